This design comes from an exercise in tuning for small area, a short achievable clock period and few clock cycles on the open sky130 flow, not from production work. Where RTL was checked, it was by simulation tests only, not by an equivalence proof against the original. Order is by start time. A run may have started before the one above it ended, and the first run may already hold edits. Not every run is shown, and edits may drop behaviour that the tests do not exercise. For runs 2 and 3, only the layout was checked, not whether the RTL still works. No activity file was given, so power comes from the tool's default toggle rates.

--- config.mk ---
export PLATFORM = sky130hd
export DESIGN_NAME = kz_flow_policer
export DESIGN_NICKNAME = kz_flow_policer
export VERILOG_FILES = /design/flow/design.v
export SDC_FILE = /design/flow/constraint.sdc
export NUM_CORES = 4
export LEC_CHECK = 0
export CAP_MARGIN = 20
export CORE_MARGIN = 2
export CORE_UTILIZATION = 40
export SETUP_SLACK_MARGIN = 0.3
export SLEW_MARGIN = 20
--- run.sh ---
#!/bin/bash
# synth_recipe.tcl (not shown) runs the flow's synth.tcl, then flattens the netlist and writes it again
# the make line also repeats each setting of config.mk as NAME=value (left out here)
make -C /OpenROAD-flow-scripts/flow DESIGN_CONFIG=/design/flow/config.mk WORK_HOME=/design/flow/orfs CLKGATE_MAP_FILE= SYNTH_SCRIPT=/design/flow/synth_recipe.tcl finish
--- design.v ---
module kz_flow_policer (
    input  wire         clk,
    input  wire         rst,
    input  wire         req_valid,
    output wire         req_ready,
    input  wire [2:0]   req_op,
    input  wire [1:0]   req_idx,
    input  wire [15:0]  req_now,
    input  wire [2:0]   req_cost,
    input  wire [2:0]   req_class,
    input  wire         req_yellow,
    input  wire         req_posted,
    input  wire [127:0] req_data,
    output reg          resp_valid,
    output reg  [2:0]   resp_result,
    output reg  [2:0]   resp_class,
    output reg          resp_never,
    output reg          resp_forgiven,
    output reg  [127:0] resp_ctx
);
    localparam OP_FETCH   = 3'd0;
    localparam OP_ARRIVE  = 3'd1;
    localparam OP_DECIDE  = 3'd2;
    localparam OP_CONFIG  = 3'd3;
    localparam OP_REFRESH = 3'd4;
    localparam RES_DONE    = 3'd0;
    localparam RES_GREEN   = 3'd1;
    localparam RES_YELLOW  = 3'd2;
    localparam RES_SHAPER  = 3'd3;
    localparam RES_RED     = 3'd4;
    localparam RES_DISCARD = 3'd5;
    assign req_ready = 1'b1;
    reg [15:0]        last_q   [0:3];
    reg [26:0]        tc_q     [0:3];    
    reg [26:0]        tp_q     [0:3];
    reg signed [27:0] credit_q [0:3];    
    reg [7:0]         qcount_q [0:3];    
    reg [63:0]        cfg_q    [0:3];    
    wire [15:0]        last   = last_q[req_idx];
    wire [26:0]        tc     = tc_q[req_idx];
    wire [26:0]        tp     = tp_q[req_idx];
    wire signed [27:0] credit = credit_q[req_idx];
    wire [7:0]         qcount = qcount_q[req_idx];
    wire [63:0]        cfg    = cfg_q[req_idx];
    wire [10:0] cir      = cfg[10:0];
    wire [10:0] pir      = cfg[21:11];
    wire [10:0] slope    = cfg[32:22];
    wire [5:0]  cbs      = cfg[38:33];
    wire [5:0]  pbs      = cfg[44:39];
    wire [5:0]  hicredit = cfg[50:45];
    wire [1:0]  shape    = cfg[52:51];
    wire [1:0]  meter    = cfg[54:53];
    wire        red_drop = cfg[55];
    wire [1:0]  yclass   = cfg[58:57];
    wire [1:0]  otag     = cfg[60:59];
    wire shape_credit = (shape == 2'b01);
    wire meter_on     = (meter == 2'b01) || (meter == 2'b10);
    wire meter_aware  = (meter == 2'b10);
    wire [21:0] rc = {15'd0, cir[6:0]}   << cir[10:7];
    wire [21:0] rp = {15'd0, pir[6:0]}   << pir[10:7];
    wire [21:0] rs = {15'd0, slope[6:0]} << slope[10:7];
    wire [26:0] capc = (cbs == 6'd0)      ? 27'd0 : ({7'd0, 1'b1, cbs[2:0], 16'd0} << cbs[5:3]);
    wire [26:0] capp = (pbs == 6'd0)      ? 27'd0 : ({7'd0, 1'b1, pbs[2:0], 16'd0} << pbs[5:3]);
    wire [26:0] caps = (hicredit == 6'd0) ? 27'd0 : ({7'd0, 1'b1, hicredit[2:0], 16'd0} << hicredit[5:3]);
    wire [15:0] dt = req_now - last;                  
    wire [39:0] gc = rc * dt;
    wire [39:0] gp = rp * dt;
    wire [39:0] gs = rs * dt;
    wire [39:0] tc_sum = {13'd0, tc} + gc;
    wire [39:0] tp_sum = {13'd0, tp} + gp;
    wire [26:0] tc_upd = (tc_sum > {13'd0, capc}) ? capc : tc_sum[26:0];
    wire [26:0] tp_upd = (tp_sum > {13'd0, capp}) ? capp : tp_sum[26:0];
    wire signed [41:0] cr_sum = {{14{credit[27]}}, credit} + $signed({2'b00, gs});
    wire signed [41:0] caps_w = $signed({15'd0, caps});
    reg signed [27:0] credit_upd;
    always @(*) begin
        if (!shape_credit)
            credit_upd = credit;
        else if (qcount != 8'd0)
            credit_upd = (cr_sum > caps_w) ? caps_w[27:0] : cr_sum[27:0];
        else if (credit < 0)
            credit_upd = (cr_sum > 42'sd0) ? 28'sd0 : cr_sum[27:0];
        else
            credit_upd = 28'sd0;
    end
    wire [26:0] need = {8'd0, req_cost, 16'd0};
    wire tp_short = (tp_upd < need);
    wire tc_short = (tc_upd < need);
    wire col_red    = meter_on && tp_short;
    wire col_yellow = meter_on && !tp_short && (tc_short || (meter_aware && req_yellow));
    wire shaper_hold = shape_credit && (credit_upd < 0);
    wire as_red      = col_red || (col_yellow && (req_class == 3'd1));
    wire discard     = as_red && req_posted && red_drop;
    wire [26:0] pbs_size = capp;
    wire        never    = (pir[6:0] == 7'd0) || (need > pbs_size);
    wire [2:0] ycls      = (yclass == 2'b00) ? 3'd5 : (yclass == 2'b01) ? 3'd6 : 3'd7;
    wire [2:0] yel_class = (req_class > ycls) ? req_class : ycls;
    wire [26:0] tp_sent = (meter_on) ? (tp_upd - need) : tp_upd;
    wire [26:0] tc_sent = (meter_on && !col_yellow) ? (tc_upd - need) : tc_upd;
    wire signed [27:0] credit_charged = shape_credit ? (credit_upd - $signed({1'b0, need})) : credit_upd;
    wire [7:0]  q_dec = (qcount == 8'd0) ? 8'd0 : (qcount - 8'd1);
    wire signed [27:0] credit_sent = ((q_dec == 8'd0) && (credit_charged > 0)) ? 28'sd0 : credit_charged;
    wire [63:0] new_cfg = {3'b000, req_data[124:64]};
    wire        same_tag = (new_cfg[60:59] == otag);
    wire        shaper_chg = (new_cfg[52:51] != shape) || (new_cfg[32:22] != slope) ||
                             (new_cfg[50:45] != hicredit);
    wire        meter_chg  = (new_cfg[54:53] != meter) || (new_cfg[10:0] != cir) ||
                             (new_cfg[21:11] != pir) || (new_cfg[38:33] != cbs) ||
                             (new_cfg[44:39] != pbs);
    wire        full_reset = new_cfg[56];
    wire [5:0]  n_cbs = new_cfg[38:33];
    wire [5:0]  n_pbs = new_cfg[44:39];
    wire [5:0]  n_hic = new_cfg[50:45];
    wire [26:0] n_capc = (n_cbs == 6'd0) ? 27'd0 : ({7'd0, 1'b1, n_cbs[2:0], 16'd0} << n_cbs[5:3]);
    wire [26:0] n_capp = (n_pbs == 6'd0) ? 27'd0 : ({7'd0, 1'b1, n_pbs[2:0], 16'd0} << n_pbs[5:3]);
    wire [26:0] n_caps = (n_hic == 6'd0) ? 27'd0 : ({7'd0, 1'b1, n_hic[2:0], 16'd0} << n_hic[5:3]);
    reg [15:0]        last_n;
    reg [26:0]        tc_n;
    reg [26:0]        tp_n;
    reg signed [27:0] credit_n;
    reg [7:0]         qcount_n;
    reg [63:0]        cfg_n;
    reg [2:0]         result_n;
    reg [2:0]         class_n;
    reg               never_n;
    reg               forgiven_n;
    always @(*) begin
        last_n     = req_now;
        tc_n       = tc_upd;
        tp_n       = tp_upd;
        credit_n   = credit_upd;
        qcount_n   = qcount;
        cfg_n      = cfg;
        result_n   = RES_DONE;
        class_n    = 3'd0;
        never_n    = 1'b0;
        forgiven_n = 1'b0;
        case (req_op)
            OP_FETCH: begin
                last_n   = req_data[15:0];
                tc_n     = {req_data[29:16], 13'd0};
                tp_n     = {req_data[43:30], 13'd0};
                credit_n = {req_data[58:44], 13'd0};
                qcount_n = 8'd0;
                cfg_n    = {3'b000, req_data[124:64]};
            end
            OP_ARRIVE: begin
                qcount_n = (qcount == 8'hFF) ? 8'hFF : (qcount + 8'd1);
            end
            OP_DECIDE: begin
                if (shaper_hold) begin
                    result_n = RES_SHAPER;
                end else if (as_red) begin
                    if (discard) begin
                        result_n = RES_DISCARD;
                        qcount_n = q_dec;
                    end else begin
                        result_n = RES_RED;
                        never_n  = never;
                    end
                end else begin
                    result_n = col_yellow ? RES_YELLOW : RES_GREEN;
                    class_n  = col_yellow ? yel_class : req_class;
                    tp_n     = tp_sent;
                    tc_n     = tc_sent;
                    credit_n = credit_sent;
                    qcount_n = q_dec;
                end
            end
            OP_CONFIG: begin
                if (same_tag) begin
                    last_n   = last;
                    tc_n     = tc;
                    tp_n     = tp;
                    credit_n = credit;
                end else begin
                    cfg_n = new_cfg;
                    if (shaper_chg) begin
                        forgiven_n = (credit_upd < 0);
                        credit_n   = full_reset ? $signed({1'b0, n_caps}) : 28'sd0;
                    end
                    if (meter_chg) begin
                        tc_n = full_reset ? n_capc : 27'd0;
                        tp_n = full_reset ? n_capp : 27'd0;
                    end
                end
            end
            OP_REFRESH: begin
            end
            default: begin
                last_n   = last;
                tc_n     = tc;
                tp_n     = tp;
                credit_n = credit;
            end
        endcase
    end
    wire [13:0] tc_bank = tc_n[26:13];    
    wire [13:0] tp_bank = tp_n[26:13];
    wire signed [27:0] cr_shift = credit_n >>> 13;    
    wire [14:0] cr_floor = cr_shift[14:0];
    wire [14:0] cr_bank = (cfg_n[52:51] == 2'b10) ? 15'd0 : cr_floor;   
    wire [4:0]  q_bank  = (qcount_n > 8'd31) ? 5'd31 : qcount_n[4:0];
    wire [127:0] ctx_bank = {3'b000, cfg_n[60:0], q_bank, cr_bank, tp_bank, tc_bank, last_n};
    wire accept = req_valid && req_ready;
    always @(posedge clk) begin
        if (accept) begin
            last_q[req_idx]   <= last_n;
            tc_q[req_idx]     <= tc_n;
            tp_q[req_idx]     <= tp_n;
            credit_q[req_idx] <= credit_n;
            qcount_q[req_idx] <= qcount_n;
            cfg_q[req_idx]    <= cfg_n;
        end
    end
    always @(posedge clk) begin
        if (rst) begin
            resp_valid    <= 1'b0;
            resp_result   <= 3'd0;
            resp_class    <= 3'd0;
            resp_never    <= 1'b0;
            resp_forgiven <= 1'b0;
            resp_ctx      <= 128'd0;
        end else begin
            resp_valid <= accept;
            if (accept) begin
                resp_result   <= result_n;
                resp_class    <= class_n;
                resp_never    <= never_n;
                resp_forgiven <= forgiven_n;
                resp_ctx      <= ctx_bank;
            end
        end
    end
endmodule
--- constraint.sdc ---
create_clock -name core_clock -period 20.0 [get_ports {clk}]
set_input_delay 4.0000 -clock core_clock [delete_from_list [all_inputs] [get_ports {clk}]]
set_output_delay 4.0000 -clock core_clock [all_outputs]
set_load 0.01 [all_outputs]
==> flow_metrics.tcl, run 1 <==
set metrics [dict create \
    dieArea_mm2 0.198 \
    hold_path_class "reg2reg" \
    ys_ff_latch 802 \
    synth_edf_count 668 \
    clk_latency_ns 0.74 \
    yosys-top-cells-count "nand2_1, inv_1, fa_1, edfxtp_1, nor2_1" \
    wl_mm 271 \
    worst_slew_pin_slew_ns 1.14 \
    synthCells 7835 \
    hold_viol_final 0 \
    drc 0 \
    rows 161 \
    syn_avg_cell_area_um2 9.91 \
    slowest_stage "or4_4" \
    fin_util 0.462 \
    cts_buffer_depth 3 \
    cts.clk_slew.worst_paths_ns 0.06 \
    cap_viol_max_count 0 \
    synth.most_common_cell "nand2_1" \
    ant_nets 0 \
    n_fill_cell 18026 \
    crit_path_frequent_cell "a21o_1" \
    crit_arrival_ns 19.64 \
    cts_root_buffer "clkbuf_16" \
    cp.required_ns 20.53 \
    gp_congestion 0.957 \
    async_flop_share 0 \
    min-delay-start "resp_ctx[11]$_SDFFE_PP0P_" \
    grt_usage 0.275 \
    multi_input_area_mm2 0.0495 \
    synth_ff_type "edfxtp_1" \
    fmax_ghz 0.0523 \
    die_h_um 445 \
    holdBufCountCts 0 \
    synth_cell_types 106 \
    drt-wirelength-per-cell_um 25.0 \
    cp_max_fo 26 \
    fin_nets 9757 \
    ys.warnings.count 1 \
    start_util 0.403 \
    pin_count 298 \
    synth_largest_area_cell "edfxtp_1" \
    cpPeakStageDelay_ns 0.58 \
    setup_viol 0 \
    drt_iter0_markers 5424 \
    cts_buffers 85 \
    grt_pass1_wl_mm 405 \
    fin_crit_ns 19.10 \
    regArea_mm2 0.0227 \
    areaGrowthSynthToFinish_pct 14.7 \
    cts_tree "built" \
    rsz0062_at_grt "no" \
    synth_top_cell_area_share 0.258 \
    syn-cell-area_mm2 0.0777 \
    cts_sinks 802 \
    reg2reg_from "last_q[1][1]$_DFFE_PP_" \
    drive_gt1_frac 0.107 \
    detail_route.first_pass.iterations 7 \
    cp-end-kind "flip-flop" \
    timing.final.crit_share 0.955 \
    core_area_mm2 0.193 \
    grt_overflow 0 \
    synth.area.top_cells "edfxtp_1, fa_1, ha_1" \
    grt_pass1_vias 62859 \
    routed_via_density 5.67 \
    setup_slack_ns 0.895 \
    start_kind "input pin" \
    grt_max_degree 113 \
    fp.dieW_um 445 \
    num_vias 61505 \
    skew_ns 0.0578 \
    max-slew-margin-rel 0.242 \
    ys_seq_area_frac 0.293 \
    portBuffers 285 \
    crit_type "in2reg" \
    setup.worst_path.start "req_idx[0]" \
    dpl.hpwl_mm 212 \
    antenna_found_initial 11 \
    h-tree-depth 3 \
    status "timing/DRC/antenna clean" \
    dp_slack_ns -0.0206 \
    final-max-slew-violation-count 0 \
]
-- state kept, by name (all words and copies together), names as in the netlist, 32 cells and up --
name / count
credit_q: 112
resp_ctx: 125
qcount_q: 32
tp_q: 108
last_q: 64
cfg_q: 244
tc_q: 108
-- routing by layer --
| layer | vias to the layer above | GRT usage | share of wire |
|---|---|---|---|
| met5 | - | 0 | 0.00017 |
| met4 | 6 | 0.121 | 0.050 |
| met3 | 479 | 0.0529 | 0.081 |
| met2 | 2499 | 0.435 | 0.46 |
| met1 | 31448 | 0.367 | 0.41 |
| li1 | 27073 | - | - |
-- layout by cell type, fill, tap and decap left out, types with 145 or more instances in the layout --
master              n
buf_4             408
inv_1            1183
nor3_1            145
edfxtp_1          668
clkdlybuf4s50_1   281
o21ai_0           190
mux4_2            164
nor2_1            568
nand2_1          1195
a21oi_1           286
fa_1              894
ha_1              451
-- worst paths after layout --
path / slack, ns / depth (start not counted) / to
min reg2reg: 0.47 / 2 / resp_ctx[11]$_SDFFE_PP0P_
max: 0.90 / 72 / credit_q[1][4]$_DFFE_PP_
max reg2reg: 4.00 / 71 / credit_q[1][4]$_DFFE_PP_
min: 0.47 / 2 / resp_ctx[11]$_SDFFE_PP0P_
-- through the flow --
stage | instances | area [µm²] | TNS [ns] | hold WS [ns]
finish | 10847 | 89100 | 0 | 0.465
global route | 10845 | 89100 | 0 | 0.482
CTS | 10839 | 88900 | 0 | 0.467
detailed placement | 10683 | 86100 | -0.0822 | 0.448
global placement | 10682 | 86100 | 0 | 0.447
floorplan | 7837 | 77900 | 0 | 0.481
-- layout make-up --
cell class                      instances  area share
Clock buffer                          113      0.0263
Sequential cell                       802       0.255
Antenna cell                            3   0.0000843
Tap cell                             2526      0.0355
Inverter                             1186      0.0500
Timing Repair Buffer                  721      0.0727
Clock inverter                         43     0.00490
Multi-Input combinational cell       5453       0.555
-- kinds of logic after synthesis --
| kind of cell | share of synthesized area |
|---|---|
| XOR/XNOR | 0.0235 |
| adder cells (fa/ha/maj) | 0.304 |
| flip-flops | 0.293 |
| AND/OR/NAND/NOR | 0.142 |
| buffers and inverters | 0.0775 |
| other | 0.0000967 |
| AO/OA/AOI/OAI | 0.0985 |
| multiplexers | 0.0622 |
-- worst max-delay path, delay by kind of cell --
family | cells | cell delay, ns
AOI/OAI and AO/OA | 25 | 4.52
adders and majority gates | 11 | 4.31
buffers and inverters | 12 | 1.35
muxes | 1 | 0.53
and+or+nand+nor | 21 | 4.28
xor gates and xnor gates | 2 | 0.55
-- timing repair --
action / CTS / global route
setup endpoints to repair: 0 / 253
resized for setup: 0 / 19
setup buffers: 0 / 5
Testbench counts, summed over its fixed seeds: cycles 16,008.
Power of run 1 is not shown: default switching activity piles up to over one toggle a cycle in this logic, so the estimate is an artifact.
==> run 2: changes to the inputs <==
==> design.v (replaced) <==
module kz_flow_policer (
    input  wire         clk,
    input  wire         rst,
    input  wire         req_valid,
    output wire         req_ready,
    input  wire [2:0]   req_op,
    input  wire [1:0]   req_idx,
    input  wire [15:0]  req_now,
    input  wire [2:0]   req_cost,
    input  wire [2:0]   req_class,
    input  wire         req_yellow,
    input  wire         req_posted,
    input  wire [127:0] req_data,
    output reg          resp_valid,
    output reg  [2:0]   resp_result,
    output reg  [2:0]   resp_class,
    output reg          resp_never,
    output reg          resp_forgiven,
    output reg  [127:0] resp_ctx
);
    localparam OP_FETCH   = 3'd0;
    localparam OP_ARRIVE  = 3'd1;
    localparam OP_DECIDE  = 3'd2;
    localparam OP_CONFIG  = 3'd3;
    localparam OP_REFRESH = 3'd4;
    localparam RES_DONE    = 3'd0;
    localparam RES_GREEN   = 3'd1;
    localparam RES_YELLOW  = 3'd2;
    localparam RES_SHAPER  = 3'd3;
    localparam RES_RED     = 3'd4;
    localparam RES_DISCARD = 3'd5;
    assign req_ready = 1'b1;
    reg         v_q;
    reg [2:0]   op_q;
    reg [1:0]   idx_q;
    reg [15:0]  now_q;
    reg [2:0]   cost_q;
    reg [2:0]   class_q;
    reg         yellow_q;
    reg         posted_q;
    reg [124:0] data_q;      
    always @(posedge clk) begin
        v_q      <= req_valid && !rst;
        op_q     <= req_op;
        idx_q    <= req_idx;
        now_q    <= req_now;
        cost_q   <= req_cost;
        class_q  <= req_class;
        yellow_q <= req_yellow;
        posted_q <= req_posted;
        data_q   <= req_data[124:0];
    end
    reg [15:0]        last_q   [0:3];
    reg [26:0]        tc_q     [0:3];    
    reg [26:0]        tp_q     [0:3];
    reg signed [27:0] credit_q [0:3];    
    reg [7:0]         qcount_q [0:3];    
    reg [60:0]        cfg_q    [0:3];    
    wire [15:0]        last   = last_q[idx_q];
    wire [26:0]        tc     = tc_q[idx_q];
    wire [26:0]        tp     = tp_q[idx_q];
    wire signed [27:0] credit = credit_q[idx_q];
    wire [7:0]         qcount = qcount_q[idx_q];
    wire [60:0]        cfg    = cfg_q[idx_q];
    wire [10:0] cir      = cfg[10:0];
    wire [10:0] pir      = cfg[21:11];
    wire [10:0] slope    = cfg[32:22];
    wire [5:0]  cbs      = cfg[38:33];
    wire [5:0]  pbs      = cfg[44:39];
    wire [5:0]  hicredit = cfg[50:45];
    wire [1:0]  shape    = cfg[52:51];
    wire [1:0]  meter    = cfg[54:53];
    wire        red_drop = cfg[55];
    wire [1:0]  yclass   = cfg[58:57];
    wire [1:0]  otag     = cfg[60:59];
    wire shape_credit = (shape == 2'b01);
    wire meter_on     = (meter == 2'b01) || (meter == 2'b10);
    wire meter_aware  = (meter == 2'b10);
    function [26:0] size16;
        input [5:0] code;
        size16 = (code == 6'd0) ? 27'd0 : ({8'd0, 1'b1, code[2:0], 15'd0} << code[5:3]) << 1;
    endfunction
    function [27:0] growth;
        input [10:0] code;
        input [15:0] d;
        reg   [22:0] p;
        reg   [37:0] s;
        begin
            p = code[6:0] * d;
            s = {15'd0, p} << code[10:7];
            growth = {|s[37:27], s[26:0]};
        end
    endfunction
    wire [26:0] capc = size16(cbs);
    wire [26:0] capp = size16(pbs);
    wire [26:0] caps = size16(hicredit);
    wire [15:0] dt = now_q - last;                    
    wire [27:0] gc = growth(cir, dt);
    wire [27:0] gp = growth(pir, dt);
    wire [27:0] gs = growth(slope, dt);
    wire [27:0] tc_sum = {1'b0, tc} + {1'b0, gc[26:0]};
    wire [27:0] tp_sum = {1'b0, tp} + {1'b0, gp[26:0]};
    wire [26:0] tc_upd = (gc[27] || tc_sum > {1'b0, capc}) ? capc : tc_sum[26:0];
    wire [26:0] tp_upd = (gp[27] || tp_sum > {1'b0, capp}) ? capp : tp_sum[26:0];
    wire signed [28:0] cr_sum  = {credit[27], credit} + $signed({2'b00, gs[26:0]});
    wire        [26:0] cr_lim  = (qcount != 8'd0) ? caps : 27'd0;
    wire               cr_over = gs[27] || (cr_sum > $signed({2'b00, cr_lim}));
    wire signed [27:0] credit_upd = !shape_credit ? credit :
                                    cr_over ? $signed({1'b0, cr_lim}) : cr_sum[27:0];
    wire tp_short = (tp_upd[26:16] < {8'd0, cost_q});
    wire tc_short = (tc_upd[26:16] < {8'd0, cost_q});
    wire col_red    = meter_on && tp_short;
    wire col_yellow = meter_on && !tp_short && (tc_short || (meter_aware && yellow_q));
    wire shaper_hold = shape_credit && credit_upd[27];
    wire as_red      = col_red || (col_yellow && (class_q == 3'd1));
    wire discard     = as_red && posted_q && red_drop;
    wire        never    = (pir[6:0] == 7'd0) || (capp[26:16] < {8'd0, cost_q});
    wire [2:0] ycls      = (yclass == 2'b00) ? 3'd5 : (yclass == 2'b01) ? 3'd6 : 3'd7;
    wire [2:0] yel_class = (class_q > ycls) ? class_q : ycls;
    wire [26:0] tp_sent = meter_on ? {tp_upd[26:16] - {8'd0, cost_q}, tp_upd[15:0]} : tp_upd;
    wire [26:0] tc_sent = (meter_on && !col_yellow) ? {tc_upd[26:16] - {8'd0, cost_q}, tc_upd[15:0]} : tc_upd;
    wire signed [27:0] credit_charged = shape_credit ?
                                        {credit_upd[27:16] - {9'd0, cost_q}, credit_upd[15:0]} : credit_upd;
    wire [7:0]  q_dec = (qcount == 8'd0) ? 8'd0 : (qcount - 8'd1);
    wire        cc_pos = !credit_charged[27] && (credit_charged[26:0] != 27'd0);
    wire signed [27:0] credit_sent = ((q_dec == 8'd0) && cc_pos) ? 28'sd0 : credit_charged;
    wire [60:0] new_cfg = data_q[124:64];
    wire        same_tag = (new_cfg[60:59] == otag);
    wire        shaper_chg = (new_cfg[52:51] != shape) || (new_cfg[32:22] != slope) ||
                             (new_cfg[50:45] != hicredit);
    wire        meter_chg  = (new_cfg[54:53] != meter) || (new_cfg[10:0] != cir) ||
                             (new_cfg[21:11] != pir) || (new_cfg[38:33] != cbs) ||
                             (new_cfg[44:39] != pbs);
    wire        full_reset = new_cfg[56];
    wire [26:0] n_capc = size16(new_cfg[38:33]);
    wire [26:0] n_capp = size16(new_cfg[44:39]);
    wire [26:0] n_caps = size16(new_cfg[50:45]);
    reg [15:0]        last_n;
    reg [26:0]        tc_n;
    reg [26:0]        tp_n;
    reg signed [27:0] credit_n;
    reg [7:0]         qcount_n;
    reg [60:0]        cfg_n;
    reg [2:0]         result_n;
    reg [2:0]         class_n;
    reg               never_n;
    reg               forgiven_n;
    always @(*) begin
        last_n     = now_q;
        tc_n       = tc_upd;
        tp_n       = tp_upd;
        credit_n   = credit_upd;
        qcount_n   = qcount;
        cfg_n      = cfg;
        result_n   = RES_DONE;
        class_n    = 3'd0;
        never_n    = 1'b0;
        forgiven_n = 1'b0;
        case (op_q)
            OP_FETCH: begin
                last_n   = data_q[15:0];
                tc_n     = {data_q[29:16], 13'd0};
                tp_n     = {data_q[43:30], 13'd0};
                credit_n = {data_q[58:44], 13'd0};
                qcount_n = 8'd0;
                cfg_n    = data_q[124:64];
            end
            OP_ARRIVE: begin
                qcount_n = (qcount == 8'hFF) ? 8'hFF : (qcount + 8'd1);
            end
            OP_DECIDE: begin
                if (shaper_hold) begin
                    result_n = RES_SHAPER;
                end else if (as_red) begin
                    if (discard) begin
                        result_n = RES_DISCARD;
                        qcount_n = q_dec;
                    end else begin
                        result_n = RES_RED;
                        never_n  = never;
                    end
                end else begin
                    result_n = col_yellow ? RES_YELLOW : RES_GREEN;
                    class_n  = col_yellow ? yel_class : class_q;
                    tp_n     = tp_sent;
                    tc_n     = tc_sent;
                    credit_n = credit_sent;
                    qcount_n = q_dec;
                end
            end
            OP_CONFIG: begin
                if (same_tag) begin
                    last_n   = last;
                    tc_n     = tc;
                    tp_n     = tp;
                    credit_n = credit;
                end else begin
                    cfg_n = new_cfg;
                    if (shaper_chg) begin
                        forgiven_n = credit_upd[27];
                        credit_n   = full_reset ? $signed({1'b0, n_caps}) : 28'sd0;
                    end
                    if (meter_chg) begin
                        tc_n = full_reset ? n_capc : 27'd0;
                        tp_n = full_reset ? n_capp : 27'd0;
                    end
                end
            end
            OP_REFRESH: begin
            end
            default: begin
                last_n   = last;
                tc_n     = tc;
                tp_n     = tp;
                credit_n = credit;
            end
        endcase
    end
    wire [13:0] tc_bank = tc_n[26:13];    
    wire [13:0] tp_bank = tp_n[26:13];
    wire [14:0] cr_bank = (cfg_n[52:51] == 2'b10) ? 15'd0 : credit_n[27:13];   
    wire [4:0]  q_bank  = (qcount_n[7:5] != 3'd0) ? 5'd31 : qcount_n[4:0];
    wire [127:0] ctx_bank = {3'b000, cfg_n, q_bank, cr_bank, tp_bank, tc_bank, last_n};
    always @(posedge clk) begin
        if (v_q) begin
            last_q[idx_q]   <= last_n;
            tc_q[idx_q]     <= tc_n;
            tp_q[idx_q]     <= tp_n;
            credit_q[idx_q] <= credit_n;
            qcount_q[idx_q] <= qcount_n;
            cfg_q[idx_q]    <= cfg_n;
        end
    end
    always @(posedge clk) begin
        resp_valid    <= v_q && !rst;
        resp_result   <= result_n;
        resp_class    <= class_n;
        resp_never    <= never_n;
        resp_forgiven <= forgiven_n;
        resp_ctx      <= ctx_bank;
    end
endmodule
==> run 2 against run 1 <==
  * Still clean
  * Utilization decreased by 0.11 points
  * Routed wire length decreased by 33%
  * Register-to-register slack got worse by 2.8 ns
  * Worst setup slack improved by 0.29 ns
  * Die area decreased by 24%
  * Largest cell class unchanged
  * Highest routed layer is now met4
==> flow_metrics.tcl, run 2 <==
set metrics [dict create \
    ant_nets 0 \
    placed_cell_area_mm2 0.0637 \
    cp-end-kind "flip-flop" \
    drt-wirelength-per-cell_um 23.8 \
    ys_seq_area_frac 0.438 \
    clk_latency_ns 0.77 \
    n_fill_cell 13554 \
    dpl.hpwl_mm 133 \
    timing.final.crit_share 0.941 \
    whs_ns 0.498 \
    synth_top_cell_area_share 0.341 \
    drt_iter0_markers 3884 \
    cts_tree "built" \
    fp.dieW_um 387 \
    r2r_end "credit_q[1][2]$_DFFE_PP_" \
    die_h_um 387 \
    top_regs "cfg_q x244, resp_ctx x125, data_q x120" \
    cpPeakStageDelay_ns 0.63 \
    cts_sinks 952 \
    post_cts_resized 0 \
    num_vias 44286 \
    skew_ns 0.122 \
    synthCells 5455 \
    status "timing/DRC/antenna clean" \
    reg2reg_from "idx_q[0]$_DFF_P_" \
    post-cts-setup-buffer-count 0 \
    largest_reg_flops 244 \
    rsz0062_at_grt "no" \
    hold_path_class "reg2reg" \
    grt_max_degree 123 \
    grt_pass1_vias 43937 \
    ys.warnings.count 1 \
    finalSetupTns_ns 0 \
    cp_max_fo 16 \
    grt_pass1_wl_mm 274 \
    final-max-slew-violation-count 0 \
    rrSetupSlack_ns 1.18 \
    routed_via_density 5.79 \
    start_util 0.403 \
    cts.clk_slew.worst_paths_ns 0.06 \
    synth_edf_count 668 \
    synth.most_common_cell "edfxtp_1" \
    drive_gt1_frac 0.0987 \
    wl_mm 182 \
    fin_crit_ns 18.82 \
    areaGrowthSynthToFinish_pct 14.3 \
    setup.worst_path.start "idx_q[0]$_DFF_P_" \
    pin_count 298 \
    final_common_cell "edfxtp_1" \
    regMostFlops "cfg_q" \
    holdPathEnd "resp_class[0]$_SDFF_PP0_" \
    crit_type "reg2reg" \
    cap_viol_max_count 0 \
    gp_congestion 0.953 \
    yosys-top-cells-count "edfxtp_1, nand2_1, nor2_1, a21oi_1, inv_1" \
    synth_ff_type "edfxtp_1" \
    syn_avg_cell_area_um2 10.8 \
    ys_ff_latch 952 \
    crit_arrival_ns 19.34 \
    synth.area.top_cells "edfxtp_1, dfxtp_1, fa_1" \
    cts_buffer_depth 3 \
    cts_root_buffer "clkbuf_16" \
    syn-cell-area_mm2 0.0588 \
    antenna_found_initial 6 \
    core_area_mm2 0.146 \
    holdBufCountCts 0 \
    synth_largest_area_cell "edfxtp_1" \
    drc 0 \
    max-slew-margin-rel 0.176 \
    async_flop_share 0 \
    slowest_stage "dfxtp_4" \
    whs_path_depth 2 \
    fin_nets 6293 \
    dieArea_mm2 0.150 \
    rows 140 \
    crit_path_frequent_cell "a21oi_1" \
    h-tree-depth 3 \
    fin_area_mm2 0.0672 \
    worst_slew_pin_slew_ns 1.23 \
    detail_route.first_pass.iterations 6 \
    hold_viol_final 0 \
    cts_buffers 100 \
    cp.required_ns 20.53 \
    r2r_cells 72 \
    grt_usage 0.238 \
    fmax_ghz 0.0531 \
    min-delay-start "class_q[0]$_DFF_P_" \
    start_kind "flip-flop" \
    setup_viol 0 \
    most-common-layout-cells "edfxtp_1, nand2_1, nor2_1" \
    grt_overflow 0 \
    fin_util 0.461 \
    synth_cell_types 102 \
    portBuffers 285 \
]
[run 2: area by class of cell]
| cell class | count | area (µm²) | share of cell area |
|---|---|---|---|
| clock buffers | 141 | 2870 | 0.0428 |
| clock inverters | 48 | 534 | 0.00795 |
| multi-input cells | 3903 | 30800 | 0.459 |
| repair buffers | 379 | 3600 | 0.0535 |
| diodes | 1 | 2.50 | 0.0000373 |
| inverters | 312 | 1170 | 0.0174 |
| well taps | 1917 | 2400 | 0.0357 |
| flip-flops and latches | 952 | 25800 | 0.383 |
[run 2: worst max path at each step]
stage,to,slack [ns],cells after the start
after floorplan,resp_ctx[59]$_SDFF_PP1_,0.87,84
after global placement,tc_q[2][26]$_DFFE_PP_,1.28,66
after detailed placement,tc_q[3][26]$_DFFE_PP_,1.20,69
after CTS,tc_q[1][26]$_DFFE_PP_,1.15,69
after global routing,tc_q[2][26]$_DFFE_PP_,0.31,69
final,credit_q[1][2]$_DFFE_PP_,1.18,72
[run 2: per-stage QoR]
step | worst slack (ns) | instances
3_3_place_gp | 1.28 | 7463
2_1_floorplan | 0.872 | 5457
3_5_place_dp | 1.20 | 7463
4_1_cts | 1.15 | 7652
5_1_grt | 0.312 | 7652
6_report | 1.18 | 7653
[run 2: cells by family (layout without fill, tap and decap cells)]
kind of cell / Yosys count / count (layout) / share of synthesized area
AND/OR/NAND/NOR: 1574 / 1574 / 0.123
adder cells (fa/ha/maj): 485 / 485 / 0.131
AO/OA/AOI/OAI: 1242 / 1242 / 0.137
flip-flops: 952 / 952 / 0.438
buffers and inverters: 602 / 880 / 0.0404
XOR/XNOR: 225 / 225 / 0.0335
other: 2 / 5 / 0.000128
multiplexers: 373 / 373 / 0.0967
[run 2: worst max-delay path, delay by kind of cell, from the launching register on]
| family | cells | cell delay (ns) |
|---|---|---|
| buffers and inverters | 8 | 1.41 |
| multiplexers | 4 | 1.15 |
| flip-flops | 1 | 0.63 |
| AND/OR/NAND/NOR | 18 | 3.65 |
| adder cells (fa/ha/maj) | 10 | 4.02 |
| XOR/XNOR | 2 | 0.77 |
| AO/OA/AOI/OAI | 30 | 6.92 |
[run 2: routing by layer]
layer  share of wire  global-route usage  vias to the layer above
met4           0.033              0.0847                        0
met2            0.47               0.389                     1593
li1                -                   -                    20306
met3           0.061              0.0300                      280
met5               0                   0                        -
met1            0.44               0.326                    22107
Power of run 2 is left out for the same reason.
==> run 3: changes to the inputs <==
==> flow/run.sh (new file) <==
#!/bin/bash
# Standard ORFS layout, with timing repair aimed at a larger setup margin.
set -euo pipefail
bash standard.sh SETUP_SLACK_MARGIN=12 finish > make_finish.log 2>&1
==> standard.sh (new file) <==
#!/bin/bash
# synth_recipe.tcl (not shown) runs the flow's synth.tcl, then flattens the netlist and writes it again
# the make line also repeats each setting of config.mk as NAME=value (left out here)
make -C /OpenROAD-flow-scripts/flow DESIGN_CONFIG=/design/flow/config.mk WORK_HOME=/design/flow/orfs CLKGATE_MAP_FILE= SYNTH_SCRIPT=/design/flow/synth_recipe.tcl "${@:-finish}"
removed: run.sh
==> run 3 against run 2 <==
  * Still clean
  * Routed wire length grew 3.5%
  * Utilization grew 4.0 points
  * Fmax increased by 23%
  * Sequential share of layout area decreased by 3.1 points
  * Register-to-register slack improved by 3.5 ns
  * Worst setup slack better by 3.5 ns
  * Area after synthesis unchanged
  * Die area did not move
==> flow_metrics.tcl, run 3 <==
set metrics [dict create \
    max-slew-margin-rel 0.173 \
    grt_overflow 0 \
    hold_viol_final 0 \
    areaGrowthSynthToFinish_pct 24.2 \
    ant_nets 0 \
    largest_reg_flops 244 \
    cts_sinks 952 \
    start_kind "flip-flop" \
    gp_congestion 0.932 \
    rsz0062_at_grt "yes" \
    fmax_ghz 0.0655 \
    routed_via_density 5.79 \
    h-tree-depth 3 \
    grt_pass1_vias 45154 \
    start_util 0.403 \
    crit_type "reg2reg" \
    ys_seq_area_frac 0.438 \
    die_h_um 387 \
    cpPeakStageDelay_ns 0.57 \
    dieArea_mm2 0.150 \
    crit_path_frequent_cell "buf_4" \
    fin_crit_ns 15.27 \
    synthCells 5455 \
    syn-cell-area_mm2 0.0588 \
    regMostFlops "cfg_q" \
    cts_buffer_depth 3 \
    crit_arrival_ns 15.74 \
    pin_count 298 \
    grt_max_degree 112 \
    grt_pass1_wl_mm 281 \
    final_common_cell "edfxtp_1" \
    fin_nets 6551 \
    cts_tree "built" \
    core_area_mm2 0.146 \
    synth_edf_count 668 \
    num_vias 45825 \
    skew_ns 0.0852 \
    antenna_found_initial 5 \
    cts_buffers 101 \
    final-max-slew-violation-count 0 \
    path_buf_inv 13 \
    synth_top_cell_area_share 0.341 \
    async_flop_share 0 \
    rows 140 \
    diodes 0 \
    top_regs "cfg_q x244, resp_ctx x125, data_q x120" \
    n_fill_cell 13145 \
    dpl.hpwl_mm 134 \
    hold_path_class "reg2reg" \
    synth.area.top_cells "edfxtp_1, dfxtp_1, fa_1" \
    timing.final.crit_share 0.763 \
    most-common-layout-cells "edfxtp_1, nand2_1, nor2_1" \
    drt_iter0_markers 4075 \
    fp.dieW_um 387 \
    finalSetupTns_ns 0 \
    worst_slew_pin_slew_ns 1.24 \
    ys_ff_latch 952 \
    synth_ff_type "edfxtp_1" \
    synth_cell_types 102 \
    drive_gt1_frac 0.213 \
    yosys-top-cells-count "edfxtp_1, nand2_1, nor2_1, a21oi_1, inv_1" \
    drc 0 \
    synth.most_common_cell "edfxtp_1" \
    clk_latency_ns 0.77 \
    setup_viol 0 \
    cp_max_fo 7 \
    critPathTopFamily "simple AND/OR/NAND/NOR gates" \
    slowest_stage "fa_1" \
    synth_largest_area_cell "edfxtp_1" \
    cts_root_buffer "clkbuf_16" \
    cts.clk_slew.worst_paths_ns 0.07 \
    drt-wirelength-per-cell_um 23.8 \
    portBuffers 285 \
    ys.warnings.count 1 \
    detail_route.first_pass.iterations 6 \
    cap_viol_max_count 0 \
    syn_avg_cell_area_um2 10.8 \
    status "timing/DRC/antenna clean" \
    cp.required_ns 20.48 \
    wl_mm 188 \
    cp-end-kind "flip-flop" \
    grt_usage 0.245 \
]
## run 3: cell count changes in the layout (fill, tap and decap cells not counted), sizes merged, moves of 2 or more
| cell | delta |
|---|---|
| buf | +253 |
| inv | +7 |
| bufinv | -4 |
| clkinv | -4 |
| clkinvlp | +3 |
| clkbuf | +2 |
## run 3: worst reg2reg max path, delay by kind of cell, from the launching register on
kind / cells / cell delay, ns
and+or+nand+nor: 20 / 3.69
AOI/OAI and AO/OA: 20 / 3.69
DFF: 1 / 0.51
adders and majority gates: 9 / 3.46
muxes: 4 / 1.74
xor gates and xnor gates: 1 / 0.17
buffers and inverters: 13 / 1.73
## run 3: metrics by stage
| step | std cells | hold WS [ns] | setup slack (ns) | utilization | area, µm² |
|---|---|---|---|---|---|
| 2_1_floorplan | 5457 | 0.454 | 3.73 | - | 60000 |
| 3_3_place_gp | 7459 | 0.488 | 1.88 | 0.443 | 64500 |
| 3_5_place_dp | 7459 | 0.486 | 1.70 | 0.443 | 64500 |
| 4_1_cts | 7822 | 0.492 | 4.54 | 0.488 | 71100 |
| 5_1_grt | 7912 | 0.545 | 4.18 | 0.501 | 73000 |
| 6_report | 7912 | 0.509 | 4.73 | 0.501 | 73000 |
## run 3: path summary, 6_finish.rpt
kind	endpoint	start	depth (start not counted)	slack, ns
worst max-delay path	credit_q[3][16]$_DFFE_PP_	idx_q[0]$_DFF_P_	67	4.73
worst min-delay path	resp_class[0]$_SDFF_PP0_	class_q[0]$_DFF_P_	2	0.51
worst max register to register	credit_q[3][16]$_DFFE_PP_	idx_q[0]$_DFF_P_	67	4.73
worst min register to register	resp_class[0]$_SDFF_PP0_	class_q[0]$_DFF_P_	2	0.51
## run 3: kinds of logic (layout without fill, tap and decap cells)
group / count (synthesis) / count (layout) / share of synthesized area
other cells: 2 / 4 / 0.000128
compound gates: 1242 / 1243 / 0.137
xor+xnor: 225 / 225 / 0.0335
flops: 952 / 952 / 0.438
simple gates: 1574 / 1575 / 0.123
buf+inv: 602 / 1138 / 0.0404
mux: 373 / 373 / 0.0967
fa+ha+maj: 485 / 485 / 0.131
## run 3: what timing repair did
item,CTS,global route
cloned,4,1
setup buffers,167,89
resized for setup,329,238
pin swaps,169,193
setup endpoints to repair,416,416
hold buffers,0,0
## run 3: per-layer routing
| layer | wire, µm | share of wire | global-route usage | vias to the layer above |
|---|---|---|---|---|
| met5 | 8 | 0.000042 | 0 | - |
| met4 | 7700 | 0.041 | 0.0996 | 2 |
| met3 | 12300 | 0.065 | 0.0325 | 333 |
| met2 | 87800 | 0.47 | 0.395 | 1688 |
| met1 | 80600 | 0.43 | 0.334 | 22957 |
| li1 | - | - | - | 20845 |
## run 3: area by class of cell
class                           instances  area [µm²]  share of cell area
Multi-Input combinational cell       3905       34100               0.467
Sequential cell                       952       25800               0.353
Timing Repair Buffer                  634        6030              0.0827
Clock buffer                          142        3040              0.0416
Tap cell                             1917        2400              0.0329
Inverter                              312        1180              0.0162
Clock inverter                         50         514             0.00705
Power of run 3 is left out for the same reason.
==> run 4: changes to the inputs <==
--- a/design.v
+++ b/design.v
@@ -32,2 +32,8 @@
     assign req_ready = 1'b1;
+    reg [15:0]        last_q   [0:3];
+    reg [26:0]        tc_q     [0:3];    
+    reg [26:0]        tp_q     [0:3];
+    reg signed [27:0] credit_q [0:3];    
+    reg [7:0]         qcount_q [0:3];    
+    reg [60:0]        cfg_q    [0:3];    
     reg         v_q;
@@ -41,2 +47,5 @@
     reg [124:0] data_q;      
+    reg [15:0]  dt_q;        
+    wire [15:0] last_n;
+    wire [15:0] last_in = (v_q && (idx_q == req_idx)) ? last_n : last_q[req_idx];
     always @(posedge clk) begin
@@ -51,9 +60,4 @@
         data_q   <= req_data[124:0];
-    end
-    reg [15:0]        last_q   [0:3];
-    reg [26:0]        tc_q     [0:3];    
-    reg [26:0]        tp_q     [0:3];
-    reg signed [27:0] credit_q [0:3];    
-    reg [7:0]         qcount_q [0:3];    
-    reg [60:0]        cfg_q    [0:3];    
+        dt_q     <= req_now - last_in;
+    end
     wire [15:0]        last   = last_q[idx_q];
@@ -80,3 +84,3 @@
         input [5:0] code;
-        size16 = (code == 6'd0) ? 27'd0 : ({8'd0, 1'b1, code[2:0], 15'd0} << code[5:3]) << 1;
+        size16 = (code == 6'd0) ? 27'd0 : ({7'd0, 1'b1, code[2:0], 16'd0} << code[5:3]);
     endfunction
@@ -93,2 +97,13 @@
     endfunction
+    function [28:0] growth28;
+        input [10:0] code;
+        input [15:0] d;
+        reg   [22:0] p;
+        reg   [37:0] s;
+        begin
+            p = code[6:0] * d;
+            s = {15'd0, p} << code[10:7];
+            growth28 = {|s[37:28], s[27:0]};
+        end
+    endfunction
     wire [26:0] capc = size16(cbs);
@@ -96,20 +111,32 @@
     wire [26:0] caps = size16(hicredit);
-    wire [15:0] dt = now_q - last;                    
-    wire [27:0] gc = growth(cir, dt);
-    wire [27:0] gp = growth(pir, dt);
-    wire [27:0] gs = growth(slope, dt);
-    wire [27:0] tc_sum = {1'b0, tc} + {1'b0, gc[26:0]};
-    wire [27:0] tp_sum = {1'b0, tp} + {1'b0, gp[26:0]};
-    wire [26:0] tc_upd = (gc[27] || tc_sum > {1'b0, capc}) ? capc : tc_sum[26:0];
-    wire [26:0] tp_upd = (gp[27] || tp_sum > {1'b0, capp}) ? capp : tp_sum[26:0];
-    wire signed [28:0] cr_sum  = {credit[27], credit} + $signed({2'b00, gs[26:0]});
-    wire        [26:0] cr_lim  = (qcount != 8'd0) ? caps : 27'd0;
-    wire               cr_over = gs[27] || (cr_sum > $signed({2'b00, cr_lim}));
+    wire [26:0] need = {8'd0, cost_q, 16'd0};
+    wire [27:0] gc = growth(cir, dt_q);
+    wire [27:0] gp = growth(pir, dt_q);
+    wire [28:0] gs = growth28(slope, dt_q);
+    wire [27:0] tc_room = {1'b0, capc} - {1'b0, tc};
+    wire [27:0] tc_gap  = {1'b0, need} - {1'b0, tc};
+    wire        tc_over = gc[27] || tc_room[27] || (gc[26:0] > tc_room[26:0]);
+    wire [26:0] tc_upd  = tc_over ? capc : (tc + gc[26:0]);
+    wire        tc_short = tc_over ? (capc[26:16] < {8'd0, cost_q})
+                                   : (!tc_gap[27] && (gc[26:0] < tc_gap[26:0]));
+    wire [27:0] tp_room = {1'b0, capp} - {1'b0, tp};
+    wire [27:0] tp_gap  = {1'b0, need} - {1'b0, tp};
+    wire        tp_over = gp[27] || tp_room[27] || (gp[26:0] > tp_room[26:0]);
+    wire [26:0] tp_upd  = tp_over ? capp : (tp + gp[26:0]);
+    wire        tp_short = tp_over ? (capp[26:16] < {8'd0, cost_q})
+                                   : (!tp_gap[27] && (gp[26:0] < tp_gap[26:0]));
+    wire [26:0]        cr_lim  = (qcount != 8'd0) ? caps : 27'd0;
+    wire signed [28:0] cr_room = $signed({2'b00, cr_lim}) - {credit[27], credit};
+    wire signed [28:0] cr_gap  = $signed({2'b00, need}) - {credit[27], credit};
+    wire signed [28:0] cr_neg  = -{credit[27], credit};
+    wire               cr_over = gs[28] || cr_room[28] || (gs[27:0] > cr_room[27:0]);
+    wire signed [27:0] cr_sum  = credit + gs[27:0];
+    wire               cr_below = credit[27] && !gs[28] && (gs[27:0] < cr_neg[27:0]);
+    wire               cr_above = cr_gap[28] || gs[28] || (gs[27:0] > cr_gap[27:0]);
     wire signed [27:0] credit_upd = !shape_credit ? credit :
-                                    cr_over ? $signed({1'b0, cr_lim}) : cr_sum[27:0];
-    wire tp_short = (tp_upd[26:16] < {8'd0, cost_q});
-    wire tc_short = (tc_upd[26:16] < {8'd0, cost_q});
+                                    cr_over ? $signed({1'b0, cr_lim}) : cr_sum;
+    wire               upd_neg    = shape_credit ? cr_below : credit[27];
     wire col_red    = meter_on && tp_short;
     wire col_yellow = meter_on && !tp_short && (tc_short || (meter_aware && yellow_q));
-    wire shaper_hold = shape_credit && credit_upd[27];
+    wire shaper_hold = shape_credit && cr_below;
     wire as_red      = col_red || (col_yellow && (class_q == 3'd1));
@@ -123,4 +150,5 @@
                                         {credit_upd[27:16] - {9'd0, cost_q}, credit_upd[15:0]} : credit_upd;
+    wire        cc_pos = !shape_credit ? (!credit[27] && (credit[26:0] != 27'd0)) :
+                         cr_over ? (cr_lim[26:16] > {8'd0, cost_q}) : cr_above;
     wire [7:0]  q_dec = (qcount == 8'd0) ? 8'd0 : (qcount - 8'd1);
-    wire        cc_pos = !credit_charged[27] && (credit_charged[26:0] != 27'd0);
     wire signed [27:0] credit_sent = ((q_dec == 8'd0) && cc_pos) ? 28'sd0 : credit_charged;
@@ -137,3 +165,4 @@
     wire [26:0] n_caps = size16(new_cfg[50:45]);
-    reg [15:0]        last_n;
+    wire keep_last = (op_q[2] && (op_q[1:0] != 2'b00)) || ((op_q == OP_CONFIG) && same_tag);
+    assign last_n = (op_q == OP_FETCH) ? data_q[15:0] : keep_last ? last : now_q;
     reg [26:0]        tc_n;
@@ -148,3 +177,2 @@
     always @(*) begin
-        last_n     = now_q;
         tc_n       = tc_upd;
@@ -160,3 +188,2 @@
             OP_FETCH: begin
-                last_n   = data_q[15:0];
                 tc_n     = {data_q[29:16], 13'd0};
@@ -192,3 +219,2 @@
                 if (same_tag) begin
-                    last_n   = last;
                     tc_n     = tc;
@@ -199,3 +225,3 @@
                     if (shaper_chg) begin
-                        forgiven_n = credit_upd[27];
+                        forgiven_n = upd_neg;
                         credit_n   = full_reset ? $signed({1'b0, n_caps}) : 28'sd0;
@@ -211,3 +237,2 @@
             default: begin
-                last_n   = last;
                 tc_n     = tc;
==> run.sh (new file) <==
#!/bin/bash
# synth_recipe.tcl (not shown) runs the flow's synth.tcl, then flattens the netlist and writes it again
# the make line also repeats each setting of config.mk as NAME=value (left out here)
make -C /OpenROAD-flow-scripts/flow DESIGN_CONFIG=/design/flow/config.mk WORK_HOME=/design/flow/orfs CLKGATE_MAP_FILE= SYNTH_SCRIPT=/design/flow/synth_recipe.tcl finish
removed: flow/run.sh
removed: standard.sh
==> run 4 against run 3 <==
  * Still clean on timing, DRC and antenna
  * Critical path depth is 28 lower
  * Fmax grew 18%
  * Area after synthesis up 9.1%
  * Sequential share of layout area grew 0.55 points
  * Hold slack worse by 0.0036 ns
  * Via count increased by 4.8%
  * Non-clock buffer count down 269
  * Clock skew is 0.020 ns lower
  * Critical path type unchanged
  * Critical endpoint is now resp_ctx[54]$_SDFF_PN0_
  * Largest cell class unchanged
  * Highest routed layer unchanged
==> flow_metrics.tcl, run 4 <==
set metrics [dict create \
    fp.dieW_um 404 \
    cpPeakStageDelay_ns 0.86 \
    timing.final.crit_share 0.647 \
    cp_max_fo 34 \
    final_common_cell "edfxtp_1" \
    rows 146 \
    max-slew-margin-rel 0.184 \
    most-common-layout-cells "edfxtp_1, nand2_1, ha_1" \
    grt_usage 0.236 \
    syn-cell-area_mm2 0.0641 \
    whs_path_depth 2 \
    reg2reg_from "idx_q[0]$_DFF_P_" \
    synth.area.top_cells "edfxtp_1, dfxtp_1, ha_1" \
    die_h_um 404 \
    fin_nets 6951 \
    grt_pass1_wl_mm 296 \
    n_fill_cell 14603 \
    detail_route.first_pass.iterations 8 \
    drt_iter0_markers 4595 \
    post-cts-setup-buffer-count 0 \
    h-tree-depth 3 \
    synthCells 5968 \
    drt-wirelength-per-cell_um 23.5 \
    top_regs "cfg_q x244, resp_ctx x125, data_q x120" \
    start_kind "flip-flop" \
    start_util 0.404 \
    cts_buffer_depth 3 \
    drive_gt1_frac 0.0934 \
    hold_viol_final 0 \
    clk_latency_ns 0.76 \
    skew_ns 0.0652 \
    diodes 0 \
    synth.most_common_cell "edfxtp_1" \
    min-delay-start "class_q[1]$_DFF_P_" \
    finalSetupTns_ns 0 \
    multi_input_area_mm2 0.0355 \
    yosys-top-cells-count "edfxtp_1, nand2_1, ha_1, inv_1, nor2_1" \
    rsz0062_at_grt "no" \
    rrSetupSlack_ns 7.07 \
    cts_sinks 968 \
    num_vias 48041 \
    antenna_found_initial 4 \
    cts_tree "built" \
    crit_type "reg2reg" \
    holdBufCountCts 0 \
    ys_ff_latch 968 \
    portBuffers 285 \
    cp-end-kind "flip-flop" \
    cts.clk_slew.worst_paths_ns 0.06 \
    dieArea_mm2 0.164 \
    areaGrowthSynthToFinish_pct 13.4 \
    slowest_stage "mux4_2" \
    cts_buffers 103 \
    hold_path_class "reg2reg" \
    pin_count 298 \
    worst_slew_pin_slew_ns 1.21 \
    setup_viol 0 \
    gp_congestion 0.972 \
    core_area_mm2 0.159 \
    crit_arrival_ns 13.50 \
    holdPathEnd "resp_class[1]$_SDFF_PP0_" \
    grt_pass1_vias 47157 \
    dpl.hpwl_mm 145 \
    async_flop_share 0 \
    fmax_ghz 0.0773 \
    cap_viol_max_count 0 \
    cp.required_ns 20.57 \
    wl_mm 195 \
    largest_reg_flops 244 \
    ys.warnings.count 1 \
    final-max-slew-violation-count 0 \
    regArea_mm2 0.0261 \
    post_cts_resized 0 \
    syn_avg_cell_area_um2 10.7 \
    regMostFlops "cfg_q" \
    grt_max_degree 103 \
    r2r_end "resp_ctx[54]$_SDFF_PN0_" \
    ys_seq_area_frac 0.406 \
    r2r_cells 39 \
    cts_root_buffer "clkbuf_16" \
    synth_largest_area_cell "edfxtp_1" \
    synth_edf_count 668 \
    synth_top_cell_area_share 0.313 \
    fin_crit_ns 12.93 \
    synth_cell_types 113 \
    grt_overflow 0 \
    ant_nets 0 \
    status "timing/DRC/antenna clean" \
    synth_ff_type "edfxtp_1" \
    drc 0 \
    routed_via_density 5.77 \
]
-- run 4: cell count changes in the layout (fill, tap and decap cells not counted), moves of 60 or more --
| cell | change |
|---|---|
| nor2_1 | -61 |
| xnor2_1 | +72 |
| a21oi_1 | +60 |
| inv_1 | +98 |
| and2_1 | +150 |
| ha_1 | +192 |
| o21ai_0 | +94 |
| buf_4 | -190 |
-- run 4: per-layer routing --
layer  wire length [µm]  track usage  part of all wire
met1              89000        0.337              0.46
met2              88200        0.372              0.45
met3              11900       0.0327             0.061
met4               6230       0.0751             0.032
met5                  7            0          0.000036
-- run 4: cell families after synthesis --
group / count (synthesis) / synth area share
DFF: 968 / 0.406
AOI/OAI and AO/OA: 1311 / 0.134
and+or+nand+nor: 1645 / 0.126
muxes: 424 / 0.101
adders and majority gates: 626 / 0.147
xor gates and xnor gates: 313 / 0.0427
other: 2 / 0.000117
buffers and inverters: 679 / 0.0422
-- run 4: final cells by class --
| type | count | share of cell area |
|---|---|---|
| multi-input combinational | 4323 | 0.488 |
| sequential | 968 | 0.358 |
| timing repair buffer | 365 | 0.0480 |
| clock buffer | 150 | 0.0420 |
| tap | 2072 | 0.0356 |
| inverter | 404 | 0.0208 |
| clock inverter | 45 | 0.00709 |
-- run 4: metrics by stage --
stage / instances / area (µm²) / setup slack [ns] / hold slack, ns / util
2_1_floorplan: 5970 / 64200 / 4.10 / 0.449 / -
3_3_place_gp: 8131 / 69100 / 7.03 / 0.497 / 0.436
3_5_place_dp: 8131 / 69100 / 7.07 / 0.501 / 0.436
4_1_cts: 8326 / 72700 / 7.08 / 0.496 / 0.458
5_1_grt: 8327 / 72700 / 6.05 / 0.518 / 0.458
6_report: 8327 / 72700 / 7.07 / 0.505 / 0.458
-- run 4: worst max-delay path, delay by kind of cell (launching register included) --
family / cells / cell delay (ns)
simple gates: 9 / 2.41
fa+ha+maj: 7 / 3.27
flops: 1 / 0.82
xor+xnor: 1 / 0.32
mux: 2 / 1.05
buf+inv: 3 / 0.33
compound gates: 17 / 4.52
-- run 4: worst max-delay path by stage --
stage	from	to	slack [ns]	cells after the start
finish	idx_q[0]$_DFF_P_	resp_ctx[54]$_SDFF_PN0_	7.07	39
global route	idx_q[0]$_DFF_P_	resp_ctx[54]$_SDFF_PN0_	6.05	40
CTS	idx_q[0]$_DFF_P_	resp_ctx[54]$_SDFF_PN0_	7.08	39
detailed placement	idx_q[0]$_DFF_P_	resp_ctx[54]$_SDFF_PN0_	7.07	39
global placement	idx_q[0]$_DFF_P_	resp_ctx[54]$_SDFF_PN0_	7.03	39
floorplan	idx_q[1]$_DFF_P_	cfg_q[0][0]$_DFFE_PP_	4.10	14
Testbench counts for the RTL of run 4, summed over its fixed seeds: cycles 16,016.
Power of run 4 is left out for the same reason.
==> run 5: changes to the inputs <==
==> flow/run.sh (new file) <==
#!/bin/bash
# Standard ORFS layout; timing repair aims at a larger setup margin.
set -euo pipefail
bash standard.sh SETUP_SLACK_MARGIN=10 finish > make_finish.log 2>&1
==> standard.sh (new file) <==
#!/bin/bash
# synth_recipe.tcl (not shown) runs the flow's synth.tcl, then flattens the netlist and writes it again
# the make line also repeats each setting of config.mk as NAME=value (left out here)
make -C /OpenROAD-flow-scripts/flow DESIGN_CONFIG=/design/flow/config.mk WORK_HOME=/design/flow/orfs CLKGATE_MAP_FILE= SYNTH_SCRIPT=/design/flow/synth_recipe.tcl "${@:-finish}"
removed: run.sh
==> run 5 against run 4 <==
  * Still clean on timing, DRC and antenna
  * Non-clock buffer count rose by 352
  * Utilization rose by 4.5 points
  * First-iteration DRC count fell by 3.4%
  * Routed wire length rose by 8.5%
  * Design area rose by 9.7%
  * Clock-buffer cell count fell by 7
  * Clock skew rose by 0.018 ns
  * Die area did not move
  * Sequential cell count did not move
  * Critical endpoint is now tp_q[0][25]$_DFFE_PP_
==> flow_metrics.tcl, run 5 <==
set metrics [dict create \
    regMostFlops "cfg_q" \
    rows 146 \
    endpoint "tp_q[0][25]$_DFFE_PP_" \
    largest_reg_flops 244 \
    antenna_found_initial 5 \
    pin_count 298 \
    areaGrowthSynthToFinish_pct 24.5 \
    cts_tree "built" \
    dpl.hpwl_mm 147 \
    ys_ff_latch 968 \
    cts_root_buffer "clkbuf_16" \
    setup_viol 0 \
    r2r_cells 46 \
    detail_route.first_pass.iterations 6 \
    final_common_cell "edfxtp_1" \
    drt_iter0_markers 4438 \
    h-tree-depth 3 \
    async_flop_share 0 \
    cp.required_ns 20.49 \
    timing.final.crit_share 0.514 \
    drc 0 \
    core_area_mm2 0.159 \
    hold_path_class "reg2reg" \
    grt_max_degree 60 \
    fin_crit_ns 10.28 \
    num_vias 50399 \
    fin_nets 7303 \
    cp_max_fo 7 \
    most-common-layout-cells "edfxtp_1, nand2_1, inv_1" \
    cap_viol_max_count 0 \
    cp-end-kind "flip-flop" \
    ys_seq_area_frac 0.406 \
    synth.most_common_cell "edfxtp_1" \
    cts_buffer_depth 3 \
    syn-cell-area_mm2 0.0641 \
    setup.worst_path.start "idx_q[0]$_DFF_P_" \
    rrSetupSlack_ns 9.72 \
    wl_mm 212 \
    cpPeakStageDelay_ns 0.55 \
    start_util 0.404 \
    gp_congestion 0.959 \
    max-slew-margin-rel 0.0998 \
    syn_avg_cell_area_um2 10.7 \
    drt-wirelength-per-cell_um 24.4 \
    synth_top_cell_area_share 0.313 \
    grt_overflow 0 \
    ant_nets 0 \
    synth_edf_count 668 \
    synth_largest_area_cell "edfxtp_1" \
    top_regs "cfg_q x244, resp_ctx x125, data_q x120" \
    n_fill_cell 13958 \
    final-max-slew-violation-count 0 \
    synth.area.top_cells "edfxtp_1, dfxtp_1, ha_1" \
    slowest_stage "fa_1" \
    synth_cell_types 113 \
    cts_buffers 100 \
    clk_latency_ns 0.77 \
    grt_usage 0.251 \
    drive_gt1_frac 0.220 \
    fp.dieW_um 404 \
    skew_ns 0.0829 \
    start_kind "flip-flop" \
    r2r_end "tp_q[0][25]$_DFFE_PP_" \
    fmax_ghz 0.0973 \
    worst_slew_pin_slew_ns 1.35 \
    ys.warnings.count 1 \
    grt_pass1_vias 49467 \
    cts_sinks 968 \
    routed_via_density 5.81 \
    crit_arrival_ns 10.77 \
    yosys-top-cells-count "edfxtp_1, nand2_1, ha_1, inv_1, nor2_1" \
    synthCells 5968 \
    finalSetupTns_ns 0 \
    die_h_um 404 \
    hold_viol_final 0 \
    synth_ff_type "edfxtp_1" \
    crit_type "reg2reg" \
    grt_pass1_wl_mm 311 \
    rsz0062_at_grt "yes" \
    portBuffers 285 \
    dieArea_mm2 0.164 \
    status "timing/DRC/antenna clean" \
    reg2reg_from "idx_q[0]$_DFF_P_" \
    cts.clk_slew.worst_paths_ns 0.06 \
]
==> run 5: timing repair <==
item / in CTS / in global routing
gates resized for setup: 308 / 435
setup buffers: 215 / 135
pin swaps: 143 / 243
setup endpoints to repair: 416 / 340
cloned: 8 / 3
hold buffers: 0 / 0
==> run 5: cell families after synthesis <==
group | share of synthesized area
simple gates | 0.126
compound gates | 0.134
flops | 0.406
buf+inv | 0.0422
fa+ha+maj | 0.147
mux | 0.101
xor+xnor | 0.0427
other cells | 0.000117
==> run 5: area by class of cell <==
type / instances / area [µm²] / area share
repair buffers: 717 / 6840 / 0.0856
clock inverters: 47 / 549 / 0.00688
multi-input cells: 4326 / 39400 / 0.494
inverters: 404 / 1520 / 0.0190
clock buffers: 143 / 2850 / 0.0357
diodes: 1 / 2.50 / 0.0000313
well taps: 2072 / 2590 / 0.0325
flip-flops and latches: 968 / 26100 / 0.327
==> run 5: how the worst min path moves through the flow <==
stage                                  start                  endpoint  slack [ns]  cells after the start
final                     class_q[2]$_DFF_P_  resp_class[2]$_SDFF_PP0_        0.52                      2
after global routing      class_q[2]$_DFF_P_  resp_class[2]$_SDFF_PP0_        0.54                      2
after CTS                 class_q[2]$_DFF_P_  resp_class[2]$_SDFF_PP0_        0.52                      2
after detailed placement  class_q[0]$_DFF_P_  resp_class[0]$_SDFF_PP0_        0.51                      2
after global placement    class_q[1]$_DFF_P_  resp_class[1]$_SDFF_PP0_        0.50                      2
after floorplan           class_q[1]$_DFF_P_  resp_class[1]$_SDFF_PP0_        0.45                      2
==> run 5: per-layer routing <==
layer | GRT usage | wire length, µm
met1 | 0.344 | 91200
met2 | 0.404 | 98000
met3 | 0.0394 | 15000
met4 | 0.0865 | 7850
met5 | 0 | 28
==> run 5: critical path: cells and delay by family, from the launching register on <==
kind	cells	cell delay (ns)
buffers and inverters	13	1.56
DFF	1	0.38
and+or+nand+nor	9	1.72
muxes	2	0.78
AOI/OAI and AO/OA	13	2.32
xor gates and xnor gates	2	0.33
adders and majority gates	7	2.92
==> run 5: per-stage QoR <==
step           cells  worst slack (ns)  cell area (µm²)   util  hold WS [ns]
6_report        8678              9.72            79800  0.503         0.518
3_5_place_dp    8126              7.35            69700  0.439         0.512
2_1_floorplan   5970              9.07            65100      -         0.449
5_1_grt         8677              9.36            79800  0.503         0.536
4_1_cts         8539              9.68            76700  0.483         0.519
3_3_place_gp    8126              7.39            69700  0.439         0.502
Power of run 5 is left out for the same reason.
==> run 6: changes to the inputs <==
--- a/design.v
+++ b/design.v
@@ -48,4 +48,11 @@
     reg [15:0]  dt_q;        
+    reg [32:0]  rates_q;     
+    reg         same_q;      
     wire [15:0] last_n;
-    wire [15:0] last_in = (v_q && (idx_q == req_idx)) ? last_n : last_q[req_idx];
+    wire [60:0] cfg_n;
+    wire        fwd      = v_q && (idx_q == req_idx);
+    wire [60:0] cfg_s    = cfg_q[req_idx];
+    wire [15:0] last_in  = fwd ? last_n : last_q[req_idx];
+    wire [32:0] rates_in = fwd ? cfg_n[32:0] : cfg_s[32:0];
+    wire [1:0]  otag_in  = fwd ? cfg_n[60:59] : cfg_s[60:59];
     always @(posedge clk) begin
@@ -61,2 +68,4 @@
         dt_q     <= req_now - last_in;
+        rates_q  <= rates_in;
+        same_q   <= (req_data[124:123] == otag_in);
     end
@@ -78,3 +87,2 @@
     wire [1:0]  yclass   = cfg[58:57];
-    wire [1:0]  otag     = cfg[60:59];
     wire shape_credit = (shape == 2'b01);
@@ -112,5 +120,5 @@
     wire [26:0] need = {8'd0, cost_q, 16'd0};
-    wire [27:0] gc = growth(cir, dt_q);
-    wire [27:0] gp = growth(pir, dt_q);
-    wire [28:0] gs = growth28(slope, dt_q);
+    wire [27:0] gc = growth(rates_q[10:0], dt_q);
+    wire [27:0] gp = growth(rates_q[21:11], dt_q);
+    wire [28:0] gs = growth28(rates_q[32:22], dt_q);
     wire [27:0] tc_room = {1'b0, capc} - {1'b0, tc};
@@ -155,3 +163,3 @@
     wire [60:0] new_cfg = data_q[124:64];
-    wire        same_tag = (new_cfg[60:59] == otag);
+    wire        same_tag = same_q;
     wire        shaper_chg = (new_cfg[52:51] != shape) || (new_cfg[32:22] != slope) ||
@@ -171,3 +179,3 @@
     reg [7:0]         qcount_n;
-    reg [60:0]        cfg_n;
+    reg [60:0]        cfg_nx;
     reg [2:0]         result_n;
@@ -181,3 +189,3 @@
         qcount_n   = qcount;
-        cfg_n      = cfg;
+        cfg_nx     = cfg;
         result_n   = RES_DONE;
@@ -192,3 +200,3 @@
                 qcount_n = 8'd0;
-                cfg_n    = data_q[124:64];
+                cfg_nx   = data_q[124:64];
             end
@@ -223,3 +231,3 @@
                 end else begin
-                    cfg_n = new_cfg;
+                    cfg_nx = new_cfg;
                     if (shaper_chg) begin
@@ -243,2 +251,3 @@
     end
+    assign cfg_n = cfg_nx;
     wire [13:0] tc_bank = tc_n[26:13];    
==> run.sh (new file) <==
#!/bin/bash
# synth_recipe.tcl (not shown) runs the flow's synth.tcl, then flattens the netlist and writes it again
# the make line also repeats each setting of config.mk as NAME=value (left out here)
make -C /OpenROAD-flow-scripts/flow DESIGN_CONFIG=/design/flow/config.mk WORK_HOME=/design/flow/orfs CLKGATE_MAP_FILE= SYNTH_SCRIPT=/design/flow/synth_recipe.tcl finish
--- a/config.mk
+++ b/config.mk
@@ -7,2 +7,3 @@
 export LEC_CHECK = 0
+export ABC_AREA = 1
 export CAP_MARGIN = 20
removed: flow/run.sh
removed: standard.sh
==> run 6 against run 5 <==
  * Still clean
  * Sequential share of layout area grew 2.7 points
  * Global-route usage grew 0.47 points
  * Register-to-register slack lost 0.23 ns
==> flow_metrics.tcl, run 6 <==
set metrics [dict create \
    instances_no_fill 10381 \
    num_vias 56943 \
    core_area_mm2 0.167 \
    synth.area.mux_share 0.00758 \
    final_common_cell "nand2_1" \
    h-tree-depth 3 \
    grt_pass1_wl_mm 340 \
    grt_max_degree 115 \
    grt_overflow 0 \
    synth_cell_types 82 \
    post-cts-setup-buffer-count 0 \
    grt_usage 0.256 \
    cp_max_fo 21 \
    wl_mm 224 \
    routed_via_density 5.49 \
    synth-xor-area-share 0.0354 \
    ys_seq_area_frac 0.397 \
    start_kind "flip-flop" \
    portBuffers 285 \
    synth-simple-area-share 0.194 \
    status "timing/DRC/antenna clean" \
    cp-end-kind "flip-flop" \
    ant_nets 0 \
    dieArea_mm2 0.172 \
    syn-cell-area_mm2 0.0674 \
    crit_type "reg2reg" \
    r2r_cells 42 \
    clk_latency_ns 0.78 \
    synth_fa_ha_area_frac 0.140 \
    whs_path_depth 2 \
    drive_gt1_frac 0.0528 \
    hold_viol_final 0 \
    drc 0 \
    post_cts_resized 0 \
    final-max-slew-violation-count 0 \
    grt_pass1_vias 56389 \
    rows 150 \
    yosys-top-cells-count "nand2_1, inv_1, edfxtp_1, nor2_1, o21ai_0" \
    die_h_um 414 \
    cts.clk_slew.worst_paths_ns 0.07 \
    regMostFlops "cfg_q" \
    min-delay-start "class_q[0]$_DFF_P_" \
    synth_largest_area_cell "edfxtp_1" \
    gp_congestion 0.958 \
    max-slew-margin-rel 0.147 \
    reg2reg_from "dt_q[4]$_DFF_P_" \
    synthCells 7951 \
    rrSetupSlack_ns 9.49 \
    ys.warnings.count 1 \
    largest_reg_flops 244 \
    worst_slew_pin_slew_ns 1.27 \
    detail_route.first_pass.iterations 6 \
    synth_comb_area_leader "simple AND/OR/NAND/NOR gates" \
    timing.final.crit_share 0.525 \
    cap_viol_max_count 0 \
    cts_buffers 106 \
    drt_iter0_markers 4838 \
    syn_avg_cell_area_um2 8.47 \
    holdBufCountCts 0 \
    synth_edf_count 668 \
    finalSetupTns_ns 0 \
    drt-wirelength-per-cell_um 21.6 \
    cts_root_buffer "clkbuf_16" \
    placedCellCount 10178 \
    antenna_found_initial 8 \
    r2r_end "tp_q[0][23]$_DFFE_PP_" \
    setup_viol 0 \
    skew_ns 0.0668 \
    start_util 0.403 \
    cts_tree "built" \
    areaGrowthSynthToFinish_pct 12.3 \
    synth.most_common_cell "nand2_1" \
    holdPathEnd "resp_class[0]$_SDFF_PP0_" \
    ys_ff_latch 1002 \
    cts_buffer_depth 3 \
    dpl.hpwl_mm 166 \
    fin_nets 8868 \
    rsz0062_at_grt "no" \
    most-common-layout-cells "nand2_1, inv_1, edfxtp_1" \
    cts_sinks 1002 \
    synth_top_cell_area_share 0.298 \
    fp.dieW_um 414 \
    cp.required_ns 20.43 \
    fmax_ghz 0.0952 \
    pin_count 298 \
    fin_crit_ns 10.51 \
    hold_path_class "reg2reg" \
    synth_compound_area_frac 0.142 \
    synth_ff_type "edfxtp_1" \
    async_flop_share 0 \
    synth.area.top_cells "edfxtp_1, nand2_1, dfxtp_1" \
    crit_path_frequent_cell "nand2_1" \
    top_regs "cfg_q x244, resp_ctx x125, data_q x120" \
    slowest_stage "dfxtp_1" \
    crit_arrival_ns 10.94 \
    cpPeakStageDelay_ns 1.05 \
]
-- run 6: cell types whose count changed after synthesis, moves of 100 or more --
cell / delta
and2_1: -167
nand2_1: +1263
mux4_2: -172
mux2i_1: -125
xnor2_1: -132
nand3_1: +283
nor2_1: +184
inv_1: +621
o21ai_0: +176
a21o_1: -100
a22oi_1: +160
-- run 6: kinds of logic (layout without fill, tap and decap cells) --
family                   after synthesis  in the layout
flip-flops                          1002           1002
AND/OR/NAND/NOR                     3075           3075
buffers and inverters               1405           1627
AO/OA/AOI/OAI                       1518           1518
other                                  2              6
XOR/XNOR                             272            272
adder cells (fa/ha/maj)              626            626
multiplexers                          51             51
-- run 6: cell type report --
type                       count  area [µm²]
antenna                        2        5.00
clock buffer                 145        3010
clock inverter                56         639
fill                       16310       91600
inverter                    1057        3980
multi-input combinational   5546       35000
sequential                  1002       26800
tap                         2204        2760
timing repair buffer         369        3500
-- run 6: worst max-delay path by stage --
stage,cells after the start,start,end,slack [ns]
after global routing,43,dt_q[4]$_DFF_P_,tp_q[1][25]$_DFFE_PP_,8.84
final,42,dt_q[4]$_DFF_P_,tp_q[0][23]$_DFFE_PP_,9.49
after floorplan,10,idx_q[1]$_DFF_P_,cfg_q[0][0]$_DFFE_PP_,10.38
after CTS,43,dt_q[8]$_DFF_P_,tp_q[1][23]$_DFFE_PP_,9.68
after detailed placement,43,dt_q[8]$_DFF_P_,tp_q[2][23]$_DFFE_PP_,9.66
after global placement,40,dt_q[9]$_DFF_P_,credit_q[0][14]$_DFFE_PP_,9.77
-- run 6: critical path: cells and delay by family, from the launching register on --
family | cells | cell delay, ns
buffers and inverters | 6 | 0.67
and+or+nand+nor | 19 | 2.23
AOI/OAI and AO/OA | 8 | 2.62
muxes | 1 | 0.16
DFF | 1 | 1.05
xor gates and xnor gates | 1 | 0.32
adders and majority gates | 7 | 3.17
-- run 6: routing by layer --
layer,part of all wire,vias up,GRT usage,wire [µm]
met5,0.000058,-,0,13
met4,0.037,2,0.0959,8270
met3,0.062,340,0.0279,13900
met2,0.46,1912,0.420,103000
met1,0.44,27598,0.347,99100
li1,-,27091,-,-
-- run 6: through the flow --
stage / util / hold WS, ns / setup slack (ns) / instance area, µm²
final: 0.452 / 0.480 / 9.49 / 75700
after global routing: 0.452 / 0.518 / 8.84 / 75700
after CTS: 0.452 / 0.484 / 9.68 / 75700
after detailed placement: 0.431 / 0.476 / 9.66 / 72000
after global placement: 0.431 / 0.465 / 9.77 / 72000
after floorplan: - / 0.438 / 10.38 / 67400
Testbench counts for the RTL of run 6, summed over its fixed seeds: cycles 16,016.
Power of run 6 is not shown: the default activity estimate is doubtful for this run.
==> run 7: changes to the inputs <==
==> flow/run.sh (new file) <==
#!/bin/bash
set -euo pipefail
bash standard.sh SETUP_SLACK_MARGIN=12 finish > make_finish.log 2>&1
==> standard.sh (new file) <==
#!/bin/bash
# synth_recipe.tcl (not shown) runs the flow's synth.tcl, then flattens the netlist and writes it again
# the make line also repeats each setting of config.mk as NAME=value (left out here)
make -C /OpenROAD-flow-scripts/flow DESIGN_CONFIG=/design/flow/config.mk WORK_HOME=/design/flow/orfs CLKGATE_MAP_FILE= SYNTH_SCRIPT=/design/flow/synth_recipe.tcl "${@:-finish}"
removed: run.sh
==> run 7 against run 6 <==
  * Die area unchanged
  * Clock skew down 0.037 ns
  * Still clean on timing, DRC and antenna
  * Register-to-register slack better by 2.0 ns
  * Synthesized cell count unchanged
  * Critical path type unchanged
==> flow_metrics.tcl, run 7 <==
set metrics [dict create \
    status "timing/DRC/antenna clean" \
    holdBufCountCts 0 \
    ys_seq_area_frac 0.397 \
    synth_ff_type "edfxtp_1" \
    timing.final.crit_share 0.426 \
    portBuffers 285 \
    h-tree-depth 3 \
    antenna_found_initial 17 \
    rsz0062_at_grt "yes" \
    synthCells 7951 \
    detail_route.first_pass.iterations 6 \
    finalSetupTns_ns 0 \
    cts_root_buffer "clkbuf_16" \
    setup.worst_path.start "dt_q[5]$_DFF_P_" \
    setup_viol 0 \
    grt_pass1_wl_mm 345 \
    drt_iter0_markers 5339 \
    n_fill_cell 15553 \
    num_vias 58866 \
    fin_crit_ns 8.51 \
    slowest_stage "fa_1" \
    cp-end-kind "flip-flop" \
    cpPeakStageDelay_ns 0.52 \
    synth_cell_types 82 \
    fin_area_mm2 0.0834 \
    die_h_um 414 \
    cts.clk_slew.worst_paths_ns 0.06 \
    most-common-layout-cells "nand2_1, inv_1, edfxtp_1" \
    cts_buffer_depth 3 \
    placed_cell_area_mm2 0.0721 \
    hold_viol_final 0 \
    worst_slew_pin_slew_ns 1.35 \
    drive_gt1_frac 0.175 \
    clk_latency_ns 0.75 \
    skew_ns 0.0301 \
    fin_util 0.499 \
    pin_count 298 \
    endpoint "credit_q[0][24]$_DFFE_PP_" \
    rows 150 \
    cts_buffers 102 \
    gp_congestion 0.972 \
    fin_nets 9149 \
    cts_sinks 1002 \
    syn-cell-area_mm2 0.0674 \
    async_flop_share 0 \
    fp.dieW_um 414 \
    dieArea_mm2 0.172 \
    synth.most_common_cell "nand2_1" \
    top_regs "cfg_q x244, resp_ctx x125, data_q x120" \
    crit_arrival_ns 9.00 \
    regMostFlops "cfg_q" \
    cp.required_ns 20.49 \
    cap_viol_max_count 0 \
    synth_largest_area_cell "edfxtp_1" \
    regArea_mm2 0.0269 \
    max-slew-margin-rel 0.0966 \
    cp_max_fo 7 \
    cts_tree "built" \
    rrSetupSlack_ns 11.49 \
    r2r_end "credit_q[0][24]$_DFFE_PP_" \
    syn_avg_cell_area_um2 8.47 \
    ys.warnings.count 1 \
    synth_top_cell_area_share 0.298 \
    r2r_cells 55 \
    routed_via_density 5.52 \
    fmax_ghz 0.117 \
    grt_pass1_vias 56257 \
    grt_usage 0.259 \
    ant_nets 0 \
    drt-wirelength-per-cell_um 22.1 \
    hold_path_class "reg2reg" \
    synth.area.top_cells "edfxtp_1, nand2_1, dfxtp_1" \
    start_kind "flip-flop" \
    final-max-slew-violation-count 0 \
    yosys-top-cells-count "nand2_1, inv_1, edfxtp_1, nor2_1, o21ai_0" \
    grt_overflow 0 \
    start_util 0.403 \
    areaGrowthSynthToFinish_pct 23.8 \
    crit_type "reg2reg" \
    ys_ff_latch 1002 \
    reg2reg_from "dt_q[5]$_DFF_P_" \
    core_area_mm2 0.167 \
    grt_max_degree 117 \
    dpl.hpwl_mm 163 \
    crit_path_frequent_cell "nand2_2" \
    synth_edf_count 668 \
    wl_mm 236 \
    multi_input_area_mm2 0.0397 \
    largest_reg_flops 244 \
    drc 0 \
    final_common_cell "nand2_1" \
]
## run 7: cell counts after synthesis
No cell type changed its count.
## run 7: what timing repair did
item,4_1_cts,5_1_grt
setup endpoints to repair,416,397
setup buffers,136,111
pin swaps,177,270
gates resized for setup,674,624
cloned,9,16
## run 7: critical path: cells and delay by family (launching register included)
family	cells	cell delay (ns)
AOI/OAI and AO/OA	6	0.94
adders and majority gates	8	3.08
buffers and inverters	12	1.06
DFF	1	0.40
muxes	1	0.18
and+or+nand+nor	28	2.54
## run 7: how the worst min path moves through the flow
stage,startpoint,to,slack [ns],cells past startpoint
after global placement,class_q[0]$_DFF_P_,resp_class[0]$_SDFF_PP0_,0.47,2
after CTS,class_q[2]$_DFF_P_,resp_class[2]$_SDFF_PP0_,0.50,2
final,class_q[0]$_DFF_P_,resp_class[0]$_SDFF_PP0_,0.49,2
after floorplan,class_q[0]$_DFF_P_,resp_class[0]$_SDFF_PP0_,0.44,2
after detailed placement,class_q[0]$_DFF_P_,resp_class[0]$_SDFF_PP0_,0.49,2
after global routing,class_q[0]$_DFF_P_,resp_class[0]$_SDFF_PP0_,0.51,2
## run 7: final cells by class
| class | instances | area share |
|---|---|---|
| Multi-Input combinational cell | 5548 | 0.476 |
| Inverter | 1057 | 0.0482 |
| Sequential cell | 1002 | 0.322 |
| Timing Repair Buffer | 650 | 0.0783 |
| Tap cell | 2204 | 0.0331 |
| Timing Repair inverter | 2 | 0.000150 |
| Clock inverter | 48 | 0.00566 |
| Antenna cell | 6 | 0.000180 |
| Clock buffer | 146 | 0.0362 |
## run 7: logic make-up after synthesis
kind of cell | count (synthesis) | share of synthesized area
AO/OA/AOI/OAI | 1518 | 0.142
adder cells (fa/ha/maj) | 626 | 0.140
AND/OR/NAND/NOR | 3075 | 0.194
multiplexers | 51 | 0.00758
XOR/XNOR | 272 | 0.0354
buffers and inverters | 1405 | 0.0844
other | 2 | 0.000111
flip-flops | 1002 | 0.397
## run 7: metrics by stage
step           hold slack [ns]  setup WS (ns)  std cells
3_5_place_dp             0.486           9.56      10191
3_3_place_gp             0.467           9.57      10191
5_1_grt                  0.505          11.14      10657
4_1_cts                  0.501          11.65      10530
2_1_floorplan            0.438          12.01       7953
6_report                 0.493          11.49      10663
## run 7: routing by layer
layer / wire length (µm) / global-route usage / up-vias
met5: 124 / 0 / -
met4: 13000 / 0.128 / 18
met3: 15500 / 0.0325 / 461
met2: 105000 / 0.401 / 2118
met1: 102000 / 0.358 / 28585
li1: - / - / 27684
Power of run 7 is left out: the tool's default activity adds up to more than one toggle a clock period on the data nets, which glitch-free logic cannot reach.
==> run 8: changes to the inputs <==
--- a/design.v
+++ b/design.v
@@ -126,3 +126,6 @@
     wire        tc_over = gc[27] || tc_room[27] || (gc[26:0] > tc_room[26:0]);
-    wire [26:0] tc_upd  = tc_over ? capc : (tc + gc[26:0]);
+    wire [26:0] tc_sum  = tc + gc[26:0];
+    wire [26:0] tc_upd  = tc_over ? capc : tc_sum;
+    wire [26:0] tc_dec  = tc_over ? {capc[26:16] - {8'd0, cost_q}, capc[15:0]}
+                                  : {tc_sum[26:16] - {8'd0, cost_q}, tc_sum[15:0]};
     wire        tc_short = tc_over ? (capc[26:16] < {8'd0, cost_q})
@@ -132,3 +135,6 @@
     wire        tp_over = gp[27] || tp_room[27] || (gp[26:0] > tp_room[26:0]);
-    wire [26:0] tp_upd  = tp_over ? capp : (tp + gp[26:0]);
+    wire [26:0] tp_sum  = tp + gp[26:0];
+    wire [26:0] tp_upd  = tp_over ? capp : tp_sum;
+    wire [26:0] tp_dec  = tp_over ? {capp[26:16] - {8'd0, cost_q}, capp[15:0]}
+                                  : {tp_sum[26:16] - {8'd0, cost_q}, tp_sum[15:0]};
     wire        tp_short = tp_over ? (capp[26:16] < {8'd0, cost_q})
@@ -154,6 +160,8 @@
     wire [2:0] yel_class = (class_q > ycls) ? class_q : ycls;
-    wire [26:0] tp_sent = meter_on ? {tp_upd[26:16] - {8'd0, cost_q}, tp_upd[15:0]} : tp_upd;
-    wire [26:0] tc_sent = (meter_on && !col_yellow) ? {tc_upd[26:16] - {8'd0, cost_q}, tc_upd[15:0]} : tc_upd;
-    wire signed [27:0] credit_charged = shape_credit ?
-                                        {credit_upd[27:16] - {9'd0, cost_q}, credit_upd[15:0]} : credit_upd;
+    wire [26:0] tp_sent = meter_on ? tp_dec : tp_upd;
+    wire [26:0] tc_sent = (meter_on && !col_yellow) ? tc_dec : tc_upd;
+    wire signed [27:0] cr_lim_dec = {{1'b0, cr_lim[26:16]} - {9'd0, cost_q}, cr_lim[15:0]};
+    wire signed [27:0] cr_sum_dec = {cr_sum[27:16] - {9'd0, cost_q}, cr_sum[15:0]};
+    wire signed [27:0] credit_charged = !shape_credit ? credit :
+                                        cr_over ? cr_lim_dec : cr_sum_dec;
     wire        cc_pos = !shape_credit ? (!credit[27] && (credit[26:0] != 27'd0)) :
==> flow/run.sh (replaced) <==
#!/bin/bash
set -euo pipefail
bash standard.sh SETUP_SLACK_MARGIN=13 finish > make_finish.log 2>&1
==> run 8 against run 7 <==
  * Still clean
  * Routed wire length grew 4.0%
  * Sequential cell count is the same
  * Clock-buffer cell count shrank 8
  * Design area up 4.4%
  * Sequential share of layout area is 1.4 points lower
  * Critical endpoint is now resp_ctx[57]$_SDFF_PN0_
  * Highest routed layer unchanged
==> flow_metrics.tcl, run 8 <==
set metrics [dict create \
    status "timing/DRC/antenna clean" \
    rows 151 \
    finalSetupTns_ns 0 \
    detail_route.first_pass.iterations 6 \
    holdBufCountCts 0 \
    synth_top_cell_area_share 0.293 \
    reg2reg_from "dt_q[5]$_DFF_P_" \
    fin_nets 9594 \
    synth.most_common_cell "nand2_1" \
    antenna_found_initial 21 \
    grtUsageMet2 0.418 \
    setup_slack_ns 11.75 \
    most-common-layout-cells "nand2_1, inv_1, edfxtp_1" \
    grt_max_degree 81 \
    worst_slew_pin_slew_ns 1.31 \
    synthCells 8216 \
    whs_path_depth 2 \
    fin_area_mm2 0.0871 \
    grt_usage 0.271 \
    cts_buffers 98 \
    syn_avg_cell_area_um2 8.34 \
    cp.required_ns 20.68 \
    portBuffers 285 \
    synth_cell_types 80 \
    drt_iter0_markers 5668 \
    instances_no_fill 11119 \
    cpPeakStageDelay_ns 0.55 \
    synth.area.top_cells "edfxtp_1, nand2_1, dfxtp_1" \
    cts_buffer_depth 3 \
    core_area_mm2 0.170 \
    rrSetupSlack_ns 11.75 \
    grtUsageMet1 0.371 \
    drc 0 \
    syn-cell-area_mm2 0.0685 \
    cts_tree "built" \
    final_common_cell "nand2_1" \
    cp_max_fo 5 \
    crit_type "reg2reg" \
    rsz0062_at_grt "yes" \
    yosys-top-cells-count "nand2_1, inv_1, edfxtp_1, nor2_1, o21ai_0" \
    timing.final.crit_share 0.412 \
    die_h_um 418 \
    synth_ff_type "edfxtp_1" \
    num_vias 61529 \
    cts_root_buffer "clkbuf_16" \
    max-slew-margin-rel 0.127 \
    cap_viol_max_count 0 \
    met3_usage 0.0363 \
    r2r_end "resp_ctx[57]$_SDFF_PN0_" \
    grt_most_used_layer "met2" \
    r2r_cells 47 \
    routed_via_density 5.53 \
    largest_reg_flops 244 \
    grt_pass1_wl_mm 361 \
    skew_ns 0.0569 \
    dieArea_mm2 0.175 \
    min-delay-start "class_q[0]$_DFF_P_" \
    slowest_stage "fa_1" \
    fin_crit_ns 8.25 \
    grt_overflow 0 \
    start_kind "flip-flop" \
    drive_gt1_frac 0.203 \
    async_flop_share 0 \
    n_fill_cell 15633 \
    top_regs "cfg_q x244, resp_ctx x125, data_q x120" \
    cts.clk_slew.worst_paths_ns 0.07 \
    ys.warnings.count 1 \
    ys_seq_area_frac 0.391 \
    cp-end-kind "flip-flop" \
    synth_largest_area_cell "edfxtp_1" \
    hold_path_class "reg2reg" \
    holdPathEnd "resp_class[0]$_SDFF_PP0_" \
    ys_ff_latch 1002 \
    h-tree-depth 3 \
    cts_sinks 1002 \
    regMostFlops "cfg_q" \
    clk_latency_ns 0.77 \
    fmax_ghz 0.121 \
    wl_mm 245 \
    dp_slack_ns 9.84 \
    placed_cell_area_mm2 0.0738 \
    final-max-slew-violation-count 0 \
    start_util 0.404 \
    pin_count 298 \
    dpl.hpwl_mm 171 \
    crit_arrival_ns 8.93 \
    hold_viol_final 0 \
    areaGrowthSynthToFinish_pct 27.1 \
    drt-wirelength-per-cell_um 22.0 \
    placedCellCount 10487 \
    setup_viol 0 \
    fp.dieW_um 418 \
    grt_pass1_vias 58781 \
    gp_congestion 0.965 \
    ant_nets 0 \
    synth_edf_count 668 \
]
[run 8: cell count changes after synthesis, sizes merged, moves of 14 or more]
| cell | change |
|---|---|
| nand2 | +134 |
| inv | +78 |
| a22oi | -40 |
| o21ai | +32 |
| a21oi | +30 |
| nand3 | +28 |
| xor2 | +27 |
| o22ai | +19 |
| and2 | -17 |
| buf | -15 |
| a31oi | -14 |
| nor3 | -14 |
[run 8: logic make-up (layout without fill, tap and decap cells)]
| group | count (synthesis) | in the layout | share of synthesized area |
|---|---|---|---|
| and+or+nand+nor | 3202 | 3205 | 0.197 |
| AOI/OAI and AO/OA | 1548 | 1548 | 0.141 |
| buffers and inverters | 1477 | 2143 | 0.0864 |
| DFF | 1002 | 1002 | 0.391 |
| adders and majority gates | 632 | 632 | 0.139 |
| xor gates and xnor gates | 303 | 303 | 0.0387 |
| muxes | 50 | 50 | 0.00731 |
| other | 2 | 18 | 0.000110 |
[run 8: cell type report]
type | count | area [µm²] | area share
Multi-Input combinational cell | 5742 | 41600 | 0.478
Sequential cell | 1002 | 26800 | 0.308
Timing Repair Buffer | 817 | 8010 | 0.0920
Inverter | 1138 | 4390 | 0.0505
Clock buffer | 138 | 2850 | 0.0327
Tap cell | 2218 | 2780 | 0.0319
Clock inverter | 47 | 475 | 0.00546
Timing Repair inverter | 3 | 36.3 | 0.000417
Antenna cell | 14 | 35.0 | 0.000402
[run 8: how the worst max path moves through the flow]
stage	from	to	slack, ns	depth (start not counted)
6_report	dt_q[5]$_DFF_P_	resp_ctx[57]$_SDFF_PN0_	11.75	47
5_1_grt	dt_q[5]$_DFF_P_	tc_q[0][25]$_DFFE_PP_	11.41	45
4_1_cts	dt_q[5]$_DFF_P_	tc_q[0][25]$_DFFE_PP_	11.89	47
3_5_place_dp	dt_q[10]$_DFF_P_	credit_q[0][14]$_DFFE_PP_	9.84	40
3_3_place_gp	dt_q[6]$_DFF_P_	credit_q[0][15]$_DFFE_PP_	9.94	38
2_1_floorplan	dt_q[5]$_DFF_P_	tc_q[0][25]$_DFFE_PP_	12.78	47
[run 8: per-layer routing]
metal | vias to the layer above | part of all wire
met3 | 492 | 0.070
met1 | 29880 | 0.43
met2 | 2385 | 0.44
met5 | - | 0.00013
met4 | 4 | 0.055
li1 | 28768 | -
[run 8: critical path: cells and delay by family (launching register included)]
kind	cells	cell delay, ns
xor+xnor	3	0.50
flops	1	0.38
simple gates	14	1.44
compound gates	8	1.21
fa+ha+maj	8	3.07
buf+inv	11	0.88
mux	3	0.69
[run 8: timing repair]
action / in CTS / in global routing
setup endpoints to repair: 425 / 418
pin swaps: 200 / 283
resized for setup: 850 / 624
hold endpoints to repair: 0 / 0
gates cloned: 13 / 2
setup buffers: 269 / 149
[run 8: stage by stage]
| stage | util | hold WS, ns |
|---|---|---|
| 2_1_floorplan | - | 0.439 |
| 3_3_place_gp | 0.435 | 0.462 |
| 3_5_place_dp | 0.435 | 0.465 |
| 4_1_cts | 0.490 | 0.473 |
| 5_1_grt | 0.513 | 0.497 |
| 6_report | 0.513 | 0.477 |
Testbench counts for the RTL of run 8, summed over its fixed seeds: cycles 16,016.
Power of run 8 is left out for the same reason.
==> run 9: changes to the inputs <==
--- a/config.mk
+++ b/config.mk
@@ -11,2 +11,5 @@
 export CORE_UTILIZATION = 40
+export CTS_BUF_LIST = sky130_fd_sc_hd__clkbuf_8
+export CTS_CLUSTER_DIAMETER = 50
+export CTS_CLUSTER_SIZE = 16
 export SETUP_SLACK_MARGIN = 0.3
==> run 9 against run 8 <==
  * Hold slack better by 0.0011 ns
  * Synthesized cell count unchanged
  * Area after synthesis unchanged
  * Non-clock buffer count down 46
  * Worst setup slack better by 0.013 ns
  * Design area down 2.9%
  * Critical path depth down 1
  * Die area unchanged
  * Sequential cell count unchanged
  * First-iteration DRC count down 2.9%
  * Routed wire length down 0.64%
  * Critical endpoint is now tc_q[1][25]$_DFFE_PP_
  * Largest cell class unchanged
==> flow_metrics.tcl, run 9 <==
set metrics [dict create \
    clk_latency_ns 0.88 \
    h-tree-depth 3 \
    holdBufCountCts 0 \
    cpPeakStageDelay_ns 0.55 \
    ys_seq_area_frac 0.391 \
    routed_via_density 5.50 \
    cts_root_buffer "clkbuf_8" \
    syn_avg_cell_area_um2 8.34 \
    cts_buffer_depth 3 \
    dieArea_mm2 0.175 \
    dp_slack_ns 9.84 \
    synth_cell_types 80 \
    die_h_um 418 \
    finalSetupTns_ns 0 \
    crit_type "reg2reg" \
    synth.most_common_cell "nand2_1" \
    worst_slew_pin_slew_ns 1.17 \
    num_vias 60912 \
    whs_ns 0.478 \
    cap_viol_max_count 0 \
    detail_route.first_pass.iterations 6 \
    grt_usage 0.271 \
    drc 0 \
    wl_mm 244 \
    ant_nets 0 \
    pin_count 298 \
    top_regs "cfg_q x244, resp_ctx x125, data_q x120" \
    grt_overflow 0 \
    skew_ns 0.0697 \
    cts_buffers 96 \
    core_area_mm2 0.170 \
    synth_edf_count 668 \
    grtUsageMet1 0.370 \
    grt_most_used_layer "met2" \
    fin_nets 9544 \
    setup_slack_ns 11.76 \
    timing.final.crit_share 0.412 \
    yosys-top-cells-count "nand2_1, inv_1, edfxtp_1, nor2_1, o21ai_0" \
    synth_ff_type "edfxtp_1" \
    fmax_ghz 0.121 \
    final-max-slew-violation-count 0 \
    rsz0062_at_grt "yes" \
    drive_gt1_frac 0.185 \
    ys_ff_latch 1002 \
    start_kind "flip-flop" \
    drt-wirelength-per-cell_um 22.0 \
    dpl.hpwl_mm 171 \
    start_util 0.404 \
    fin_util 0.498 \
    portBuffers 285 \
    async_flop_share 0 \
    cp_max_fo 6 \
    drt_iter0_markers 5501 \
    synth_top_cell_area_share 0.293 \
    antenna_found_initial 18 \
    largest_reg_flops 244 \
    syn-cell-area_mm2 0.0685 \
    synthCells 8216 \
    areaGrowthSynthToFinish_pct 23.4 \
    rows 151 \
    crit_path_frequent_cell "inv_2" \
    ys.warnings.count 1 \
    slowest_stage "fa_1" \
    synth.area.top_cells "edfxtp_1, nand2_1, dfxtp_1" \
    cts.clk_slew.worst_paths_ns 0.09 \
    grtUsageMet2 0.420 \
    cts_sinks 1002 \
    grt_max_degree 81 \
    cp.required_ns 20.54 \
    max-slew-margin-rel 0.218 \
    hold_path_class "reg2reg" \
    grt_pass1_wl_mm 361 \
    regMostFlops "cfg_q" \
    final_common_cell "nand2_1" \
    status "timing/DRC/antenna clean" \
    hold_viol_final 0 \
    grt_pass1_vias 58945 \
    gp_congestion 0.965 \
    synth_largest_area_cell "edfxtp_1" \
    met3_usage 0.0340 \
    cp-end-kind "flip-flop" \
    most-common-layout-cells "nand2_1, inv_1, edfxtp_1" \
    n_fill_cell 15998 \
    setup_viol 0 \
    crit_arrival_ns 8.77 \
    cts_tree "built" \
    fin_crit_ns 8.24 \
    fp.dieW_um 418 \
]
## run 9: worst max-delay path, delay by kind of cell (launching register included)
kind            cells  cell delay (ns)
fa+ha+maj           7             2.88
buf+inv            10             0.87
compound gates      9             1.21
mux                 3             0.56
simple gates       14             1.55
flops               1             0.36
xor+xnor            3             0.49
## run 9: path summary, 6_finish.rpt
check,startpoint,endpoint,slack [ns],cells after the start
max,dt_q[5]$_DFF_P_,tc_q[1][25]$_DFFE_PP_,11.76,46
min reg2reg,class_q[0]$_DFF_P_,resp_class[0]$_SDFF_PP0_,0.48,2
min,class_q[0]$_DFF_P_,resp_class[0]$_SDFF_PP0_,0.48,2
max reg2reg,dt_q[5]$_DFF_P_,tc_q[1][25]$_DFFE_PP_,11.76,46
## run 9: area by class of cell
type | instances | area, µm² | area share
timing repair inverter | 3 | 42.5 | 0.000503
timing repair buffer | 771 | 7420 | 0.0878
inverter | 1138 | 4370 | 0.0517
clock buffer | 103 | 1420 | 0.0168
multi-input combinational | 5740 | 40900 | 0.484
tap | 2218 | 2780 | 0.0328
antenna | 13 | 32.5 | 0.000385
clock inverter | 78 | 707 | 0.00837
sequential | 1002 | 26800 | 0.318
## run 9: cell families after synthesis
family | count (synthesis) | synth area share
adder cells (fa/ha/maj) | 632 | 0.139
buffers and inverters | 1477 | 0.0864
multiplexers | 50 | 0.00731
AND/OR/NAND/NOR | 3202 | 0.197
other | 2 | 0.000110
AO/OA/AOI/OAI | 1548 | 0.141
flip-flops | 1002 | 0.391
XOR/XNOR | 303 | 0.0387
## run 9: repair_timing
item	in CTS	in global routing
pin swaps	207	176
gates cloned	12	2
gates resized for setup	898	362
setup buffers	286	84
setup endpoints to repair	423	419
## run 9: stage by stage
| stage | std cells | area, µm² |
|---|---|---|
| 5_1_grt | 11058 | 84500 |
| 3_3_place_gp | 10487 | 73800 |
| 2_1_floorplan | 8218 | 69300 |
| 4_1_cts | 10966 | 82200 |
| 6_report | 11066 | 84500 |
| 3_5_place_dp | 10487 | 73800 |
## run 9: metal layers
metal | wire length (µm) | vias up
met4 | 13600 | 6
met3 | 16800 | 466
met1 | 105000 | 29498
met5 | 34 | -
met2 | 108000 | 2294
li1 | - | 28648
Power of run 9 is left out for the same reason.
==> run 10: changes to the inputs <==
==> flow/run.sh (replaced) <==
#!/bin/bash
set -euo pipefail
bash standard.sh SETUP_SLACK_MARGIN=12 finish > make_finish.log 2>&1
--- a/config.mk
+++ b/config.mk
@@ -16 +16,2 @@
 export SLEW_MARGIN = 20
+export TNS_END_PERCENT = 20
==> run 10 against run 9 <==
  * Still clean on timing, DRC and antenna
  * Synthesized cell count unchanged
  * Worst setup slack better by 0.0023 ns
  * Clock skew down 0.0025 ns
  * First-iteration DRC count up 4.0%
  * Non-clock buffer count down 135
  * Die area unchanged
  * Sequential share of layout area up 0.93 points
  * Routed wire length down 2.3%
  * Register-to-register slack about the same
  * Area after synthesis unchanged
  * Final cell count down 1.3%
  * Critical path depth down 4
  * Critical path type unchanged
  * Critical endpoint is now resp_never$_SDFF_PP0_
  * Largest cell class unchanged
==> flow_metrics.tcl, run 10 <==
set metrics [dict create \
    drive_gt1_frac 0.158 \
    n_fill_cell 16168 \
    whs_ns 0.477 \
    dpl.hpwl_mm 169 \
    start_util 0.404 \
    skew_ns 0.0672 \
    core_area_mm2 0.170 \
    cts_sinks 1002 \
    holdBufCountCts 0 \
    cts_root_buffer "clkbuf_8" \
    most-common-layout-cells "nand2_1, inv_1, edfxtp_1" \
    status "timing/DRC/antenna clean" \
    cts_buffer_depth 3 \
    top_regs "cfg_q x244, resp_ctx x125, data_q x120" \
    async_flop_share 0 \
    cpPeakStageDelay_ns 0.56 \
    slowest_stage "nor2_1" \
    drt-wirelength-per-cell_um 21.8 \
    pin_count 298 \
    ant_nets 0 \
    ys_seq_area_frac 0.391 \
    max-slew-margin-rel 0.187 \
    fin_nets 9406 \
    crit_type "reg2reg" \
    cp.required_ns 20.75 \
    hold_viol_final 0 \
    finalSetupTns_ns 0 \
    h-tree-depth 3 \
    synth_top_cell_area_share 0.293 \
    start_kind "flip-flop" \
    grt_max_degree 100 \
    min-delay-start "class_q[0]$_DFF_P_" \
    largest_reg_flops 244 \
    cp-end-kind "flip-flop" \
    cp_max_fo 7 \
    grt_usage 0.261 \
    synth.most_common_cell "nand2_1" \
    hold_path_class "reg2reg" \
    ys.warnings.count 1 \
    drc 0 \
    fin_util 0.484 \
    rrSetupSlack_ns 11.77 \
    synth_largest_area_cell "edfxtp_1" \
    synthCells 8216 \
    reg2reg_from "dt_q[3]$_DFF_P_" \
    final_common_cell "nand2_1" \
    num_vias 60076 \
    regMostFlops "cfg_q" \
    crit_arrival_ns 8.99 \
    gp_congestion 0.963 \
    areaGrowthSynthToFinish_pct 19.8 \
    r2r_end "resp_never$_SDFF_PP0_" \
    yosys-top-cells-count "nand2_1, inv_1, edfxtp_1, nor2_1, o21ai_0" \
    cts_tree "built" \
    r2r_cells 42 \
    drt_iter0_markers 5722 \
    die_h_um 418 \
    dieArea_mm2 0.175 \
    cts.clk_slew.worst_paths_ns 0.10 \
    grt_pass1_vias 56959 \
    path_buf_inv 12 \
    cts_buffers 93 \
    synth_cell_types 80 \
    wl_mm 238 \
    setup_viol 0 \
    cap_viol_max_count 0 \
    critPathTopFamily "simple AND/OR/NAND/NOR gates" \
    syn-cell-area_mm2 0.0685 \
    worst_slew_pin_slew_ns 1.21 \
    synth_ff_type "edfxtp_1" \
    fin_crit_ns 8.23 \
    grt_pass1_wl_mm 349 \
    syn_avg_cell_area_um2 8.34 \
    synth.area.top_cells "edfxtp_1, nand2_1, dfxtp_1" \
    synth_edf_count 668 \
    ys_ff_latch 1002 \
    rows 151 \
    antenna_found_initial 7 \
    fp.dieW_um 418 \
    detail_route.first_pass.iterations 8 \
    final-max-slew-violation-count 0 \
    whs_path_depth 2 \
    portBuffers 285 \
    timing.final.crit_share 0.412 \
    holdPathEnd "resp_class[0]$_SDFF_PP0_" \
    clk_latency_ns 0.86 \
    rsz0062_at_grt "yes" \
    fmax_ghz 0.121 \
    routed_via_density 5.50 \
    grt_overflow 0 \
]
run 10: cell counts after synthesis:
Identical to the previous run, type by type.
run 10: kinds of logic (layout without fill, tap and decap cells):
group                      Yosys count  after routing  synth area share
AOI/OAI and AO/OA                 1548           1548             0.141
xor gates and xnor gates           303            303            0.0387
adders and majority gates          632            632             0.139
buffers and inverters             1477           1950            0.0864
DFF                               1002           1002             0.391
muxes                               50             50           0.00731
other                                2             10          0.000110
and+or+nand+nor                   3202           3204             0.197
run 10: area by class of cell:
class                           count  area [µm²]  share of cell area
Inverter                         1138        4320              0.0526
Timing Repair Buffer              636        6270              0.0765
Multi-Input combinational cell   5741       39700               0.484
Clock buffer                       99        1360              0.0166
Clock inverter                     75         718             0.00875
Sequential cell                  1002       26800               0.327
Timing Repair inverter              2        13.8            0.000168
Tap cell                         2218        2780              0.0338
Antenna cell                        6        15.0            0.000183
run 10: how the worst max path moves through the flow:
stage,startpoint,to,slack (ns),depth (start not counted)
global placement,idx_q[0]$_DFF_P_,credit_q[0][14]$_DFFE_PP_,9.79,39
finish,dt_q[3]$_DFF_P_,resp_never$_SDFF_PP0_,11.77,42
global route,dt_q[4]$_DFF_P_,credit_q[2][26]$_DFFE_PP_,11.42,44
detailed placement,dt_q[11]$_DFF_P_,credit_q[1][8]$_DFFE_PP_,9.64,37
floorplan,idx_q[0]$_DFF_P_,cfg_q[0][0]$_DFFE_PP_,10.42,10
CTS,dt_q[4]$_DFF_P_,credit_q[3][26]$_DFFE_PP_,11.47,43
run 10: tightest hold or removal path: cells and delay by family (launching register included):
kind            cells  cell delay (ns)
flops               1             0.33
simple gates        1             0.06
compound gates      1             0.06
run 10: timing repair:
| item | CTS | global route |
|---|---|---|
| pin swaps | 90 | 185 |
| setup buffers | 113 | 133 |
| endpoints found under the hold margin | 0 | 0 |
| resized for setup | 454 | 627 |
| setup endpoints to repair | 416 | 347 |
| gates cloned | 11 | 7 |
run 10: metrics by stage:
| step | instance area, µm² | std cells | worst slack (ns) |
|---|---|---|---|
| after floorplan | 68500 | 8218 | 10.42 |
| after global placement | 73300 | 10473 | 9.79 |
| after detailed placement | 73300 | 10473 | 9.64 |
| after CTS | 78200 | 10771 | 11.47 |
| after global routing | 82000 | 10914 | 11.42 |
| final | 82000 | 10917 | 11.77 |
run 10: metal layers:
layer	up-vias	track usage	part of all wire
met5	-	0	0.00022
met4	8	0.112	0.047
met3	413	0.0347	0.069
met2	2158	0.408	0.45
met1	29129	0.363	0.44
li1	28368	-	-
Power of run 10 is left out for the same reason.
==> run 11: changes to the inputs <==
==> design.v (replaced) <==
module kz_flow_policer (
    input  wire         clk,
    input  wire         rst,
    input  wire         req_valid,
    output wire         req_ready,
    input  wire [2:0]   req_op,
    input  wire [1:0]   req_idx,
    input  wire [15:0]  req_now,
    input  wire [2:0]   req_cost,
    input  wire [2:0]   req_class,
    input  wire         req_yellow,
    input  wire         req_posted,
    input  wire [127:0] req_data,
    output reg          resp_valid,
    output reg  [2:0]   resp_result,
    output reg  [2:0]   resp_class,
    output reg          resp_never,
    output reg          resp_forgiven,
    output reg  [127:0] resp_ctx
);
    localparam OP_FETCH   = 3'd0;
    localparam OP_ARRIVE  = 3'd1;
    localparam OP_DECIDE  = 3'd2;
    localparam OP_CONFIG  = 3'd3;
    localparam OP_REFRESH = 3'd4;
    localparam RES_DONE    = 3'd0;
    localparam RES_GREEN   = 3'd1;
    localparam RES_YELLOW  = 3'd2;
    localparam RES_SHAPER  = 3'd3;
    localparam RES_RED     = 3'd4;
    localparam RES_DISCARD = 3'd5;
    assign req_ready = 1'b1;
    function [26:0] size16;
        input [5:0] code;
        size16 = (code == 6'd0) ? 27'd0 : ({7'd0, 1'b1, code[2:0], 16'd0} << code[5:3]);
    endfunction
    function [27:0] growth;
        input [10:0] code;
        input [15:0] d;
        reg   [22:0] p;
        reg   [37:0] s;
        begin
            p = code[6:0] * d;
            s = {15'd0, p} << code[10:7];
            growth = {|s[37:27], s[26:0]};
        end
    endfunction
    function [28:0] growth28;
        input [10:0] code;
        input [15:0] d;
        reg   [22:0] p;
        reg   [37:0] s;
        begin
            p = code[6:0] * d;
            s = {15'd0, p} << code[10:7];
            growth28 = {|s[37:28], s[27:0]};
        end
    endfunction
    reg [15:0]        last_q   [0:3];    
    reg [60:0]        cfg_q    [0:3];    
    reg [26:0]        tc_q     [0:3];    
    reg [26:0]        tp_q     [0:3];
    reg signed [27:0] credit_q [0:3];    
    reg [7:0]         qcount_q [0:3];    
    reg         v_a;
    reg [2:0]   op_a;
    reg [1:0]   idx_a;
    reg [15:0]  now_a;
    reg [2:0]   cost_a;
    reg [2:0]   class_a;
    reg         yellow_a;
    reg         posted_a;
    reg [124:0] data_a;      
    reg [15:0]  last_a;      
    wire [15:0] last_n;
    wire [15:0] last_in = (v_a && (idx_a == req_idx)) ? last_n : last_q[req_idx];
    always @(posedge clk) begin
        v_a      <= req_valid && !rst;
        op_a     <= req_op;
        idx_a    <= req_idx;
        now_a    <= req_now;
        cost_a   <= req_cost;
        class_a  <= req_class;
        yellow_a <= req_yellow;
        posted_a <= req_posted;
        data_a   <= req_data[124:0];
        last_a   <= last_in;
    end
    wire [60:0] cfg_a  = cfg_q[idx_a];
    wire [60:0] new_a  = data_a[124:64];
    wire        same_a   = (new_a[60:59] == cfg_a[60:59]);
    wire        fetch_a  = (op_a == OP_FETCH);
    wire        config_a = (op_a == OP_CONFIG);
    wire        read_a   = op_a[2] && (op_a[1:0] != 2'b00);
    wire        take_a   = fetch_a || (config_a && !same_a);
    assign      last_n = fetch_a ? data_a[15:0] :
                         (read_a || (config_a && same_a)) ? last_a : now_a;
    wire [60:0] cfg_n  = take_a ? new_a : cfg_a;
    wire [15:0] dt_a = now_a - last_a;                
    wire shaper_chg_a = (new_a[52:51] != cfg_a[52:51]) || (new_a[32:22] != cfg_a[32:22]) ||
                        (new_a[50:45] != cfg_a[50:45]);
    wire meter_chg_a  = (new_a[54:53] != cfg_a[54:53]) || (new_a[10:0] != cfg_a[10:0]) ||
                        (new_a[21:11] != cfg_a[21:11]) || (new_a[38:33] != cfg_a[38:33]) ||
                        (new_a[44:39] != cfg_a[44:39]);
    always @(posedge clk) begin
        if (v_a) begin
            last_q[idx_a] <= last_n;
            cfg_q[idx_a]  <= cfg_n;
        end
    end
    reg         v_b;
    reg [2:0]   op_b;
    reg [1:0]   idx_b;
    reg [2:0]   cost_b;
    reg [2:0]   class_b;
    reg         yellow_b;
    reg         posted_b;
    reg         same_b;
    reg         shaper_chg_b;
    reg         meter_chg_b;
    reg         shape_old_b;     
    reg [42:0]  bank_b;          
    reg [27:0]  gc_b;            
    reg [27:0]  gp_b;
    reg [28:0]  gs_b;            
    reg [15:0]  last_b;          
    reg [60:0]  cfg_b;
    reg [26:0]  tc_b;            
    reg [26:0]  tp_b;
    reg [27:0]  credit_b;
    reg [7:0]   qcount_b;
    wire [26:0]        tc_n;
    wire [26:0]        tp_n;
    wire signed [27:0] credit_n;
    wire [7:0]         qcount_n;
    wire               fwd_b = v_b && (idx_b == idx_a);
    always @(posedge clk) begin
        v_b          <= v_a && !rst;
        op_b         <= op_a;
        idx_b        <= idx_a;
        cost_b       <= cost_a;
        class_b      <= class_a;
        yellow_b     <= yellow_a;
        posted_b     <= posted_a;
        same_b       <= same_a;
        shaper_chg_b <= shaper_chg_a;
        meter_chg_b  <= meter_chg_a;
        shape_old_b  <= (cfg_a[52:51] == 2'b01);
        bank_b       <= data_a[58:16];
        gc_b         <= growth(cfg_a[10:0], dt_a);
        gp_b         <= growth(cfg_a[21:11], dt_a);
        gs_b         <= growth28(cfg_a[32:22], dt_a);
        last_b       <= last_n;
        cfg_b        <= cfg_n;
        tc_b         <= fwd_b ? tc_n     : tc_q[idx_a];
        tp_b         <= fwd_b ? tp_n     : tp_q[idx_a];
        credit_b     <= fwd_b ? credit_n : credit_q[idx_a];
        qcount_b     <= fwd_b ? qcount_n : qcount_q[idx_a];
    end
    wire [15:0]        last   = last_b;
    wire [60:0]        cfg    = cfg_b;
    wire [26:0]        tc     = tc_b;
    wire [26:0]        tp     = tp_b;
    wire signed [27:0] credit = credit_b;
    wire [7:0]         qcount = qcount_b;
    wire [10:0] pir      = cfg[21:11];
    wire [5:0]  cbs      = cfg[38:33];
    wire [5:0]  pbs      = cfg[44:39];
    wire [5:0]  hicredit = cfg[50:45];
    wire [1:0]  shape    = cfg[52:51];
    wire [1:0]  meter    = cfg[54:53];
    wire        red_drop = cfg[55];
    wire        full_reset = cfg[56];
    wire [1:0]  yclass   = cfg[58:57];
    wire shape_credit = (shape == 2'b01);
    wire meter_on     = (meter == 2'b01) || (meter == 2'b10);
    wire meter_aware  = (meter == 2'b10);
    wire [26:0] capc = size16(cbs);
    wire [26:0] capp = size16(pbs);
    wire [26:0] caps = size16(hicredit);
    wire [26:0] need = {8'd0, cost_b, 16'd0};
    wire [27:0] gc = gc_b;
    wire [27:0] gp = gp_b;
    wire [28:0] gs = gs_b;
    wire [27:0] tc_room = {1'b0, capc} - {1'b0, tc};
    wire [27:0] tc_gap  = {1'b0, need} - {1'b0, tc};
    wire        tc_over = gc[27] || tc_room[27] || (gc[26:0] > tc_room[26:0]);
    wire [26:0] tc_sum  = tc + gc[26:0];
    wire [26:0] tc_upd  = tc_over ? capc : tc_sum;
    wire [26:0] tc_dec  = tc_over ? {capc[26:16] - {8'd0, cost_b}, capc[15:0]}
                                  : {tc_sum[26:16] - {8'd0, cost_b}, tc_sum[15:0]};
    wire        tc_short = tc_over ? (capc[26:16] < {8'd0, cost_b})
                                   : (!tc_gap[27] && (gc[26:0] < tc_gap[26:0]));
    wire [27:0] tp_room = {1'b0, capp} - {1'b0, tp};
    wire [27:0] tp_gap  = {1'b0, need} - {1'b0, tp};
    wire        tp_over = gp[27] || tp_room[27] || (gp[26:0] > tp_room[26:0]);
    wire [26:0] tp_sum  = tp + gp[26:0];
    wire [26:0] tp_upd  = tp_over ? capp : tp_sum;
    wire [26:0] tp_dec  = tp_over ? {capp[26:16] - {8'd0, cost_b}, capp[15:0]}
                                  : {tp_sum[26:16] - {8'd0, cost_b}, tp_sum[15:0]};
    wire        tp_short = tp_over ? (capp[26:16] < {8'd0, cost_b})
                                   : (!tp_gap[27] && (gp[26:0] < tp_gap[26:0]));
    wire [26:0]        cr_lim  = (qcount != 8'd0) ? caps : 27'd0;
    wire signed [28:0] cr_room = $signed({2'b00, cr_lim}) - {credit[27], credit};
    wire signed [28:0] cr_gap  = $signed({2'b00, need}) - {credit[27], credit};
    wire signed [28:0] cr_neg  = -{credit[27], credit};
    wire               cr_over = gs[28] || cr_room[28] || (gs[27:0] > cr_room[27:0]);
    wire signed [27:0] cr_sum  = credit + gs[27:0];
    wire               cr_below = credit[27] && !gs[28] && (gs[27:0] < cr_neg[27:0]);
    wire               cr_above = cr_gap[28] || gs[28] || (gs[27:0] > cr_gap[27:0]);
    wire signed [27:0] credit_upd = !shape_credit ? credit :
                                    cr_over ? $signed({1'b0, cr_lim}) : cr_sum;
    wire               upd_neg    = shape_old_b ? cr_below : credit[27];
    wire col_red    = meter_on && tp_short;
    wire col_yellow = meter_on && !tp_short && (tc_short || (meter_aware && yellow_b));
    wire shaper_hold = shape_credit && cr_below;
    wire as_red      = col_red || (col_yellow && (class_b == 3'd1));
    wire discard     = as_red && posted_b && red_drop;
    wire        never    = (pir[6:0] == 7'd0) || (capp[26:16] < {8'd0, cost_b});
    wire [2:0] ycls      = (yclass == 2'b00) ? 3'd5 : (yclass == 2'b01) ? 3'd6 : 3'd7;
    wire [2:0] yel_class = (class_b > ycls) ? class_b : ycls;
    wire [26:0] tp_sent = meter_on ? tp_dec : tp_upd;
    wire [26:0] tc_sent = (meter_on && !col_yellow) ? tc_dec : tc_upd;
    wire signed [27:0] cr_lim_dec = {{1'b0, cr_lim[26:16]} - {9'd0, cost_b}, cr_lim[15:0]};
    wire signed [27:0] cr_sum_dec = {cr_sum[27:16] - {9'd0, cost_b}, cr_sum[15:0]};
    wire signed [27:0] credit_charged = !shape_credit ? credit :
                                        cr_over ? cr_lim_dec : cr_sum_dec;
    wire        cc_pos = !shape_credit ? (!credit[27] && (credit[26:0] != 27'd0)) :
                         cr_over ? (cr_lim[26:16] > {8'd0, cost_b}) : cr_above;
    wire [7:0]  q_dec = (qcount == 8'd0) ? 8'd0 : (qcount - 8'd1);
    wire signed [27:0] credit_sent = ((q_dec == 8'd0) && cc_pos) ? 28'sd0 : credit_charged;
    wire [26:0] n_capc = capc;
    wire [26:0] n_capp = capp;
    wire [26:0] n_caps = caps;
    reg [26:0]        tc_x;
    reg [26:0]        tp_x;
    reg signed [27:0] credit_x;
    reg [7:0]         qcount_x;
    reg [2:0]         result_n;
    reg [2:0]         class_n;
    reg               never_n;
    reg               forgiven_n;
    always @(*) begin
        tc_x       = tc_upd;
        tp_x       = tp_upd;
        credit_x   = credit_upd;
        qcount_x   = qcount;
        result_n   = RES_DONE;
        class_n    = 3'd0;
        never_n    = 1'b0;
        forgiven_n = 1'b0;
        case (op_b)
            OP_FETCH: begin
                tc_x     = {bank_b[13:0], 13'd0};
                tp_x     = {bank_b[27:14], 13'd0};
                credit_x = {bank_b[42:28], 13'd0};
                qcount_x = 8'd0;
            end
            OP_ARRIVE: begin
                qcount_x = (qcount == 8'hFF) ? 8'hFF : (qcount + 8'd1);
            end
            OP_DECIDE: begin
                if (shaper_hold) begin
                    result_n = RES_SHAPER;
                end else if (as_red) begin
                    if (discard) begin
                        result_n = RES_DISCARD;
                        qcount_x = q_dec;
                    end else begin
                        result_n = RES_RED;
                        never_n  = never;
                    end
                end else begin
                    result_n = col_yellow ? RES_YELLOW : RES_GREEN;
                    class_n  = col_yellow ? yel_class : class_b;
                    tp_x     = tp_sent;
                    tc_x     = tc_sent;
                    credit_x = credit_sent;
                    qcount_x = q_dec;
                end
            end
            OP_CONFIG: begin
                if (same_b) begin
                    tc_x     = tc;
                    tp_x     = tp;
                    credit_x = credit;
                end else begin
                    if (shaper_chg_b) begin
                        forgiven_n = upd_neg;
                        credit_x   = full_reset ? $signed({1'b0, n_caps}) : 28'sd0;
                    end
                    if (meter_chg_b) begin
                        tc_x = full_reset ? n_capc : 27'd0;
                        tp_x = full_reset ? n_capp : 27'd0;
                    end
                end
            end
            OP_REFRESH: begin
            end
            default: begin
                tc_x     = tc;
                tp_x     = tp;
                credit_x = credit;
            end
        endcase
    end
    assign tc_n     = tc_x;
    assign tp_n     = tp_x;
    assign credit_n = credit_x;
    assign qcount_n = qcount_x;
    wire [13:0] tc_bank = tc_n[26:13];    
    wire [13:0] tp_bank = tp_n[26:13];
    wire [14:0] cr_bank = (shape == 2'b10) ? 15'd0 : credit_n[27:13];   
    wire [4:0]  q_bank  = (qcount_n[7:5] != 3'd0) ? 5'd31 : qcount_n[4:0];
    wire [127:0] ctx_bank = {3'b000, cfg, q_bank, cr_bank, tp_bank, tc_bank, last};
    always @(posedge clk) begin
        if (v_b) begin
            tc_q[idx_b]     <= tc_n;
            tp_q[idx_b]     <= tp_n;
            credit_q[idx_b] <= credit_n;
            qcount_q[idx_b] <= qcount_n;
        end
    end
    always @(posedge clk) begin
        resp_valid    <= v_b && !rst;
        resp_result   <= result_n;
        resp_class    <= class_n;
        resp_never    <= never_n;
        resp_forgiven <= forgiven_n;
        resp_ctx      <= ctx_bank;
    end
endmodule
==> run 11 against run 10 <==
  * Critical endpoint is now gc_b[27]$_DFF_P_
  * Design area down 2.0%
  * Hold slack lost 0.17 ns
  * Non-clock buffer count down 153
  * Critical path depth increased by 6
  * Via count shrank 3.2%
  * Highest routed layer is now met4
  * First-iteration DRC count fell by 2.8%
  * Worst setup slack improved by 0.33 ns
  * Critical path type unchanged
  * Still clean on timing, DRC and antenna
  * Sequential share of layout area grew 4.9 points
  * Sequential cell count is 173 higher
  * Area after synthesis rose by 1.8%
  * Clock-buffer cell count up 27
==> flow_metrics.tcl, run 11 <==
set metrics [dict create \
    wl_mm 238 \
    syn-cell-area_mm2 0.0697 \
    clockPowerShare 0.143 \
    holdBufCountCts 0 \
    cts_buffer_depth 3 \
    powerDensity_mw_per_mm2 147 \
    clk_latency_ns 0.99 \
    grtUsageMet2 0.402 \
    pwr-share-comb 0.608 \
    power_mw 11.8 \
    seqPwrFrac 0.250 \
    cts_root_buffer "clkbuf_8" \
    detail_route.first_pass.iterations 8 \
    met3_usage 0.0326 \
    setup_viol 0 \
    worst_slew_pin_slew_ns 1.13 \
    whs_ns 0.304 \
    drive_gt1_frac 0.102 \
    routed_via_density 5.38 \
    timing.final.crit_share 0.395 \
    crit_arrival_ns 8.72 \
    ant_nets 0 \
    top_regs "cfg_q x244, resp_ctx x125, data_a x120" \
    grt_pass1_wl_mm 348 \
    regMostFlops "cfg_q" \
    drt_iter0_markers 5564 \
    grt_max_degree 76 \
    rows 153 \
    drt-wirelength-per-cell_um 22.1 \
    max-slew-margin-rel 0.242 \
    syn_avg_cell_area_um2 8.67 \
    fin_area_mm2 0.0804 \
    areaGrowthSynthToFinish_pct 15.4 \
    cts_tree "built" \
    rsz0062_at_grt "yes" \
    cts.clk_slew.worst_paths_ns 0.10 \
    die_h_um 421 \
    fin_nets 9167 \
    finalSetupTns_ns 0 \
    cp.required_ns 20.81 \
    p_leak_nw 34.7 \
    fin_crit_ns 7.91 \
    grt_pass1_vias 55266 \
    h-tree-depth 3 \
    drc 0 \
    ys_seq_area_frac 0.433 \
    start_kind "flip-flop" \
    synth_largest_area_cell "edfxtp_1" \
    grt_usage 0.257 \
    crit_path_frequent_cell "nand2_1" \
    yosys-top-cells-count "nand2_1, inv_1, nor2_1, edfxtp_1, dfxtp_1" \
    fp.dieW_um 421 \
    p_switching_mw 5.69 \
    final-max-slew-violation-count 0 \
    synth.area.top_cells "edfxtp_1, dfxtp_1, nand2_1" \
    hold_viol_final 0 \
    core_area_mm2 0.173 \
    crit_type "reg2reg" \
    cpPeakStageDelay_ns 0.58 \
    ir_drop_v 0.000132 \
    cp-end-kind "flip-flop" \
    dieArea_mm2 0.178 \
    synth.most_common_cell "nand2_1" \
    cp_max_fo 7 \
    status "timing/DRC/antenna clean" \
    start_util 0.402 \
    portBuffers 285 \
    most-common-layout-cells "nand2_1, inv_1, nor2_1" \
    synth_edf_count 668 \
    synth_top_cell_area_share 0.288 \
    fmax_ghz 0.126 \
    async_flop_share 0 \
    dpl.hpwl_mm 177 \
    ys.warnings.count 1 \
    internal-power_mw 6.13 \
    largest_reg_flops 244 \
    switching_share 0.481 \
    slowest_stage "fa_1" \
    cap_viol_max_count 0 \
    grt_most_used_layer "met2" \
    num_vias 58147 \
    antenna_found_initial 3 \
    hold_path_class "reg2reg" \
    cts_buffers 117 \
    grt_overflow 0 \
    synth_ff_type "edfxtp_1" \
    pin_count 298 \
    skew_ns 0.0910 \
    placed_cell_area_mm2 0.0751 \
    synthCells 8042 \
    grtUsageMet1 0.367 \
    gp_congestion 0.966 \
    cts_sinks 1175 \
    final_common_cell "nand2_1" \
    synth_cell_types 79 \
    ys_ff_latch 1175 \
]
[run 11: logic make-up (layout without fill, tap and decap cells)]
family | Yosys count | count (layout) | share of synthesized area
DFF | 1175 | 1175 | 0.433
AOI/OAI and AO/OA | 1314 | 1314 | 0.113
adders and majority gates | 630 | 630 | 0.136
buffers and inverters | 1124 | 1555 | 0.0647
other | 2 | 5 | 0.000108
and+or+nand+nor | 3485 | 3489 | 0.213
xor gates and xnor gates | 287 | 287 | 0.0361
muxes | 25 | 25 | 0.00359
[run 11: path summary, 6_finish.rpt]
kind	slack (ns)	end	from	cells past startpoint
worst max-delay path	12.09	gc_b[27]$_DFF_P_	idx_a[0]$_DFF_P_	48
worst max register to register	12.09	gc_b[27]$_DFF_P_	idx_a[0]$_DFF_P_	48
worst min-delay path	0.30	resp_ctx[91]$_DFF_P_	cfg_b[27]$_DFF_P_	0
worst min register to register	0.30	resp_ctx[91]$_DFF_P_	cfg_b[27]$_DFF_P_	0
[run 11: area by class of cell]
cell class              count  area (µm²)
diodes                      1        2.50
well taps                2325        2910
repair buffers            483        4720
multi-input cells        5749       36600
clock inverters            95         993
clock buffers             126        1730
flip-flops and latches   1175       30200
inverters                 851        3250
fillers                 16783       93000
[run 11: routing by layer]
layer,share of wire,vias to the layer above
li1,-,27683
met1,0.46,28118
met2,0.44,2029
met3,0.064,317
met4,0.036,0
met5,0,-
[run 11: worst max-delay path: cells and delay by family, from the launching register on]
family / cells / cell delay, ns
adders and majority gates: 6 / 2.60
AOI/OAI and AO/OA: 13 / 1.90
and+or+nand+nor: 19 / 1.65
buffers and inverters: 9 / 0.90
DFF: 1 / 0.48
xor gates and xnor gates: 1 / 0.16
[run 11: timing repair]
item / CTS / global route
gates resized for setup: 116 / 291
setup buffers: 27 / 62
endpoints found under the setup margin: 299 / 315
gates cloned: 2 / 10
pin swaps: 20 / 139
[run 11: stage by stage]
stage               worst slack (ns)   util  std cells
floorplan                      11.99      -       8044
global placement               10.04  0.433      10481
detailed placement              9.86  0.433      10482
CTS                            11.85  0.453      10732
global route                   11.76  0.464      10805
finish                         12.09  0.464      10805
[run 11: power groups by stage]
stage	Combinational, mW	Clock, mW	Sequential (mW)
after floorplan	4.47	0	2.93
after global placement	6.06	0	3.00
after detailed placement	6.10	0	3.00
after CTS	6.30	1.73	2.95
after global routing	8.02	1.82	2.96
final	7.18	1.69	2.95
Testbench counts for the RTL of run 11, summed over its fixed seeds: cycles 16,024.
==> run 12: changes to the inputs <==
==> flow/run.sh (replaced) <==
#!/bin/bash
set -euo pipefail
bash standard.sh SETUP_SLACK_MARGIN=13 finish > make_finish.log 2>&1
--- a/config.mk
+++ b/config.mk
@@ -16,2 +16,2 @@
 export SLEW_MARGIN = 20
-export TNS_END_PERCENT = 20
+export TNS_END_PERCENT = 10
==> run 12 against run 11 <==
  * Still clean on timing, DRC and antenna
  * Sequential share of layout area decreased by 0.42 points
  * Area after synthesis unchanged
  * Total power increased by 3.3%
  * Combinational power increased by 6.3%
  * Largest cell class unchanged
==> flow_metrics.tcl, run 12 <==
set metrics [dict create \
    cts_buffer_depth 3 \
    fin_crit_ns 7.85 \
    grt_overflow 0 \
    holdBufCountCts 0 \
    cts_tree "built" \
    syn_avg_cell_area_um2 8.67 \
    start_util 0.402 \
    fin_util 0.469 \
    fin_area_mm2 0.0813 \
    dpl.hpwl_mm 175 \
    cts_buffers 114 \
    drc 0 \
    synth_top_cell_area_share 0.288 \
    hold_viol_final 0 \
    synth.most_common_cell "nand2_1" \
    ir_drop_v 0.000160 \
    p_leak_nw 35.1 \
    clk_latency_ns 0.96 \
    ant_nets 0 \
    min-delay-start "cfg_b[4]$_DFF_P_" \
    drive_gt1_frac 0.119 \
    regMostFlops "cfg_q" \
    async_flop_share 0 \
    skew_ns 0.0909 \
    setup_viol 0 \
    start_kind "flip-flop" \
    rsz0062_at_grt "yes" \
    whs_ns 0.291 \
    power_mw 12.2 \
    ys_ff_latch 1175 \
    pin_count 298 \
    synth_largest_area_cell "edfxtp_1" \
    yosys-top-cells-count "nand2_1, inv_1, nor2_1, edfxtp_1, dfxtp_1" \
    cts_sinks 1175 \
    fin_nets 9213 \
    cpPeakStageDelay_ns 0.51 \
    most-common-layout-cells "nand2_1, inv_1, nor2_1" \
    synth_ff_type "edfxtp_1" \
    h-tree-depth 3 \
    core_area_mm2 0.173 \
    crit_path_frequent_cell "nand2_2" \
    detail_route.first_pass.iterations 8 \
    final-max-slew-violation-count 0 \
    routed_via_density 5.40 \
    cts.clk_slew.worst_paths_ns 0.10 \
    synthCells 8042 \
    reg2reg_from "idx_a[0]$_DFF_P_" \
    timing.final.crit_share 0.392 \
    hold_path_class "reg2reg" \
    drt_iter0_markers 5091 \
    status "timing/DRC/antenna clean" \
    gp_congestion 0.984 \
    wl_mm 240 \
    fp.dieW_um 421 \
    max-slew-margin-rel 0.209 \
    grt_pass1_wl_mm 351 \
    slowest_stage "fa_1" \
    setup.worst_path.start "idx_a[0]$_DFF_P_" \
    n_fill_cell 16672 \
    dieArea_mm2 0.178 \
    die_h_um 421 \
    top_regs "cfg_q x244, resp_ctx x125, data_a x120" \
    rows 153 \
    fmax_ghz 0.127 \
    crit_type "reg2reg" \
    drt-wirelength-per-cell_um 22.1 \
    powerDensity_mw_per_mm2 150 \
    cts_root_buffer "clkbuf_8" \
    cap_viol_max_count 0 \
    grt_pass1_vias 55597 \
    num_vias 58628 \
    final_common_cell "nand2_1" \
    finalSetupTns_ns 0 \
    crit_arrival_ns 8.61 \
    worst_slew_pin_slew_ns 1.17 \
    ys.warnings.count 1 \
    synth_edf_count 668 \
    cp-end-kind "flip-flop" \
    largest_reg_flops 244 \
    grt_usage 0.260 \
    ys_seq_area_frac 0.433 \
    portBuffers 285 \
    synth_cell_types 79 \
    antenna_found_initial 5 \
    cp_max_fo 6 \
    synth.area.top_cells "edfxtp_1, dfxtp_1, nand2_1" \
    grt_max_degree 63 \
    areaGrowthSynthToFinish_pct 16.7 \
    cp.required_ns 20.77 \
    syn-cell-area_mm2 0.0697 \
    placed_cell_area_mm2 0.0752 \
]
-- run 12: cell counts after synthesis --
No cell type changed its count.
-- run 12: worst max-delay path: cells and delay by family, from the launching register on --
family	cells	cell delay, ns
AND/OR/NAND/NOR	23	2.44
flip-flops	1	0.42
adder cells (fa/ha/maj)	7	2.87
buffers and inverters	7	0.64
AO/OA/AOI/OAI	10	1.34
-- run 12: timing repair --
| action | 4_1_cts | 5_1_grt |
|---|---|---|
| resized for setup | 209 | 332 |
| setup buffers | 93 | 47 |
| cloned | 14 | 3 |
| setup endpoints to repair | 485 | 402 |
| pin swaps | 75 | 164 |
-- run 12: path summary, 6_finish.rpt --
kind                            cells after the start              endpoint  slack, ns
worst min register to register                      0  resp_ctx[68]$_DFF_P_       0.29
worst max register to register                     47      gc_b[27]$_DFF_P_      12.15
worst min-delay path                                0  resp_ctx[68]$_DFF_P_       0.29
worst max-delay path                               47      gc_b[27]$_DFF_P_      12.15
-- run 12: layout make-up --
| class | instances | area [µm²] | area share |
|---|---|---|---|
| antenna | 3 | 7.51 | 0.0000923 |
| clock buffer | 118 | 1620 | 0.0200 |
| clock inverter | 94 | 925 | 0.0114 |
| inverter | 851 | 3270 | 0.0402 |
| multi-input combinational | 5753 | 37200 | 0.457 |
| sequential | 1175 | 30200 | 0.372 |
| tap | 2325 | 2910 | 0.0358 |
| timing repair buffer | 528 | 5200 | 0.0640 |
-- run 12: kinds of logic after synthesis --
family | count (synthesis) | share of synthesized area
fa+ha+maj | 630 | 0.136
compound gates | 1314 | 0.113
other cells | 2 | 0.000108
xor+xnor | 287 | 0.0361
simple gates | 3485 | 0.213
mux | 25 | 0.00359
buf+inv | 1124 | 0.0647
flops | 1175 | 0.433
-- run 12: power by group --
group	leakage [nW]	switching [mW]	internal (mW)
clock network	1.36	0.948	0.671
logic	23.4	4.78	2.85
registers	10.4	0.182	2.78
total	35.1	5.91	6.30
-- run 12: per-stage QoR --
stage / instances / worst slack (ns)
global placement: 10474 / 10.33
global route: 10845 / 11.76
CTS: 10793 / 12.35
floorplan: 8044 / 12.41
detailed placement: 10474 / 10.31
finish: 10847 / 12.15
-- run 12: routing by layer --
| layer | routed length [µm] | vias to the layer above | track usage |
|---|---|---|---|
| li1 | - | 27772 | - |
| met1 | 109000 | 28397 | 0.368 |
| met3 | 16000 | 355 | 0.0380 |
| met4 | 9200 | 2 | 0.0931 |
| met2 | 106000 | 2102 | 0.404 |
| met5 | 10 | - | 0 |
==> run 13: changes to the inputs <==
--- a/design.v
+++ b/design.v
@@ -74,2 +74,3 @@
     reg [15:0]  last_a;      
+    reg [15:0]  dt_a;        
     wire [15:0] last_n;
@@ -87,2 +88,3 @@
         last_a   <= last_in;
+        dt_a     <= req_now - last_in;
     end
@@ -98,3 +100,2 @@
     wire [60:0] cfg_n  = take_a ? new_a : cfg_a;
-    wire [15:0] dt_a = now_a - last_a;                
     wire shaper_chg_a = (new_a[52:51] != cfg_a[52:51]) || (new_a[32:22] != cfg_a[32:22]) ||
==> flow/run.sh (replaced) <==
#!/bin/bash
set -euo pipefail
bash standard.sh SETUP_SLACK_MARGIN=12 finish > make_finish.log 2>&1
--- a/config.mk
+++ b/config.mk
@@ -16,2 +16,2 @@
 export SLEW_MARGIN = 20
-export TNS_END_PERCENT = 10
+export TNS_END_PERCENT = 20
==> run 13 against run 12 <==
  * Critical endpoint is now tp_q[1][25]$_DFFE_PP_
  * Still clean on timing, DRC and antenna
  * Design area shrank 2.8%
  * Sequential cell count up 32
  * Die area rose by 1.6%
  * Highest routed layer unchanged
  * Sequential share of layout area grew 1.9 points
==> flow_metrics.tcl, run 13 <==
set metrics [dict create \
    status "timing/DRC/antenna clean" \
    internal-power_mw 5.96 \
    seqPwrFrac 0.270 \
    cpPeakStageDelay_ns 0.52 \
    placedCellCount 10658 \
    regMostFlops "cfg_q" \
    p_switching_mw 5.64 \
    gp_congestion 0.979 \
    num_vias 57850 \
    setup_viol 0 \
    ir_drop_v 0.000138 \
    syn_avg_cell_area_um2 8.62 \
    final-max-slew-violation-count 0 \
    synth_ff_type "edfxtp_1" \
    areaGrowthSynthToFinish_pct 11.6 \
    rrSetupSlack_ns 12.31 \
    yosys-top-cells-count "nand2_1, inv_1, edfxtp_1, nor2_1, dfxtp_1" \
    setup_slack_ns 12.31 \
    clockPowerShare 0.142 \
    synthCells 8219 \
    top_regs "cfg_q x244, resp_ctx x125, data_a x120" \
    pin_count 298 \
    start_util 0.402 \
    cts_sinks 1207 \
    powerDensity_mw_per_mm2 147 \
    drc 0 \
    max-slew-margin-rel 0.288 \
    h-tree-depth 3 \
    cp_max_fo 31 \
    n_fill_cell 17313 \
    fin_crit_ns 7.69 \
    grt_pass1_vias 55444 \
    p_leak_nw 34.9 \
    finalSetupTns_ns 0 \
    cts_buffers 113 \
    synth.most_common_cell "nand2_1" \
    largest_reg_flops 244 \
    ys_ff_latch 1207 \
    detail_route.first_pass.iterations 6 \
    start_kind "flip-flop" \
    most-common-layout-cells "nand2_1, inv_1, edfxtp_1" \
    fmax_ghz 0.130 \
    cts_root_buffer "clkbuf_8" \
    dp_slack_ns 10.80 \
    instances_no_fill 10890 \
    timing.final.crit_share 0.385 \
    cp.required_ns 20.69 \
    grt_pass1_wl_mm 351 \
    portBuffers 285 \
    crit_arrival_ns 8.38 \
    hold_path_class "reg2reg" \
    syn-cell-area_mm2 0.0709 \
    core_area_mm2 0.176 \
    synth_edf_count 668 \
    fp.dieW_um 425 \
    wl_mm 236 \
    hold_viol_final 0 \
    drt_iter0_markers 5153 \
    dieArea_mm2 0.181 \
    grt_max_degree 70 \
    ys.warnings.count 1 \
    cts.clk_slew.worst_paths_ns 0.09 \
    ant_nets 0 \
    routed_via_density 5.31 \
    fin_nets 9234 \
    synth.area.top_cells "edfxtp_1, dfxtp_1, nand2_1" \
    rsz0062_at_grt "yes" \
    synth_cell_types 77 \
    fin_util 0.449 \
    antenna_found_initial 6 \
    drive_gt1_frac 0.0617 \
    rows 154 \
    worst_slew_pin_slew_ns 1.07 \
    dpl.hpwl_mm 180 \
    die_h_um 425 \
    grt_overflow 0 \
    cp-end-kind "flip-flop" \
    ys_seq_area_frac 0.435 \
    slowest_stage "or4_1" \
    cap_viol_max_count 0 \
    cts_tree "built" \
    holdBufCountCts 0 \
    pwr-share-comb 0.588 \
    drt-wirelength-per-cell_um 21.7 \
    synth_top_cell_area_share 0.283 \
    synth_largest_area_cell "edfxtp_1" \
    grt_usage 0.257 \
    switching_share 0.486 \
    crit_type "reg2reg" \
    skew_ns 0.0979 \
    cts_buffer_depth 3 \
    async_flop_share 0 \
    final_common_cell "nand2_1" \
    clk_latency_ns 0.96 \
]
-- run 13: cell types whose count changed in the layout (fill, tap and decap cells not counted), sizes merged, moves of 16 or more --
cell	change
nor2	-167
inv	+76
a221oi	-16
a21oi	-26
nand3	-61
o21a	+23
xor2	+16
dfxtp	+32
buf	-117
nand2	+254
o21ai	+64
-- run 13: path summary, 6_finish.rpt --
| check | depth (start not counted) | to | startpoint |
|---|---|---|---|
| max reg2reg | 35 | tp_q[1][25]$_DFFE_PP_ | idx_b[1]$_DFF_P_ |
| min reg2reg | 0 | resp_ctx[10]$_DFF_P_ | last_b[10]$_DFF_P_ |
| min | 0 | resp_ctx[10]$_DFF_P_ | last_b[10]$_DFF_P_ |
| max | 35 | tp_q[1][25]$_DFFE_PP_ | idx_b[1]$_DFF_P_ |
-- run 13: repair_timing --
| item | CTS | global route |
|---|---|---|
| setup endpoints to repair | 411 | 398 |
| setup buffers | 5 | 8 |
| gates cloned | 1 | 0 |
| resized for setup | 17 | 26 |
| pin swaps | 5 | 3 |
-- run 13: per-layer routing --
metal / global-route usage / part of all wire / up-vias
met5: 0 / 0.000097 / -
met4: 0.0862 / 0.035 / 4
met3: 0.0344 / 0.062 / 330
met2: 0.403 / 0.44 / 1784
met1: 0.365 / 0.46 / 27933
li1: - / - / 27799
-- run 13: cell families (layout without fill, tap and decap cells) --
group / Yosys count / after routing / share of synthesized area
other: 2 / 8 / 0.000106
adders and majority gates: 626 / 626 / 0.134
and+or+nand+nor: 3504 / 3505 / 0.210
muxes: 18 / 18 / 0.00254
xor gates and xnor gates: 314 / 314 / 0.0388
DFF: 1207 / 1207 / 0.435
buffers and inverters: 1212 / 1536 / 0.0681
AOI/OAI and AO/OA: 1336 / 1336 / 0.112
-- run 13: per-stage QoR --
step,instance area [µm²],hold WS (ns),total power [mW]
finish,79100,0.314,11.6
global route,79100,0.321,12.7
CTS,78900,0.321,11.6
detailed placement,76200,0.312,9.86
global placement,76200,0.312,9.81
floorplan,70900,0.310,7.96
-- run 13: layout make-up --
class,instances,area (µm²),share of cell area
Antenna cell,4,10.0,0.000127
Clock buffer,125,1720,0.0218
Clock inverter,88,856,0.0108
Inverter,920,3480,0.0440
Multi-Input combinational cell,5803,35400,0.448
Sequential cell,1207,30900,0.390
Tap cell,2340,2930,0.0370
Timing Repair Buffer,403,3820,0.0483
-- run 13: power groups by stage --
stage	logic [mW]	clock network (mW)	registers, mW
after floorplan	4.95	0	3.02
after global placement	6.63	0	3.18
after detailed placement	6.68	0	3.18
after CTS	6.74	1.69	3.12
after global routing	7.76	1.78	3.14
final	6.82	1.64	3.13
-- run 13: critical path, delay by kind of cell (launching register included) --
family	cells	cell delay, ns
flip-flops	1	0.33
buffers and inverters	10	2.20
AO/OA/AOI/OAI	3	0.79
adder cells (fa/ha/maj)	2	0.66
AND/OR/NAND/NOR	20	3.23
Testbench counts for the RTL of run 13, summed over its fixed seeds: cycles 16,024.
==> run 14: changes to the inputs <==
--- a/design.v
+++ b/design.v
@@ -58,8 +58,13 @@
     endfunction
-    reg [15:0]        last_q   [0:3];    
-    reg [60:0]        cfg_q    [0:3];    
-    reg [26:0]        tc_q     [0:3];    
-    reg [26:0]        tp_q     [0:3];
-    reg signed [27:0] credit_q [0:3];    
-    reg [7:0]         qcount_q [0:3];    
+    reg [15:0]  last_q0, last_q1, last_q2, last_q3;              
+    reg [60:0]  cfg_q0, cfg_q1, cfg_q2, cfg_q3;                  
+    reg [26:0]  tc_q0, tc_q1, tc_q2, tc_q3;                      
+    reg [26:0]  tp_q0, tp_q1, tp_q2, tp_q3;
+    reg [27:0]  credit_q0, credit_q1, credit_q2, credit_q3;      
+    reg [7:0]   qcount_q0, qcount_q1, qcount_q2, qcount_q3;      
+    function [60:0] pick;
+        input [1:0]  i;
+        input [60:0] e0, e1, e2, e3;
+        pick = (i == 2'd0) ? e0 : (i == 2'd1) ? e1 : (i == 2'd2) ? e2 : e3;
+    endfunction
     reg         v_a;
@@ -76,3 +81,3 @@
     wire [15:0] last_n;
-    wire [15:0] last_in = (v_a && (idx_a == req_idx)) ? last_n : last_q[req_idx];
+    wire [15:0] last_in = (v_a && (idx_a == req_idx)) ? last_n : pick(req_idx, last_q0, last_q1, last_q2, last_q3);
     always @(posedge clk) begin
@@ -90,3 +95,3 @@
     end
-    wire [60:0] cfg_a  = cfg_q[idx_a];
+    wire [60:0] cfg_a  = pick(idx_a, cfg_q0, cfg_q1, cfg_q2, cfg_q3);
     wire [60:0] new_a  = data_a[124:64];
@@ -106,6 +111,6 @@
     always @(posedge clk) begin
-        if (v_a) begin
-            last_q[idx_a] <= last_n;
-            cfg_q[idx_a]  <= cfg_n;
-        end
+        if (v_a && (idx_a == 2'd0)) begin last_q0 <= last_n; cfg_q0 <= cfg_n; end
+        if (v_a && (idx_a == 2'd1)) begin last_q1 <= last_n; cfg_q1 <= cfg_n; end
+        if (v_a && (idx_a == 2'd2)) begin last_q2 <= last_n; cfg_q2 <= cfg_n; end
+        if (v_a && (idx_a == 2'd3)) begin last_q3 <= last_n; cfg_q3 <= cfg_n; end
     end
@@ -155,6 +160,6 @@
         cfg_b        <= cfg_n;
-        tc_b         <= fwd_b ? tc_n     : tc_q[idx_a];
-        tp_b         <= fwd_b ? tp_n     : tp_q[idx_a];
-        credit_b     <= fwd_b ? credit_n : credit_q[idx_a];
-        qcount_b     <= fwd_b ? qcount_n : qcount_q[idx_a];
+        tc_b         <= fwd_b ? tc_n     : pick(idx_a, tc_q0, tc_q1, tc_q2, tc_q3);
+        tp_b         <= fwd_b ? tp_n     : pick(idx_a, tp_q0, tp_q1, tp_q2, tp_q3);
+        credit_b     <= fwd_b ? credit_n : pick(idx_a, credit_q0, credit_q1, credit_q2, credit_q3);
+        qcount_b     <= fwd_b ? qcount_n : pick(idx_a, qcount_q0, qcount_q1, qcount_q2, qcount_q3);
     end
@@ -317,7 +322,13 @@
     always @(posedge clk) begin
-        if (v_b) begin
-            tc_q[idx_b]     <= tc_n;
-            tp_q[idx_b]     <= tp_n;
-            credit_q[idx_b] <= credit_n;
-            qcount_q[idx_b] <= qcount_n;
+        if (v_b && (idx_b == 2'd0)) begin
+            tc_q0 <= tc_n; tp_q0 <= tp_n; credit_q0 <= credit_n; qcount_q0 <= qcount_n;
+        end
+        if (v_b && (idx_b == 2'd1)) begin
+            tc_q1 <= tc_n; tp_q1 <= tp_n; credit_q1 <= credit_n; qcount_q1 <= qcount_n;
+        end
+        if (v_b && (idx_b == 2'd2)) begin
+            tc_q2 <= tc_n; tp_q2 <= tp_n; credit_q2 <= credit_n; qcount_q2 <= qcount_n;
+        end
+        if (v_b && (idx_b == 2'd3)) begin
+            tc_q3 <= tc_n; tp_q3 <= tp_n; credit_q3 <= credit_n; qcount_q3 <= qcount_n;
         end
==> run 14 against run 13 <==
  * Global-route usage is 0.41 points higher
  * Non-clock buffer count increased by 1
  * Utilization increased by 0.26 points
  * Largest power group unchanged
  * Die area is 4.3% higher
  * Clock-buffer cell count grew 21
  * Sequential power increased by 7.7%
  * Area after synthesis rose by 4.4%
  * First-iteration DRC count is 4.5% higher
  * Routed wire length is 5.7% higher
  * Via count up 6.6%
==> flow_metrics.tcl, run 14 <==
set metrics [dict create \
    cp.required_ns 20.89 \
    num_vias 61693 \
    n_fill_cell 17960 \
    fin_util 0.452 \
    core_area_mm2 0.183 \
    cts_buffer_depth 3 \
    synth_top_cell_area_share 0.271 \
    crit_arrival_ns 8.54 \
    largest_reg_flops 125 \
    grt_usage 0.261 \
    rows 157 \
    timing.final.crit_share 0.382 \
    synth_edf_count 668 \
    synth.area.top_cells "edfxtp_1, dfxtp_1, nand2_1" \
    cts_root_buffer "clkbuf_8" \
    cts.clk_slew.worst_paths_ns 0.10 \
    routed_via_density 5.41 \
    skew_ns 0.0855 \
    drive_gt1_frac 0.0619 \
    finalSetupTns_ns 0 \
    synth_ff_type "edfxtp_1" \
    ys_seq_area_frac 0.442 \
    cts_buffers 138 \
    seqPwrFrac 0.242 \
    grt_pass1_vias 59548 \
    cap_viol_max_count 0 \
    wl_mm 250 \
    grt_pass1_wl_mm 372 \
    power_mw 14.0 \
    fp.dieW_um 434 \
    detail_route.first_pass.iterations 8 \
    most-common-layout-cells "nand2_1, inv_1, o21ai_0" \
    internal-power_mw 6.91 \
    clockPowerShare 0.139 \
    whs_ns 0.315 \
    syn-cell-area_mm2 0.0740 \
    synth_cell_types 73 \
    top_regs "resp_ctx x125, data_a x120" \
    areaGrowthSynthToFinish_pct 12.1 \
    setup_slack_ns 12.36 \
    instances_no_fill 11394 \
    ir_drop_v 0.000179 \
    max-slew-margin-rel 0.213 \
    crit_type "in2reg" \
    cp-end-kind "flip-flop" \
    grt_overflow 0 \
    regMostFlops "resp_ctx" \
    final-max-slew-violation-count 0 \
    multi_input_area_mm2 0.0365 \
    worst_slew_pin_slew_ns 1.18 \
    ys_ff_latch 1297 \
    ys.warnings.count 1 \
    drc 0 \
    final_common_cell "nand2_1" \
    yosys-top-cells-count "nand2_1, inv_1, o21ai_0, nor2_1, edfxtp_1" \
    grt_max_degree 135 \
    synthCells 8587 \
    status "timing/DRC/antenna clean" \
    p_switching_mw 7.04 \
    cp_max_fo 30 \
    pwr-share-comb 0.619 \
    switching_share 0.505 \
    clk_latency_ns 0.99 \
    setup_viol 0 \
    ant_nets 0 \
    drt-wirelength-per-cell_um 21.9 \
    start_util 0.403 \
    dpl.hpwl_mm 185 \
    fin_area_mm2 0.0829 \
    syn_avg_cell_area_um2 8.61 \
    fin_crit_ns 7.64 \
    cts_sinks 1297 \
    p_leak_nw 35.3 \
    hold_path_class "reg2reg" \
    placed_cell_area_mm2 0.0795 \
    dp_slack_ns 10.81 \
    h-tree-depth 4 \
    synth_largest_area_cell "edfxtp_1" \
    pin_count 298 \
    drt_iter0_markers 5386 \
    rsz0062_at_grt "yes" \
    portBuffers 285 \
    synth.most_common_cell "nand2_1" \
    fmax_ghz 0.131 \
    holdBufCountCts 0 \
    fin_nets 9590 \
    start_kind "input pin" \
    regArea_mm2 0.0327 \
    rrSetupSlack_ns 12.39 \
    antenna_found_initial 10 \
    placedCellCount 11114 \
    cts_tree "built" \
    async_flop_share 0 \
    powerDensity_mw_per_mm2 168 \
    dieArea_mm2 0.188 \
    hold_viol_final 0 \
    die_h_um 434 \
    gp_congestion 0.970 \
]
run 14: repair_timing:
item / CTS / global route
setup endpoints to repair: 8 / 140
gates resized for setup: 1 / 27
cloned: 0 / 1
pin swaps: 0 / 1
setup buffers: 0 / 11
run 14: final timing paths:
path                 startpoint            endpoint  depth (start not counted)
max                  req_idx[0]    dt_a[15]$_DFF_P_                         20
min          data_a[43]$_DFF_P_  bank_b[27]$_DFF_P_                          0
max reg2reg    idx_a[0]$_DFF_P_    gp_b[27]$_DFF_P_                         30
min reg2reg  data_a[43]$_DFF_P_  bank_b[27]$_DFF_P_                          0
run 14: layout make-up:
class                           count  share of cell area
Sequential cell                  1297               0.394
Clock inverter                    112              0.0136
Antenna cell                       10            0.000302
Timing Repair inverter              1           0.0000604
Clock buffer                      146              0.0242
Tap cell                         2464              0.0372
Inverter                          955              0.0438
Timing Repair Buffer              404              0.0459
Multi-Input combinational cell   6005               0.441
run 14: per-layer routing:
layer,part of all wire,global-route usage,vias to the layer above
li1,-,-,29324
met3,0.060,0.0363,375
met5,0,0,-
met4,0.038,0.0961,0
met2,0.45,0.418,2092
met1,0.45,0.360,29902
run 14: logic make-up after synthesis:
logic type                 count (synthesis)  synth area share
muxes                                     20           0.00271
adders and majority gates                628             0.128
other                                      2          0.000102
and+or+nand+nor                         3410             0.197
AOI/OAI and AO/OA                       1634             0.126
xor gates and xnor gates                 309            0.0366
buffers and inverters                   1287            0.0671
DFF                                     1297             0.442
run 14: worst max-delay path: stages:
cell	delay, ns
clkdlybuf4s50_1	0.71
clkinvlp_4	0.25
o221ai_1	0.37
nor2_2	0.05
buf_4	0.25
nor2_1	0.12
a22oi_1	0.12
ha_1	0.36
a21oi_1	0.15
o21ai_0	0.15
a21boi_0	0.29
o21ai_0	0.18
a21boi_0	0.30
o21ai_0	0.18
a21boi_0	0.33
o21ai_0	0.17
a21oi_1	0.17
xor2_1	0.20
xnor2_1	0.13
inv_1	0.05
run 14: power groups by stage:
stage | clock, mW | combinational (mW) | sequential, mW
detailed placement | 0 | 8.48 | 3.42
global placement | 0 | 8.42 | 3.43
floorplan | 0 | 6.27 | 3.25
CTS | 1.99 | 8.54 | 3.36
finish | 1.94 | 8.64 | 3.37
global route | 2.09 | 9.83 | 3.38
Testbench counts for the RTL of run 14, summed over its fixed seeds: cycles 16,024.
==> run 15: changes to the inputs <==
==> flow/run.sh (replaced) <==
#!/bin/bash
set -euo pipefail
bash standard.sh SETUP_SLACK_MARGIN=13 finish > make_finish.log 2>&1
--- a/config.mk
+++ b/config.mk
@@ -16,2 +16,2 @@
 export SLEW_MARGIN = 20
-export TNS_END_PERCENT = 20
+export TNS_END_PERCENT = 10
==> run 15 against run 14 <==
  * Still clean
  * Highest routed layer is now met5
  * Routed wire length up 0.84%
  * Critical endpoint is now dt_a[14]$_DFF_P_
  * Register-to-register slack gained 0.90 ns
  * Sequential share of layout area shrank 0.54 points
  * Total power increased by 1.4%
  * Utilization is 0.63 points higher
  * Final cell count up 0.47%
  * Clock power is essentially flat
==> flow_metrics.tcl, run 15 <==
set metrics [dict create \
    cts_tree "built" \
    largest_reg_flops 125 \
    holdBufCountCts 0 \
    regMostFlops "resp_ctx" \
    fin_area_mm2 0.0840 \
    n_fill_cell 18053 \
    cpPeakStageDelay_ns 0.44 \
    cts_sinks 1297 \
    cp_max_fo 21 \
    p_switching_mw 7.12 \
    whs_ns 0.318 \
    cts.clk_slew.worst_paths_ns 0.09 \
    internal-power_mw 7.02 \
    dieArea_mm2 0.188 \
    rows 157 \
    slowest_stage "clkdlybuf4s50_1" \
    fmax_ghz 0.147 \
    r2r_cells 35 \
    crit_type "in2reg" \
    placed_cell_area_mm2 0.0795 \
    cts_buffer_depth 3 \
    final_common_cell "nand2_1" \
    switching_share 0.503 \
    skew_ns 0.0717 \
    h-tree-depth 4 \
    setup_viol 0 \
    ir_drop_v 0.000191 \
    grt_usage 0.261 \
    start_util 0.403 \
    status "timing/DRC/antenna clean" \
    endpoint "dt_a[14]$_DFF_P_" \
    clockPowerShare 0.138 \
    grt_pass1_wl_mm 372 \
    top_regs "resp_ctx x125, data_a x120" \
    areaGrowthSynthToFinish_pct 13.6 \
    synth_cell_types 73 \
    critPathTopFamily "buffers and inverters" \
    ys_ff_latch 1297 \
    num_vias 61728 \
    async_flop_share 0 \
    drt_iter0_markers 5462 \
    seqPwrFrac 0.237 \
    dpl.hpwl_mm 183 \
    rsz0062_at_grt "yes" \
    drt-wirelength-per-cell_um 22.0 \
    path_buf_inv 5 \
    cts_root_buffer "clkbuf_8" \
    die_h_um 434 \
    portBuffers 285 \
    p_leak_nw 35.8 \
    cp.required_ns 20.90 \
    final-max-slew-violation-count 0 \
    crit_chain "clkdlybuf4s50_1 -> buf_8 -> nor2_4 -> clkinvlp_4 -> buf_4 -> buf_4 -> o22ai_1 -> o21ai_0 -> ha_1 -> fa_1 -> nor2_1 -> a211oi_1 -> o21ai_0 -> nand3_1 -> nand2_1 -> nand3_1 -> nand2_1 -> nand3_1 -> nand2_1 -> a21oi_1 -> o21ai_0 -> xor2_1" \
    fin_crit_ns 6.82 \
    most-common-layout-cells "nand2_1, inv_1, o21ai_0" \
    syn-cell-area_mm2 0.0740 \
    grt_overflow 0 \
    start_kind "input pin" \
    synth.most_common_cell "nand2_1" \
    timing.final.crit_share 0.341 \
    cp-end-kind "flip-flop" \
    synth_top_cell_area_share 0.271 \
    pin_count 298 \
    grt_pass1_vias 59488 \
    synth_ff_type "edfxtp_1" \
    antenna_found_initial 6 \
    fp.dieW_um 434 \
    r2r_end "credit_q2[21]$_DFFE_PP_" \
    grt_max_degree 135 \
    detail_route.first_pass.iterations 7 \
    drive_gt1_frac 0.0736 \
    reg2reg_from "cfg_b[36]$_DFF_P_" \
    routed_via_density 5.39 \
    drc 0 \
    crit_arrival_ns 7.72 \
    clk_latency_ns 0.98 \
    synthCells 8587 \
    ys.warnings.count 1 \
    max-slew-margin-rel 0.277 \
    hold_viol_final 0 \
    cap_viol_max_count 0 \
    fin_nets 9646 \
    synth.area.top_cells "edfxtp_1, dfxtp_1, nand2_1" \
    ant_nets 0 \
    setup.worst_path.start "req_idx[1]" \
    gp_congestion 0.950 \
    cp.depth 22 \
    synth_largest_area_cell "edfxtp_1" \
    hold_path_class "reg2reg" \
    worst_slew_pin_slew_ns 1.08 \
    synth_edf_count 668 \
    finalSetupTns_ns 0 \
    syn_avg_cell_area_um2 8.61 \
    pwr-share-comb 0.625 \
    core_area_mm2 0.183 \
    rrSetupSlack_ns 13.29 \
    cts_buffers 139 \
    yosys-top-cells-count "nand2_1, inv_1, o21ai_0, nor2_1, edfxtp_1" \
    ys_seq_area_frac 0.442 \
    wl_mm 252 \
    powerDensity_mw_per_mm2 168 \
]
-- run 15: worst reg2reg max path, delay by kind of cell, from the launching register on --
family	cells	cell delay (ns)
AO/OA/AOI/OAI	6	1.39
XOR/XNOR	1	0.11
adder cells (fa/ha/maj)	2	0.60
buffers and inverters	5	0.43
flip-flops	1	0.63
AND/OR/NAND/NOR	21	3.37
-- run 15: how the worst min path moves through the flow --
stage / startpoint / endpoint / cells past startpoint
after floorplan: data_a[16]$_DFF_P_ / bank_b[0]$_DFF_P_ / 0
after global placement: data_a[53]$_DFF_P_ / bank_b[37]$_DFF_P_ / 0
after detailed placement: data_a[31]$_DFF_P_ / bank_b[15]$_DFF_P_ / 0
after CTS: data_a[34]$_DFF_P_ / bank_b[18]$_DFF_P_ / 0
after global routing: cfg_b[25]$_DFF_P_ / resp_ctx[89]$_DFF_P_ / 0
final: cfg_b[6]$_DFF_P_ / resp_ctx[70]$_DFF_P_ / 0
-- run 15: layer usage --
metal | global-route usage | up-vias | wire (µm)
met4 | 0.0903 | 4 | 8910
met2 | 0.425 | 2148 | 116000
met3 | 0.0375 | 365 | 15700
met5 | 0 | - | 27
li1 | - | 29445 | -
met1 | 0.353 | 29766 | 111000
-- run 15: timing repair --
item                                    4_1_cts  5_1_grt
setup buffers                                10       43
pin swaps                                     4       12
endpoints found under the setup margin      221      483
gates resized for setup                      60      105
gates cloned                                  4        8
-- run 15: cell type report --
cell class | count | area (µm²) | area share
well taps | 2464 | 3080 | 0.0367
flip-flops and latches | 1297 | 32700 | 0.389
repair buffers | 456 | 4550 | 0.0541
repair inverters | 1 | 5.00 | 0.0000596
inverters | 955 | 3710 | 0.0441
diodes | 8 | 20.0 | 0.000238
clock inverters | 107 | 1080 | 0.0129
clock buffers | 151 | 2080 | 0.0247
multi-input cells | 6008 | 36800 | 0.438
-- run 15: cell families after synthesis --
family                     share of synthesized area
adders and majority gates                      0.128
muxes                                        0.00271
DFF                                            0.442
and+or+nand+nor                                0.197
xor gates and xnor gates                      0.0366
other                                       0.000102
AOI/OAI and AO/OA                              0.126
buffers and inverters                         0.0671
-- run 15: power by group through the flow --
stage               Sequential (mW)  Combinational (mW)  Clock, mW
detailed placement             3.41                8.49          0
global route                   3.37                10.0       2.10
CTS                            3.35                8.59       2.00
floorplan                      3.25                6.27          0
finish                         3.35                8.84       1.95
global placement               3.41                8.43          0
-- run 15: stage by stage --
stage / setup slack (ns) / util / total power [mW] / std cells
finish: 13.18 / 0.458 / 14.1 / 11447
global placement: 10.95 / 0.433 / 11.8 / 11112
global route: 12.87 / 0.458 / 15.5 / 11444
detailed placement: 10.98 / 0.433 / 11.9 / 11114
CTS: 12.82 / 0.453 / 13.9 / 11386
floorplan: 12.63 / - / 9.53 / 8589
==> run 16: changes to the inputs <==
==> flow/run.sh (replaced) <==
#!/bin/bash
set -euo pipefail
bash standard.sh SETUP_SLACK_MARGIN=14 finish > make_finish.log 2>&1
==> run 16 against run 15 <==
  * Non-clock buffer count rose by 176
  * Global-route usage rose by 1.2 points
  * First-iteration DRC count rose by 5.1%
  * Final cell count rose by 1.6%
==> flow_metrics.tcl, run 16 <==
set metrics [dict create \
    status "timing/DRC/antenna clean" \
    crit_path_frequent_cell "nand2_1" \
    wl_mm 263 \
    top_regs "resp_ctx x125, data_a x120" \
    fmax_ghz 0.161 \
    synth.most_common_cell "nand2_1" \
    n_fill_cell 17698 \
    setup_viol 0 \
    start_util 0.403 \
    met2_length_mm 121 \
    cts_buffer_depth 3 \
    synth_fa_ha_area_frac 0.128 \
    ys_ff_latch 1297 \
    rsz0062_at_grt "yes" \
    max-slew-margin-rel 0.227 \
    regMostFlops "resp_ctx" \
    cp.required_ns 20.88 \
    ys.warnings.count 1 \
    drt-wirelength-per-cell_um 22.6 \
    h-tree-depth 4 \
    crit_arrival_ns 7.08 \
    drt_iter0_markers 5742 \
    start_kind "flip-flop" \
    rows 157 \
    dieArea_mm2 0.188 \
    cp-end-kind "flip-flop" \
    fin_nets 9831 \
    drc 0 \
    routed_via_density 5.44 \
    portBuffers 285 \
    grt_overflow 0 \
    synth_comb_area_leader "simple AND/OR/NAND/NOR gates" \
    async_flop_share 0 \
    grt_pass1_vias 61364 \
    cts.clk_slew.worst_paths_ns 0.10 \
    synth-xor-area-share 0.0366 \
    synth_top_cell_area_share 0.271 \
    wirelength_met1_mm 113 \
    most-common-layout-cells "nand2_1, inv_1, nor2_1" \
    cap_viol_max_count 0 \
    dpl.hpwl_mm 183 \
    cts_sinks 1297 \
    areaGrowthSynthToFinish_pct 18.6 \
    hold_viol_final 0 \
    gp_congestion 0.950 \
    finalSetupTns_ns 0 \
    dr.max_layer_used "met5" \
    clk_latency_ns 1.00 \
    die_h_um 434 \
    path_buf_inv 7 \
    synth-simple-area-share 0.197 \
    synth_largest_area_cell "edfxtp_1" \
    syn-cell-area_mm2 0.0740 \
    largest_reg_flops 125 \
    cts_root_buffer "clkbuf_8" \
    ant_nets 0 \
    cp_max_fo 9 \
    dr_wl_met3_mm 16.8 \
    synth.area.top_cells "edfxtp_1, dfxtp_1, nand2_1" \
    cts_tree "built" \
    syn_avg_cell_area_um2 8.61 \
    slowest_stage "fa_1" \
    num_vias 63255 \
    grt_usage 0.273 \
    fp.dieW_um 434 \
    synth_cell_types 73 \
    final_common_cell "nand2_1" \
    synth_ff_type "edfxtp_1" \
    synth_edf_count 668 \
    critPathTopFamily "adder cells" \
    synth.area.mux_share 0.00271 \
    timing.final.crit_share 0.310 \
    pin_count 298 \
    cts_buffers 139 \
    crit_type "reg2reg" \
    core_area_mm2 0.183 \
    ys_seq_area_frac 0.442 \
    antenna_found_initial 8 \
    worst_slew_pin_slew_ns 1.14 \
    grt_pass1_wl_mm 387 \
    final-max-slew-violation-count 0 \
    skew_ns 0.0818 \
    detail_route.first_pass.iterations 6 \
    fin_crit_ns 6.20 \
    hold_path_class "reg2reg" \
    yosys-top-cells-count "nand2_1, inv_1, o21ai_0, nor2_1, edfxtp_1" \
    cpPeakStageDelay_ns 0.55 \
    drive_gt1_frac 0.125 \
    synthCells 8587 \
    fin_util 0.478 \
    synth_compound_area_frac 0.126 \
    grt_max_degree 135 \
]
==> run 16: cell count changes in the layout (fill, tap and decap cells not counted), sizes merged <==
| cell | change |
|---|---|
| inv | +8 |
| dlymetal6s2s | -1 |
| diode | +1 |
| clkdlybuf4s50 | -1 |
| o21ai | -1 |
| nand3 | +1 |
| clkbuf | -6 |
| nand2 | +3 |
| bufbuf | +16 |
| buf | +168 |
| clkinv | +2 |
| clkinvlp | -4 |
==> run 16: logic make-up after synthesis <==
kind of cell,Yosys count
flip-flops,1297
buffers and inverters,1287
adder cells (fa/ha/maj),628
XOR/XNOR,309
AND/OR/NAND/NOR,3410
other,2
AO/OA/AOI/OAI,1634
multiplexers,20
==> run 16: metrics by stage <==
step	hold WS (ns)	setup WS [ns]	cell area [µm²]	cells
finish	0.318	13.80	87700	11633
global route	0.328	13.55	87700	11629
floorplan	0.310	12.63	74000	8589
detailed placement	0.312	10.98	79500	11114
global placement	0.312	10.95	79500	11112
CTS	0.321	13.85	86100	11545
==> run 16: timing repair <==
item | CTS | global route
endpoints found under the hold margin | 0 | 0
pin swaps | 135 | 134
hold buffers | 0 | 0
gates resized for setup | 437 | 232
gates cloned | 29 | 4
setup buffers | 144 | 72
endpoints found under the setup margin | 600 | 581
==> run 16: worst register-to-register path: cells and delay by family, from the launching register on <==
family                   cells  cell delay (ns)
adder cells (fa/ha/maj)      5             2.24
buffers and inverters        7             0.81
AND/OR/NAND/NOR             12             1.08
flip-flops                   1             0.45
AO/OA/AOI/OAI                7             1.33
XOR/XNOR                     1             0.18
==> run 16: area by class of cell <==
cell class / count / area, µm² / area share
Sequential cell: 1297 / 32700 / 0.373
Tap cell: 2464 / 3080 / 0.0351
Inverter: 955 / 3740 / 0.0426
Clock inverter: 107 / 1080 / 0.0124
Multi-Input combinational cell: 6011 / 38600 / 0.440
Timing Repair inverter: 7 / 62.6 / 0.000713
Timing Repair Buffer: 632 / 6410 / 0.0731
Clock buffer: 151 / 2080 / 0.0237
Antenna cell: 9 / 22.5 / 0.000257
==> run 16: final timing paths <==
path              slack, ns                    to  depth (start not counted)              from
setup / recovery      13.80      gp_b[14]$_DFF_P_                         32  idx_a[0]$_DFF_P_
hold / removal         0.32  resp_ctx[70]$_DFF_P_                          0  cfg_b[6]$_DFF_P_
setup reg to reg      13.80      gp_b[14]$_DFF_P_                         32  idx_a[0]$_DFF_P_
hold reg to reg        0.32  resp_ctx[70]$_DFF_P_                          0  cfg_b[6]$_DFF_P_
==> run 16: routing by layer <==
layer	vias to the layer above	GRT usage
met5	-	0
met4	8	0.115
met3	474	0.0410
met2	2267	0.442
met1	30670	0.363
li1	29836	-
Power of run 16 is not shown: the default activity estimate is doubtful for this run.
==> run 17: changes to the inputs <==
==> design.v: back to that of run 13 <==
==> flow/run.sh (replaced) <==
#!/bin/bash
set -euo pipefail
bash standard.sh SETUP_SLACK_MARGIN=13 finish > make_finish.log 2>&1
==> run 17 against run 16 <==
  * Design area shrank 7.4%
  * Critical path type unchanged
  * Routed wire length shrank 8.1%
  * Sequential share of layout area grew 0.73 points
  * Worst setup slack lost 0.67 ns
  * Die area shrank 4.1%
  * Sequential cell count shrank 90
  * Highest routed layer unchanged
==> flow_metrics.tcl, run 17 <==
set metrics [dict create \
    timing.final.crit_share 0.344 \
    n_fill_cell 17171 \
    dpl.hpwl_mm 179 \
    drt_iter0_markers 5478 \
    regMostFlops "cfg_q" \
    rows 154 \
    holdBufCountCts 0 \
    internal-power_mw 6.11 \
    dieArea_mm2 0.181 \
    clk_latency_ns 0.96 \
    powerDensity_mw_per_mm2 146 \
    worst_slew_pin_slew_ns 1.22 \
    die_h_um 425 \
    grt_pass1_wl_mm 352 \
    max-slew-margin-rel 0.181 \
    placedCellCount 10651 \
    start_util 0.402 \
    top_regs "cfg_q x244, resp_ctx x125, data_a x120" \
    crit_type "reg2reg" \
    cp_max_fo 26 \
    final_common_cell "nand2_1" \
    grt_max_degree 70 \
    setup_viol 0 \
    start_kind "flip-flop" \
    seqPwrFrac 0.264 \
    largest_reg_flops 244 \
    detail_route.first_pass.iterations 8 \
    crit_path_frequent_cell "nand2_1" \
    synthCells 8219 \
    switching_share 0.485 \
    synth_ff_type "edfxtp_1" \
    grt_usage 0.259 \
    cts_buffer_depth 3 \
    cts_sinks 1207 \
    most-common-layout-cells "nand2_1, inv_1, edfxtp_1" \
    routed_via_density 5.35 \
    cts_root_buffer "clkbuf_8" \
    slowest_stage "o21ai_0" \
    ir_drop_v 0.000145 \
    synth_largest_area_cell "edfxtp_1" \
    num_vias 58906 \
    clockPowerShare 0.145 \
    cpPeakStageDelay_ns 0.58 \
    pwr-share-comb 0.592 \
    fin_nets 9346 \
    grt_pass1_vias 55436 \
    whs_ns 0.324 \
    cts_buffers 116 \
    drc 0 \
    finalSetupTns_ns 0 \
    drt-wirelength-per-cell_um 22.0 \
    ys_ff_latch 1207 \
    fp.dieW_um 425 \
    whs_path_depth 0 \
    final-max-slew-violation-count 0 \
    async_flop_share 0 \
    status "timing/DRC/antenna clean" \
    ant_nets 0 \
    pin_count 298 \
    cts.clk_slew.worst_paths_ns 0.11 \
    antenna_found_initial 6 \
    core_area_mm2 0.176 \
    synth.most_common_cell "nand2_1" \
    portBuffers 285 \
    synth.area.top_cells "edfxtp_1, dfxtp_1, nand2_1" \
    wl_mm 242 \
    synth_cell_types 77 \
    grt_overflow 0 \
    crit_arrival_ns 7.61 \
    cp.required_ns 20.74 \
    fin_util 0.461 \
    fmax_ghz 0.145 \
    p_leak_nw 35.7 \
    skew_ns 0.104 \
    r2r_cells 36 \
    hold_viol_final 0 \
    cts_tree "built" \
    ys.warnings.count 1 \
    hold_path_class "reg2reg" \
    h-tree-depth 3 \
    syn-cell-area_mm2 0.0709 \
    cap_viol_max_count 0 \
    ys_seq_area_frac 0.435 \
    drive_gt1_frac 0.0876 \
    synth_top_cell_area_share 0.283 \
    yosys-top-cells-count "nand2_1, inv_1, edfxtp_1, nor2_1, dfxtp_1" \
    gp_congestion 0.997 \
    rsz0062_at_grt "yes" \
    fin_crit_ns 6.88 \
    cp-end-kind "flip-flop" \
    p_switching_mw 5.75 \
    synth_edf_count 668 \
    areaGrowthSynthToFinish_pct 14.7 \
    syn_avg_cell_area_um2 8.62 \
    instances_no_fill 11003 \
]
## run 17: cell types whose count changed after synthesis, sizes merged, moves of 12 or more
| cell | previous run | this run |
|---|---|---|
| dfxtp | 629 | 539 |
| o21ai | 778 | 541 |
| or2 | 38 | 26 |
| nand3 | 604 | 399 |
| nor2 | 731 | 672 |
| a21oi | 424 | 338 |
| a22oi | 38 | 127 |
| a31oi | 75 | 37 |
| nand2 | 1775 | 2165 |
| a211oi | 62 | 14 |
| clkbuf | 239 | 192 |
| inv | 933 | 907 |
## run 17: metal layers
| metal | track usage | routed length [µm] | vias to the layer above |
|---|---|---|---|
| met1 | 0.374 | 111000 | 28466 |
| met4 | 0.0918 | 9260 | 4 |
| met5 | 0 | 26 | - |
| li1 | - | - | 28006 |
| met2 | 0.395 | 105000 | 2100 |
| met3 | 0.0354 | 16600 | 330 |
## run 17: worst max-delay path, delay by kind of cell (launching register included)
kind,cells,cell delay (ns)
AOI/OAI and AO/OA,5,1.23
and+or+nand+nor,19,2.46
DFF,1,0.45
xor gates and xnor gates,1,0.22
buffers and inverters,8,1.38
adders and majority gates,3,0.86
## run 17: logic make-up after synthesis
| kind of cell | after synthesis | synth area share |
|---|---|---|
| AO/OA/AOI/OAI | 1336 | 0.112 |
| XOR/XNOR | 314 | 0.0388 |
| adder cells (fa/ha/maj) | 626 | 0.134 |
| buffers and inverters | 1212 | 0.0681 |
| flip-flops | 1207 | 0.435 |
| multiplexers | 18 | 0.00254 |
| other | 2 | 0.000106 |
| AND/OR/NAND/NOR | 3504 | 0.210 |
## run 17: layout make-up
type                            count  area, µm²  area share
Timing Repair Buffer              508       5130      0.0632
Multi-Input combinational cell   5806      36000       0.443
Clock buffer                      123       1690      0.0208
Sequential cell                  1207      30900       0.380
Clock inverter                     96       1020      0.0126
Tap cell                         2340       2930      0.0360
Timing Repair inverter              1       7.51   0.0000924
Antenna cell                        2       5.00   0.0000616
Inverter                          920       3600      0.0443
## run 17: per-stage QoR
stage | setup slack (ns) | area (µm²) | power, mW
2_1_floorplan | 12.66 | 70900 | 7.96
4_1_cts | 12.92 | 80000 | 11.7
6_report | 13.12 | 81300 | 11.9
3_3_place_gp | 10.56 | 76100 | 9.79
3_5_place_dp | 10.59 | 76100 | 9.82
5_1_grt | 12.87 | 81300 | 12.9
## run 17: path summary, 6_finish.rpt
| path | from | endpoint | slack, ns |
|---|---|---|---|
| max | idx_b[0]$_DFF_P_ | credit_q[0][23]$_DFFE_PP_ | 13.12 |
| min | cfg_b[0]$_DFF_P_ | resp_ctx[64]$_DFF_P_ | 0.32 |
| max reg2reg | idx_b[0]$_DFF_P_ | credit_q[0][23]$_DFFE_PP_ | 13.12 |
| min reg2reg | cfg_b[0]$_DFF_P_ | resp_ctx[64]$_DFF_P_ | 0.32 |
## run 17: timing repair
| item | CTS | global route |
|---|---|---|
| resized for setup | 127 | 151 |
| endpoints found under the setup margin | 481 | 456 |
| setup buffers | 40 | 72 |
| pin swaps | 18 | 44 |
| gates cloned | 12 | 7 |
## run 17: power by group through the flow
| stage | Clock (mW) | Sequential [mW] | Combinational [mW] |
|---|---|---|---|
| finish | 1.71 | 3.13 | 7.01 |
| global route | 1.85 | 3.13 | 7.90 |
| CTS | 1.76 | 3.12 | 6.78 |
| detailed placement | 0 | 3.17 | 6.65 |
| global placement | 0 | 3.17 | 6.62 |
| floorplan | 0 | 3.02 | 4.95 |
Testbench counts for the RTL of run 17, summed over its fixed seeds: cycles 16,024.

==> static timing again, ports no longer ideal <==
Ports are ideal in the flow. The routed layouts listed here were re-timed in OpenROAD.
Step 1 sets driving cells, clkbuf_16 on the clock port and buf_2 on the other inputs (assumed; they add their load-dependent delay and slew).
Step 2 times the ports against the registers' clock, not the clock port: input delays grow and output delays shrink by t, the midpoint of the rising clock arrivals with the driver on.
Slacks: ideal ports / drivers / drivers and shift; pairs: ideal ports / drivers.
run | t (ns) | setup WS [ns] | worst setup path after step 2 | pins driven straight from the clock port
run 1 | 0.798 | 0.895 / 0.873 / 0.074 | input to register | 1
run 2 | 0.786 | 1.182 / 1.182 / 1.182 | register to register | 1
run 3 | 0.801 | 4.731 / 4.731 / 4.731 | register to register | 1
run 4 | 0.810 | 7.069 / 7.069 / 7.069 | register to register | 1
run 5 | 0.814 | 9.722 / 9.722 / 9.722 | register to register | 1
run 6 | 0.823 | 9.494 / 9.494 / 9.494 | register to register | 1
run 7 | 0.808 | 11.489 / 11.489 / 11.489 | register to register | 1
run 8 | 0.818 | 11.751 / 11.751 / 11.751 | register to register | 1
run 9 | 0.924 | 11.764 / 11.764 / 11.764 | register to register | 1
run 10 | 0.911 | 11.766 / 11.766 / 11.552 | input to register | 1
run 11 | 1.027 | 12.093 / 12.093 / 12.093 | register to register | 1
run 12 | 0.985 | 12.154 / 12.154 / 12.154 | register to register | 1
run 13 | 0.990 | 12.306 / 12.306 / 11.523 | input to register | 1
run 14 | 1.030 | 12.355 / 12.390 / 11.378 | input to register | 1
run 15 | 1.024 | 13.183 / 13.240 / 12.216 | input to register | 1
run 16 | 1.043 | 13.799 / 13.799 / 12.809 | input to register | 1
run 17 | 0.992 | 13.125 / 13.125 / 12.286 | input to register | 1
After both steps setup and hold are still met in every run listed. For run 16, which loses most, drivers alone change the setup slack by 0.000 ns; drivers and shift together by -0.990 ns.
